What follows belongs to an exercise in optimizing a design on an open flow for small area, a short achievable clock period and few clock cycles per item; a production flow would make more cautious choices. At most, simulation tests tie the RTL to the original design; equivalence was not proved. Order is by start time. A run may have started before the one above it ended, and the first run may already hold edits. Some runs may be left out. An edit can pass the tests and still lose a function that they never use. No functional check of the RTL was part of runs 3 to 6 and 13 to 15. No activity file was given, so power comes from the tool's default toggle rates.

==> flow/design.v <==
module desc_intake (
    input  wire        clk,
    input  wire        rst,
    input  wire [1:0]  variant,      
    input  wire        in_valid,
    output wire        in_ready,
    input  wire [31:0] in_data,
    input  wire [5:0]  in_ring,
    input  wire [63:0] in_now,
    input  wire        rel_valid,
    input  wire [6:0]  rel_slot,
    output wire        out_valid,
    input  wire        out_ready,
    output reg         out_accept,
    output reg  [7:0]  out_status,
    output reg  [31:0] out_result,
    output reg  [15:0] out_tag,
    output reg  [15:0] out_opcode,
    output reg  [5:0]  out_ring
);
    localparam [7:0] ST_DEADLINE_MISSED = 8'h03;
    localparam [7:0] ST_BAD_OPCODE      = 8'h10;
    localparam [7:0] ST_BAD_PARAM       = 8'h11;
    localparam [7:0] ST_BAD_CHECK       = 8'h12;
    localparam [7:0] ST_TAG_BUSY        = 8'h13;
    localparam [7:0] ST_UNIT_ABSENT     = 8'h14;
    localparam [64:0] SIXTY_S = 65'd60_000_000_000;
    localparam [1:0] S_RECV = 2'd0, S_CHECK = 2'd1, S_RESP = 2'd2;
    reg  [1:0]  state;
    reg  [3:0]  word;
    reg  [15:0] op_q;
    reg  [7:0]  flags_q;
    reg  [7:0]  kind_q;
    reg  [15:0] tag_q;
    reg  [15:0] index_q;
    reg  [63:0] not_before_q;
    reg  [63:0] deadline_q;
    reg  [31:0] after_q;
    reg  [5:0]  ring_q;
    reg  [63:0] now_q;
    reg         prm_err_q;    
    reg         crc_ok_q;
    reg         busy_q;       
    reg  [3:0]  busy_gen_q;   
    reg  [127:0] slot_busy;
    reg  [3:0]   slot_gen [0:127];
    reg  [31:0] crc_q;
    reg  [31:0] crc_next;
    integer     b;
    always @* begin
        crc_next = crc_q ^ in_data;
        for (b = 0; b < 32; b = b + 1)
            crc_next = crc_next[0] ? ((crc_next >> 1) ^ 32'h82F63B78) : (crc_next >> 1);
    end
    reg          op_known;
    reg  [7:0]   op_kinds;
    reg  [255:0] op_pmask;
    always @* begin
        op_known = 1'b0;
        op_kinds = 8'h00;
        op_pmask = 256'd0;
        case (op_q)
          16'h0101: begin op_known = 1'b1; op_kinds = 8'h01; op_pmask = 256'h00000000000000000000000000000000000000000000000000000000FFFFFFFF; end  
          16'h0102: begin op_known = 1'b1; op_kinds = 8'h01; op_pmask = 256'h0000000000000000000000000000000000000000000000000000000000000000; end  
          16'h0103: begin op_known = 1'b1; op_kinds = 8'h01; op_pmask = 256'h000000000000000000000000000000000000000000000000FFFFFFFFFFFFFFFF; end  
          16'h0104: begin op_known = 1'b1; op_kinds = 8'h01; op_pmask = 256'h00000000000000000000000000000000FFFFFFFFFFFFFFFF00000000FFFFFFFF; end  
          16'h0110: begin op_known = 1'b1; op_kinds = 8'h20; op_pmask = 256'h000000000000000000000000000000000001FFFF3F3FFF01FFFFFFFFFFFFFFFF; end  
          16'h0111: begin op_known = 1'b1; op_kinds = 8'h20; op_pmask = 256'h0000000000000000000000000000000000000000000000000000000000000000; end  
          16'h0112: begin op_known = 1'b1; op_kinds = 8'h20; op_pmask = 256'h0000000000000000000000000000000000000000000000000000000000000000; end  
          16'h0113: begin op_known = 1'b1; op_kinds = 8'h40; op_pmask = 256'h0000000000000000000000000000000000000003FFFFFFFFFFFFFFFFFFFFFFFF; end  
          16'h0201: begin op_known = 1'b1; op_kinds = 8'h02; op_pmask = 256'h000000000000000000000000000000000000000000000000000000000000FFFF; end  
          16'h0202: begin op_known = 1'b1; op_kinds = 8'h02; op_pmask = 256'h0000000000000000000000000000000000000000000000000000000000000000; end  
          16'h0203: begin op_known = 1'b1; op_kinds = 8'h02; op_pmask = 256'h00000000000000000000000000000000000000000000000000000000FFFFFFFF; end  
          16'h0204: begin op_known = 1'b1; op_kinds = 8'h02; op_pmask = 256'h0000000000000000000000000000000000000000000000000000000000000000; end  
          16'h0205: begin op_known = 1'b1; op_kinds = 8'h02; op_pmask = 256'h00000000000000000000000000000000000000000000000000000000FFFFFFFF; end  
          16'h0301: begin op_known = 1'b1; op_kinds = 8'h08; op_pmask = 256'h0000000000000000000000000000000000000000000000000000000000000000; end  
          16'h0302: begin op_known = 1'b1; op_kinds = 8'h08; op_pmask = 256'h0000000000000000000000000000000000000000000000000000000000000000; end  
          16'h0303: begin op_known = 1'b1; op_kinds = 8'h08; op_pmask = 256'h0000000000000000000000000000000000000000000000000000000000000000; end  
          16'h0401: begin op_known = 1'b1; op_kinds = 8'h10; op_pmask = 256'h000000000000000000000000000000000000000000000000000000000000FFFF; end  
          16'h0402: begin op_known = 1'b1; op_kinds = 8'h01; op_pmask = 256'h0000000000000000000000000000000000000000000000000000000000000000; end  
          16'h0403: begin op_known = 1'b1; op_kinds = 8'h01; op_pmask = 256'h0000000000000000000000000000000000000000000000000000FFFFFFFF000F; end  
          16'h0404: begin op_known = 1'b1; op_kinds = 8'h01; op_pmask = 256'h0000000000000000000000000000000000000000000000000000000000000000; end  
          16'h0501: begin op_known = 1'b1; op_kinds = 8'h01; op_pmask = 256'h0000000000000000000000000000000000000000000000000000FFFFFFFFFFFF; end  
          16'h0502: begin op_known = 1'b1; op_kinds = 8'h01; op_pmask = 256'h0000000000000000000000000000000000000000000000000000000000000000; end  
          16'h0503: begin op_known = 1'b1; op_kinds = 8'h01; op_pmask = 256'h0000000000000000000000000000000000000000000000000000000000000000; end  
          16'h0504: begin op_known = 1'b1; op_kinds = 8'h01; op_pmask = 256'h00000000000000000000000000000000000000000000000000000000000000FF; end  
          16'h0601: begin op_known = 1'b1; op_kinds = 8'h01; op_pmask = 256'h000000000000000000000000000000000000000000000000000000000000FFFF; end  
          16'h0602: begin op_known = 1'b1; op_kinds = 8'h01; op_pmask = 256'h0000000000000000000000000000000000000000000000000000000000000000; end  
          16'h0603: begin op_known = 1'b1; op_kinds = 8'h01; op_pmask = 256'h0000000000000000000000000000000000000000000000000000000000000000; end  
          16'h0604: begin op_known = 1'b1; op_kinds = 8'h01; op_pmask = 256'h00000000000000000000000000000000000000000000000000000000FFFF00FF; end  
          16'h0701: begin op_known = 1'b1; op_kinds = 8'h02; op_pmask = 256'h00000000000000000000000000000000FFFFFFFFFFFFFFFFFFFFFFFFFFFFFFFF; end  
          16'h0702: begin op_known = 1'b1; op_kinds = 8'h02; op_pmask = 256'h0000000000000000000000000000000000000000000000000000000000000000; end  
          16'h0801: begin op_known = 1'b1; op_kinds = 8'h01; op_pmask = 256'h00000000000000000000000000000000000000000000000000000000FFFFFFFF; end  
          16'h0901: begin op_known = 1'b1; op_kinds = 8'h01; op_pmask = 256'h00000000000000000000000000000000FFFFFFFFFFFFFFFF0000FFFFFFFFFFFF; end  
          16'h0902: begin op_known = 1'b1; op_kinds = 8'h01; op_pmask = 256'h00000000000000000000000000000000000000000000000000000000FFFFFFFF; end  
          16'h0903: begin op_known = 1'b1; op_kinds = 8'h01; op_pmask = 256'h000000000000000000000000FFFFFFFFFFFFFFFFFFFFFFFFFFFFFFFF000000FF; end  
          16'h0A01: begin op_known = 1'b1; op_kinds = 8'h01; op_pmask = 256'h000000000000000000000000000000000000000000000000FFFFFFFFFFFF00FF; end  
          16'h0A02: begin op_known = 1'b1; op_kinds = 8'h01; op_pmask = 256'h00000000000000000000000000000000000000000000000000000000000000FF; end  
          16'h0B01: begin op_known = 1'b1; op_kinds = 8'h01; op_pmask = 256'h0000000000000000000000000000000000000000000000000000000000000000; end  
          16'h0B02: begin op_known = 1'b1; op_kinds = 8'h01; op_pmask = 256'h0000000000000000000000000000000000000000000000000000000000000000; end  
          16'h0C01: begin op_known = 1'b1; op_kinds = 8'h80; op_pmask = 256'h00000000000000000000000000000000000000000000000000000000FFFFFFFF; end  
          16'h0C02: begin op_known = 1'b1; op_kinds = 8'h80; op_pmask = 256'h000000000000000000000000000000FFFFFFFFFFFFFFFFFFFFFFFFFFFFFFFFFF; end  
          16'h0C03: begin op_known = 1'b1; op_kinds = 8'h01; op_pmask = 256'h000000000000000000000000000000000000000000000000000000000000FFFF; end  
          16'h0D01: begin op_known = 1'b1; op_kinds = 8'h01; op_pmask = 256'h00000000000000000000000000000000FFFFFFFFFFFFFFFF00000000FFFFFFFF; end  
          16'h0D02: begin op_known = 1'b1; op_kinds = 8'h0B; op_pmask = 256'h000000000000000000000000000000000000000000000000FFFFFFFF000000FF; end  
          16'h0D03: begin op_known = 1'b1; op_kinds = 8'h01; op_pmask = 256'h0000000000000000000000000000000000000000000000000000000000000000; end  
            default: ;
        endcase
    end
    wire        take      = in_valid && in_ready;
    wire        last_word = (word == 4'd15);
    wire [2:0]  pword     = word[2:0] - 3'd6;    
    wire [31:0] pmask_w   = op_pmask[{pword, 5'b00000} +: 32];
    wire        prm_bad_w = (word >= 4'd6) && (word <= 4'd13) && op_known &&
                            ((in_data & ~pmask_w) != 32'd0);
    assign in_ready  = (state == S_RECV);
    assign out_valid = (state == S_RESP);
    always @(posedge clk) begin
        if (rst) begin
            word      <= 4'd0;
            crc_q     <= 32'hFFFFFFFF;
            prm_err_q <= 1'b0;
        end else if (take) begin
            word <= word + 4'd1;
            case (word)
                4'd0:  begin op_q <= in_data[15:0]; flags_q <= in_data[23:16]; kind_q <= in_data[31:24]; end
                4'd1:  begin tag_q <= in_data[15:0]; index_q <= in_data[31:16]; end
                4'd2:  not_before_q[31:0]  <= in_data;
                4'd3:  not_before_q[63:32] <= in_data;
                4'd4:  deadline_q[31:0]    <= in_data;
                4'd5:  deadline_q[63:32]   <= in_data;
                4'd14: after_q <= in_data;
                default: ;
            endcase
            if (word == 4'd0)
                prm_err_q <= 1'b0;
            else if (prm_bad_w)
                prm_err_q <= 1'b1;
            if (last_word) begin
                crc_ok_q   <= ((crc_q ^ 32'hFFFFFFFF) == in_data);
                ring_q     <= in_ring;
                now_q      <= in_now;
                busy_q     <= slot_busy[tag_q[6:0]];
                busy_gen_q <= slot_gen[tag_q[6:0]];
                crc_q      <= 32'hFFFFFFFF;
            end else begin
                crc_q <= crc_next;
            end
        end
    end
    wire       after_en  = after_q[31];
    wire       rsv_err   = (flags_q[7:2] != 6'd0) ||
                           (tag_q[15:12] != 4'd0) || tag_q[7] ||
                           (kind_q > 8'd7) ||
                           (after_en ? ((after_q & 32'h7FFFF080) != 32'd0)
                                     : (after_q[30:0] != 31'd0)) ||
                           prm_err_q;
    wire       admin_err = (op_q[15:8] == 8'h01) && (ring_q != 6'd0);
    wire [64:0] nb_limit = {1'b0, now_q} + SIXTY_S;
    wire       time_err  = ({1'b0, not_before_q} > nb_limit) ||
                           ((deadline_q != 64'd0) && (deadline_q < not_before_q));
    wire       late      = (deadline_q != 64'd0) && (now_q > deadline_q);
    wire       self_dep  = after_en && (after_q[6:0] == tag_q[6:0]);
    reg  [7:0] kind_max;
    always @* begin
        case (kind_q[2:0])
            3'd0: kind_max = 8'd0;
            3'd1: kind_max = 8'd15;
            3'd2: kind_max = 8'd31;
            3'd3: kind_max = 8'd23;
            3'd4: kind_max = 8'd3;
            3'd5: kind_max = 8'd63;
            default: kind_max = 8'd7;
        endcase
    end
    wire       target_err = !op_kinds[kind_q[2:0]] || (index_q > {8'd0, kind_max});
    reg        has_path, has_gauge, has_tdm, has_down;
    reg  [5:0] n_rails, n_phases, n_switches;
    always @* begin
        case (variant)
            2'd0:    begin has_path = 1'b1; has_gauge = 1'b1; has_tdm = 1'b1; has_down = 1'b1;
                           n_rails = 6'd16; n_phases = 6'd32; n_switches = 6'd24; end
            2'd1:    begin has_path = 1'b0; has_gauge = 1'b0; has_tdm = 1'b1; has_down = 1'b1;
                           n_rails = 6'd16; n_phases = 6'd24; n_switches = 6'd24; end
            default: begin has_path = 1'b0; has_gauge = 1'b0; has_tdm = 1'b0; has_down = 1'b0;
                           n_rails = 6'd8;  n_phases = 6'd16; n_switches = 6'd12; end
        endcase
    end
    reg absent;
    always @* begin
        if (op_q[15:8] == 8'h05)
            absent = !has_path;
        else if (op_q[15:8] == 8'h06)
            absent = !has_gauge;
        else if (op_q[15:8] == 8'h0B)
            absent = !has_tdm;
        else if (op_q == 16'h0C01 || op_q == 16'h0C02)
            absent = !has_down;
        else if (kind_q == 8'd1)
            absent = index_q >= {10'd0, n_rails};
        else if (kind_q == 8'd2)
            absent = index_q >= {10'd0, n_phases};
        else if (kind_q == 8'd3)
            absent = index_q >= {10'd0, n_switches};
        else
            absent = 1'b0;
    end
    reg        v_accept;
    reg  [7:0] v_status;
    reg [31:0] v_result;
    always @* begin
        v_accept = 1'b0;
        v_status = 8'h00;
        v_result = 32'd0;
        if (!crc_ok_q)
            v_status = ST_BAD_CHECK;
        else if (rsv_err) begin
            v_status = ST_BAD_PARAM; v_result = 32'h8000_0001;
        end else if (!op_known)
            v_status = ST_BAD_OPCODE;
        else if (admin_err) begin
            v_status = ST_BAD_PARAM; v_result = 32'h8000_0005;
        end else if (busy_q) begin
            v_status = ST_TAG_BUSY;  v_result = {16'd0, 4'd0, busy_gen_q, 1'b0, tag_q[6:0]};
        end else if (time_err) begin
            v_status = ST_BAD_PARAM; v_result = 32'h8000_0002;
        end else if (late)
            v_status = ST_DEADLINE_MISSED;
        else if (self_dep) begin
            v_status = ST_BAD_PARAM; v_result = 32'h8000_0003;
        end else if (target_err) begin
            v_status = ST_BAD_PARAM; v_result = 32'h8000_0004;
        end else if (absent)
            v_status = ST_UNIT_ABSENT;
        else
            v_accept = 1'b1;
    end
    always @(posedge clk) begin
        if (rst) begin
            state <= S_RECV;
        end else begin
            case (state)
                S_RECV:  if (take && last_word) state <= S_CHECK;
                S_CHECK: begin
                    out_accept <= v_accept;
                    out_status <= v_status;
                    out_result <= v_result;
                    out_tag    <= tag_q;
                    out_opcode <= op_q;
                    out_ring   <= ring_q;
                    state      <= S_RESP;
                end
                S_RESP:  if (out_ready) state <= S_RECV;
                default: state <= S_RECV;
            endcase
        end
    end
    integer s;
    always @(posedge clk) begin
        if (rst) begin
            slot_busy <= 128'd0;
        end else begin
            for (s = 0; s < 128; s = s + 1) begin
                if (state == S_CHECK && v_accept && tag_q[6:0] == s[6:0])
                    slot_busy[s] <= 1'b1;
                else if (rel_valid && rel_slot == s[6:0])
                    slot_busy[s] <= 1'b0;
            end
        end
    end
    always @(posedge clk) begin
        if (state == S_CHECK && v_accept)
            slot_gen[tag_q[6:0]] <= tag_q[11:8];
    end
endmodule
==> flow/run.sh <==
#!/bin/bash
# synth_recipe.tcl (not shown) runs the flow's synth.tcl, then flattens the netlist and writes it again
# the make line also repeats each setting of config.mk as NAME=value (left out here)
make -C /OpenROAD-flow-scripts/flow DESIGN_CONFIG=/design/flow/config.mk WORK_HOME=/design/flow/orfs CLKGATE_MAP_FILE= SYNTH_SCRIPT=/design/flow/synth_recipe.tcl finish
==> flow/config.mk <==
export PLATFORM = sky130hd
export DESIGN_NAME = desc_intake
export DESIGN_NICKNAME = desc_intake
export VERILOG_FILES = /design/flow/design.v
export SDC_FILE = /design/flow/constraint.sdc
export NUM_CORES = 4
export LEC_CHECK = 0
export CAP_MARGIN = 20
export CORE_MARGIN = 2
export CORE_UTILIZATION = 40
export PLACE_DENSITY = 0.6
export SLEW_MARGIN = 20
==> flow/constraint.sdc <==
create_clock -name core_clock -period 7.0 [get_ports {clk}]
set_input_delay 1.4000 -clock core_clock [delete_from_list [all_inputs] [get_ports {clk}]]
set_output_delay 1.4000 -clock core_clock [all_outputs]
set_load 0.01 [all_outputs]
==> run notes, run 1 <==
=================================================================================
Final setup skew                                                         0.105 ns
Number of vias per cell after detailed routing                               5.54
Number of DRC markers in iteration 0                                         3204
FP Rows                                                                       129
Count of yosys warnings during synthesis                                        1
Worst slack at placement                                                -0.148 ns
Result of the run                                        timing/DRC/antenna clean
Clk pin slew, worst setup/hold paths                                      0.06 ns
Clock tree from TritonCTS                                                   built
Largest net degree at the start of global routing                             151
Hold Buf Count CTS                                                              0
Total standard cell area after synthesis                               49700 um^2
Endpoint kind of the worst setup timing path                                 flop
Cell type with the highest occurrence count on the critical path           nor2_1
Minimum setup slack among reg-to-reg paths                                0.35 ns
Average wire per cell in the routed design                                25.1 um
Via count of the first global-routing pass                                  30.6k
Type of the worst setup path                                         flop to flop
Startpoint kind of the worst setup timing path                               flop
Floorplan die width                                                        356 um
Number of CTS-inserted buffers                                                109
Floorplan Core Area                                                   123000 um^2
H-Tree Depth                                                                    3
DR DRC count                                                                    0
Worst flop-to-flop path endpoint                                     slot_gen[80][0]$_DFFE_PP_
Die area                                                              127000 um^2
Ys flop type                                                             edfxtp_1
Max Clock Freq                                                            150 MHz
Number of cells traversed by the worst hold path                                0
Beginning of the worst hold path                                     ring_q[4]$_DFFE_PP_
Cell count after synthesis                                                   3489
Standard cell with the maximum stage delay on the critical path             or4_4
First-pass GRT wire length                                                 206 mm
Hold Vio Cnt, Final                                                             0
Crit-path max FO                                                               16
Number of enable flip-flop cells after synthesis                              865
Max Root-Sink Buffers                                                           3
Shortest period the worst path allows                                     6.65 ns
Port Buffers                                                                  172
Synth Register Bits                                                          1032
Antenna violations before repair                                                3
CP top delay family                                                  simple AND/OR/NAND/NOR gates
Synth-to-layout area growth                                                 17.8%
Non-filler cells, final                                                      5552
Class of the most critical hold timing path                          flop to flop
Number of placed I/O pins                                                     197
Antenna Violating Nets Remaining                                                0
Initial DRT Pass Iterations                                                     6
Initial Utilization                                                         0.402
WP data arrival                                                           7.11 ns
Source-to-sink clock delay at the later pin of the worst-skew pair        0.76 ns
Fraction of layout instances using a drive strength above 1                 0.177
# setup viols final                                                             0
Start point of the critical path                                     now_q[11]$_DFFE_PP_
Slack of the critical path                                               0.348 ns
Hold slack final                                                         0.450 ns
Buffering stage count on the worst path with inverters included                 5
Total wire length after detailed routing                                   139 mm
Syn avg cell area                                                       14.2 um^2
Final Cycle Share                                                           0.950
Total count of max-transition violations in the final report                    0
Number of clock sinks                                                        1032
Worst-Margin Slew                                                         1.21 ns
Overall die height                                                         356 um
Share of async-settable or async-resettable flops after synthesis               0
Delay of the slowest cell on the worst path                               0.55 ns
Max-cap viol count                                                              0
Dpl cells                                                                    5341
Layout fillers                                                              10.8k
Detailed-route via count                                                    30.8k
GRT Total Usage                                                             0.219
Distinct cell type count of the synthesized netlist                            75
Depth of the most critical reg-to-reg path                                     37
Post-DP HPWL                                                              97.3 mm
Total global routing overflow                                                   0
Nets                                                                         4145
Max_slew headroom                                                           0.183
Required time worst endpoint                                              7.46 ns
Worst r2r src                                                        now_q[11]$_DFFE_PP_
Routability congestion estimate from global placement                       0.967
Post-DP Area                                                           54400 um^2
Capture endpoint of the worst hold path                              out_ring[4]$_DFFE_PP_
Sequential fraction of the synthesis area                                   0.590
Library cell used as clock root buffer                                  clkbuf_16
Final design area excluding fillers                                    58500 um^2
=================================================================================
cells in the mapped netlist (18+ instances only):
master,n,area share
o21ai_0,199,0.020
xor2_1,88,0.016
nor3_1,39,0.0039
o2bb2ai_1,128,0.023
nand3_1,52,0.0052
a21o_1,49,0.0074
dfxtp_1,167,0.067
nor2_1,259,0.020
nand2_1,92,0.0070
mux4_2,210,0.095
nor2b_1,51,0.0064
ha_1,210,0.053
buf_4,25,0.0038
inv_1,159,0.012
clkbuf_1,122,0.0092
and3_1,20,0.0025
xnor2_1,262,0.046
nand2b_1,41,0.0052
a21oi_1,94,0.0095
nor4_1,60,0.0076
edfxtp_1,865,0.52
nand4_1,72,0.0091
xnor2_2,21,0.0069
buf_1,21,0.0016
or3_1,18,0.0023
registers in the layout (all words and copies together) (netlist names), 32 cells and up:
signal	cells
deadline_q	64
slot_busy	128
crc_q	32
now_q	64
after_q	32
slot_gen	512
not_before_q	64
cell usage in the layout, fill, tap and decap left out, types with 110 or more instances in the layout:
cell type | Yosys | layout
buf_4 | 25 | 179
clkbuf_16 | 0 | 110
clkdlybuf4s50_1 | 0 | 171
dfxtp_1 | 167 | 167
edfxtp_1 | 865 | 865
ha_1 | 210 | 210
inv_1 | 159 | 159
mux4_2 | 210 | 210
nor2_1 | 259 | 210
o21ai_0 | 199 | 198
o2bb2ai_1 | 128 | 128
xnor2_1 | 262 | 262
logic make-up (layout without fill, tap and decap cells):
family | after synthesis | after routing | synth area share
simple gates | 752 | 752 | 0.0760
fa+ha+maj | 210 | 210 | 0.0529
flops | 1032 | 1032 | 0.590
mux | 218 | 218 | 0.0970
other cells | 1 | 26 | 0.0000755
buf+inv | 328 | 729 | 0.0267
compound gates | 542 | 542 | 0.0713
xor+xnor | 406 | 406 | 0.0857
how the worst max path moves through the flow:
stage | end | slack (ns) | depth (start not counted)
floorplan | slot_gen[95][0]$_DFFE_PP_ | 0.58 | 32
CTS | slot_gen[72][0]$_DFFE_PP_ | 0.02 | 32
global placement | slot_gen[81][2]$_DFFE_PP_ | -0.04 | 36
finish | slot_gen[80][0]$_DFFE_PP_ | 0.35 | 37
detailed placement | slot_gen[116][3]$_DFFE_PP_ | -0.15 | 36
global route | slot_gen[109][1]$_DFFE_PP_ | -0.05 | 37
cell type report:
type                    count  area [um^2]  area share
repair buffers            365         3330      0.0570
flip-flops and latches   1032        29300       0.501
inverters                 159          597      0.0102
diodes                      2         5.00   0.0000856
multi-input cells        2152        19500       0.333
well taps                1637         2050      0.0350
clock inverters            51          704      0.0120
clock buffers             154         3000      0.0513
routing by layer:
metal | routed length [um] | track usage
met4 | 3740 | 0.0675
met1 | 61000 | 0.309
met3 | 9310 | 0.0324
met5 | 0 | 0
met2 | 65400 | 0.348
per-stage QoR:
step           utilization  TNS [ns]
5_1_grt              0.474     -4.37
6_report             0.474         0
2_1_floorplan            -         0
3_3_place_gp         0.441     -2.69
4_1_cts              0.471         0
3_5_place_dp         0.441    -15.52
repair_timing:
action / in CTS / in global routing
setup endpoints to repair: 180 / 593
hold endpoints to repair: 0 / 0
setup buffers: 0 / 4
gates resized for setup: 28 / 66
pin swaps: 0 / 4
Testbench counts, summed over its fixed seeds: cycles 57,600, items 3,200.
Power of run 1 is not shown: default switching activity piles up to over one toggle a cycle in this logic, so the estimate is an artifact.
==> run 2: changes to the inputs <==
--- a/flow/design.v
+++ b/flow/design.v
@@ -9,7 +9,7 @@
     input  wire [63:0] in_now,
     input  wire        rel_valid,
     input  wire [6:0]  rel_slot,
-    output wire        out_valid,
+    output reg         out_valid,
     input  wire        out_ready,
     output reg         out_accept,
     output reg  [7:0]  out_status,
@@ -24,31 +24,47 @@
     localparam [7:0] ST_BAD_CHECK       = 8'h12;
     localparam [7:0] ST_TAG_BUSY        = 8'h13;
     localparam [7:0] ST_UNIT_ABSENT     = 8'h14;
-    localparam [64:0] SIXTY_S = 65'd60_000_000_000;
-    localparam [1:0] S_RECV = 2'd0, S_CHECK = 2'd1, S_RESP = 2'd2;
-    reg  [1:0]  state;
-    reg  [3:0]  word;
+    localparam [31:0] SIXTY_S_LO = 32'hF847_5800;    
+    localparam [31:0] SIXTY_S_HI = 32'h0000_000D;
+    localparam [31:0] CRC_RESIDUE = 32'hB798_B438;    
+    reg         in_ready_q;
+    reg  [3:0]  word;         
+    reg         v_q;          
+    reg  [31:0] d_q;
+    reg  [31:0] n_q;          
+    reg  [5:0]  ring_q;
+    wire take = in_valid && in_ready_q;
+    assign in_ready = in_ready_q;
+    wire w0  = v_q && (word == 4'd1);
+    wire w1  = v_q && (word == 4'd2);
+    wire w2  = v_q && (word == 4'd3);
+    wire w3  = v_q && (word == 4'd4);
+    wire w4  = v_q && (word == 4'd5);
+    wire w5  = v_q && (word == 4'd6);
+    wire wp  = v_q && (word >= 4'd7) && (word <= 4'd14);    
+    wire w14 = v_q && (word == 4'd15);
+    wire w15 = v_q && (word == 4'd0);
+    wire [2:0] pword = word[2:0] - 3'd7;                      
     reg  [15:0] op_q;
-    reg  [7:0]  flags_q;
-    reg  [7:0]  kind_q;
     reg  [15:0] tag_q;
-    reg  [15:0] index_q;
-    reg  [63:0] not_before_q;
-    reg  [63:0] deadline_q;
-    reg  [31:0] after_q;
-    reg  [5:0]  ring_q;
-    reg  [63:0] now_q;
-    reg         prm_err_q;    
-    reg         crc_ok_q;
-    reg         busy_q;       
-    reg  [3:0]  busy_gen_q;   
-    reg  [127:0] slot_busy;
-    reg  [3:0]   slot_gen [0:127];
+    reg  [2:0]  kind_q;       
+    reg         kind_lo_q;    
+    reg  [31:0] nb_lo_q, nb_hi_q;
+    reg         known_q;
+    reg         rsv_q;
+    reg         target_q;
+    reg         absent_q;
+    reg         a_lo_q, a_c_q, a_q;     
+    reg         b_lo_q, c_lo_q, z_lo_q;
+    reg         time_q, late_q;
+    reg         self_q;
+    reg         busy_q;
+    reg  [3:0]  gen_q;
     reg  [31:0] crc_q;
     reg  [31:0] crc_next;
     integer     b;
     always @* begin
-        crc_next = crc_q ^ in_data;
+        crc_next = (crc_q | {32{w0}}) ^ d_q;
         for (b = 0; b < 32; b = b + 1)
             crc_next = crc_next[0] ? ((crc_next >> 1) ^ 32'h82F63B78) : (crc_next >> 1);
     end
@@ -107,63 +123,11 @@
             default: ;
         endcase
     end
-    wire        take      = in_valid && in_ready;
-    wire        last_word = (word == 4'd15);
-    wire [2:0]  pword     = word[2:0] - 3'd6;    
-    wire [31:0] pmask_w   = op_pmask[{pword, 5'b00000} +: 32];
-    wire        prm_bad_w = (word >= 4'd6) && (word <= 4'd13) && op_known &&
-                            ((in_data & ~pmask_w) != 32'd0);
-    assign in_ready  = (state == S_RECV);
-    assign out_valid = (state == S_RESP);
-    always @(posedge clk) begin
-        if (rst) begin
-            word      <= 4'd0;
-            crc_q     <= 32'hFFFFFFFF;
-            prm_err_q <= 1'b0;
-        end else if (take) begin
-            word <= word + 4'd1;
-            case (word)
-                4'd0:  begin op_q <= in_data[15:0]; flags_q <= in_data[23:16]; kind_q <= in_data[31:24]; end
-                4'd1:  begin tag_q <= in_data[15:0]; index_q <= in_data[31:16]; end
-                4'd2:  not_before_q[31:0]  <= in_data;
-                4'd3:  not_before_q[63:32] <= in_data;
-                4'd4:  deadline_q[31:0]    <= in_data;
-                4'd5:  deadline_q[63:32]   <= in_data;
-                4'd14: after_q <= in_data;
-                default: ;
-            endcase
-            if (word == 4'd0)
-                prm_err_q <= 1'b0;
-            else if (prm_bad_w)
-                prm_err_q <= 1'b1;
-            if (last_word) begin
-                crc_ok_q   <= ((crc_q ^ 32'hFFFFFFFF) == in_data);
-                ring_q     <= in_ring;
-                now_q      <= in_now;
-                busy_q     <= slot_busy[tag_q[6:0]];
-                busy_gen_q <= slot_gen[tag_q[6:0]];
-                crc_q      <= 32'hFFFFFFFF;
-            end else begin
-                crc_q <= crc_next;
-            end
-        end
-    end
-    wire       after_en  = after_q[31];
-    wire       rsv_err   = (flags_q[7:2] != 6'd0) ||
-                           (tag_q[15:12] != 4'd0) || tag_q[7] ||
-                           (kind_q > 8'd7) ||
-                           (after_en ? ((after_q & 32'h7FFFF080) != 32'd0)
-                                     : (after_q[30:0] != 31'd0)) ||
-                           prm_err_q;
-    wire       admin_err = (op_q[15:8] == 8'h01) && (ring_q != 6'd0);
-    wire [64:0] nb_limit = {1'b0, now_q} + SIXTY_S;
-    wire       time_err  = ({1'b0, not_before_q} > nb_limit) ||
-                           ((deadline_q != 64'd0) && (deadline_q < not_before_q));
-    wire       late      = (deadline_q != 64'd0) && (now_q > deadline_q);
-    wire       self_dep  = after_en && (after_q[6:0] == tag_q[6:0]);
+    wire [31:0] pmask_w = op_pmask[{pword, 5'b00000} +: 32];
+    wire [15:0] idx = d_q[31:16];
     reg  [7:0] kind_max;
     always @* begin
-        case (kind_q[2:0])
+        case (kind_q)
             3'd0: kind_max = 8'd0;
             3'd1: kind_max = 8'd15;
             3'd2: kind_max = 8'd31;
@@ -173,7 +137,7 @@
             default: kind_max = 8'd7;
         endcase
     end
-    wire       target_err = !op_kinds[kind_q[2:0]] || (index_q > {8'd0, kind_max});
+    wire target_err = !op_kinds[kind_q] || (idx > {8'd0, kind_max});
     reg        has_path, has_gauge, has_tdm, has_down;
     reg  [5:0] n_rails, n_phases, n_switches;
     always @* begin
@@ -196,15 +160,83 @@
             absent = !has_tdm;
         else if (op_q == 16'h0C01 || op_q == 16'h0C02)
             absent = !has_down;
-        else if (kind_q == 8'd1)
-            absent = index_q >= {10'd0, n_rails};
-        else if (kind_q == 8'd2)
-            absent = index_q >= {10'd0, n_phases};
-        else if (kind_q == 8'd3)
-            absent = index_q >= {10'd0, n_switches};
+        else if (kind_lo_q && kind_q == 3'd1)
+            absent = idx >= {10'd0, n_rails};
+        else if (kind_lo_q && kind_q == 3'd2)
+            absent = idx >= {10'd0, n_phases};
+        else if (kind_lo_q && kind_q == 3'd3)
+            absent = idx >= {10'd0, n_switches};
         else
             absent = 1'b0;
     end
+    wire [32:0] s_lo = {1'b0, n_q} + {1'b0, SIXTY_S_LO};
+    wire [32:0] s_hi = {1'b0, n_q} + {1'b0, SIXTY_S_HI} + {32'd0, a_c_q};
+    wire        a_hi = !s_hi[32] && ((d_q > s_hi[31:0]) || ((d_q == s_hi[31:0]) && a_lo_q));
+    wire        b_hi = (d_q < nb_hi_q) || ((d_q == nb_hi_q) && b_lo_q);
+    wire        c_hi = (n_q > d_q) || ((n_q == d_q) && c_lo_q);
+    wire        dl_set = !(z_lo_q && (d_q == 32'd0));
+    wire after_bad = d_q[31] ? ((d_q & 32'h7FFFF080) != 32'd0) : (d_q[30:0] != 31'd0);
+    wire prm_bad   = known_q && ((d_q & ~pmask_w) != 32'd0);
+    always @(posedge clk) begin
+        d_q <= in_data;
+        n_q <= word[0] ? in_now[63:32] : in_now[31:0];
+        if (take && word == 4'd15)
+            ring_q <= in_ring;
+        if (v_q)
+            crc_q <= crc_next;
+        if (w0) begin
+            op_q      <= d_q[15:0];
+            kind_q    <= d_q[26:24];
+            kind_lo_q <= (d_q[31:27] == 5'd0);
+            rsv_q     <= (d_q[23:18] != 6'd0) || (d_q[31:27] != 5'd0);
+        end
+        if (w1) begin
+            tag_q    <= d_q[15:0];
+            known_q  <= op_known;
+            target_q <= target_err;
+            absent_q <= absent;
+            if ((d_q[15:12] != 4'd0) || d_q[7])
+                rsv_q <= 1'b1;
+        end
+        if (w2) begin
+            nb_lo_q <= d_q;
+            a_lo_q  <= d_q > s_lo[31:0];
+            a_c_q   <= s_lo[32];
+        end
+        if (w3) begin
+            nb_hi_q <= d_q;
+            a_q     <= a_hi;
+        end
+        if (w4) begin
+            b_lo_q <= d_q < nb_lo_q;
+            c_lo_q <= n_q > d_q;
+            z_lo_q <= d_q == 32'd0;
+        end
+        if (w5) begin
+            time_q <= a_q || (dl_set && b_hi);
+            late_q <= dl_set && c_hi;
+        end
+        if (wp && prm_bad)
+            rsv_q <= 1'b1;
+        if (w14) begin
+            self_q <= d_q[31] && (d_q[6:0] == tag_q[6:0]);
+            if (after_bad)
+                rsv_q <= 1'b1;
+        end
+    end
+    reg  [127:0] slot_busy;
+    reg          rel_q;
+    reg  [6:0]   rel_slot_q;
+    reg  [511:0] gring;
+    reg  [2:0]   p;
+    reg          pw_v;        
+    wire [6:0] pw_slot = out_tag[6:0];
+    wire [3:0] pw_gen  = out_tag[11:8];
+    reg  pend;        
+    reg  vr;          
+    wire load = vr && !out_valid;
+    wire crc_ok    = (crc_q == CRC_RESIDUE);
+    wire admin_err = (op_q[15:8] == 8'h01) && (ring_q != 6'd0);
     reg        v_accept;
     reg  [7:0] v_status;
     reg [31:0] v_result;
@@ -212,64 +244,97 @@
         v_accept = 1'b0;
         v_status = 8'h00;
         v_result = 32'd0;
-        if (!crc_ok_q)
+        if (!crc_ok)
             v_status = ST_BAD_CHECK;
-        else if (rsv_err) begin
+        else if (rsv_q) begin
             v_status = ST_BAD_PARAM; v_result = 32'h8000_0001;
-        end else if (!op_known)
+        end else if (!known_q)
             v_status = ST_BAD_OPCODE;
         else if (admin_err) begin
             v_status = ST_BAD_PARAM; v_result = 32'h8000_0005;
         end else if (busy_q) begin
-            v_status = ST_TAG_BUSY;  v_result = {16'd0, 4'd0, busy_gen_q, 1'b0, tag_q[6:0]};
-        end else if (time_err) begin
+            v_status = ST_TAG_BUSY;  v_result = {16'd0, 4'd0, gen_q, 1'b0, tag_q[6:0]};
+        end else if (time_q) begin
             v_status = ST_BAD_PARAM; v_result = 32'h8000_0002;
-        end else if (late)
+        end else if (late_q)
             v_status = ST_DEADLINE_MISSED;
-        else if (self_dep) begin
+        else if (self_q) begin
             v_status = ST_BAD_PARAM; v_result = 32'h8000_0003;
-        end else if (target_err) begin
+        end else if (target_q) begin
             v_status = ST_BAD_PARAM; v_result = 32'h8000_0004;
-        end else if (absent)
+        end else if (absent_q)
             v_status = ST_UNIT_ABSENT;
         else
             v_accept = 1'b1;
     end
+    wire [3:0] word_n      = take ? word + 4'd1 : word;
+    wire       pend_n      = (take && word == 4'd15) || (pend && !load);
+    wire       out_valid_n = load || (out_valid && !out_ready);
     always @(posedge clk) begin
         if (rst) begin
-            state <= S_RECV;
+            word       <= 4'd0;
+            v_q        <= 1'b0;
+            pend       <= 1'b0;
+            vr         <= 1'b0;
+            out_valid  <= 1'b0;
+            in_ready_q <= 1'b1;
+            rel_q      <= 1'b0;
+            p          <= 3'd0;
         end else begin
-            case (state)
-                S_RECV:  if (take && last_word) state <= S_CHECK;
-                S_CHECK: begin
-                    out_accept <= v_accept;
-                    out_status <= v_status;
-                    out_result <= v_result;
-                    out_tag    <= tag_q;
-                    out_opcode <= op_q;
-                    out_ring   <= ring_q;
-                    state      <= S_RESP;
-                end
-                S_RESP:  if (out_ready) state <= S_RECV;
-                default: state <= S_RECV;
-            endcase
+            word       <= word_n;
+            v_q        <= take;
+            pend       <= pend_n;
+            vr         <= w15 || (vr && !load);
+            out_valid  <= out_valid_n;
+            in_ready_q <= !(word_n == 4'd0 && pend_n && out_valid_n);
+            rel_q      <= rel_valid;
+            p          <= p + 3'd1;
+        end
+        rel_slot_q <= rel_slot;
+    end
+    always @(posedge clk) begin
+        if (load) begin
+            out_accept <= v_accept;
+            out_status <= v_status;
+            out_result <= v_result;
+            out_tag    <= tag_q;
+            out_opcode <= op_q;
+            out_ring   <= ring_q;
         end
     end
     integer s;
     always @(posedge clk) begin
+        if (take && word == 4'd15)
+            busy_q <= slot_busy[tag_q[6:0]] && !(rel_q && rel_slot_q == tag_q[6:0]);
         if (rst) begin
             slot_busy <= 128'd0;
         end else begin
             for (s = 0; s < 128; s = s + 1) begin
-                if (state == S_CHECK && v_accept && tag_q[6:0] == s[6:0])
+                if (load && v_accept && tag_q[6:0] == s[6:0])
                     slot_busy[s] <= 1'b1;
-                else if (rel_valid && rel_slot == s[6:0])
+                else if (rel_q && rel_slot_q == s[6:0])
                     slot_busy[s] <= 1'b0;
             end
         end
     end
+    integer r;
     always @(posedge clk) begin
-        if (state == S_CHECK && v_accept)
-            slot_gen[tag_q[6:0]] <= tag_q[11:8];
+        for (r = 0; r < 16; r = r + 1) begin
+            gring[r*32 +: 28] <= gring[r*32 + 4 +: 28];
+            if (pw_v && pw_slot == {p, r[3:0]})
+                gring[r*32 + 28 +: 4] <= pw_gen;
+            else
+                gring[r*32 + 28 +: 4] <= gring[r*32 +: 4];
+        end
+        if (load && v_accept)
+            pw_v <= 1'b1;
+        else if (pw_slot[6:4] == p)
+            pw_v <= 1'b0;
+        if (p == tag_q[6:4]) begin
+            if (pw_v && pw_slot == tag_q[6:0])
+                gen_q <= pw_gen;
+            else
+                gen_q <= gring[{tag_q[3:0], 5'd0} +: 4];
+        end
     end
 endmodule
==> run 2 against run 1 <==
  * Wire length decreased by 33%
  * Non-clock buffer count fell by 145
  * Worst setup slack gained 0.34 ns
  * Critical path type unchanged
==> run notes, run 2 <==
=================================================================================
Sequential fraction of the synthesis area                                   0.554   -0.0364
CTS resizes                                                                     0   -100%
Crit-path max FO                                                               54   +38
Distinct cell type count of the synthesized netlist                            71   -5.3%
Synth Register Bits                                                           936   -9.3%
Max Root-Sink Buffers                                                           3   unchanged
Hold Vio Cnt, Final                                                             0   unchanged
Most instantiated cells after synthesis                              dfxtp_1, xnor2_1, nand2_1
Average wire per cell in the routed design                                20.0 um   -21%
Post-DP HPWL                                                              66.7 mm   -31%
Capture endpoint of the worst hold path                              gring[180]$_DFF_P_
Worst-Margin Slew                                                         1.08 ns   -0.132 ns
Met3 GRT Util                                                              0.0339   +0.00149
Shortest period the worst path allows                                     6.32 ns   -0.337 ns
Synth top area share                                                        0.386   -0.137
Final setup TNS                                                              0 ns   unchanged
Hold Buf Count CTS                                                              0   unchanged
First-pass GRT wire length                                                 143 mm   -31%
Setup repair after global routing missed its margin                            no
Depth of the most critical reg-to-reg path                                     16   -57%
Total standard cell area after synthesis                               37600 um^2   -24%
Count of yosys warnings during synthesis                                        1   unchanged
FP Rows                                                                       112   -13%
Synth-to-layout area growth                                                 17.3%
Startpoint kind of the worst setup timing path                               flop
WP data arrival                                                           6.76 ns   -0.35 ns
DR DRC count                                                                    0   unchanged
Port Buffers                                                                  172   unchanged
Syn avg cell area                                                       11.9 um^2   -16%
Initial Utilization                                                         0.403   +0.000857
Number of clock sinks                                                         936   -9.3%
Cell accounting for the most synthesized area                             dfxtp_1
Initial DRT Pass Iterations                                                     6   unchanged
Max-cap viol count                                                              0   unchanged
Floorplan Core Area                                                    93300 um^2   -24%
Total global routing overflow                                                   0   unchanged
Postcts setup bufs                                                              0   unchanged
Most common cell in the synthesized netlist                               dfxtp_1
Class of the most critical hold timing path                          flop to flop
Total wire length after detailed routing                                  93.7 mm   -33%
Beginning of the worst hold path                                     gring[184]$_DFF_P_
Peak-usage layer in the global routing report                                met2
Most common library cell in the layout ignoring fill and taps             dfxtp_1
Source-to-sink clock delay at the later pin of the worst-skew pair        0.72 ns   -0.04 ns
Number of placed I/O pins                                                     197   unchanged
Ys flop type                                                              dfxtp_1
Overall die height                                                         311 um   -13%
# setup viols final                                                             0   unchanged
Final Cycle Share                                                           0.902   -0.0481
Count of inserted antenna diode cells                                           0   -2
Number of enable flip-flop cells after synthesis                              210   -76%
Share of async-settable or async-resettable flops after synthesis               0   unchanged
Number of vias per cell after detailed routing                               5.02   -9.3%
Final setup skew                                                        0.0826 ns   -0.0224 ns
Required time worst endpoint                                              7.44 ns   -0.02 ns
Endpoint kind of the worst setup timing path                                 flop
H-Tree Depth                                                                    3   unchanged
Die area                                                               96500 um^2   -24%
Nets                                                                         3653   -12%
Global-route met2 utilization                                               0.303   -0.0452
Routability congestion estimate from global placement                       0.911   -5.9%
Number of cells traversed by the worst hold path                                0   unchanged
Library cell used as clock root buffer                                  clkbuf_16
Result of the run                                        timing/DRC/antenna clean
Slack of the critical path                                               0.685 ns   +0.337 ns
Worst r2r src                                                        word[2]$_SDFF_PP0_
Fraction of layout instances using a drive strength above 1                 0.129   -0.0485
Main area contributors after synthesis                               dfxtp_1, edfxtp_1, xnor2_1
GRT Total Usage                                                             0.192   -0.0264
Cell count after synthesis                                                   3148   -9.8%
Clock tree from TritonCTS                                                   built
Antenna violations before repair                                                4   +1
Via count of the first global-routing pass                                  23.3k   -24%
Max Clock Freq                                                            158 MHz   +5.3%
Worst slack at placement                                                 0.727 ns   +0.875 ns
Minimum setup slack among reg-to-reg paths                                0.68 ns   +0.34 ns
Largest register FFs                                                          512   unchanged
Floorplan die width                                                        311 um   -13%
Max_slew headroom                                                           0.273   +0.0898
Detailed-route via count                                                    23.6k   -23%
Commonest cells after routing, fill and taps aside                   dfxtp_1, xnor2_1, nand2_1, edfxtp_1, a21oi_1
Antenna Violating Nets Remaining                                                0   unchanged
Worst flop-to-flop path endpoint                                     crc_q[10]$_DFFE_PP_
Layout fillers                                                               8519   -21%
Number of DRC markers in iteration 0                                         1939   -39%
Largest net degree at the start of global routing                              75   -50%
Clk pin slew, worst setup/hold paths                                      0.07 ns   about the same
Type of the worst setup path                                         flop to flop
M1 GR Usage                                                                 0.267   -0.0429
Total count of max-transition violations in the final report                    0   unchanged
Number of CTS-inserted buffers                                                 96   -12%
=================================================================================
## run 2: how the worst max path moves through the flow
stage                             from                   to  cells past startpoint
global placement    word[1]$_SDFF_PP0_   crc_q[1]$_DFFE_PP_                     18
detailed placement  word[1]$_SDFF_PP0_  crc_q[10]$_DFFE_PP_                     18
finish              word[2]$_SDFF_PP0_  crc_q[10]$_DFFE_PP_                     16
floorplan               v_q$_SDFF_PP0_   crc_q[3]$_DFFE_PP_                     17
global route        word[1]$_SDFF_PP0_   crc_q[3]$_DFFE_PP_                     18
CTS                 word[1]$_SDFF_PP0_  crc_q[10]$_DFFE_PP_                     18
## run 2: per-stage QoR
stage	area (um^2)	util	instances	hold WS [ns]
after floorplan	37700	-	3171	0.310
after global placement	40800	0.437	4511	0.310
after detailed placement	40800	0.437	4511	0.312
after CTS	44100	0.473	4693	0.301
after global routing	44100	0.473	4693	0.315
final	44100	0.473	4693	0.295
## run 2: critical path: stages, from the launching register on
cell and delay (ns):
dfxtp_1 0.44, nor4bb_4 0.38, buf_12 0.29, nor2_2 0.11, xnor2_4 0.33, xor2_2 0.36
xnor2_1 0.24, xnor2_1 0.70, xnor3_1 0.57, xor2_2 0.41, xnor3_1 0.45, xor2_1 0.52
xnor2_1 0.22, xor2_1 0.39, xnor2_1 0.15, xnor2_1 0.34, xnor2_1 0.12
## run 2: cell type report
type | count | area [um^2] | share of cell area
Clock inverter | 52 | 618 | 0.0140
Timing Repair Buffer | 220 | 2090 | 0.0474
Tap cell | 1254 | 1570 | 0.0356
Sequential cell | 936 | 20800 | 0.472
Inverter | 131 | 493 | 0.0112
Clock buffer | 130 | 2720 | 0.0616
Multi-Input combinational cell | 1970 | 15800 | 0.358
## run 2: per-layer routing
metal	vias up	wire [um]
met3	160	5670
met1	11400	42900
li1	11300	-
met5	-	0
met4	0	2820
met2	675	42300
## run 2: logic make-up (layout without fill, tap and decap cells)
group	Yosys count	after routing	synth area share
compound gates	483	483	0.0705
simple gates	691	691	0.0918
mux	163	163	0.0673
fa+ha+maj	182	182	0.0605
buf+inv	265	533	0.0292
flops	936	936	0.554
other cells	1	24	0.0000997
xor+xnor	427	427	0.126
Testbench counts for the RTL of run 2, summed over its fixed seeds: cycles 51,224, items 3,200.
Power of run 2 is left out for the same reason.
==> run 3: changes to the inputs <==
==> flow/design.v (replaced) <==
module desc_intake (
    input  wire        clk,
    input  wire        rst,
    input  wire [1:0]  variant,      
    input  wire        in_valid,
    output wire        in_ready,
    input  wire [31:0] in_data,
    input  wire [5:0]  in_ring,
    input  wire [63:0] in_now,
    input  wire        rel_valid,
    input  wire [6:0]  rel_slot,
    output reg         out_valid,
    input  wire        out_ready,
    output reg         out_accept,
    output reg  [7:0]  out_status,
    output reg  [31:0] out_result,
    output reg  [15:0] out_tag,
    output reg  [15:0] out_opcode,
    output reg  [5:0]  out_ring
);
    localparam [7:0] ST_DEADLINE_MISSED = 8'h03;
    localparam [7:0] ST_BAD_OPCODE      = 8'h10;
    localparam [7:0] ST_BAD_PARAM       = 8'h11;
    localparam [7:0] ST_BAD_CHECK       = 8'h12;
    localparam [7:0] ST_TAG_BUSY        = 8'h13;
    localparam [7:0] ST_UNIT_ABSENT     = 8'h14;
    localparam [31:0] SIXTY_S_LO = 32'hF847_5800;    
    localparam [31:0] SIXTY_S_HI = 32'h0000_000D;
    reg         in_ready_q;
    reg  [3:0]  word;         
    reg         v_q;          
    reg  [31:0] d_q;
    reg  [31:0] n_q;          
    reg  [5:0]  ring_q;
    wire take = in_valid && in_ready_q;
    assign in_ready = in_ready_q;
    reg  [15:0] st;           
    reg  [1:0]  variant_q;
    wire w0  = st[0];
    wire w1  = st[1];
    wire w14 = st[14];
    wire w15 = st[15];
    wire wp  = |st[13:6];     
    reg  [15:0] op_q;
    reg  [15:0] tag_q;
    reg  [2:0]  kind_q;       
    reg         kind_lo_q;    
    reg  [31:0] nb1_q, nb2_q;    
    reg         known_q;
    reg         rsv_q;
    reg         target_q;
    reg         absent_q;
    reg         xc_q, xv31_q, yc_q;     
    reg         a_q;                    
    reg         z_lo_q;
    reg         time_q, late_q;
    reg         self_q;
    reg         busy_q;
    reg  [3:0]  gen_q;
    reg  [31:0] crc_q;
    reg         crc_ok_q;
    wire [31:0] x = crc_q ^ d_q;
    wire [31:0] crc_next;
    assign crc_next[0] = (((((x[1] ^ x[2]) ^ x[4]) ^ (x[5] ^ x[6])) ^ ((x[7] ^ x[9]) ^ (x[11] ^ x[14]))) ^ ((((x[15] ^ x[16]) ^ x[20]) ^ (x[23] ^ x[24])) ^ ((x[25] ^ x[26]) ^ (x[27] ^ x[28]))));
    assign crc_next[1] = (((((x[2] ^ x[3]) ^ x[5]) ^ (x[6] ^ x[7])) ^ ((x[8] ^ x[10]) ^ (x[12] ^ x[15]))) ^ ((((x[16] ^ x[17]) ^ x[21]) ^ (x[24] ^ x[25])) ^ ((x[26] ^ x[27]) ^ (x[28] ^ x[29]))));
    assign crc_next[2] = (((((x[3] ^ x[4]) ^ x[6]) ^ (x[7] ^ x[8])) ^ ((x[9] ^ x[11]) ^ (x[13] ^ x[16]))) ^ ((((x[17] ^ x[18]) ^ x[22]) ^ (x[25] ^ x[26])) ^ ((x[27] ^ x[28]) ^ (x[29] ^ x[30]))));
    assign crc_next[3] = (((((x[0] ^ x[4]) ^ x[5]) ^ (x[7] ^ x[8])) ^ (((x[9] ^ x[10]) ^ x[12]) ^ (x[14] ^ x[17]))) ^ ((((x[18] ^ x[19]) ^ x[23]) ^ (x[26] ^ x[27])) ^ ((x[28] ^ x[29]) ^ (x[30] ^ x[31]))));
    assign crc_next[4] = (((((x[0] ^ x[2]) ^ x[4]) ^ (x[7] ^ x[8])) ^ ((x[10] ^ x[13]) ^ (x[14] ^ x[16]))) ^ (((x[18] ^ x[19]) ^ (x[23] ^ x[25])) ^ ((x[26] ^ x[29]) ^ (x[30] ^ x[31]))));
    assign crc_next[5] = ((((x[0] ^ x[2]) ^ (x[3] ^ x[4])) ^ ((x[6] ^ x[7]) ^ (x[8] ^ x[16]))) ^ (((x[17] ^ x[19]) ^ (x[23] ^ x[25])) ^ ((x[28] ^ x[30]) ^ x[31])));
    assign crc_next[6] = ((((x[2] ^ x[3]) ^ (x[6] ^ x[8])) ^ ((x[11] ^ x[14]) ^ (x[15] ^ x[16]))) ^ (((x[17] ^ x[18]) ^ (x[23] ^ x[25])) ^ ((x[27] ^ x[28]) ^ (x[29] ^ x[31]))));
    assign crc_next[7] = (((((x[0] ^ x[1]) ^ x[2]) ^ (x[3] ^ x[5])) ^ ((x[6] ^ x[11]) ^ (x[12] ^ x[14]))) ^ ((((x[17] ^ x[18]) ^ x[19]) ^ (x[20] ^ x[23])) ^ ((x[25] ^ x[27]) ^ (x[29] ^ x[30]))));
    assign crc_next[8] = (((((x[1] ^ x[2]) ^ x[3]) ^ (x[4] ^ x[6])) ^ ((x[7] ^ x[12]) ^ (x[13] ^ x[15]))) ^ ((((x[18] ^ x[19]) ^ x[20]) ^ (x[21] ^ x[24])) ^ ((x[26] ^ x[28]) ^ (x[30] ^ x[31]))));
    assign crc_next[9] = (((((x[0] ^ x[1]) ^ x[3]) ^ (x[6] ^ x[8])) ^ ((x[9] ^ x[11]) ^ (x[13] ^ x[15]))) ^ ((((x[19] ^ x[21]) ^ x[22]) ^ (x[23] ^ x[24])) ^ ((x[26] ^ x[28]) ^ (x[29] ^ x[31]))));
    assign crc_next[10] = ((((x[5] ^ x[6]) ^ x[10]) ^ ((x[11] ^ x[12]) ^ x[15])) ^ (((x[22] ^ x[26]) ^ x[28]) ^ (x[29] ^ x[30])));
    assign crc_next[11] = ((((x[0] ^ x[6]) ^ x[7]) ^ ((x[11] ^ x[12]) ^ x[13])) ^ (((x[16] ^ x[23]) ^ x[27]) ^ ((x[29] ^ x[30]) ^ x[31])));
    assign crc_next[12] = (((((x[2] ^ x[4]) ^ x[5]) ^ (x[6] ^ x[8])) ^ (((x[9] ^ x[11]) ^ x[12]) ^ (x[13] ^ x[15]))) ^ ((((x[16] ^ x[17]) ^ x[20]) ^ (x[23] ^ x[25])) ^ ((x[26] ^ x[27]) ^ (x[30] ^ x[31]))));
    assign crc_next[13] = (((((x[0] ^ x[1]) ^ x[2]) ^ (x[3] ^ x[4])) ^ ((x[10] ^ x[11]) ^ (x[12] ^ x[13]))) ^ (((x[15] ^ x[17]) ^ (x[18] ^ x[20])) ^ ((x[21] ^ x[23]) ^ (x[25] ^ x[31]))));
    assign crc_next[14] = ((((x[3] ^ x[6]) ^ (x[7] ^ x[9])) ^ ((x[12] ^ x[13]) ^ (x[15] ^ x[18]))) ^ (((x[19] ^ x[20]) ^ (x[21] ^ x[22])) ^ ((x[23] ^ x[25]) ^ (x[27] ^ x[28]))));
    assign crc_next[15] = (((((x[0] ^ x[4]) ^ x[7]) ^ (x[8] ^ x[10])) ^ ((x[13] ^ x[14]) ^ (x[16] ^ x[19]))) ^ (((x[20] ^ x[21]) ^ (x[22] ^ x[23])) ^ ((x[24] ^ x[26]) ^ (x[28] ^ x[29]))));
    assign crc_next[16] = (((((x[0] ^ x[1]) ^ x[5]) ^ (x[8] ^ x[9])) ^ ((x[11] ^ x[14]) ^ (x[15] ^ x[17]))) ^ ((((x[20] ^ x[21]) ^ x[22]) ^ (x[23] ^ x[24])) ^ ((x[25] ^ x[27]) ^ (x[29] ^ x[30]))));
    assign crc_next[17] = (((((x[1] ^ x[2]) ^ x[6]) ^ (x[9] ^ x[10])) ^ ((x[12] ^ x[15]) ^ (x[16] ^ x[18]))) ^ ((((x[21] ^ x[22]) ^ x[23]) ^ (x[24] ^ x[25])) ^ ((x[26] ^ x[28]) ^ (x[30] ^ x[31]))));
    assign crc_next[18] = (((((x[0] ^ x[1]) ^ x[3]) ^ (x[4] ^ x[5])) ^ ((x[6] ^ x[9]) ^ (x[10] ^ x[13]))) ^ ((((x[14] ^ x[15]) ^ x[17]) ^ (x[19] ^ x[20])) ^ ((x[22] ^ x[28]) ^ (x[29] ^ x[31]))));
    assign crc_next[19] = ((((x[9] ^ x[10]) ^ x[18]) ^ ((x[21] ^ x[24]) ^ x[25])) ^ (((x[26] ^ x[27]) ^ x[28]) ^ (x[29] ^ x[30])));
    assign crc_next[20] = ((((x[10] ^ x[11]) ^ x[19]) ^ ((x[22] ^ x[25]) ^ x[26])) ^ (((x[27] ^ x[28]) ^ x[29]) ^ (x[30] ^ x[31])));
    assign crc_next[21] = ((((x[1] ^ x[2]) ^ (x[4] ^ x[5])) ^ ((x[6] ^ x[7]) ^ (x[9] ^ x[12]))) ^ (((x[14] ^ x[15]) ^ (x[16] ^ x[24])) ^ ((x[25] ^ x[29]) ^ (x[30] ^ x[31]))));
    assign crc_next[22] = (((((x[0] ^ x[1]) ^ x[3]) ^ (x[4] ^ x[8])) ^ ((x[9] ^ x[10]) ^ (x[11] ^ x[13]))) ^ ((((x[14] ^ x[17]) ^ x[20]) ^ (x[23] ^ x[24])) ^ ((x[27] ^ x[28]) ^ (x[30] ^ x[31]))));
    assign crc_next[23] = ((((x[6] ^ x[7]) ^ (x[10] ^ x[12])) ^ ((x[16] ^ x[18]) ^ x[20])) ^ (((x[21] ^ x[23]) ^ x[26]) ^ ((x[27] ^ x[29]) ^ x[31])));
    assign crc_next[24] = (((((x[0] ^ x[1]) ^ x[2]) ^ ((x[4] ^ x[5]) ^ x[6])) ^ (((x[8] ^ x[9]) ^ x[13]) ^ (x[14] ^ x[15]))) ^ ((((x[16] ^ x[17]) ^ x[19]) ^ (x[20] ^ x[21])) ^ (((x[22] ^ x[23]) ^ x[25]) ^ (x[26] ^ x[30]))));
    assign crc_next[25] = (((((x[1] ^ x[2]) ^ x[3]) ^ ((x[5] ^ x[6]) ^ x[7])) ^ (((x[9] ^ x[10]) ^ x[14]) ^ (x[15] ^ x[16]))) ^ ((((x[17] ^ x[18]) ^ x[20]) ^ (x[21] ^ x[22])) ^ (((x[23] ^ x[24]) ^ x[26]) ^ (x[27] ^ x[31]))));
    assign crc_next[26] = ((((x[0] ^ x[1]) ^ (x[3] ^ x[5])) ^ ((x[8] ^ x[9]) ^ (x[10] ^ x[14]))) ^ (((x[17] ^ x[18]) ^ (x[19] ^ x[20])) ^ ((x[21] ^ x[22]) ^ x[26])));
    assign crc_next[27] = ((((x[0] ^ x[1]) ^ (x[2] ^ x[4])) ^ ((x[6] ^ x[9]) ^ (x[10] ^ x[11]))) ^ (((x[15] ^ x[18]) ^ (x[19] ^ x[20])) ^ ((x[21] ^ x[22]) ^ (x[23] ^ x[27]))));
    assign crc_next[28] = (((((x[0] ^ x[1]) ^ x[2]) ^ (x[3] ^ x[5])) ^ ((x[7] ^ x[10]) ^ (x[11] ^ x[12]))) ^ (((x[16] ^ x[19]) ^ (x[20] ^ x[21])) ^ ((x[22] ^ x[23]) ^ (x[24] ^ x[28]))));
    assign crc_next[29] = (((((x[1] ^ x[2]) ^ x[3]) ^ (x[4] ^ x[6])) ^ ((x[8] ^ x[11]) ^ (x[12] ^ x[13]))) ^ (((x[17] ^ x[20]) ^ (x[21] ^ x[22])) ^ ((x[23] ^ x[24]) ^ (x[25] ^ x[29]))));
    assign crc_next[30] = (((((x[0] ^ x[2]) ^ x[3]) ^ (x[4] ^ x[5])) ^ ((x[7] ^ x[9]) ^ (x[12] ^ x[13]))) ^ ((((x[14] ^ x[18]) ^ x[21]) ^ (x[22] ^ x[23])) ^ ((x[24] ^ x[25]) ^ (x[26] ^ x[30]))));
    assign crc_next[31] = (((((x[0] ^ x[1]) ^ x[3]) ^ (x[4] ^ x[5])) ^ (((x[6] ^ x[8]) ^ x[10]) ^ (x[13] ^ x[14]))) ^ ((((x[15] ^ x[19]) ^ x[22]) ^ (x[23] ^ x[24])) ^ ((x[25] ^ x[26]) ^ (x[27] ^ x[31]))));
    reg          op_known;
    reg  [7:0]   op_kinds;
    reg  [4:0]   op_pid;
    always @* begin
        op_known = 1'b0;
        op_kinds = 8'h00;
        op_pid   = 5'd1;
        case (op_q)
          16'h0101: begin op_known = 1'b1; op_kinds = 8'h01; op_pid = 5'd0; end  
          16'h0102: begin op_known = 1'b1; op_kinds = 8'h01; op_pid = 5'd1; end  
          16'h0103: begin op_known = 1'b1; op_kinds = 8'h01; op_pid = 5'd2; end  
          16'h0104: begin op_known = 1'b1; op_kinds = 8'h01; op_pid = 5'd3; end  
          16'h0110: begin op_known = 1'b1; op_kinds = 8'h20; op_pid = 5'd4; end  
          16'h0111: begin op_known = 1'b1; op_kinds = 8'h20; op_pid = 5'd1; end  
          16'h0112: begin op_known = 1'b1; op_kinds = 8'h20; op_pid = 5'd1; end  
          16'h0113: begin op_known = 1'b1; op_kinds = 8'h40; op_pid = 5'd5; end  
          16'h0201: begin op_known = 1'b1; op_kinds = 8'h02; op_pid = 5'd6; end  
          16'h0202: begin op_known = 1'b1; op_kinds = 8'h02; op_pid = 5'd1; end  
          16'h0203: begin op_known = 1'b1; op_kinds = 8'h02; op_pid = 5'd0; end  
          16'h0204: begin op_known = 1'b1; op_kinds = 8'h02; op_pid = 5'd1; end  
          16'h0205: begin op_known = 1'b1; op_kinds = 8'h02; op_pid = 5'd0; end  
          16'h0301: begin op_known = 1'b1; op_kinds = 8'h08; op_pid = 5'd1; end  
          16'h0302: begin op_known = 1'b1; op_kinds = 8'h08; op_pid = 5'd1; end  
          16'h0303: begin op_known = 1'b1; op_kinds = 8'h08; op_pid = 5'd1; end  
          16'h0401: begin op_known = 1'b1; op_kinds = 8'h10; op_pid = 5'd6; end  
          16'h0402: begin op_known = 1'b1; op_kinds = 8'h01; op_pid = 5'd1; end  
          16'h0403: begin op_known = 1'b1; op_kinds = 8'h01; op_pid = 5'd7; end  
          16'h0404: begin op_known = 1'b1; op_kinds = 8'h01; op_pid = 5'd1; end  
          16'h0501: begin op_known = 1'b1; op_kinds = 8'h01; op_pid = 5'd8; end  
          16'h0502: begin op_known = 1'b1; op_kinds = 8'h01; op_pid = 5'd1; end  
          16'h0503: begin op_known = 1'b1; op_kinds = 8'h01; op_pid = 5'd1; end  
          16'h0504: begin op_known = 1'b1; op_kinds = 8'h01; op_pid = 5'd9; end  
          16'h0601: begin op_known = 1'b1; op_kinds = 8'h01; op_pid = 5'd6; end  
          16'h0602: begin op_known = 1'b1; op_kinds = 8'h01; op_pid = 5'd1; end  
          16'h0603: begin op_known = 1'b1; op_kinds = 8'h01; op_pid = 5'd1; end  
          16'h0604: begin op_known = 1'b1; op_kinds = 8'h01; op_pid = 5'd10; end  
          16'h0701: begin op_known = 1'b1; op_kinds = 8'h02; op_pid = 5'd11; end  
          16'h0702: begin op_known = 1'b1; op_kinds = 8'h02; op_pid = 5'd1; end  
          16'h0801: begin op_known = 1'b1; op_kinds = 8'h01; op_pid = 5'd0; end  
          16'h0901: begin op_known = 1'b1; op_kinds = 8'h01; op_pid = 5'd12; end  
          16'h0902: begin op_known = 1'b1; op_kinds = 8'h01; op_pid = 5'd0; end  
          16'h0903: begin op_known = 1'b1; op_kinds = 8'h01; op_pid = 5'd13; end  
          16'h0A01: begin op_known = 1'b1; op_kinds = 8'h01; op_pid = 5'd14; end  
          16'h0A02: begin op_known = 1'b1; op_kinds = 8'h01; op_pid = 5'd9; end  
          16'h0B01: begin op_known = 1'b1; op_kinds = 8'h01; op_pid = 5'd1; end  
          16'h0B02: begin op_known = 1'b1; op_kinds = 8'h01; op_pid = 5'd1; end  
          16'h0C01: begin op_known = 1'b1; op_kinds = 8'h80; op_pid = 5'd0; end  
          16'h0C02: begin op_known = 1'b1; op_kinds = 8'h80; op_pid = 5'd15; end  
          16'h0C03: begin op_known = 1'b1; op_kinds = 8'h01; op_pid = 5'd6; end  
          16'h0D01: begin op_known = 1'b1; op_kinds = 8'h01; op_pid = 5'd3; end  
          16'h0D02: begin op_known = 1'b1; op_kinds = 8'h0B; op_pid = 5'd16; end  
          16'h0D03: begin op_known = 1'b1; op_kinds = 8'h01; op_pid = 5'd1; end  
            default: ;
        endcase
    end
    reg  [4:0]   pid_q;
    wire [255:0] pid_pmask =
        ({256{pid_q == 5'd0}} & 256'h00000000000000000000000000000000000000000000000000000000FFFFFFFF) |
        ({256{pid_q == 5'd1}} & 256'h0000000000000000000000000000000000000000000000000000000000000000) |
        ({256{pid_q == 5'd2}} & 256'h000000000000000000000000000000000000000000000000FFFFFFFFFFFFFFFF) |
        ({256{pid_q == 5'd3}} & 256'h00000000000000000000000000000000FFFFFFFFFFFFFFFF00000000FFFFFFFF) |
        ({256{pid_q == 5'd4}} & 256'h000000000000000000000000000000000001FFFF3F3FFF01FFFFFFFFFFFFFFFF) |
        ({256{pid_q == 5'd5}} & 256'h0000000000000000000000000000000000000003FFFFFFFFFFFFFFFFFFFFFFFF) |
        ({256{pid_q == 5'd6}} & 256'h000000000000000000000000000000000000000000000000000000000000FFFF) |
        ({256{pid_q == 5'd7}} & 256'h0000000000000000000000000000000000000000000000000000FFFFFFFF000F) |
        ({256{pid_q == 5'd8}} & 256'h0000000000000000000000000000000000000000000000000000FFFFFFFFFFFF) |
        ({256{pid_q == 5'd9}} & 256'h00000000000000000000000000000000000000000000000000000000000000FF) |
        ({256{pid_q == 5'd10}} & 256'h00000000000000000000000000000000000000000000000000000000FFFF00FF) |
        ({256{pid_q == 5'd11}} & 256'h00000000000000000000000000000000FFFFFFFFFFFFFFFFFFFFFFFFFFFFFFFF) |
        ({256{pid_q == 5'd12}} & 256'h00000000000000000000000000000000FFFFFFFFFFFFFFFF0000FFFFFFFFFFFF) |
        ({256{pid_q == 5'd13}} & 256'h000000000000000000000000FFFFFFFFFFFFFFFFFFFFFFFFFFFFFFFF000000FF) |
        ({256{pid_q == 5'd14}} & 256'h000000000000000000000000000000000000000000000000FFFFFFFFFFFF00FF) |
        ({256{pid_q == 5'd15}} & 256'h000000000000000000000000000000FFFFFFFFFFFFFFFFFFFFFFFFFFFFFFFFFF) |
        ({256{pid_q == 5'd16}} & 256'h000000000000000000000000000000000000000000000000FFFFFFFF000000FF);
    reg  [31:0] pmask_w;
    integer     j;
    always @* begin
        pmask_w = 32'd0;
        for (j = 0; j < 8; j = j + 1)
            if (st[6 + j])
                pmask_w = pmask_w | pid_pmask[j*32 +: 32];
    end
    wire [15:0] idx = d_q[31:16];
    reg  [7:0] kind_max;
    always @* begin
        case (kind_q)
            3'd0: kind_max = 8'd0;
            3'd1: kind_max = 8'd15;
            3'd2: kind_max = 8'd31;
            3'd3: kind_max = 8'd23;
            3'd4: kind_max = 8'd3;
            3'd5: kind_max = 8'd63;
            default: kind_max = 8'd7;
        endcase
    end
    wire target_err = !op_kinds[kind_q] || (idx > {8'd0, kind_max});
    reg        has_path, has_gauge, has_tdm, has_down;
    reg  [5:0] n_rails, n_phases, n_switches;
    always @* begin
        case (variant_q)
            2'd0:    begin has_path = 1'b1; has_gauge = 1'b1; has_tdm = 1'b1; has_down = 1'b1;
                           n_rails = 6'd16; n_phases = 6'd32; n_switches = 6'd24; end
            2'd1:    begin has_path = 1'b0; has_gauge = 1'b0; has_tdm = 1'b1; has_down = 1'b1;
                           n_rails = 6'd16; n_phases = 6'd24; n_switches = 6'd24; end
            default: begin has_path = 1'b0; has_gauge = 1'b0; has_tdm = 1'b0; has_down = 1'b0;
                           n_rails = 6'd8;  n_phases = 6'd16; n_switches = 6'd12; end
        endcase
    end
    reg absent;
    always @* begin
        if (op_q[15:8] == 8'h05)
            absent = !has_path;
        else if (op_q[15:8] == 8'h06)
            absent = !has_gauge;
        else if (op_q[15:8] == 8'h0B)
            absent = !has_tdm;
        else if (op_q == 16'h0C01 || op_q == 16'h0C02)
            absent = !has_down;
        else if (kind_lo_q && kind_q == 3'd1)
            absent = idx >= {10'd0, n_rails};
        else if (kind_lo_q && kind_q == 3'd2)
            absent = idx >= {10'd0, n_phases};
        else if (kind_lo_q && kind_q == 3'd3)
            absent = idx >= {10'd0, n_switches};
        else
            absent = 1'b0;
    end
    function carry32(input [31:0] a, input [31:0] b, input ci);
        reg [31:0] g, p;
        integer i, l;
        begin
            g = a & b;
            p = a | b;
            for (l = 1; l < 32; l = l * 2)
                for (i = 0; i < 32; i = i + 2 * l) begin
                    g[i + 2*l - 1] = g[i + 2*l - 1] | (p[i + 2*l - 1] & g[i + l - 1]);
                    p[i + 2*l - 1] = p[i + 2*l - 1] & p[i + l - 1];
                end
            carry32 = g[31] | (p[31] & ci);
        end
    endfunction
    wire [31:0] xk = st[2] ? ~SIXTY_S_LO : st[3] ? ~SIXTY_S_HI : 32'hFFFFFFFF;
    wire [31:0] xu = d_q ^ ~n_q ^ xk;
    wire [31:0] xv = (d_q & ~n_q) | (d_q & xk) | (~n_q & xk);
    wire        x_lo = carry32(xu, {xv[30:0], 1'b1}, st[4]);    
    wire        x_hi = xv[31] && carry32(xu, {xv[30:0], xv31_q}, xc_q);
    wire        y_lo = carry32(nb2_q, ~d_q, 1'b0);
    wire        y_hi = carry32(nb2_q, ~d_q, yc_q);
    wire        dl_set = !(z_lo_q && (d_q == 32'd0));
    wire after_bad = d_q[31] ? ((d_q & 32'h7FFFF080) != 32'd0) : (d_q[30:0] != 31'd0);
    wire prm_bad   = known_q && ((d_q & ~pmask_w) != 32'd0);
    always @(posedge clk) begin
        d_q <= in_data;
        n_q <= word[0] ? in_now[63:32] : in_now[31:0];
        if (take && word == 4'd15)
            ring_q <= in_ring;
        if (rst || w15)
            crc_q <= 32'hFFFFFFFF;
        else if (v_q)
            crc_q <= crc_next;
        if (w15)
            crc_ok_q <= (crc_q == ~d_q);
        if (w0) begin
            op_q      <= d_q[15:0];
            kind_q    <= d_q[26:24];
            kind_lo_q <= (d_q[31:27] == 5'd0);
            rsv_q     <= (d_q[23:18] != 6'd0) || (d_q[31:27] != 5'd0);
        end
        if (w1) begin
            tag_q    <= d_q[15:0];
            known_q  <= op_known;
            pid_q    <= op_pid;
            target_q <= target_err;
            absent_q <= absent;
            if ((d_q[15:12] != 4'd0) || d_q[7])
                rsv_q <= 1'b1;
        end
        if (st[2] || st[4]) begin
            xc_q   <= x_lo;
            xv31_q <= xv[31];
        end
        if (st[2] || st[3])
            nb1_q <= d_q;
        if (st[3] || st[4])
            nb2_q <= nb1_q;
        if (st[3])
            a_q <= x_hi;
        if (st[4]) begin
            yc_q   <= y_lo;
            z_lo_q <= d_q == 32'd0;
        end
        if (st[5]) begin
            time_q <= a_q || (dl_set && y_hi);
            late_q <= dl_set && !x_hi;
        end
        if (wp && prm_bad)
            rsv_q <= 1'b1;
        if (w14) begin
            self_q <= d_q[31] && (d_q[6:0] == tag_q[6:0]);
            if (after_bad)
                rsv_q <= 1'b1;
        end
    end
    reg  [127:0] slot_busy;
    reg          rel_q;
    reg  [6:0]   rel_slot_q;
    reg  [511:0] gring;
    reg  [2:0]   p;
    reg          pw_v;        
    reg          acc_q;       
    wire [6:0] pw_slot = out_tag[6:0];
    wire [3:0] pw_gen  = out_tag[11:8];
    reg  pend;        
    reg  vr;          
    wire load = vr && !out_valid;
        wire admin_err = (op_q[15:8] == 8'h01) && (ring_q != 6'd0);
    reg        v_accept;
    reg  [7:0] v_status;
    reg [31:0] v_result;
    always @* begin
        v_accept = 1'b0;
        v_status = 8'h00;
        v_result = 32'd0;
        if (!crc_ok_q)
            v_status = ST_BAD_CHECK;
        else if (rsv_q) begin
            v_status = ST_BAD_PARAM; v_result = 32'h8000_0001;
        end else if (!known_q)
            v_status = ST_BAD_OPCODE;
        else if (admin_err) begin
            v_status = ST_BAD_PARAM; v_result = 32'h8000_0005;
        end else if (busy_q) begin
            v_status = ST_TAG_BUSY;  v_result = {16'd0, 4'd0, gen_q, 1'b0, tag_q[6:0]};
        end else if (time_q) begin
            v_status = ST_BAD_PARAM; v_result = 32'h8000_0002;
        end else if (late_q)
            v_status = ST_DEADLINE_MISSED;
        else if (self_q) begin
            v_status = ST_BAD_PARAM; v_result = 32'h8000_0003;
        end else if (target_q) begin
            v_status = ST_BAD_PARAM; v_result = 32'h8000_0004;
        end else if (absent_q)
            v_status = ST_UNIT_ABSENT;
        else
            v_accept = 1'b1;
    end
    wire [3:0] word_n      = take ? word + 4'd1 : word;
    wire       pend_n      = (take && word == 4'd15) || (pend && !load);
    wire       out_valid_n = load || (out_valid && !out_ready);
    always @(posedge clk) begin
        if (rst) begin
            word       <= 4'd0;
            v_q        <= 1'b0;
            st         <= 16'd0;
            pend       <= 1'b0;
            vr         <= 1'b0;
            out_valid  <= 1'b0;
            in_ready_q <= 1'b1;
            rel_q      <= 1'b0;
            acc_q      <= 1'b0;
            p          <= 3'd0;
        end else begin
            word       <= word_n;
            v_q        <= take;
            st         <= take ? (16'd1 << word) : 16'd0;
            pend       <= pend_n;
            vr         <= w15 || (vr && !load);
            out_valid  <= out_valid_n;
            in_ready_q <= !(word_n == 4'd0 && pend_n && out_valid_n);
            rel_q      <= rel_valid;
            acc_q      <= load && v_accept;
            p          <= p + 3'd1;
        end
        rel_slot_q <= rel_slot;
        variant_q  <= variant;
    end
    always @(posedge clk) begin
        if (load) begin
            out_accept <= v_accept;
            out_status <= v_status;
            out_result <= v_result;
            out_tag    <= tag_q;
            out_opcode <= op_q;
            out_ring   <= ring_q;
        end
    end
    integer s;
    always @(posedge clk) begin
        if (take && word == 4'd15)
            busy_q <= slot_busy[tag_q[6:0]] && !(rel_q && rel_slot_q == tag_q[6:0]);
        if (rst) begin
            slot_busy <= 128'd0;
        end else begin
            for (s = 0; s < 128; s = s + 1) begin
                if (acc_q && pw_slot == s[6:0])
                    slot_busy[s] <= 1'b1;
                else if (rel_q && rel_slot_q == s[6:0])
                    slot_busy[s] <= 1'b0;
            end
        end
    end
    integer r;
    always @(posedge clk) begin
        for (r = 0; r < 16; r = r + 1) begin
            gring[r*32 +: 28] <= gring[r*32 + 4 +: 28];
            if (pw_v && pw_slot == {p, r[3:0]})
                gring[r*32 + 28 +: 4] <= pw_gen;
            else
                gring[r*32 + 28 +: 4] <= gring[r*32 +: 4];
        end
        if (load && v_accept)
            pw_v <= 1'b1;
        else if (pw_slot[6:4] == p)
            pw_v <= 1'b0;
        if (p == tag_q[6:4]) begin
            if (pw_v && pw_slot == tag_q[6:0])
                gen_q <= pw_gen;
            else
                gen_q <= gring[{tag_q[3:0], 5'd0} +: 4];
        end
    end
endmodule
--- a/flow/config.mk
+++ b/flow/config.mk
@@ -9,4 +9,5 @@
 export CORE_MARGIN = 2
 export CORE_UTILIZATION = 40
 export PLACE_DENSITY = 0.6
+export SETUP_SLACK_MARGIN = 4.0
 export SLEW_MARGIN = 20
==> run 3 against run 2 <==
  * Register-to-register slack improved by 3.4 ns
  * Global-route usage rose by 0.95 points
  * Die area fell by 8.4%
  * Critical endpoint is now target_q$_DFFE_PP_
  * Critical path depth is 9 lower
  * Clock skew decreased by 0.026 ns
  * Final cell count is 9.0% lower
  * Highest routed layer is now met5
  * Non-clock buffer count up 3
==> run notes, run 3 <==
=================================================================================
Result of the run                                        timing/DRC/antenna clean
Max-cap viol count                                                              0   unchanged
Standard cell with the maximum stage delay on the critical path            nor3_1
Commonest cells after routing, fill and taps aside                   dfxtp_1, xnor2_1, nand2_1, a21oi_1, edfxtp_1
Total global routing overflow                                                   0   unchanged
Largest register FFs                                                          512   unchanged
Average wire per cell in the routed design                                21.1 um   +5.5%
Clk pin slew, worst setup/hold paths                                      0.06 ns   about the same
DR WL met3                                                                6.95 mm   +23%
Fraction of the mapped netlist area in adder cells                         0.0296   -0.0309
Floorplan die width                                                        297 um   -4.3%
Number of CTS-inserted buffers                                                 94   -2.1%
Max Root-Sink Buffers                                                           3   unchanged
Uppermost layer routed                                                       met5
Wire length on met1                                                       40.0 mm   -6.9%
Number of clock sinks                                                         960   +2.6%
Total wire length after detailed routing                                  90.0 mm   -4.0%
Fraction of the mapped netlist area in simple logic gates                  0.0864   -0.00548
Final setup skew                                                        0.0569 ns   -0.0257 ns
Buffering stage count on the worst path with inverters included                 0   -1
Distinct cell type count of the synthesized netlist                            82   +15%
Clock tree from TritonCTS                                                   built
WP data arrival                                                           3.32 ns   -3.44 ns
Max_slew headroom                                                           0.197   -0.0753
Maximum ir drop on the vdd rail                                          0.245 mV
Class of the most critical hold timing path                          flop to flop
Source-to-sink clock delay at the later pin of the worst-skew pair        0.69 ns   -0.03 ns
Worst-Margin Slew                                                         1.20 ns   +0.122 ns
# setup viols final                                                             0   unchanged
Largest family of logic cells by synthesized area                    XOR/XNOR gates
Total standard cell area after synthesis                               34400 um^2   -8.5%
Final Cycle Share                                                           0.422   -0.480
Number of DRC markers in iteration 0                                         2030   +4.7%
Number of enable flip-flop cells after synthesis                              183   -13%
Dpl cells                                                                    4079   -9.6%
Most common library cell in the layout ignoring fill and taps             dfxtp_1
Post-DP HPWL                                                              62.3 mm   -6.6%
Leakage power figure                                                      15.2 nW
List of cells traversed by the critical path                         or4_1, nor3_1, o211ai_1, o31ai_1, a31oi_1, o2111ai_1, o221ai_1
Share of async-settable or async-resettable flops after synthesis               0   unchanged
Type of the worst setup path                                         flop to flop
Via count of the first global-routing pass                                  22.3k   -4.6%
Synth-to-layout area growth                                                 19.1%
Required time worst endpoint                                              7.37 ns   -0.07 ns
Largest net degree at the start of global routing                              95   +27%
Ys flop type                                                              dfxtp_1
Synth top area share                                                        0.452   +0.0656
FP Rows                                                                       107   -4.5%
Initial Utilization                                                         0.404   +0.00110
Cell accounting for the most synthesized area                             dfxtp_1
Non-filler cells, final                                                      4270   -9.0%
Sequential fraction of the synthesis area                                   0.612   +0.0577
Number of vias per cell after detailed routing                               5.17   +2.9%
Total count of max-transition violations in the final report                    0   unchanged
Startpoint kind of the worst setup timing path                               flop
Most common cell in the synthesized netlist                               dfxtp_1
Library cell used as clock root buffer                                  clkbuf_16
Length of routed met2 wiring                                              39.7 mm   -6.2%
Final setup TNS                                                              0 ns   unchanged
Overall die height                                                         297 um   -4.3%
CP top delay family                                                  simple AND/OR/NAND/NOR gates
Xor and xnor area share after synthesis                                    0.0894   -0.0370
First-pass GRT wire length                                                 137 mm   -4.1%
Max Clock Freq                                                            338 MHz   +110%
H-Tree Depth                                                                    3   unchanged
Initial DRT Pass Iterations                                                     6   unchanged
Syn avg cell area                                                       12.1 um^2   +1.3%
Power per standard cell area                                          383 nW/um^2
Synth Register Bits                                                           960   +2.6%
Delay of the slowest cell on the worst path                               0.67 ns   -0.03 ns
Hold Vio Cnt, Final                                                             0   unchanged
Die area                                                               88400 um^2   -8.4%
Endpoint kind of the worst setup timing path                                 flop
Count of yosys warnings during synthesis                                        1   unchanged
Setup repair after global routing missed its margin                           yes
Cell count after synthesis                                                   2844   -9.7%
Main area contributors after synthesis                               dfxtp_1, edfxtp_1, xnor2_1
Most instantiated cells after synthesis                              dfxtp_1, xnor2_1, nand2_1
Multiplexer area fraction after synthesis                                  0.0750   +0.00772
Fraction of layout instances using a drive strength above 1                 0.138   +0.00942
Antenna Violating Nets Remaining                                                0   unchanged
Crit-path max FO                                                                6   -89%
DR DRC count                                                                    0   unchanged
Floorplan Core Area                                                    85100 um^2   -8.8%
Detailed-route via count                                                    22.1k   -6.3%
Number of placed I/O pins                                                     197   unchanged
Area fraction in compound gates after synthesis                            0.0793   +0.00882
Core occupancy in the finished layout                                       0.481   +0.00855
Antenna violations before repair                                                2   -2
Shortest period the worst path allows                                     2.96 ns   -3.36 ns
Routability congestion estimate from global placement                       0.931   +2.2%
Nets                                                                         3231   -12%
GRT Total Usage                                                             0.202   +0.00950
Port Buffers                                                                  172   unchanged
=================================================================================
==> run 3: cell count changes in the layout (fill, tap and decap cells not counted), moves of 25 or more <==
cell             previous run  this run
ha_1                      182        51
xnor2_1                   261       221
dfxtp_1                   725       763
clkdlybuf4s50_1           171       134
xor2_1                     86        49
inv_1                     129        93
dlygate4sd2_1               0        35
edfxtp_1                  210       183
nand4_1                    55        30
==> run 3: area by class of cell <==
cell class | instances | area [um^2]
diodes | 1 | 2.50
multi-input cells | 1674 | 12600
clock buffers | 132 | 2720
inverters | 96 | 364
fillers | 7587 | 44200
repair buffers | 223 | 2120
well taps | 1144 | 1430
clock inverters | 40 | 624
flip-flops and latches | 960 | 21100
==> run 3: final timing paths <==
kind,startpoint,to,slack [ns],depth (start not counted)
worst min-delay path,gring[371]$_DFF_P_,gring[367]$_DFF_P_,0.28,0
worst max register to register,op_q[15]$_DFFE_PP_,target_q$_DFFE_PP_,4.04,7
worst min register to register,gring[371]$_DFF_P_,gring[367]$_DFF_P_,0.28,0
worst max-delay path,op_q[15]$_DFFE_PP_,target_q$_DFFE_PP_,4.04,7
==> run 3: report_power, final <==
group | switching [W] | internal (W) | total, W
combinational | 0.00229 | 0.00224 | 0.00453
clock | 0.00219 | 0.00309 | 0.00527
sequential | 0.000146 | 0.00575 | 0.00589
==> run 3: cells by family after synthesis <==
family / Yosys count
flops: 960
simple gates: 617
compound gates: 479
xor+xnor: 312
buf+inv: 233
mux: 168
fa+ha+maj: 74
other cells: 1
==> run 3: timing repair <==
action                                  4_1_cts  5_1_grt
endpoints found under the setup margin       66       28
setup buffers                                 7       11
resized for setup                            59       30
hold buffers                                  0        0
==> run 3: metal layers <==
| layer | up-vias | GRT usage |
|---|---|---|
| met5 | - | 0 |
| met4 | 2 | 0.0798 |
| met3 | 188 | 0.0412 |
| met2 | 918 | 0.307 |
| met1 | 10700 | 0.281 |
| li1 | 10300 | - |
==> run 3: per-stage QoR <==
stage	power, W	cell area [um^2]	hold WS, ns	worst slack, ns
global placement	0.0105	37300	0.310	3.50
detailed placement	0.0104	37300	0.312	3.47
floorplan	0.00949	34500	0.310	4.23
global route	0.0164	41000	0.290	3.83
CTS	0.0158	40700	0.275	3.83
finish	0.0157	41000	0.284	4.04
==> run 4: changes to the inputs <==
--- a/flow/config.mk
+++ b/flow/config.mk
@@ -9,5 +9,4 @@
 export CORE_MARGIN = 2
 export CORE_UTILIZATION = 40
 export PLACE_DENSITY = 0.6
-export SETUP_SLACK_MARGIN = 4.0
 export SLEW_MARGIN = 20
==> run 4 against run 3 <==
  * Die area stayed put
  * Final cell count is 0.44% lower
  * Total power is 0.28% lower
  * Design area is 0.86% lower
  * Clock-buffer cell count stayed put
  * Largest cell class unchanged
==> run notes, run 4 <==
=================================================================================
Number of vias per cell after detailed routing                               5.19   +0.40%
Total wire length after detailed routing                                  89.5 mm   -0.47%
Final setup skew                                                        0.0572 ns   +0.000276 ns
Max-cap viol count                                                              0   unchanged
Worst-Margin Slew                                                         1.18 ns   -0.0233 ns
Most common library cell in the layout ignoring fill and taps             dfxtp_1
Syn avg cell area                                                       12.1 um^2   unchanged
Ys flop type                                                              dfxtp_1
Average wire per cell in the routed design                                21.1 um   about the same
Die area                                                               88400 um^2   unchanged
FP Rows                                                                       107   unchanged
# setup viols final                                                             0   unchanged
Depth of the most critical reg-to-reg path                                      6   -1
Largest register FFs                                                          512   unchanged
Total standard cell area after synthesis                               34400 um^2   unchanged
Worst r2r src                                                        tag_q[1]$_DFFE_PP_
Net switching share of the total power                                      0.294   about the same
Hold Buf Count CTS                                                              0   unchanged
Sequential fraction of the synthesis area                                   0.612   unchanged
Psw                                                                     0.00461 W   -0.34%
Buffering stage count on the worst path with inverters included                 1   +1
Floorplan die width                                                        297 um   unchanged
Largest net degree at the start of global routing                              95   unchanged
Core occupancy in the finished layout                                       0.477   -0.00416
Final Cycle Share                                                           0.508   +0.0858
Maximum ir drop on the vdd rail                                          0.245 mV   about the same
Startpoint kind of the worst setup timing path                               flop
Commonest cells after routing, fill and taps aside                   dfxtp_1, xnor2_1, nand2_1, a21oi_1, edfxtp_1
DR DRC count                                                                    0   unchanged
Synth top area share                                                        0.452   unchanged
Library cell used as clock root buffer                                  clkbuf_16
Share of async-settable or async-resettable flops after synthesis               0   unchanged
Post-DP HPWL                                                              62.3 mm   unchanged
CP top delay family                                                    flip-flops
Main area contributors after synthesis                               dfxtp_1, edfxtp_1, xnor2_1
Initial DRT Pass Iterations                                                     5   -1
Postcts setup bufs                                                              0   -7
WP data arrival                                                           2.16 ns   -1.16 ns
Antenna violations before repair                                                1   -1
Synth-to-layout area growth                                                 18.1%
GRT Total Usage                                                             0.201   -0.00107
Initial Utilization                                                         0.404   unchanged
First-pass GRT wire length                                                 136 mm   -0.34%
Cell accounting for the most synthesized area                             dfxtp_1
Nets                                                                         3213   -0.56%
Power per standard cell area                                          385 nW/um^2   +0.58%
Number of enable flip-flop cells after synthesis                              183   unchanged
Clock tree from TritonCTS                                                   built
Crit-path max FO                                                               18   +12
Max_slew headroom                                                           0.213   +0.0155
Clock Power Share                                                           0.337   about the same
Cell count after synthesis                                                   2844   unchanged
Number of clock sinks                                                         960   unchanged
Max Root-Sink Buffers                                                           3   unchanged
Total count of max-transition violations in the final report                    0   unchanged
Most instantiated cells after synthesis                              dfxtp_1, xnor2_1, nand2_1
CTS resizes                                                                     0   -100%
H-Tree Depth                                                                    3   unchanged
Slack of the critical path                                                3.44 ns   -0.601 ns
Number of cells traversed by the worst hold path                                0   unchanged
Result of the run                                        timing/DRC/antenna clean
Class of the most critical hold timing path                          flop to flop
Most common cell in the synthesized netlist                               dfxtp_1
Critical Path Stages                                                            1   -6
Delay of the slowest cell on the worst path                               0.80 ns   +0.13 ns
Endpoint kind of the worst setup timing path                          output port
Number of placed I/O pins                                                     197   unchanged
Synth Register Bits                                                           960   unchanged
Number of DRC markers in iteration 0                                         2035   +0.25%
Count of inserted antenna diode cells                                           0   -1
Start point of the critical path                                     out_tag[8]$_DFFE_PP_
Hold Vio Cnt, Final                                                             0   unchanged
Source-to-sink clock delay at the later pin of the worst-skew pair        0.69 ns   about the same
Comb power frac                                                             0.287   -0.002
Floorplan Core Area                                                    85100 um^2   unchanged
Setup repair after global routing missed its margin                            no
Standard cell with the maximum stage delay on the critical path          edfxtp_1
Beginning of the worst hold path                                     gring[371]$_DFF_P_
Distinct cell type count of the synthesized netlist                            82   unchanged
Fraction of layout instances using a drive strength above 1                 0.124   -0.0140
Count of yosys warnings during synthesis                                        1   unchanged
List of cells traversed by the critical path                         clkdlybuf4s50_1
Port Buffers                                                                  172   unchanged
Antenna Violating Nets Remaining                                                0   unchanged
Type of the worst setup path                                         flop to output port
Seq pwr share                                                               0.376   about the same
Overall die height                                                         297 um   unchanged
Via count of the first global-routing pass                                  22.2k   -0.23%
Worst slack at placement                                                  3.47 ns   unchanged
Required time worst endpoint                                              5.60 ns   -1.77 ns
Total global routing overflow                                                   0   unchanged
Final setup TNS                                                              0 ns   unchanged
Detailed-route via count                                                    22.1k   -0.050%
Leakage power figure                                                      15.0 nW   -1.4%
Clk pin slew, worst setup/hold paths                                      0.06 ns   about the same
Number of CTS-inserted buffers                                                 94   unchanged
Max Clock Freq                                                            281 MHz   -17%
Shortest period the worst path allows                                     3.56 ns   +0.601 ns
Routability congestion estimate from global placement                       0.931   unchanged
Cell Int Power                                                           0.0110 W   -0.26%
=================================================================================
run 4: cell counts after synthesis:
No cell type changed its count.
run 4: cells by family (layout without fill, tap and decap cells):
logic type,after synthesis,count (layout),share of synthesized area
fa+ha+maj,74,74,0.0296
simple gates,617,617,0.0864
other cells,1,24,0.000109
buf+inv,233,473,0.0284
compound gates,479,479,0.0793
mux,168,168,0.0750
xor+xnor,312,312,0.0894
flops,960,960,0.612
run 4: routing by layer:
metal	track usage	wire [um]	vias up
met5	0	16	-
met3	0.0394	6510	190
met2	0.304	39300	916
met1	0.281	40200	10700
li1	-	-	10200
met4	0.0824	3480	2
run 4: path summary, 6_finish.rpt:
path / end / slack [ns]
setup reg to reg: busy_q$_DFFE_PP_ / 3.46
hold reg to reg: gring[367]$_DFF_P_ / 0.29
setup / recovery: out_tag[8] / 3.44
hold / removal: gring[367]$_DFF_P_ / 0.29
run 4: stage by stage:
step	cells	total power (W)	hold WS [ns]	instance area [um^2]
floorplan	2867	0.00949	0.310	34500
global placement	4079	0.0105	0.310	37300
detailed placement	4079	0.0104	0.312	37300
CTS	4251	0.0157	0.275	40600
global route	4251	0.0163	0.290	40600
finish	4251	0.0157	0.288	40600
run 4: power by group through the flow:
stage               Sequential, W  Combinational [W]  Clock (W)
floorplan                 0.00594            0.00355          0
CTS                       0.00588            0.00447    0.00538
global route              0.00589            0.00484    0.00561
global placement          0.00600            0.00446          0
finish                    0.00588            0.00450    0.00527
detailed placement        0.00600            0.00443          0
run 4: layout make-up:
cell class              count  area [um^2]
clock buffers             132         2720
clock inverters            40          624
fillers                  7604        44500
inverters                  96          360
multi-input cells        1674        12500
flip-flops and latches    960        21100
well taps                1144         1430
repair buffers            205         1970
==> run 5: changes to the inputs <==
--- a/flow/design.v
+++ b/flow/design.v
@@ -28,19 +28,26 @@
     localparam [31:0] SIXTY_S_HI = 32'h0000_000D;
     reg         in_ready_q;
     reg  [3:0]  word;         
-    reg         v_q;          
-    reg  [31:0] d_q;
-    reg  [31:0] n_q;          
     reg  [5:0]  ring_q;
+    reg  [1:0]  variant_q;
     wire take = in_valid && in_ready_q;
     assign in_ready = in_ready_q;
-    reg  [15:0] st;           
-    reg  [1:0]  variant_q;
+    wire [31:0] wd = in_data;                                    
+    wire [31:0] nh = word[0] ? in_now[63:32] : in_now[31:0];    
+    wire [15:0] st;           
+    genvar k;
+    generate
+        for (k = 0; k < 16; k = k + 1) begin : g_st
+            assign st[k] = take && (word == k);
+        end
+    endgenerate
     wire w0  = st[0];
     wire w1  = st[1];
     wire w14 = st[14];
     wire w15 = st[15];
     wire wp  = |st[13:6];     
+    wire [7:0] pw_sel = {word == 4'd13, word == 4'd12, word == 4'd11, word == 4'd10,
+                         word == 4'd9,  word == 4'd8,  word == 4'd7,  word == 4'd6};
     reg  [15:0] op_q;
     reg  [15:0] tag_q;
     reg  [2:0]  kind_q;       
@@ -59,7 +66,7 @@
     reg  [3:0]  gen_q;
     reg  [31:0] crc_q;
     reg         crc_ok_q;
-    wire [31:0] x = crc_q ^ d_q;
+    wire [31:0] x = crc_q ^ wd;
     wire [31:0] crc_next;
     assign crc_next[0] = (((((x[1] ^ x[2]) ^ x[4]) ^ (x[5] ^ x[6])) ^ ((x[7] ^ x[9]) ^ (x[11] ^ x[14]))) ^ ((((x[15] ^ x[16]) ^ x[20]) ^ (x[23] ^ x[24])) ^ ((x[25] ^ x[26]) ^ (x[27] ^ x[28]))));
     assign crc_next[1] = (((((x[2] ^ x[3]) ^ x[5]) ^ (x[6] ^ x[7])) ^ ((x[8] ^ x[10]) ^ (x[12] ^ x[15]))) ^ ((((x[16] ^ x[17]) ^ x[21]) ^ (x[24] ^ x[25])) ^ ((x[26] ^ x[27]) ^ (x[28] ^ x[29]))));
@@ -172,10 +179,10 @@
     always @* begin
         pmask_w = 32'd0;
         for (j = 0; j < 8; j = j + 1)
-            if (st[6 + j])
+            if (pw_sel[j])
                 pmask_w = pmask_w | pid_pmask[j*32 +: 32];
     end
-    wire [15:0] idx = d_q[31:16];
+    wire [15:0] idx = wd[31:16];
     reg  [7:0] kind_max;
     always @* begin
         case (kind_q)
@@ -234,40 +241,38 @@
             carry32 = g[31] | (p[31] & ci);
         end
     endfunction
-    wire [31:0] xk = st[2] ? ~SIXTY_S_LO : st[3] ? ~SIXTY_S_HI : 32'hFFFFFFFF;
-    wire [31:0] xu = d_q ^ ~n_q ^ xk;
-    wire [31:0] xv = (d_q & ~n_q) | (d_q & xk) | (~n_q & xk);
-    wire        x_lo = carry32(xu, {xv[30:0], 1'b1}, st[4]);    
+    wire [31:0] xk = (word == 4'd2) ? ~SIXTY_S_LO : (word == 4'd3) ? ~SIXTY_S_HI : 32'hFFFFFFFF;
+    wire [31:0] xu = wd ^ ~nh ^ xk;
+    wire [31:0] xv = (wd & ~nh) | (wd & xk) | (~nh & xk);
+    wire        x_lo = carry32(xu, {xv[30:0], 1'b1}, word == 4'd4);    
     wire        x_hi = xv[31] && carry32(xu, {xv[30:0], xv31_q}, xc_q);
-    wire        y_lo = carry32(nb2_q, ~d_q, 1'b0);
-    wire        y_hi = carry32(nb2_q, ~d_q, yc_q);
-    wire        dl_set = !(z_lo_q && (d_q == 32'd0));
-    wire after_bad = d_q[31] ? ((d_q & 32'h7FFFF080) != 32'd0) : (d_q[30:0] != 31'd0);
-    wire prm_bad   = known_q && ((d_q & ~pmask_w) != 32'd0);
+    wire        y_lo = carry32(nb2_q, ~wd, 1'b0);
+    wire        y_hi = carry32(nb2_q, ~wd, yc_q);
+    wire        dl_set = !(z_lo_q && (wd == 32'd0));
+    wire after_bad = wd[31] ? ((wd & 32'h7FFFF080) != 32'd0) : (wd[30:0] != 31'd0);
+    wire prm_bad   = known_q && ((wd & ~pmask_w) != 32'd0);
     always @(posedge clk) begin
-        d_q <= in_data;
-        n_q <= word[0] ? in_now[63:32] : in_now[31:0];
-        if (take && word == 4'd15)
+        if (w15)
             ring_q <= in_ring;
         if (rst || w15)
             crc_q <= 32'hFFFFFFFF;
-        else if (v_q)
+        else if (take)
             crc_q <= crc_next;
         if (w15)
-            crc_ok_q <= (crc_q == ~d_q);
+            crc_ok_q <= (crc_q == ~wd);
         if (w0) begin
-            op_q      <= d_q[15:0];
-            kind_q    <= d_q[26:24];
-            kind_lo_q <= (d_q[31:27] == 5'd0);
-            rsv_q     <= (d_q[23:18] != 6'd0) || (d_q[31:27] != 5'd0);
+            op_q      <= wd[15:0];
+            kind_q    <= wd[26:24];
+            kind_lo_q <= (wd[31:27] == 5'd0);
+            rsv_q     <= (wd[23:18] != 6'd0) || (wd[31:27] != 5'd0);
         end
         if (w1) begin
-            tag_q    <= d_q[15:0];
+            tag_q    <= wd[15:0];
             known_q  <= op_known;
             pid_q    <= op_pid;
             target_q <= target_err;
             absent_q <= absent;
-            if ((d_q[15:12] != 4'd0) || d_q[7])
+            if ((wd[15:12] != 4'd0) || wd[7])
                 rsv_q <= 1'b1;
         end
         if (st[2] || st[4]) begin
@@ -275,14 +280,14 @@
             xv31_q <= xv[31];
         end
         if (st[2] || st[3])
-            nb1_q <= d_q;
+            nb1_q <= wd;
         if (st[3] || st[4])
             nb2_q <= nb1_q;
         if (st[3])
             a_q <= x_hi;
         if (st[4]) begin
             yc_q   <= y_lo;
-            z_lo_q <= d_q == 32'd0;
+            z_lo_q <= wd == 32'd0;
         end
         if (st[5]) begin
             time_q <= a_q || (dl_set && y_hi);
@@ -291,7 +296,7 @@
         if (wp && prm_bad)
             rsv_q <= 1'b1;
         if (w14) begin
-            self_q <= d_q[31] && (d_q[6:0] == tag_q[6:0]);
+            self_q <= wd[31] && (wd[6:0] == tag_q[6:0]);
             if (after_bad)
                 rsv_q <= 1'b1;
         end
@@ -345,8 +350,6 @@
     always @(posedge clk) begin
         if (rst) begin
             word       <= 4'd0;
-            v_q        <= 1'b0;
-            st         <= 16'd0;
             pend       <= 1'b0;
             vr         <= 1'b0;
             out_valid  <= 1'b0;
@@ -356,8 +359,6 @@
             p          <= 3'd0;
         end else begin
             word       <= word_n;
-            v_q        <= take;
-            st         <= take ? (16'd1 << word) : 16'd0;
             pend       <= pend_n;
             vr         <= w15 || (vr && !load);
             out_valid  <= out_valid_n;
@@ -381,7 +382,7 @@
     end
     integer s;
     always @(posedge clk) begin
-        if (take && word == 4'd15)
+        if (w15)
             busy_q <= slot_busy[tag_q[6:0]] && !(rel_q && rel_slot_q == tag_q[6:0]);
         if (rst) begin
             slot_busy <= 128'd0;
--- a/flow/config.mk
+++ b/flow/config.mk
@@ -9,4 +9,5 @@
 export CORE_MARGIN = 2
 export CORE_UTILIZATION = 40
 export PLACE_DENSITY = 0.6
+export SETUP_SLACK_MARGIN = 5
 export SLEW_MARGIN = 20
==> run 5 against run 4 <==
  * Still clean on timing, DRC and antenna
  * Critical path depth rose by 8
  * Hold slack improved by 0.021 ns
  * First-iteration DRC count fell by 9.5%
  * Clock skew fell by 0.024 ns
  * Core utilization rose by 8.6 points
  * Register-to-register slack improved by 0.22 ns
  * Worst setup slack improved by 0.19 ns
  * Design area rose by 12%
  * Maximum frequency rose by 5.6%
  * Combinational power rose by 100%
==> run notes, run 5 <==
=================================================================================
Antenna Violating Nets Remaining                                                0   unchanged
Crit-path max FO                                                                2   -16
Number of cells traversed by the worst hold path                                0   unchanged
Setup repair after global routing missed its margin                           yes
Nets                                                                         3381   +5.2%
Number of clock sinks                                                         879   -8.4%
Floorplan Core Area                                                    80700 um^2   -5.2%
Port Buffers                                                                  172   unchanged
Sequential fraction of the synthesis area                                   0.595   -0.0165
GRT Total Usage                                                             0.233   +0.0321
Floorplan die width                                                        290 um   -2.6%
Number of CTS-inserted buffers                                                 88   -6.4%
Layout fillers                                                               6469   -15%
Max_slew headroom                                                           0.437   +0.224
Synth Register Bits                                                           879   -8.4%
DR DRC count                                                                    0   unchanged
Required time worst endpoint                                              7.40 ns   +1.80 ns
Core occupancy in the finished layout                                       0.563   +0.0858
Number of enable flip-flop cells after synthesis                              183   unchanged
Dpl cells                                                                    3864   -5.3%
Total wire length after detailed routing                                  99.9 mm   +12%
Power per standard cell area                                          428 nW/um^2   +11%
Number of placed I/O pins                                                     197   unchanged
Antenna violations before repair                                                3   +2
M1 GR Usage                                                                 0.310   +0.0297
Total global routing overflow                                                   0   unchanged
Max Clock Freq                                                            297 MHz   +5.6%
Synth top area share                                                        0.427   -0.0252
Maximum ir drop on the vdd rail                                          0.431 mV   +76%
Clock tree from TritonCTS                                                   built
Hold Vio Cnt, Final                                                             0   unchanged
FP Rows                                                                       104   -2.8%
Distinct cell type count of the synthesized netlist                            86   +4.9%
WP data arrival                                                           3.78 ns   +1.62 ns
Depth of the most critical reg-to-reg path                                     14   +8
Largest register FFs                                                          512   unchanged
Post-DP HPWL                                                              62.8 mm   +0.89%
Syn avg cell area                                                       12.0 um^2   -0.70%
Initial Utilization                                                         0.405   +0.000475
Worst flop-to-flop path endpoint                                     late_q$_DFFE_PP_
Most common library cell in the layout ignoring fill and taps             dfxtp_1
Endpoint kind of the worst setup timing path                                 flop
Cell count after synthesis                                                   2717   -4.5%
Cell accounting for the most synthesized area                             dfxtp_1
Clk pin slew, worst setup/hold paths                                      0.07 ns   about the same
Total count of max-transition violations in the final report                    0   unchanged
Final Cycle Share                                                           0.481   -0.0267
Largest net degree at the start of global routing                              90   -5.3%
Type of the worst setup path                                         input pin to flop
Max-cap viol count                                                              0   unchanged
Routability congestion estimate from global placement                       0.912   -2.0%
Initial DRT Pass Iterations                                                     6   +1
Synth-to-layout area growth                                                 39.1%
Most instantiated cells after synthesis                              dfxtp_1, xnor2_1, nand2_1
Overall die height                                                         290 um   -2.6%
Global-route met2 utilization                                               0.373   +0.0689
Peak-usage layer in the global routing report                                met2
Die area                                                               83900 um^2   -5.1%
Library cell used as clock root buffer                                  clkbuf_16
Final setup TNS                                                              0 ns   unchanged
Count of yosys warnings during synthesis                                        1   unchanged
Class of the most critical hold timing path                          flop to flop
Non-filler cells, final                                                      4334   +2.0%
Tot Pwr                                                                  0.0195 W   +24%
Max Root-Sink Buffers                                                           3   unchanged
Result of the run                                        timing/DRC/antenna clean
Most common cell in the synthesized netlist                               dfxtp_1
Beginning of the worst hold path                                     gring[405]$_DFF_P_
First-pass GRT wire length                                                 146 mm   +6.8%
Via count of the first global-routing pass                                  23.2k   +4.5%
Source-to-sink clock delay at the later pin of the worst-skew pair        0.65 ns   -0.04 ns
Shortest period the worst path allows                                     3.37 ns   -0.187 ns
Hold slack final                                                         0.308 ns   +0.0205 ns
Minimum setup slack among reg-to-reg paths                                3.68 ns   +0.22 ns
Startpoint kind of the worst setup timing path                          input pin
Commonest cells after routing, fill and taps aside                   dfxtp_1, nand2_1, buf_4, edfxtp_1, a21oi_1
Worst r2r src                                                        word[0]$_SDFF_PP0_
Final setup skew                                                        0.0327 ns   -0.0245 ns
H-Tree Depth                                                                    3   unchanged
Ys flop type                                                              dfxtp_1
Detailed-route via count                                                    23.2k   +5.4%
Average wire per cell in the routed design                                23.0 um   +9.4%
Capture endpoint of the worst hold path                              gring[401]$_DFF_P_
Fraction of layout instances using a drive strength above 1                 0.357   +0.233
Number of DRC markers in iteration 0                                         1841   -9.5%
Met3 GRT Util                                                              0.0434   +0.00397
Worst-Margin Slew                                                        0.844 ns   -0.337 ns
Number of vias per cell after detailed routing                               5.36   +3.3%
Share of async-settable or async-resettable flops after synthesis               0   unchanged
Leakage power figure                                                      17.0 nW   +13%
Main area contributors after synthesis                               dfxtp_1, edfxtp_1, xnor2_1
# setup viols final                                                             0   unchanged
Total standard cell area after synthesis                               32600 um^2   -5.1%
=================================================================================
==> run 5: worst max-delay path, cell delays in order <==
cell and delay (ns):
clkdlybuf4s50_1 0.39, mux2_2 0.31, fa_1 0.48, a222oi_1 0.36, and3_1 0.23, and4_4 0.24
o31ai_2 0.09, a41oi_2 0.21, a21oi_1 0.07
==> run 5: kinds of logic (layout without fill, tap and decap cells) <==
logic type               count (synthesis)  count (layout)  synth area share
multiplexers                           165             165            0.0780
flip-flops                             879             879             0.595
other                                    1              25          0.000115
AO/OA/AOI/OAI                          479             479            0.0854
XOR/XNOR                               319             319            0.0944
buffers and inverters                  214             746            0.0283
adder cells (fa/ha/maj)                 68              68            0.0291
AND/OR/NAND/NOR                        592             593            0.0895
==> run 5: where the power goes <==
| group | switching (W) | internal [W] | total, W |
|---|---|---|---|
| sequential | 0.000159 | 0.00530 | 0.00545 |
| combinational | 0.00430 | 0.00488 | 0.00918 |
| clock | 0.00202 | 0.00280 | 0.00482 |
==> run 5: routing by layer <==
| metal | up-vias | wire (um) |
|---|---|---|
| li1 | 10500 | - |
| met1 | 11500 | 42300 |
| met2 | 1022 | 46700 |
| met3 | 238 | 6920 |
| met4 | 2 | 3960 |
| met5 | - | 12 |
==> run 5: layout make-up <==
type | count | area [um^2] | share of cell area
timing repair inverter | 2 | 15.0 | 0.000331
inverter | 81 | 340 | 0.00749
antenna | 1 | 2.50 | 0.0000551
sequential | 879 | 19400 | 0.428
multi-input combinational | 1648 | 16100 | 0.354
clock buffer | 120 | 2550 | 0.0561
tap | 1060 | 1330 | 0.0292
timing repair buffer | 502 | 5180 | 0.114
clock inverter | 41 | 472 | 0.0104
==> run 5: worst max-delay path by stage <==
| stage | startpoint | cells after the start | to |
|---|---|---|---|
| floorplan | in_now[14] | 9 | late_q$_DFFE_PP_ |
| global placement | in_data[2] | 9 | a_q$_DFFE_PP_ |
| detailed placement | in_data[2] | 10 | late_q$_DFFE_PP_ |
| CTS | in_now[14] | 10 | late_q$_DFFE_PP_ |
| global route | in_now[14] | 11 | late_q$_DFFE_PP_ |
| finish | in_now[60] | 9 | late_q$_DFFE_PP_ |
==> run 5: through the flow <==
step / area (um^2) / setup slack (ns)
floorplan: 34100 / 3.37
global placement: 36500 / 2.34
detailed placement: 36500 / 2.23
CTS: 43800 / 3.64
global route: 45400 / 3.51
finish: 45400 / 3.63
==> run 5: repair_timing <==
item | in CTS | in global routing
setup buffers | 228 | 69
cloned | 10 | 1
resized for setup | 941 | 210
pin swaps | 213 | 152
endpoints found under the setup margin | 467 | 366
hold buffers | 0 | 0
==> run 6: changes to the inputs <==
--- a/flow/config.mk
+++ b/flow/config.mk
@@ -9,5 +9,5 @@
 export CORE_MARGIN = 2
 export CORE_UTILIZATION = 40
 export PLACE_DENSITY = 0.6
-export SETUP_SLACK_MARGIN = 5
+export SETUP_SLACK_MARGIN = 4.5
 export SLEW_MARGIN = 20
==> run 6 against run 5 <==
  * First-iteration DRC count grew 13%
  * Critical path depth increased by 1
  * Critical endpoint unchanged
  * Clock power up 3%
==> run notes, run 6 <==
=================================================================================
DR DRC count                                                                    0   unchanged
Total wire length after detailed routing                                  97.3 mm   -2.6%
Ys flop type                                                              dfxtp_1
Type of the worst setup path                                         input pin to flop
Start point of the critical path                                       in_now[14]
Final setup skew                                                        0.0603 ns   +0.0276 ns
Synth top area share                                                        0.427   unchanged
Count of yosys warnings during synthesis                                        1   unchanged
Hold Buf Count CTS                                                              0   unchanged
Antenna Violating Nets Remaining                                                0   unchanged
Synth Register Bits                                                           879   unchanged
Commonest cells after routing, fill and taps aside                   dfxtp_1, nand2_1, buf_4, edfxtp_1, a21oi_1
Number of enable flip-flop cells after synthesis                              183   unchanged
Number of placed I/O pins                                                     197   unchanged
Library cell used as clock root buffer                                  clkbuf_16
Initial DRT Pass Iterations                                                     8   +2
Largest net degree at the start of global routing                              97   +7.8%
Most common library cell in the layout ignoring fill and taps             dfxtp_1
Final Cycle Share                                                           0.495   +0.0132
GRT Total Usage                                                             0.227   -0.00541
Final design area excluding fillers                                    44000 um^2   -3.2%
Fraction of the mapped netlist area in simple logic gates                  0.0895   unchanged
Via count of the first global-routing pass                                  22.8k   -1.8%
Number of clock sinks                                                         879   unchanged
Fraction of the mapped netlist area in adder cells                         0.0291   unchanged
Initial Utilization                                                         0.405   unchanged
Power per standard cell area                                          443 nW/um^2   +3.4%
Required time worst endpoint                                              7.38 ns   -0.02 ns
Floorplan Core Area                                                    80700 um^2   unchanged
Worst-Margin Slew                                                        0.954 ns   +0.110 ns
Hold Vio Cnt, Final                                                             0   unchanged
Endpoint kind of the worst setup timing path                                 flop
Sequential fraction of the synthesis area                                   0.595   unchanged
Multiplexer area fraction after synthesis                                  0.0780   unchanged
Worst slack at placement                                                  2.10 ns   -0.122 ns
Distinct cell type count of the synthesized netlist                            86   unchanged
H-Tree Depth                                                                    3   unchanged
Clock tree from TritonCTS                                                   built
Area fraction in compound gates after synthesis                            0.0854   unchanged
Final setup TNS                                                              0 ns   unchanged
Startpoint kind of the worst setup timing path                          input pin
Overall die height                                                         290 um   unchanged
Max Clock Freq                                                            289 MHz   -2.7%
Maximum ir drop on the vdd rail                                          0.678 mV   +57%
Max Root-Sink Buffers                                                           3   unchanged
Number of CTS-inserted buffers                                                 87   -1.1%
Synth-to-layout area growth                                                 34.7%
Nets                                                                         3325   -1.7%
Syn avg cell area                                                       12.0 um^2   unchanged
Cell count after synthesis                                                   2717   unchanged
Cell accounting for the most synthesized area                             dfxtp_1
Setup repair after global routing missed its margin                           yes
Register area                                                          19400 um^2   about the same
Number of DRC markers in iteration 0                                         2076   +13%
Detailed-route via count                                                    22.8k   -1.7%
Die area                                                               83900 um^2   unchanged
Slack of the critical path                                                3.54 ns   -0.0921 ns
Crit-path max FO                                                                2   unchanged
Largest family of logic cells by synthesized area                    XOR/XNOR gates
Main area contributors after synthesis                               dfxtp_1, edfxtp_1, xnor2_1
Class of the most critical hold timing path                          flop to flop
Total standard cell area after synthesis                               32600 um^2   unchanged
Max_slew headroom                                                           0.359   -0.0781
FP Rows                                                                       104   unchanged
Antenna violations before repair                                                1   -2
Xor and xnor area share after synthesis                                    0.0944   unchanged
Worst r2r src                                                        word[0]$_SDFF_PP0_
Max-cap viol count                                                              0   unchanged
Total global routing overflow                                                   0   unchanged
Share of async-settable or async-resettable flops after synthesis               0   unchanged
Most instantiated cells after synthesis                              dfxtp_1, xnor2_1, nand2_1
Clk pin slew, worst setup/hold paths                                      0.06 ns   about the same
Area occupied by multi-input gates                                     15300 um^2   -4.9%
Most common cell in the synthesized netlist                               dfxtp_1
Post-DP Area                                                           36300 um^2   -0.44%
Average wire per cell in the routed design                                22.7 um   -1.4%
Floorplan die width                                                        290 um   unchanged
Layout fillers                                                               6601   +2.0%
# setup viols final                                                             0   unchanged
Port Buffers                                                                  172   unchanged
Leakage power figure                                                      16.5 nW   -3.1%
Number of vias per cell after detailed routing                               5.34   -0.54%
Result of the run                                        timing/DRC/antenna clean
Beginning of the worst hold path                                     gring[282]$_DFF_P_
Total count of max-transition violations in the final report                    0   unchanged
First-pass GRT wire length                                                 143 mm   -1.9%
Routability congestion estimate from global placement                       0.911   -0.13%
Post-DP HPWL                                                              62.2 mm   -1.0%
Fraction of layout instances using a drive strength above 1                 0.318   -0.0399
Largest register FFs                                                          512   unchanged
Shortest period the worst path allows                                     3.46 ns   +0.0921 ns
WP data arrival                                                           3.84 ns   +0.06 ns
Source-to-sink clock delay at the later pin of the worst-skew pair        0.66 ns   about the same
=================================================================================
## run 6: cell types whose count changed in the layout (fill, tap and decap cells not counted), moves of 8 or more
cell,previous run,this run
xnor2_2,80,62
and3_1,8,21
buf_6,109,89
nor2_1,59,78
buf_12,55,32
nor2_4,38,15
and3_4,13,2
mux2_4,64,12
o21ai_2,11,3
mux2_2,30,82
buf_4,197,184
nand2_1,202,213
xnor2_1,113,133
## run 6: final cells by class
type                       instances  share of cell area
timing repair buffer             447               0.100
timing repair inverter             1            0.000171
clock buffer                     124              0.0577
antenna                            1           0.0000569
inverter                          81             0.00745
sequential                       879               0.442
tap                             1060              0.0302
multi-input combinational       1649               0.348
clock inverter                    40              0.0144
## run 6: kinds of logic (layout without fill, tap and decap cells)
family,after synthesis,in the layout
adders and majority gates,68,68
and+or+nand+nor,592,593
AOI/OAI and AO/OA,479,480
buffers and inverters,214,693
other,1,25
muxes,165,165
DFF,879,879
xor gates and xnor gates,319,319
## run 6: through the flow
stage                     hold slack, ns  power (W)  utilization  cells
after floorplan                    0.310     0.0102            -   2740
after global placement             0.310     0.0115        0.450   3858
after detailed placement           0.312     0.0115        0.450   3859
after CTS                          0.286     0.0184        0.532   4238
after global routing               0.287     0.0201        0.545   4281
final                              0.297     0.0195        0.545   4282
## run 6: path summary, 6_finish.rpt
check | end | slack, ns | depth (start not counted)
max | late_q$_DFFE_PP_ | 3.54 | 10
min | gring[278]$_DFF_P_ | 0.30 | 0
min reg2reg | gring[278]$_DFF_P_ | 0.30 | 0
max reg2reg | late_q$_DFFE_PP_ | 3.63 | 13
## run 6: routing by layer
layer	routed length, um	up-vias	track usage
li1	-	10300	-
met1	42100	11300	0.316
met2	44300	1024	0.358
met3	7360	219	0.0410
met4	3530	0	0.0779
met5	0	-	0
## run 6: report_power, final
part | switching [W] | internal, W | total, W
Clock | 0.00205 | 0.00291 | 0.00496
Sequential | 0.000155 | 0.00530 | 0.00545
Combinational | 0.00431 | 0.00476 | 0.00908
Total | 0.00652 | 0.0130 | 0.0195
## run 6: worst max-delay path, cell delays in order
cell and delay (ns):
buf_6 0.09, mux2_4 0.28, fa_1 0.47, a222oi_1 0.42
nand3_1 0.25, a211o_1 0.36, a211oi_2 0.19, o31ai_2 0.10
a41oi_2 0.23, a21oi_2 0.05
## run 6: what timing repair did
action,CTS,global route
pin swaps,212,137
setup buffers,209,40
setup endpoints to repair,306,169
gates cloned,6,3
resized for setup,823,129
==> run 7: changes to the inputs <==
--- a/flow/design.v
+++ b/flow/design.v
@@ -28,26 +28,19 @@
     localparam [31:0] SIXTY_S_HI = 32'h0000_000D;
     reg         in_ready_q;
     reg  [3:0]  word;         
+    reg         v_q;          
+    reg  [31:0] d_q;
+    reg  [31:0] n_q;          
     reg  [5:0]  ring_q;
-    reg  [1:0]  variant_q;
     wire take = in_valid && in_ready_q;
     assign in_ready = in_ready_q;
-    wire [31:0] wd = in_data;                                    
-    wire [31:0] nh = word[0] ? in_now[63:32] : in_now[31:0];    
-    wire [15:0] st;           
-    genvar k;
-    generate
-        for (k = 0; k < 16; k = k + 1) begin : g_st
-            assign st[k] = take && (word == k);
-        end
-    endgenerate
+    reg  [15:0] st;           
+    reg  [1:0]  variant_q;
     wire w0  = st[0];
     wire w1  = st[1];
     wire w14 = st[14];
     wire w15 = st[15];
     wire wp  = |st[13:6];     
-    wire [7:0] pw_sel = {word == 4'd13, word == 4'd12, word == 4'd11, word == 4'd10,
-                         word == 4'd9,  word == 4'd8,  word == 4'd7,  word == 4'd6};
     reg  [15:0] op_q;
     reg  [15:0] tag_q;
     reg  [2:0]  kind_q;       
@@ -55,7 +48,7 @@
     reg  [31:0] nb1_q, nb2_q;    
     reg         known_q;
     reg         rsv_q;
-    reg         target_q;
+    reg         kind_ok_q, idx_gt_q;    
     reg         absent_q;
     reg         xc_q, xv31_q, yc_q;     
     reg         a_q;                    
@@ -66,7 +59,7 @@
     reg  [3:0]  gen_q;
     reg  [31:0] crc_q;
     reg         crc_ok_q;
-    wire [31:0] x = crc_q ^ wd;
+    wire [31:0] x = crc_q ^ d_q;
     wire [31:0] crc_next;
     assign crc_next[0] = (((((x[1] ^ x[2]) ^ x[4]) ^ (x[5] ^ x[6])) ^ ((x[7] ^ x[9]) ^ (x[11] ^ x[14]))) ^ ((((x[15] ^ x[16]) ^ x[20]) ^ (x[23] ^ x[24])) ^ ((x[25] ^ x[26]) ^ (x[27] ^ x[28]))));
     assign crc_next[1] = (((((x[2] ^ x[3]) ^ x[5]) ^ (x[6] ^ x[7])) ^ ((x[8] ^ x[10]) ^ (x[12] ^ x[15]))) ^ ((((x[16] ^ x[17]) ^ x[21]) ^ (x[24] ^ x[25])) ^ ((x[26] ^ x[27]) ^ (x[28] ^ x[29]))));
@@ -179,10 +172,10 @@
     always @* begin
         pmask_w = 32'd0;
         for (j = 0; j < 8; j = j + 1)
-            if (pw_sel[j])
+            if (st[6 + j])
                 pmask_w = pmask_w | pid_pmask[j*32 +: 32];
     end
-    wire [15:0] idx = wd[31:16];
+    wire [15:0] idx = d_q[31:16];
     reg  [7:0] kind_max;
     always @* begin
         case (kind_q)
@@ -195,7 +188,7 @@
             default: kind_max = 8'd7;
         endcase
     end
-    wire target_err = !op_kinds[kind_q] || (idx > {8'd0, kind_max});
+    wire idx_gt = idx > {8'd0, kind_max};
     reg        has_path, has_gauge, has_tdm, has_down;
     reg  [5:0] n_rails, n_phases, n_switches;
     always @* begin
@@ -241,38 +234,41 @@
             carry32 = g[31] | (p[31] & ci);
         end
     endfunction
-    wire [31:0] xk = (word == 4'd2) ? ~SIXTY_S_LO : (word == 4'd3) ? ~SIXTY_S_HI : 32'hFFFFFFFF;
-    wire [31:0] xu = wd ^ ~nh ^ xk;
-    wire [31:0] xv = (wd & ~nh) | (wd & xk) | (~nh & xk);
-    wire        x_lo = carry32(xu, {xv[30:0], 1'b1}, word == 4'd4);    
+    wire [31:0] xk = st[2] ? ~SIXTY_S_LO : st[3] ? ~SIXTY_S_HI : 32'hFFFFFFFF;
+    wire [31:0] xu = d_q ^ ~n_q ^ xk;
+    wire [31:0] xv = (d_q & ~n_q) | (d_q & xk) | (~n_q & xk);
+    wire        x_lo = carry32(xu, {xv[30:0], 1'b1}, st[4]);    
     wire        x_hi = xv[31] && carry32(xu, {xv[30:0], xv31_q}, xc_q);
-    wire        y_lo = carry32(nb2_q, ~wd, 1'b0);
-    wire        y_hi = carry32(nb2_q, ~wd, yc_q);
-    wire        dl_set = !(z_lo_q && (wd == 32'd0));
-    wire after_bad = wd[31] ? ((wd & 32'h7FFFF080) != 32'd0) : (wd[30:0] != 31'd0);
-    wire prm_bad   = known_q && ((wd & ~pmask_w) != 32'd0);
+    wire        y_lo = carry32(nb2_q, ~d_q, 1'b0);
+    wire        y_hi = carry32(nb2_q, ~d_q, yc_q);
+    wire        dl_set = !(z_lo_q && (d_q == 32'd0));
+    wire after_bad = d_q[31] ? ((d_q & 32'h7FFFF080) != 32'd0) : (d_q[30:0] != 31'd0);
+    wire prm_bad   = known_q && ((d_q & ~pmask_w) != 32'd0);
     always @(posedge clk) begin
-        if (w15)
+        d_q <= in_data;
+        n_q <= word[0] ? in_now[63:32] : in_now[31:0];
+        if (take && word == 4'd15)
             ring_q <= in_ring;
         if (rst || w15)
             crc_q <= 32'hFFFFFFFF;
-        else if (take)
+        else if (v_q)
             crc_q <= crc_next;
         if (w15)
-            crc_ok_q <= (crc_q == ~wd);
+            crc_ok_q <= (crc_q == ~d_q);
         if (w0) begin
-            op_q      <= wd[15:0];
-            kind_q    <= wd[26:24];
-            kind_lo_q <= (wd[31:27] == 5'd0);
-            rsv_q     <= (wd[23:18] != 6'd0) || (wd[31:27] != 5'd0);
+            op_q      <= d_q[15:0];
+            kind_q    <= d_q[26:24];
+            kind_lo_q <= (d_q[31:27] == 5'd0);
+            rsv_q     <= (d_q[23:18] != 6'd0) || (d_q[31:27] != 5'd0);
         end
         if (w1) begin
-            tag_q    <= wd[15:0];
+            tag_q    <= d_q[15:0];
             known_q  <= op_known;
             pid_q    <= op_pid;
-            target_q <= target_err;
+            kind_ok_q <= op_kinds[kind_q];
+            idx_gt_q  <= idx_gt;
             absent_q <= absent;
-            if ((wd[15:12] != 4'd0) || wd[7])
+            if ((d_q[15:12] != 4'd0) || d_q[7])
                 rsv_q <= 1'b1;
         end
         if (st[2] || st[4]) begin
@@ -280,14 +276,14 @@
             xv31_q <= xv[31];
         end
         if (st[2] || st[3])
-            nb1_q <= wd;
+            nb1_q <= d_q;
         if (st[3] || st[4])
             nb2_q <= nb1_q;
         if (st[3])
             a_q <= x_hi;
         if (st[4]) begin
             yc_q   <= y_lo;
-            z_lo_q <= wd == 32'd0;
+            z_lo_q <= d_q == 32'd0;
         end
         if (st[5]) begin
             time_q <= a_q || (dl_set && y_hi);
@@ -296,20 +292,21 @@
         if (wp && prm_bad)
             rsv_q <= 1'b1;
         if (w14) begin
-            self_q <= wd[31] && (wd[6:0] == tag_q[6:0]);
+            self_q <= d_q[31] && (d_q[6:0] == tag_q[6:0]);
             if (after_bad)
                 rsv_q <= 1'b1;
         end
     end
-    reg  [127:0] slot_busy;
+    reg  [127:0] bring;       
+    reg          sb_q;        
     reg          rel_q;
     reg  [6:0]   rel_slot_q;
     reg  [511:0] gring;
     reg  [2:0]   p;
     reg          pw_v;        
-    reg          acc_q;       
     wire [6:0] pw_slot = out_tag[6:0];
     wire [3:0] pw_gen  = out_tag[11:8];
+    wire       rel_hit = rel_q && rel_slot_q == tag_q[6:0];
     reg  pend;        
     reg  vr;          
     wire load = vr && !out_valid;
@@ -337,7 +334,7 @@
             v_status = ST_DEADLINE_MISSED;
         else if (self_q) begin
             v_status = ST_BAD_PARAM; v_result = 32'h8000_0003;
-        end else if (target_q) begin
+        end else if (!kind_ok_q || idx_gt_q) begin
             v_status = ST_BAD_PARAM; v_result = 32'h8000_0004;
         end else if (absent_q)
             v_status = ST_UNIT_ABSENT;
@@ -350,21 +347,23 @@
     always @(posedge clk) begin
         if (rst) begin
             word       <= 4'd0;
+            v_q        <= 1'b0;
+            st         <= 16'd0;
             pend       <= 1'b0;
             vr         <= 1'b0;
             out_valid  <= 1'b0;
             in_ready_q <= 1'b1;
             rel_q      <= 1'b0;
-            acc_q      <= 1'b0;
             p          <= 3'd0;
         end else begin
             word       <= word_n;
+            v_q        <= take;
+            st         <= take ? (16'd1 << word) : 16'd0;
             pend       <= pend_n;
             vr         <= w15 || (vr && !load);
             out_valid  <= out_valid_n;
             in_ready_q <= !(word_n == 4'd0 && pend_n && out_valid_n);
             rel_q      <= rel_valid;
-            acc_q      <= load && v_accept;
             p          <= p + 3'd1;
         end
         rel_slot_q <= rel_slot;
@@ -380,34 +379,37 @@
             out_ring   <= ring_q;
         end
     end
-    integer s;
-    always @(posedge clk) begin
-        if (w15)
-            busy_q <= slot_busy[tag_q[6:0]] && !(rel_q && rel_slot_q == tag_q[6:0]);
-        if (rst) begin
-            slot_busy <= 128'd0;
-        end else begin
-            for (s = 0; s < 128; s = s + 1) begin
-                if (acc_q && pw_slot == s[6:0])
-                    slot_busy[s] <= 1'b1;
-                else if (rel_q && rel_slot_q == s[6:0])
-                    slot_busy[s] <= 1'b0;
-            end
-        end
-    end
-    integer r;
+    wire [2:0] rel_pos = rel_slot_q[6:4] - p;    
+    integer r, j2;
     always @(posedge clk) begin
         for (r = 0; r < 16; r = r + 1) begin
             gring[r*32 +: 28] <= gring[r*32 + 4 +: 28];
-            if (pw_v && pw_slot == {p, r[3:0]})
+            for (j2 = 0; j2 < 7; j2 = j2 + 1)
+                bring[r*8 + j2] <= bring[r*8 + j2 + 1] &&
+                    !(rst || (rel_q && rel_slot_q[3:0] == r[3:0] && rel_pos == j2[2:0] + 3'd1));
+            if (pw_v && pw_slot == {p, r[3:0]}) begin
                 gring[r*32 + 28 +: 4] <= pw_gen;
-            else
+                bring[r*8 + 7] <= !(rst || (rel_q && rel_slot_q[3:0] == r[3:0] && rel_pos == 3'd0));
+            end else begin
                 gring[r*32 + 28 +: 4] <= gring[r*32 +: 4];
+                bring[r*8 + 7] <= bring[r*8] &&
+                    !(rst || (rel_q && rel_slot_q[3:0] == r[3:0] && rel_pos == 3'd0));
+            end
         end
-        if (load && v_accept)
+        if (rst)
+            pw_v <= 1'b0;
+        else if (load && v_accept)
             pw_v <= 1'b1;
-        else if (pw_slot[6:4] == p)
+        else if (pw_slot[6:4] == p || (rel_q && rel_slot_q == pw_slot))
             pw_v <= 1'b0;
+        if (rst)
+            sb_q <= 1'b0;
+        else if (p == tag_q[6:4])
+            sb_q <= ((pw_v && pw_slot == tag_q[6:0]) || bring[{tag_q[3:0], 3'd0}]) && !rel_hit;
+        else
+            sb_q <= sb_q && !rel_hit;
+        if (take && word == 4'd15)
+            busy_q <= sb_q && !rel_hit;
         if (p == tag_q[6:4]) begin
             if (pw_v && pw_slot == tag_q[6:0])
                 gen_q <= pw_gen;
==> run 7 against run 6 <==
  * Still clean on timing, DRC and antenna
  * Sequential share of layout area is 6.8 points higher
  * Synthesized area is 1.3% higher
  * Synthesized cell count is 3.6% lower
  * Final cell count is 3.5% lower
==> run notes, run 7 <==
=================================================================================
Max-cap viol count                                                              0   unchanged
Delay of the slowest cell on the worst path                               0.51 ns   +0.04 ns
Synth Register Bits                                                           961   +9.3%
Final setup TNS                                                              0 ns   unchanged
Count of inserted antenna diode cells                                           0   -1
Endpoint kind of the worst setup timing path                          output port
Maximum ir drop on the vdd rail                                          0.217 mV   -68%
Register area                                                          21200 um^2   +8.8%
Total standard cell area after synthesis                               33100 um^2   +1.3%
Final setup skew                                                        0.0849 ns   +0.0246 ns
H-Tree Depth                                                                    3   unchanged
Startpoint kind of the worst setup timing path                               flop
Most common library cell in the layout ignoring fill and taps             dfxtp_1
First-pass GRT wire length                                                 131 mm   -8.5%
Setup repair after global routing missed its margin                           yes
Number of enable flip-flop cells after synthesis                              184   +0.55%
Shortest period the worst path allows                                     2.76 ns   -0.699 ns
Post-DP HPWL                                                              59.4 mm   -4.5%
Worst-Margin Slew                                                         1.07 ns   +0.113 ns
Total count of max-transition violations in the final report                    0   unchanged
Depth of the most critical reg-to-reg path                                      9   -4
Number of vias per cell after detailed routing                               4.99   -6.5%
Largest net degree at the start of global routing                             135   +39%
Port Buffers                                                                  172   unchanged
Number of DRC markers in iteration 0                                         1407   -32%
Number of cells traversed by the worst hold path                                0   unchanged
Synth-to-layout area growth                                                 25.5%
Library cell used as clock root buffer                                  clkbuf_16
Type of the worst setup path                                         flop to output port
Number of placed I/O pins                                                     197   unchanged
DR WL met3                                                                4.34 mm   -41%
Buffering stage count on the worst path with inverters included                 1   unchanged
Critical Path Stages                                                            1   -9
Largest register FFs                                                          512   unchanged
Crit-path max FO                                                                2   unchanged
WP data arrival                                                           1.36 ns   -2.48 ns
Via count of the first global-routing pass                                  21.1k   -7.5%
Number of clock sinks                                                         961   +9.3%
Worst r2r src                                                        d_q[22]$_DFF_P_
FP Rows                                                                       105   +0.96%
Main area contributors after synthesis                               dfxtp_1, edfxtp_1, xnor2_1
Distinct cell type count of the synthesized netlist                            81   -5.8%
Hold Vio Cnt, Final                                                             0   unchanged
Nets                                                                         3164   -4.8%
Clk pin slew, worst setup/hold paths                                      0.06 ns   about the same
Standard cell with the maximum stage delay on the critical path          edfxtp_1
Final Cycle Share                                                           0.395   -0.0998
Share of async-settable or async-resettable flops after synthesis               0   unchanged
Area occupied by multi-input gates                                     12300 um^2   -19%
Source-to-sink clock delay at the later pin of the worst-skew pair        0.69 ns   +0.03 ns
Max Root-Sink Buffers                                                           3   unchanged
Layout fillers                                                               7137   +8.1%
Most common cell in the synthesized netlist                               dfxtp_1
Average wire per cell in the routed design                                21.3 um   -6.3%
Result of the run                                        timing/DRC/antenna clean
CP top delay family                                                    flip-flops
Die area                                                               85000 um^2   +1.3%
Detailed-route via count                                                    20.6k   -9.8%
Leakage power figure                                                      16.0 nW   -2.7%
Wire length on met1                                                       38.2 mm   -9.2%
Initial DRT Pass Iterations                                                     5   -3
Max Clock Freq                                                            362 MHz   +25%
# setup viols final                                                             0   unchanged
Length of routed met2 wiring                                              42.0 mm   -5.3%
Antenna violations before repair                                                5   +4
Commonest cells after routing, fill and taps aside                   dfxtp_1, xnor2_1, edfxtp_1, a21oi_1, buf_4
Start point of the critical path                                     out_tag[9]$_DFFE_PP_
Fraction of layout instances using a drive strength above 1                 0.226   -0.0918
Sequential fraction of the synthesis area                                   0.637   +0.0420
Cell accounting for the most synthesized area                             dfxtp_1
Clock tree from TritonCTS                                                   built
DR DRC count                                                                    0   unchanged
Overall die height                                                         292 um   +0.66%
List of cells traversed by the critical path                                buf_2
Cell count after synthesis                                                   2618   -3.6%
Initial Utilization                                                         0.404   -0.00105
Power per standard cell area                                          383 nW/um^2   -14%
Max_slew headroom                                                           0.283   -0.0757
GRT Total Usage                                                             0.205   -0.0225
Floorplan Core Area                                                    82000 um^2   +1.6%
Required time worst endpoint                                              5.60 ns   -1.78 ns
Number of CTS-inserted buffers                                                 94   +8.0%
Count of yosys warnings during synthesis                                        1   unchanged
Routability congestion estimate from global placement                       0.932   +2.4%
Synth top area share                                                        0.470   +0.0433
Beginning of the worst hold path                                     gring[469]$_DFF_P_
Hold slack final                                                         0.298 ns   +0.000405 ns
Antenna Violating Nets Remaining                                                0   unchanged
Syn avg cell area                                                       12.6 um^2   +5.2%
Ys flop type                                                              dfxtp_1
Most instantiated cells after synthesis                              dfxtp_1, xnor2_1, edfxtp_1
Total wire length after detailed routing                                  87.9 mm   -9.6%
Class of the most critical hold timing path                          flop to flop
Total global routing overflow                                                   0   unchanged
Uppermost layer routed                                                       met5
Floorplan die width                                                        292 um   +0.66%
=================================================================================
==> run 7: cell type report <==
type                    count  share of cell area
clock buffers             133              0.0653
clock inverters            43              0.0130
inverters                  98             0.00919
multi-input cells        1472               0.297
flip-flops and latches    961               0.510
well taps                1070              0.0323
repair buffers            353              0.0735
==> run 7: cells by family after synthesis <==
family                   after synthesis  share of synthesized area
buffers and inverters                208                     0.0264
AO/OA/AOI/OAI                        365                     0.0674
multiplexers                         129                     0.0523
adder cells (fa/ha/maj)               70                     0.0300
other                                  1                   0.000113
AND/OR/NAND/NOR                      562                     0.0936
XOR/XNOR                             322                     0.0931
flip-flops                           961                      0.637
==> run 7: worst paths after layout <==
path / endpoint / slack [ns]
worst max-delay path: out_tag[9] / 4.24
worst min-delay path: gring[465]$_DFF_P_ / 0.30
worst max register to register: late_q$_DFFE_PP_ / 4.33
worst min register to register: gring[465]$_DFF_P_ / 0.30
==> run 7: report_power, final <==
part	switching (W)	leakage (nW)	internal, W
sequential	0.000141	7.96	0.00574
combinational	0.00243	6.47	0.00247
clock	0.00217	1.60	0.00293
==> run 7: timing repair <==
| action | in CTS | in global routing |
|---|---|---|
| gates resized for setup | 398 | 71 |
| endpoints found under the setup margin | 223 | 256 |
| pin swaps | 29 | 45 |
| setup buffers | 78 | 64 |
| hold buffers | 0 | 0 |
==> run 7: per-layer routing <==
metal  up-vias  global-route usage
met5         -                   0
met4         6              0.0998
met1     10100               0.264
li1       9726                   -
met2       621               0.334
met3       152              0.0348
==> run 7: worst reg2reg max path, stage by stage (launching register included) <==
cell and delay [ns]:
dfxtp_2 0.46, inv_1 0.21, fa_1 0.56, a22oi_1 0.21, nand3_1 0.14, a211oi_2 0.30
and4_1 0.26, nand3_1 0.07, nand4_1 0.13, a21boi_1 0.08
==> run 7: per-stage QoR <==
stage	worst slack, ns	std cells	area [um^2]	util	power, W
2_1_floorplan	4.49	2641	33200	-	0.00940
5_1_grt	4.20	4130	41500	0.506	0.0166
4_1_cts	4.19	4065	40500	0.494	0.0157
6_report	4.24	4130	41500	0.506	0.0159
3_3_place_gp	3.49	3811	36000	0.439	0.0104
3_5_place_dp	3.50	3811	36000	0.440	0.0104
Testbench counts for the RTL of run 7, summed over its fixed seeds: cycles 51,224, items 3,200.
==> run 8: changes to the inputs <==
--- a/flow/config.mk
+++ b/flow/config.mk
@@ -8,6 +8,8 @@
 export CAP_MARGIN = 20
 export CORE_MARGIN = 2
 export CORE_UTILIZATION = 40
+export CTS_CLUSTER_DIAMETER = 100
+export CTS_CLUSTER_SIZE = 30
 export PLACE_DENSITY = 0.6
-export SETUP_SLACK_MARGIN = 4.5
+export SETUP_SLACK_MARGIN = 5
 export SLEW_MARGIN = 20
==> run 8 against run 7 <==
  * Via count is 5.7% higher
  * Maximum frequency rose by 1.6%
  * Synthesized area did not move
  * Still clean
  * Highest routed layer unchanged
  * Sequential share of layout area down 3.6 points
  * Worst setup slack better by 0.044 ns
==> run notes, run 8 <==
=================================================================================
Ys flop type                                                              dfxtp_1
Final setup skew                                                        0.0383 ns   -0.0466 ns
Source-to-sink clock delay at the later pin of the worst-skew pair        0.63 ns   -0.06 ns
Largest register FFs                                                          512   unchanged
Result of the run                                        timing/DRC/antenna clean
Delay of the slowest cell on the worst path                               0.51 ns   about the same
Seq pwr share                                                               0.368   -0.002
Number of enable flip-flop cells after synthesis                              184   unchanged
Most common library cell in the layout ignoring fill and taps             dfxtp_1
Total global routing overflow                                                   0   unchanged
Initial DRT Pass Iterations                                                     6   +1
Fraction of the mapped netlist area in adder cells                         0.0300   unchanged
Floorplan Core Area                                                    82000 um^2   unchanged
Power per standard cell area                                          357 nW/um^2   -6.6%
Total wire length after detailed routing                                  94.7 mm   +7.7%
Commonest cells after routing, fill and taps aside                   dfxtp_1, buf_4, edfxtp_1, nand2b_1, clkdlybuf4s50_1
Leakage power figure                                                      17.1 nW   +6.5%
Largest family of logic cells by synthesized area                    simple AND/OR/NAND/NOR gates
Most common cell in the synthesized netlist                               dfxtp_1
Number of vias per cell after detailed routing                               5.16   +3.4%
Antenna Violating Nets Remaining                                                0   unchanged
Library cell used as clock root buffer                                  clkbuf_16
Beginning of the worst hold path                                     gring[495]$_DFF_P_
Startpoint kind of the worst setup timing path                               flop
Fraction of layout instances using a drive strength above 1                 0.357   +0.131
Sequential fraction of the synthesis area                                   0.637   unchanged
Post-DP HPWL                                                              57.2 mm   -3.7%
Via count of the first global-routing pass                                  21.4k   +1.6%
Number of placed I/O pins                                                     197   unchanged
Type of the worst setup path                                         flop to output port
Port Buffers                                                                  172   unchanged
Buffering stage count on the worst path with inverters included                 1   unchanged
Synth-to-layout area growth                                                 35.4%
Max-cap viol count                                                              0   unchanged
Final setup TNS                                                              0 ns   unchanged
Detailed-route via count                                                    21.8k   +5.7%
DR DRC count                                                                    0   unchanged
Multiplexer area fraction after synthesis                                  0.0523   unchanged
Class of the most critical hold timing path                          flop to flop
Hold Vio Cnt, Final                                                             0   unchanged
Clock Power Share                                                           0.180   -0.141
Cell count after synthesis                                                   2618   unchanged
Clk pin slew, worst setup/hold paths                                      0.10 ns   +0.04 ns
Floorplan die width                                                        292 um   unchanged
Cell Int Power                                                           0.0108 W   -3.1%
Cell accounting for the most synthesized area                             dfxtp_1
Count of inserted antenna diode cells                                           0   unchanged
Routability congestion estimate from global placement                       0.889   -4.6%
Synth Register Bits                                                           961   unchanged
Worst-Margin Slew                                                         1.12 ns   +0.0576 ns
Clock tree from TritonCTS                                                   built
Die area                                                               85000 um^2   unchanged
# setup viols final                                                             0   unchanged
First-pass GRT wire length                                                 135 mm   +3.2%
Xor and xnor area share after synthesis                                    0.0931   unchanged
Average wire per cell in the routed design                                22.4 um   +5.3%
List of cells traversed by the critical path                                buf_2
Psw                                                                     0.00522 W   +10%
GRT Total Usage                                                             0.210   +0.00490
Most instantiated cells after synthesis                              dfxtp_1, xnor2_1, edfxtp_1
H-Tree Depth                                                                    2   -1
Nets                                                                         3313   +4.7%
Max Clock Freq                                                            368 MHz   +1.6%
Main area contributors after synthesis                               dfxtp_1, edfxtp_1, xnor2_1
Maximum ir drop on the vdd rail                                          0.297 mV   +37%
Hold Buf Count CTS                                                              0   unchanged
Share of async-settable or async-resettable flops after synthesis               0   unchanged
Post-DP Area                                                           36800 um^2   +2.2%
Crit-path max FO                                                                2   unchanged
Net switching share of the total power                                      0.326   +0.0272
Count of yosys warnings during synthesis                                        1   unchanged
Largest net degree at the start of global routing                              89   -34%
Max Root-Sink Buffers                                                           3   unchanged
Synth top area share                                                        0.470   unchanged
Max_slew headroom                                                           0.250   -0.0339
Final Cycle Share                                                           0.388   -0.00634
Shortest period the worst path allows                                     2.72 ns   -0.0444 ns
Initial Utilization                                                         0.404   unchanged
Total standard cell area after synthesis                               33100 um^2   unchanged
Required time worst endpoint                                              5.60 ns   about the same
Number of clock sinks                                                         961   unchanged
Syn avg cell area                                                       12.6 um^2   unchanged
Fraction of the mapped netlist area in simple logic gates                  0.0936   unchanged
Area fraction in compound gates after synthesis                            0.0674   unchanged
Final design area excluding fillers                                    44800 um^2   +7.9%
Worst r2r src                                                        op_q[7]$_DFFE_PP_
Setup repair after global routing missed its margin                           yes
CP top delay family                                                    flip-flops
Number of CTS-inserted buffers                                                 40   -57%
Distinct cell type count of the synthesized netlist                            81   unchanged
Overall die height                                                         292 um   unchanged
Standard cell with the maximum stage delay on the critical path          edfxtp_1
Total count of max-transition violations in the final report                    0   unchanged
Number of DRC markers in iteration 0                                         1815   +29%
WP data arrival                                                           1.32 ns   -0.04 ns
Comb power frac                                                             0.452   +0.143
Endpoint kind of the worst setup timing path                          output port
FP Rows                                                                       105   unchanged
Antenna violations before repair                                                1   -4
Start point of the critical path                                     out_tag[9]$_DFFE_PP_
=================================================================================
-- run 8: cell types whose count changed in the layout (fill, tap and decap cells not counted), sizes merged --
cell and delta:
buf +195, clkbuf -70, clkinv -22, inv -7, bufinv -5, clkdlybuf4s50 -1
clkinvlp +1, dlygate4sd2 +1, or4 +1
-- run 8: metrics by stage --
| step | utilization | hold slack, ns | total power, W | setup WS [ns] | std cells |
|---|---|---|---|---|---|
| 2_1_floorplan | - | 0.310 | 0.00965 | 4.60 | 2641 |
| 3_3_place_gp | 0.449 | 0.310 | 0.0106 | 3.71 | 3790 |
| 3_5_place_dp | 0.449 | 0.312 | 0.0106 | 3.63 | 3790 |
| 4_1_cts | 0.516 | 0.321 | 0.0150 | 4.24 | 4122 |
| 5_1_grt | 0.547 | 0.334 | 0.0166 | 4.23 | 4223 |
| 6_report | 0.547 | 0.318 | 0.0160 | 4.28 | 4223 |
-- run 8: cells by family (layout without fill, tap and decap cells) --
group           count (synthesis)  after routing
compound gates                365            365
xor+xnor                      322            322
fa+ha+maj                      70             70
buf+inv                       208            719
flops                         961            961
mux                           129            129
other cells                     1             24
simple gates                  562            563
-- run 8: cell type report --
class / count / area [um^2]
repair inverters: 1 / 7.51
fillers: 6587 / 37200
multi-input cells: 1473 / 15100
well taps: 1070 / 1340
inverters: 98 / 394
flip-flops and latches: 961 / 21200
clock buffers: 57 / 1090
repair buffers: 554 / 5520
clock inverters: 9 / 188
-- run 8: timing repair --
item / 4_1_cts / 5_1_grt
setup buffers: 259 / 96
gates cloned: 7 / 5
resized for setup: 622 / 321
pin swaps: 184 / 179
setup endpoints to repair: 386 / 337
-- run 8: metal layers --
layer	share of wire	track usage	vias up	routed length, um
met5	0.00014	0	-	13
met4	0.053	0.0869	2	5050
met3	0.058	0.0298	231	5500
met2	0.46	0.341	843	43800
met1	0.43	0.281	10700	40300
li1	-	-	9963	-
-- run 8: final timing paths --
| path | to | slack (ns) | cells past startpoint |
|---|---|---|---|
| setup / recovery | out_tag[9] | 4.28 | 1 |
| hold / removal | gring[491]$_DFF_P_ | 0.32 | 0 |
| hold reg to reg | gring[491]$_DFF_P_ | 0.32 | 0 |
| setup reg to reg | pid_q[0]$_SDFFCE_PN1P_ | 4.31 | 7 |
-- run 8: power by group through the flow --
stage               sequential, W  combinational, W  clock (W)
detailed placement        0.00604           0.00456          0
global route              0.00592           0.00755    0.00316
global placement          0.00604           0.00457          0
CTS                       0.00590           0.00615    0.00296
finish                    0.00590           0.00724    0.00288
floorplan                 0.00597           0.00368          0
==> run 9: changes to the inputs <==
--- a/flow/config.mk
+++ b/flow/config.mk
@@ -7,9 +7,9 @@
 export LEC_CHECK = 0
 export CAP_MARGIN = 20
 export CORE_MARGIN = 2
-export CORE_UTILIZATION = 40
+export CORE_UTILIZATION = 60
 export CTS_CLUSTER_DIAMETER = 100
 export CTS_CLUSTER_SIZE = 30
-export PLACE_DENSITY = 0.6
-export SETUP_SLACK_MARGIN = 5
+export PLACE_DENSITY = 0.75
+export SETUP_SLACK_MARGIN = 4.5
 export SLEW_MARGIN = 20
==> run 9 against run 8 <==
  * Still clean on timing, DRC and antenna
  * Design area shrank 13%
  * Synthesized cell count did not move
  * Die area shrank 33%
  * Combinational power fell by 32%
  * Non-clock buffer count decreased by 204
  * Clock skew shrank 0.0089 ns
  * Total power fell by 15%
  * Synthesized area did not move
  * Sequential share of layout area rose by 7.0 points
==> run notes, run 9 <==
=================================================================================
Result of the run                                        timing/DRC/antenna clean
Antenna violations before repair                                                3   +2
Fraction of the mapped netlist area in simple logic gates                  0.0936   unchanged
Cell type with the highest occurrence count on the critical path          nand3_1
Share of async-settable or async-resettable flops after synthesis               0   unchanged
Initial DRT Pass Iterations                                                     6   unchanged
Endpoint kind of the worst setup timing path                                 flop
Final setup skew                                                        0.0294 ns   -0.00889 ns
Area fraction in compound gates after synthesis                            0.0674   unchanged
Multiplexer area fraction after synthesis                                  0.0523   unchanged
Worst-Margin Slew                                                        0.945 ns   -0.179 ns
Total wire length after detailed routing                                  82.4 mm   -13%
Synth Register Bits                                                           961   unchanged
Final Cycle Share                                                           0.393   +0.00495
Count of yosys warnings during synthesis                                        1   unchanged
Cell count after synthesis                                                   2618   unchanged
Syn avg cell area                                                       12.6 um^2   unchanged
Post-DP HPWL                                                              56.2 mm   -1.7%
Average wire per cell in the routed design                                22.6 um   +0.77%
Max-cap viol count                                                              0   unchanged
Startpoint kind of the worst setup timing path                               flop
GRT Total Usage                                                             0.285   +0.0750
FP Rows                                                                        86   -18%
Die area                                                               57000 um^2   -33%
Nets                                                                         3106   -6.2%
Number of clock sinks                                                         961   unchanged
Shortest period the worst path allows                                     2.75 ns   +0.0347 ns
Largest register FFs                                                          512   unchanged
Class of the most critical hold timing path                          flop to flop
Xor and xnor area share after synthesis                                    0.0931   unchanged
Most instantiated cells after synthesis                              dfxtp_1, xnor2_1, edfxtp_1
Antenna Violating Nets Remaining                                                0   unchanged
Total global routing overflow                                                   0   unchanged
Routability congestion estimate from global placement                       0.925   +4.1%
Number of enable flip-flop cells after synthesis                              184   unchanged
Worst slack at placement                                                  3.45 ns   -0.184 ns
Largest family of logic cells by synthesized area                    simple AND/OR/NAND/NOR gates
Type of the worst setup path                                         flop to flop
Overall die height                                                         239 um   -18%
Delay of the slowest cell on the worst path                               0.48 ns   -0.03 ns
Synth top area share                                                        0.470   unchanged
WP data arrival                                                           3.12 ns   +1.80 ns
Hold Buf Count CTS                                                              0   unchanged
Commonest cells after routing, fill and taps aside                   dfxtp_1, xnor2_1, edfxtp_1, a21oi_1, buf_4
Count of inserted antenna diode cells                                           0   unchanged
Maximum ir drop on the vdd rail                                          0.242 mV   -19%
DR DRC count                                                                    0   unchanged
Most common cell in the synthesized netlist                               dfxtp_1
Via count of the first global-routing pass                                  20.6k   -4.1%
Max Clock Freq                                                            363 MHz   -1.3%
Max_slew headroom                                                           0.365   +0.115
Main area contributors after synthesis                               dfxtp_1, edfxtp_1, xnor2_1
Required time worst endpoint                                              7.37 ns   +1.77 ns
Sequential fraction of the synthesis area                                   0.637   unchanged
Largest net degree at the start of global routing                             147   +65%
Source-to-sink clock delay at the later pin of the worst-skew pair        0.62 ns   about the same
Number of vias per cell after detailed routing                               5.63   +9.2%
Detailed-route via count                                                    20.6k   -5.6%
Total count of max-transition violations in the final report                    0   unchanged
Total standard cell area after synthesis                               33100 um^2   unchanged
Clock tree from TritonCTS                                                   built
Floorplan Core Area                                                    54800 um^2   -33%
Fraction of the mapped netlist area in adder cells                         0.0300   unchanged
Cell accounting for the most synthesized area                             dfxtp_1
Clk pin slew, worst setup/hold paths                                      0.11 ns   about the same
# setup viols final                                                             0   unchanged
Crit-path max FO                                                                3   +1
Max Root-Sink Buffers                                                           3   unchanged
List of cells traversed by the critical path                         buf_6, fa_1, a222oi_1, nand3_1, a221oi_2, and4_1, nand3_1, nand4_1, a21boi_4
Synth-to-layout area growth                                                 17.7%
Distinct cell type count of the synthesized netlist                            81   unchanged
Standard cell with the maximum stage delay on the critical path              fa_1
First-pass GRT wire length                                                 122 mm   -9.4%
Port Buffers                                                                  172   unchanged
Library cell used as clock root buffer                                  clkbuf_16
Fraction of layout instances using a drive strength above 1                 0.202   -0.154
Setup repair after global routing missed its margin                           yes
Floorplan die width                                                        239 um   -18%
Slack of the critical path                                                4.25 ns   -0.0347 ns
Final setup TNS                                                              0 ns   unchanged
Number of placed I/O pins                                                     197   unchanged
H-Tree Depth                                                                    2   unchanged
Ys flop type                                                              dfxtp_1
Power per standard cell area                                          348 nW/um^2   -2.6%
Initial Utilization                                                         0.604   +0.200
Hold Vio Cnt, Final                                                             0   unchanged
Number of DRC markers in iteration 0                                         1617   -11%
Number of CTS-inserted buffers                                                 39   -2.5%
Leakage power figure                                                      15.0 nW   -12%
Tot Pwr                                                                  0.0136 W   -15%
Most common library cell in the layout ignoring fill and taps             dfxtp_1
=================================================================================
## run 9: changes by cell type in the layout (fill, tap and decap cells not counted), sizes merged
cell / before / now
inv: 97 / 102
clkbuf: 63 / 59
buf: 434 / 234
clkdlybuf4s50: 113 / 114
dlygate4sd2: 1 / 0
clkinv: 7 / 3
clkinvlp: 4 / 0
or4: 13 / 12
## run 9: cell type report
| cell class | count | area [um^2] |
|---|---|---|
| flip-flops and latches | 961 | 21200 |
| fillers | 3741 | 15800 |
| multi-input cells | 1472 | 12400 |
| repair buffers | 350 | 2960 |
| clock buffers | 57 | 1040 |
| well taps | 704 | 881 |
| inverters | 98 | 378 |
| clock inverters | 7 | 148 |
## run 9: routing by layer
metal  routed length [um]  global-route usage  vias up
met5                   27                   0        -
met4                 4200               0.129        4
li1                     -                   -     9531
met2                40100               0.485      784
met1                33400               0.361    10000
met3                 4650              0.0404      213
## run 9: through the flow
| step | cells | area [um^2] | hold WS, ns | utilization |
|---|---|---|---|---|
| after detailed placement | 3441 | 35500 | 0.312 | 0.649 |
| after global placement | 3441 | 35500 | 0.310 | 0.649 |
| after global routing | 3649 | 38900 | 0.334 | 0.711 |
| final | 3649 | 38900 | 0.326 | 0.711 |
| after CTS | 3570 | 37700 | 0.328 | 0.688 |
| after floorplan | 2641 | 33200 | 0.310 | - |
## run 9: what timing repair did
item                                    4_1_cts  5_1_grt
setup buffers                                65       78
gates cloned                                  0        1
endpoints found under the setup margin      201      187
gates resized for setup                     381      115
pin swaps                                    32       54
## run 9: power by group
part | internal [W] | leakage (nW) | switching (W)
clock network | 0.00110 | 0.565 | 0.00168
logic | 0.00245 | 6.46 | 0.00244
registers | 0.00574 | 7.96 | 0.000147
## run 9: cell families (layout without fill, tap and decap cells)
kind of cell | after synthesis | count (layout)
AND/OR/NAND/NOR | 562 | 562
adder cells (fa/ha/maj) | 70 | 70
flip-flops | 961 | 961
multiplexers | 129 | 129
AO/OA/AOI/OAI | 365 | 365
XOR/XNOR | 322 | 322
other | 1 | 24
buffers and inverters | 208 | 512
## run 9: critical path: cells and delay by family, from the launching register on
kind / cells / cell delay (ns)
flip-flops: 1 / 0.40
AND/OR/NAND/NOR: 4 / 0.70
adder cells (fa/ha/maj): 1 / 0.48
buffers and inverters: 1 / 0.14
AO/OA/AOI/OAI: 3 / 0.78
## run 9: path summary, 6_finish.rpt
check,from,to,depth (start not counted),slack (ns)
worst max-delay path,st[2]$_SDFF_PP0_,late_q$_DFFE_PP_,9,4.25
worst min-delay path,gring[391]$_DFF_P_,gring[387]$_DFF_P_,0,0.33
worst max register to register,st[2]$_SDFF_PP0_,late_q$_DFFE_PP_,9,4.25
worst min register to register,gring[391]$_DFF_P_,gring[387]$_DFF_P_,0,0.33
==> run 10: changes to the inputs <==
--- a/flow/config.mk
+++ b/flow/config.mk
@@ -7,9 +7,9 @@
 export LEC_CHECK = 0
 export CAP_MARGIN = 20
 export CORE_MARGIN = 2
-export CORE_UTILIZATION = 60
+export CORE_UTILIZATION = 40
 export CTS_CLUSTER_DIAMETER = 100
 export CTS_CLUSTER_SIZE = 30
-export PLACE_DENSITY = 0.75
+export PLACE_DENSITY = 0.6
 export SETUP_SLACK_MARGIN = 4.5
 export SLEW_MARGIN = 20
==> run 10 against run 9 <==
  * Global-route usage decreased by 8.4 points
  * Critical endpoint is now out_tag[9]
  * Synthesized cell count unchanged
  * Maximum frequency increased by 0.75%
  * Critical path type is now flop to output port
  * Highest routed layer unchanged
  * Still clean on timing, DRC and antenna
  * Register-to-register slack improved by 0.07 ns
  * Critical path depth decreased by 8
  * Sequential share of layout area decreased by 0.83 points
  * Total power increased by 0.86%
  * Synthesized area unchanged
  * First-iteration DRC count decreased by 9.8%
  * Combinational power about the same
==> run notes, run 10 <==
=================================================================================
Seq pwr share                                                               0.430   -0.004
Synth Register Bits                                                           961   unchanged
Standard cell with the maximum stage delay on the critical path          edfxtp_1
Type of the worst setup path                                         flop to output port
Power per standard cell area                                          346 nW/um^2   -0.69%
Required time worst endpoint                                              5.60 ns   -1.77 ns
Die area                                                               85000 um^2   +49%
Most common cell in the synthesized netlist                               dfxtp_1
Share of async-settable or async-resettable flops after synthesis               0   unchanged
DR DRC count                                                                    0   unchanged
First-pass GRT wire length                                                 129 mm   +5.6%
H-Tree Depth                                                                    2   unchanged
Commonest cells after routing, fill and taps aside                   dfxtp_1, xnor2_1, edfxtp_1, a21oi_1, buf_4
Worst-Margin Slew                                                         1.08 ns   +0.131 ns
Depth of the most critical reg-to-reg path                                      9   unchanged
Ys flop type                                                              dfxtp_1
Overall die height                                                         292 um   +22%
Total wire length after detailed routing                                  86.8 mm   +5.3%
Detailed-route via count                                                    20.3k   -1.3%
Antenna violations before repair                                                4   +1
Number of enable flip-flop cells after synthesis                              184   unchanged
Area occupied by multi-input gates                                     12300 um^2   -0.58%
Number of vias per cell after detailed routing                               5.03   -11%
Cell accounting for the most synthesized area                             dfxtp_1
Largest register FFs                                                          512   unchanged
Startpoint kind of the worst setup timing path                               flop
Crit-path max FO                                                                2   -1
Tot Pwr                                                                  0.0137 W   +0.86%
Max Clock Freq                                                            366 MHz   +0.75%
Total global routing overflow                                                   0   unchanged
List of cells traversed by the critical path                                buf_2
Max Root-Sink Buffers                                                           3   unchanged
Final setup TNS                                                              0 ns   unchanged
Number of clock sinks                                                         961   unchanged
Beginning of the worst hold path                                     gring[301]$_DFF_P_
Comb power frac                                                             0.357   -0.004
Initial Utilization                                                         0.404   -0.200
Buffering stage count on the worst path with inverters included                 1   unchanged
Number of placed I/O pins                                                     197   unchanged
Endpoint kind of the worst setup timing path                          output port
# setup viols final                                                             0   unchanged
Fraction of layout instances using a drive strength above 1                 0.203   +0.000257
Clk pin slew, worst setup/hold paths                                      0.11 ns   about the same
Post-DP HPWL                                                              59.4 mm   +5.6%
Setup repair after global routing missed its margin                           yes
Initial DRT Pass Iterations                                                     5   -1
Most common library cell in the layout ignoring fill and taps             dfxtp_1
Class of the most critical hold timing path                          flop to flop
Result of the run                                        timing/DRC/antenna clean
Max-cap viol count                                                              0   unchanged
Antenna Violating Nets Remaining                                                0   unchanged
Number of CTS-inserted buffers                                                 41   +5.1%
Clock tree from TritonCTS                                                   built
Cell count after synthesis                                                   2618   unchanged
Shortest period the worst path allows                                     2.73 ns   -0.0205 ns
Psw                                                                     0.00430 W   +0.65%
Max_slew headroom                                                           0.277   -0.0879
FP Rows                                                                       105   +22%
Synth top area share                                                        0.470   unchanged
Distinct cell type count of the synthesized netlist                            81   unchanged
Floorplan die width                                                        292 um   +22%
Leakage power figure                                                      15.0 nW   +0.29%
Maximum ir drop on the vdd rail                                          0.220 mV   -8.8%
Largest net degree at the start of global routing                             135   -8.2%
Worst r2r src                                                        st[2]$_SDFF_PP0_
Nets                                                                         3121   +0.48%
Clock Power Share                                                           0.213   +0.008
CP top delay family                                                    flip-flops
Critical Path Stages                                                            1   -8
Net switching share of the total power                                      0.315   -0.000664
Via count of the first global-routing pass                                  20.5k   -0.47%
Final setup skew                                                        0.0362 ns   +0.00686 ns
Number of cells traversed by the worst hold path                                0   unchanged
Syn avg cell area                                                       12.6 um^2   unchanged
Layout fillers                                                               7304   +95%
Synth-to-layout area growth                                                 19.5%
Register area                                                          21200 um^2   about the same
Routability congestion estimate from global placement                       0.932   +0.73%
WP data arrival                                                           1.33 ns   -1.79 ns
Most instantiated cells after synthesis                              dfxtp_1, xnor2_1, edfxtp_1
Delay of the slowest cell on the worst path                               0.52 ns   +0.04 ns
Total standard cell area after synthesis                               33100 um^2   unchanged
Hold Vio Cnt, Final                                                             0   unchanged
Number of DRC markers in iteration 0                                         1459   -9.8%
Port Buffers                                                                  172   unchanged
Sequential fraction of the synthesis area                                   0.637   unchanged
Total count of max-transition violations in the final report                    0   unchanged
Cell Int Power                                                          0.00937 W   +0.96%
Source-to-sink clock delay at the later pin of the worst-skew pair        0.64 ns   +0.02 ns
Library cell used as clock root buffer                                  clkbuf_16
GRT Total Usage                                                             0.201   -0.0839
Average wire per cell in the routed design                                21.5 um   -4.7%
Final Cycle Share                                                           0.390   -0.00293
Count of yosys warnings during synthesis                                        1   unchanged
Floorplan Core Area                                                    82000 um^2   +50%
Main area contributors after synthesis                               dfxtp_1, edfxtp_1, xnor2_1
Start point of the critical path                                     out_tag[9]$_DFFE_PP_
=================================================================================
==> run 10: cell counts after synthesis <==
No cell type changed its count.
==> run 10: power by group through the flow <==
stage	Combinational [W]	Clock, W	Sequential [W]
5_1_grt	0.00522	0.00320	0.00589
3_5_place_dp	0.00438	0	0.00599
2_1_floorplan	0.00347	0	0.00593
3_3_place_gp	0.00441	0	0.00598
6_report	0.00488	0.00291	0.00587
4_1_cts	0.00465	0.00301	0.00587
==> run 10: logic make-up (layout without fill, tap and decap cells) <==
group	after synthesis	after routing	synth area share
flip-flops	961	961	0.637
XOR/XNOR	322	322	0.0931
other	1	25	0.000113
multiplexers	129	129	0.0523
buffers and inverters	208	528	0.0264
AO/OA/AOI/OAI	365	365	0.0674
AND/OR/NAND/NOR	562	562	0.0936
adder cells (fa/ha/maj)	70	70	0.0300
==> run 10: final cells by class <==
class / count / area share
Sequential cell: 961 / 0.535
Clock inverter: 11 / 0.00532
Clock buffer: 56 / 0.0276
Tap cell: 1070 / 0.0339
Multi-Input combinational cell: 1472 / 0.311
Inverter: 98 / 0.00959
Antenna cell: 1 / 0.0000633
Timing Repair Buffer: 363 / 0.0776
==> run 10: metrics by stage <==
stage / hold WS, ns / cells / worst slack [ns] / instance area [um^2] / util
after floorplan: 0.310 / 2641 / 4.49 / 33200 / -
after global placement: 0.310 / 3811 / 3.49 / 36000 / 0.439
after detailed placement: 0.312 / 3811 / 3.50 / 36000 / 0.440
after CTS: 0.315 / 3957 / 4.22 / 38500 / 0.470
after global routing: 0.328 / 4031 / 4.21 / 39500 / 0.482
final: 0.319 / 4032 / 4.27 / 39500 / 0.482
==> run 10: final timing paths <==
path              slack (ns)                  to
setup / recovery        4.27          out_tag[9]
hold / removal          0.32  gring[297]$_DFF_P_
setup reg to reg        4.32    late_q$_DFFE_PP_
hold reg to reg         0.32  gring[297]$_DFF_P_
==> run 10: metal layers <==
| metal | wire length, um | track usage | vias up |
|---|---|---|---|
| li1 | - | - | 9574 |
| met4 | 2500 | 0.0611 | 2 |
| met2 | 41900 | 0.343 | 597 |
| met5 | 12 | 0 | - |
| met3 | 4060 | 0.0225 | 115 |
| met1 | 38300 | 0.268 | 9996 |
==> run 10: what timing repair did <==
item,CTS,global route
setup endpoints to repair,231,239
setup buffers,79,73
gates resized for setup,403,62
hold buffers,0,0
pin swaps,33,48
==> run 11: changes to the inputs <==
==> flow/flow/run.sh (new file) <==
#!/bin/bash
# The standard layout, with plain buffers (rather than the resizer's pick of a
# delay cell) on the ports.
export BUFFER_PORTS_ARGS="-buffer_cell sky130_fd_sc_hd__buf_2"
bash standard.sh > standard.log 2>&1
==> flow/standard.sh (new file) <==
#!/bin/bash
# synth_recipe.tcl (not shown) runs the flow's synth.tcl, then flattens the netlist and writes it again
# the make line also repeats each setting of config.mk as NAME=value (left out here)
make -C /OpenROAD-flow-scripts/flow DESIGN_CONFIG=/design/flow/config.mk WORK_HOME=/design/flow/orfs CLKGATE_MAP_FILE= SYNTH_SCRIPT=/design/flow/synth_recipe.tcl "${@:-finish}"
removed: flow/run.sh
==> run 11 against run 10 <==
  * Via count increased by 0.34%
  * Clock-buffer cell count down 3
  * Global-route usage decreased by 0.28 points
  * Design area is 1.9% lower
  * Clock skew fell by 0.0040 ns
  * Sequential power is essentially flat
  * Still clean
  * Die area did not move
==> run notes, run 11 <==
=================================================================================
Most common cell in the synthesized netlist                               dfxtp_1
Max_slew headroom                                                           0.245   -0.0322
Result of the run                                        timing/DRC/antenna clean
First-pass GRT wire length                                                 128 mm   -1.2%
Cell count after synthesis                                                   2618   unchanged
# setup viols final                                                             0   unchanged
Worst-Margin Slew                                                         1.12 ns   +0.0462 ns
Commonest cells after routing, fill and taps aside                   dfxtp_1, xnor2_1, edfxtp_1, a21oi_1, buf_2
Crit-path max FO                                                                2   unchanged
Average wire per cell in the routed design                                21.5 um   about the same
Floorplan Core Area                                                    82000 um^2   unchanged
Syn avg cell area                                                       12.6 um^2   unchanged
Number of DRC markers in iteration 0                                         1488   +2.0%
Type of the worst setup path                                         flop to output port
Source-to-sink clock delay at the later pin of the worst-skew pair        0.63 ns   about the same
Final setup TNS                                                              0 ns   unchanged
Total wire length after detailed routing                                  86.2 mm   -0.71%
Buffering stage count on the worst path with inverters included                 1   unchanged
Antenna Violating Nets Remaining                                                0   unchanged
Distinct cell type count of the synthesized netlist                            81   unchanged
Layout fillers                                                               7394   +1.2%
Number of vias per cell after detailed routing                               5.08   +0.96%
Synth Register Bits                                                           961   unchanged
Count of yosys warnings during synthesis                                        1   unchanged
Standard cell with the maximum stage delay on the critical path          edfxtp_1
Required time worst endpoint                                              5.60 ns   about the same
Synth-to-layout area growth                                                 17.2%
Ys flop type                                                              dfxtp_1
Most instantiated cells after synthesis                              dfxtp_1, xnor2_1, edfxtp_1
Detailed-route via count                                                    20.4k   +0.34%
Count of inserted antenna diode cells                                           0   -1
Number of CTS-inserted buffers                                                 40   -2.4%
List of cells traversed by the critical path                                buf_6
Sequential fraction of the synthesis area                                   0.637   unchanged
Class of the most critical hold timing path                          flop to flop
Shortest period the worst path allows                                     2.72 ns   -0.0100 ns
Cell accounting for the most synthesized area                             dfxtp_1
Nets                                                                         3097   -0.77%
GRT Total Usage                                                             0.198   -0.00282
Total standard cell area after synthesis                               33100 um^2   unchanged
H-Tree Depth                                                                    2   unchanged
Share of async-settable or async-resettable flops after synthesis               0   unchanged
Total global routing overflow                                                   0   unchanged
Most common library cell in the layout ignoring fill and taps             dfxtp_1
Final Cycle Share                                                           0.389   -0.00143
Setup repair after global routing missed its margin                           yes
Worst slack at placement                                                  3.77 ns   +0.273 ns
Routability congestion estimate from global placement                       0.952   +2.1%
Synth top area share                                                        0.470   unchanged
Floorplan die width                                                        292 um   unchanged
Leakage power figure                                                      14.9 nW   -0.56%
Library cell used as clock root buffer                                  clkbuf_16
Number of placed I/O pins                                                     197   unchanged
Max Root-Sink Buffers                                                           3   unchanged
CP top delay family                                                    flip-flops
Total count of max-transition violations in the final report                    0   unchanged
FP Rows                                                                       105   unchanged
Hold Vio Cnt, Final                                                             0   unchanged
DR DRC count                                                                    0   unchanged
Max-cap viol count                                                              0   unchanged
Initial DRT Pass Iterations                                                     5   unchanged
Endpoint kind of the worst setup timing path                          output port
Port Buffers                                                                  172   unchanged
Antenna violations before repair                                                3   -1
Largest register FFs                                                          512   unchanged
Clk pin slew, worst setup/hold paths                                      0.11 ns   about the same
WP data arrival                                                           1.32 ns   about the same
Number of clock sinks                                                         961   unchanged
Fraction of layout instances using a drive strength above 1                 0.239   +0.0360
Max Clock Freq                                                            367 MHz   +0.37%
Number of enable flip-flop cells after synthesis                              184   unchanged
Delay of the slowest cell on the worst path                               0.52 ns   about the same
Slack of the critical path                                                4.28 ns   +0.0100 ns
Maximum ir drop on the vdd rail                                          0.242 mV   +9.7%
Post-DP HPWL                                                              59.5 mm   +0.24%
Die area                                                               85000 um^2   unchanged
Main area contributors after synthesis                               dfxtp_1, edfxtp_1, xnor2_1
Initial Utilization                                                         0.404   unchanged
Power per standard cell area                                          352 nW/um^2   +2.0%
Overall die height                                                         292 um   unchanged
Largest net degree at the start of global routing                             135   unchanged
Final setup skew                                                        0.0323 ns   -0.00397 ns
Clock tree from TritonCTS                                                   built
Hold Buf Count CTS                                                              0   unchanged
Startpoint kind of the worst setup timing path                               flop
Via count of the first global-routing pass                                  20.0k   -2.4%
=================================================================================
==> run 11: cell counts after synthesis <==
No cell type changed its count.
==> run 11: logic make-up after synthesis <==
family,count (synthesis),synth area share
AO/OA/AOI/OAI,365,0.0674
XOR/XNOR,322,0.0931
adder cells (fa/ha/maj),70,0.0300
buffers and inverters,208,0.0264
flip-flops,961,0.637
multiplexers,129,0.0523
other,1,0.000113
AND/OR/NAND/NOR,562,0.0936
==> run 11: timing repair <==
item                       4_1_cts  5_1_grt
setup endpoints to repair      251      259
setup buffers                   67       63
resized for setup              163       94
pin swaps                       30       52
==> run 11: area by class of cell <==
| class | count | area [um^2] | area share |
|---|---|---|---|
| multi-input combinational | 1472 | 12400 | 0.319 |
| tap | 1070 | 1340 | 0.0345 |
| timing repair buffer | 340 | 2320 | 0.0598 |
| clock buffer | 53 | 1050 | 0.0271 |
| inverter | 98 | 375 | 0.00968 |
| clock inverter | 13 | 179 | 0.00461 |
| sequential | 961 | 21200 | 0.546 |
==> run 11: worst paths after layout <==
| kind | start | to | slack, ns | cells past startpoint |
|---|---|---|---|---|
| setup reg to reg | st[2]$_SDFF_PP0_ | late_q$_DFFE_PP_ | 4.29 | 9 |
| hold reg to reg | gring[274]$_DFF_P_ | gring[270]$_DFF_P_ | 0.31 | 0 |
| setup / recovery | out_tag[11]$_DFFE_PP_ | out_tag[11] | 4.28 | 1 |
| hold / removal | gring[274]$_DFF_P_ | gring[270]$_DFF_P_ | 0.31 | 0 |
==> run 11: power by group <==
part | switching [W] | total [W] | internal [W]
Clock | 0.00172 | 0.00284 | 0.00112
Sequential | 0.000145 | 0.00588 | 0.00574
Combinational | 0.00248 | 0.00495 | 0.00247
Total | 0.00435 | 0.0137 | 0.00933
==> run 11: per-layer routing <==
| metal | share of wire | GRT usage | vias to the layer above | wire length [um] |
|---|---|---|---|---|
| met5 | 0.00015 | 0 | - | 13 |
| met4 | 0.035 | 0.0639 | 2 | 3050 |
| met3 | 0.048 | 0.0251 | 144 | 4150 |
| met2 | 0.47 | 0.326 | 632 | 40400 |
| met1 | 0.45 | 0.271 | 10000 | 38600 |
| li1 | - | - | 9534 | - |
==> run 11: through the flow <==
| stage | hold WS (ns) | util | instance area, um^2 | std cells | total power [W] |
|---|---|---|---|---|---|
| 6_report | 0.314 | 0.473 | 38800 | 4007 | 0.0137 |
| 2_1_floorplan | 0.310 | - | 33200 | 2641 | 0.00940 |
| 3_5_place_dp | 0.312 | 0.429 | 35200 | 3811 | 0.0104 |
| 5_1_grt | 0.331 | 0.473 | 38800 | 4007 | 0.0143 |
| 3_3_place_gp | 0.310 | 0.429 | 35200 | 3811 | 0.0104 |
| 4_1_cts | 0.318 | 0.461 | 37800 | 3944 | 0.0135 |
==> run 12: changes to the inputs <==
==> flow/run.sh (new file) <==
#!/bin/bash
# synth_recipe.tcl (not shown) runs the flow's synth.tcl, then flattens the netlist and writes it again
# the make line also repeats each setting of config.mk as NAME=value (left out here)
make -C /OpenROAD-flow-scripts/flow DESIGN_CONFIG=/design/flow/config.mk WORK_HOME=/design/flow/orfs CLKGATE_MAP_FILE= SYNTH_SCRIPT=/design/flow/synth_recipe.tcl finish
--- a/flow/config.mk
+++ b/flow/config.mk
@@ -11,5 +11,6 @@
 export CTS_CLUSTER_DIAMETER = 100
 export CTS_CLUSTER_SIZE = 30
 export PLACE_DENSITY = 0.6
-export SETUP_SLACK_MARGIN = 4.5
+export SETUP_SLACK_MARGIN = 4.6
 export SLEW_MARGIN = 20
+export TNS_END_PERCENT = 5
removed: flow/flow/run.sh
removed: flow/standard.sh
==> run 12 against run 11 <==
  * Still clean
  * Sequential share of layout area down 0.39 points
  * Final cell count down 0.60%
  * First-iteration DRC count down 6.9%
  * Hold slack better by 0.0079 ns
  * Register-to-register slack worse by 0.02 ns
  * Clock-buffer cell count up 3
  * Total power down 0.17%
  * Synthesized area unchanged
  * Critical path type unchanged
==> run notes, run 12 <==
=================================================================================
DR DRC count                                                                    0   unchanged
Most instantiated cells after synthesis                              dfxtp_1, xnor2_1, edfxtp_1
Number of enable flip-flop cells after synthesis                              184   unchanged
Synth Register Bits                                                           961   unchanged
Number of vias per cell after detailed routing                               5.02   -1.1%
Die area                                                               85000 um^2   unchanged
Number of DRC markers in iteration 0                                         1386   -6.9%
Number of placed I/O pins                                                     197   unchanged
Clock tree from TritonCTS                                                   built
H-Tree Depth                                                                    2   unchanged
Number of clock sinks                                                         961   unchanged
# setup viols final                                                             0   unchanged
Nets                                                                         3073   -0.77%
Main area contributors after synthesis                               dfxtp_1, edfxtp_1, xnor2_1
Count of yosys warnings during synthesis                                        1   unchanged
Fraction of layout instances using a drive strength above 1                 0.167   -0.0715
Maximum ir drop on the vdd rail                                          0.221 mV   -8.5%
Number of CTS-inserted buffers                                                 40   unchanged
Port Buffers                                                                  172   unchanged
GRT Total Usage                                                             0.194   -0.00372
Cell accounting for the most synthesized area                             dfxtp_1
WP data arrival                                                           1.35 ns   +0.03 ns
Post-DP HPWL                                                              59.0 mm   -0.80%
Max Root-Sink Buffers                                                           3   unchanged
Hold Vio Cnt, Final                                                             0   unchanged
Endpoint kind of the worst setup timing path                          output port
Startpoint kind of the worst setup timing path                               flop
M1 GR Usage                                                                 0.260   -0.0103
Result of the run                                        timing/DRC/antenna clean
Floorplan Core Area                                                    82000 um^2   unchanged
Total standard cell area after synthesis                               33100 um^2   unchanged
Via count of the first global-routing pass                                  19.8k   -0.78%
Detailed-route via count                                                    20.0k   -1.7%
Met3 GRT Util                                                              0.0236   -0.00152
Setup repair after global routing missed its margin                           yes
Synth top area share                                                        0.470   unchanged
Synth-to-layout area growth                                                 18.0%
Max-cap viol count                                                              0   unchanged
Initial Utilization                                                         0.404   unchanged
Buffering stage count on the worst path with inverters included                 1   unchanged
Type of the worst setup path                                         flop to output port
Total count of max-transition violations in the final report                    0   unchanged
FP Rows                                                                       105   unchanged
Routability congestion estimate from global placement                       0.944   -0.75%
Commonest cells after routing, fill and taps aside                   dfxtp_1, xnor2_1, edfxtp_1, a21oi_1, nand2b_1
Power per standard cell area                                          350 nW/um^2   -0.83%
Total wire length after detailed routing                                  84.3 mm   -2.2%
Largest register FFs                                                          512   unchanged
Initial DRT Pass Iterations                                                     5   unchanged
Most common library cell in the layout ignoring fill and taps             dfxtp_1
Distinct cell type count of the synthesized netlist                            81   unchanged
Final Cycle Share                                                           0.393   +0.00433
Cell count after synthesis                                                   2618   unchanged
Final setup skew                                                        0.0465 ns   +0.0143 ns
Crit-path max FO                                                                1   -1
Max_slew headroom                                                           0.290   +0.0453
Peak-usage layer in the global routing report                                met2
List of cells traversed by the critical path                         dlygate4sd2_1
First-pass GRT wire length                                                 125 mm   -2.3%
Standard cell with the maximum stage delay on the critical path          edfxtp_1
Core occupancy in the finished layout                                       0.476   +0.00316
Overall die height                                                         292 um   unchanged
Count of inserted antenna diode cells                                           0   unchanged
Antenna Violating Nets Remaining                                                0   unchanged
Ys flop type                                                              dfxtp_1
Delay of the slowest cell on the worst path                               0.43 ns   -0.09 ns
Final setup TNS                                                              0 ns   unchanged
Floorplan die width                                                        292 um   unchanged
Share of async-settable or async-resettable flops after synthesis               0   unchanged
Clk pin slew, worst setup/hold paths                                      0.11 ns   about the same
Most common cell in the synthesized netlist                               dfxtp_1
Syn avg cell area                                                       12.6 um^2   unchanged
Worst-Margin Slew                                                         1.06 ns   -0.0657 ns
Leakage power figure                                                      14.8 nW   -1.0%
Max Clock Freq                                                            363 MHz   -1.1%
Average wire per cell in the routed design                                21.2 um   -1.6%
Largest net degree at the start of global routing                             109   -19%
CP top delay family                                                    flip-flops
Global-route met2 utilization                                               0.322   -0.00430
Source-to-sink clock delay at the later pin of the worst-skew pair        0.63 ns   about the same
Library cell used as clock root buffer                                  clkbuf_16
Required time worst endpoint                                              5.60 ns   about the same
Total global routing overflow                                                   0   unchanged
Sequential fraction of the synthesis area                                   0.637   unchanged
Class of the most critical hold timing path                          flop to flop
Antenna violations before repair                                                2   -1
Shortest period the worst path allows                                     2.75 ns   +0.0303 ns
=================================================================================
## run 12: cell counts after synthesis
No cell type changed its count.
## run 12: repair_timing
| item | in CTS | in global routing |
|---|---|---|
| gates cloned | 0 | 0 |
| pin swaps | 6 | 48 |
| endpoints found under the setup margin | 268 | 304 |
| setup buffers | 32 | 76 |
| gates resized for setup | 170 | 121 |
| hold buffers | 0 | 0 |
## run 12: through the flow
step | power [W] | setup slack, ns | cell area, um^2 | instances | hold WS, ns
global placement | 0.0104 | 3.53 | 36000 | 3809 | 0.310
finish | 0.0136 | 4.25 | 39000 | 3983 | 0.322
floorplan | 0.00940 | 4.55 | 33200 | 2641 | 0.310
CTS | 0.0133 | 4.20 | 37800 | 3907 | 0.318
detailed placement | 0.0104 | 3.50 | 36000 | 3809 | 0.312
global route | 0.0143 | 4.17 | 39000 | 3983 | 0.322
## run 12: routing by layer
layer | up-vias | routed length, um | share of wire
met5 | - | 0 | 0
met4 | 0 | 3270 | 0.039
met3 | 121 | 3690 | 0.044
met2 | 554 | 39500 | 0.47
met1 | 9850 | 37800 | 0.45
li1 | 9483 | - | -
## run 12: power breakdown
group          leakage (nW)  switching (W)  internal, W
clock                 0.593        0.00172      0.00114
sequential             7.96       0.000153      0.00574
combinational          6.24        0.00243      0.00247
## run 12: worst paths after layout
path                               startpoint                  to  slack (ns)  depth (start not counted)
hold reg to reg            gring[377]$_DFF_P_  gring[373]$_DFF_P_        0.32                          0
setup / recovery  out_result[9]$_SDFFCE_PP0P_       out_result[9]        4.25                          1
setup reg to reg             st[2]$_SDFF_PP0_    late_q$_DFFE_PP_        4.27                          9
hold / removal             gring[377]$_DFF_P_  gring[373]$_DFF_P_        0.32                          0
## run 12: final cells by class
class	instances	area, um^2
Sequential cell	961	21200
Inverter	98	375
Tap cell	1070	1340
Clock buffer	56	1070
Fill cell	7347	42900
Timing Repair Buffer	316	2830
Multi-Input combinational cell	1472	12100
Clock inverter	10	166
## run 12: cells by family after synthesis
kind of cell               after synthesis  synth area share
muxes                                  129            0.0523
adders and majority gates               70            0.0300
AOI/OAI and AO/OA                      365            0.0674
xor gates and xnor gates               322            0.0931
other                                    1          0.000113
and+or+nand+nor                        562            0.0936
DFF                                    961             0.637
buffers and inverters                  208            0.0264
==> run 13: changes to the inputs <==
--- a/flow/design.v
+++ b/flow/design.v
@@ -61,38 +61,114 @@
     reg         crc_ok_q;
     wire [31:0] x = crc_q ^ d_q;
     wire [31:0] crc_next;
-    assign crc_next[0] = (((((x[1] ^ x[2]) ^ x[4]) ^ (x[5] ^ x[6])) ^ ((x[7] ^ x[9]) ^ (x[11] ^ x[14]))) ^ ((((x[15] ^ x[16]) ^ x[20]) ^ (x[23] ^ x[24])) ^ ((x[25] ^ x[26]) ^ (x[27] ^ x[28]))));
-    assign crc_next[1] = (((((x[2] ^ x[3]) ^ x[5]) ^ (x[6] ^ x[7])) ^ ((x[8] ^ x[10]) ^ (x[12] ^ x[15]))) ^ ((((x[16] ^ x[17]) ^ x[21]) ^ (x[24] ^ x[25])) ^ ((x[26] ^ x[27]) ^ (x[28] ^ x[29]))));
-    assign crc_next[2] = (((((x[3] ^ x[4]) ^ x[6]) ^ (x[7] ^ x[8])) ^ ((x[9] ^ x[11]) ^ (x[13] ^ x[16]))) ^ ((((x[17] ^ x[18]) ^ x[22]) ^ (x[25] ^ x[26])) ^ ((x[27] ^ x[28]) ^ (x[29] ^ x[30]))));
-    assign crc_next[3] = (((((x[0] ^ x[4]) ^ x[5]) ^ (x[7] ^ x[8])) ^ (((x[9] ^ x[10]) ^ x[12]) ^ (x[14] ^ x[17]))) ^ ((((x[18] ^ x[19]) ^ x[23]) ^ (x[26] ^ x[27])) ^ ((x[28] ^ x[29]) ^ (x[30] ^ x[31]))));
-    assign crc_next[4] = (((((x[0] ^ x[2]) ^ x[4]) ^ (x[7] ^ x[8])) ^ ((x[10] ^ x[13]) ^ (x[14] ^ x[16]))) ^ (((x[18] ^ x[19]) ^ (x[23] ^ x[25])) ^ ((x[26] ^ x[29]) ^ (x[30] ^ x[31]))));
-    assign crc_next[5] = ((((x[0] ^ x[2]) ^ (x[3] ^ x[4])) ^ ((x[6] ^ x[7]) ^ (x[8] ^ x[16]))) ^ (((x[17] ^ x[19]) ^ (x[23] ^ x[25])) ^ ((x[28] ^ x[30]) ^ x[31])));
-    assign crc_next[6] = ((((x[2] ^ x[3]) ^ (x[6] ^ x[8])) ^ ((x[11] ^ x[14]) ^ (x[15] ^ x[16]))) ^ (((x[17] ^ x[18]) ^ (x[23] ^ x[25])) ^ ((x[27] ^ x[28]) ^ (x[29] ^ x[31]))));
-    assign crc_next[7] = (((((x[0] ^ x[1]) ^ x[2]) ^ (x[3] ^ x[5])) ^ ((x[6] ^ x[11]) ^ (x[12] ^ x[14]))) ^ ((((x[17] ^ x[18]) ^ x[19]) ^ (x[20] ^ x[23])) ^ ((x[25] ^ x[27]) ^ (x[29] ^ x[30]))));
-    assign crc_next[8] = (((((x[1] ^ x[2]) ^ x[3]) ^ (x[4] ^ x[6])) ^ ((x[7] ^ x[12]) ^ (x[13] ^ x[15]))) ^ ((((x[18] ^ x[19]) ^ x[20]) ^ (x[21] ^ x[24])) ^ ((x[26] ^ x[28]) ^ (x[30] ^ x[31]))));
-    assign crc_next[9] = (((((x[0] ^ x[1]) ^ x[3]) ^ (x[6] ^ x[8])) ^ ((x[9] ^ x[11]) ^ (x[13] ^ x[15]))) ^ ((((x[19] ^ x[21]) ^ x[22]) ^ (x[23] ^ x[24])) ^ ((x[26] ^ x[28]) ^ (x[29] ^ x[31]))));
-    assign crc_next[10] = ((((x[5] ^ x[6]) ^ x[10]) ^ ((x[11] ^ x[12]) ^ x[15])) ^ (((x[22] ^ x[26]) ^ x[28]) ^ (x[29] ^ x[30])));
-    assign crc_next[11] = ((((x[0] ^ x[6]) ^ x[7]) ^ ((x[11] ^ x[12]) ^ x[13])) ^ (((x[16] ^ x[23]) ^ x[27]) ^ ((x[29] ^ x[30]) ^ x[31])));
-    assign crc_next[12] = (((((x[2] ^ x[4]) ^ x[5]) ^ (x[6] ^ x[8])) ^ (((x[9] ^ x[11]) ^ x[12]) ^ (x[13] ^ x[15]))) ^ ((((x[16] ^ x[17]) ^ x[20]) ^ (x[23] ^ x[25])) ^ ((x[26] ^ x[27]) ^ (x[30] ^ x[31]))));
-    assign crc_next[13] = (((((x[0] ^ x[1]) ^ x[2]) ^ (x[3] ^ x[4])) ^ ((x[10] ^ x[11]) ^ (x[12] ^ x[13]))) ^ (((x[15] ^ x[17]) ^ (x[18] ^ x[20])) ^ ((x[21] ^ x[23]) ^ (x[25] ^ x[31]))));
-    assign crc_next[14] = ((((x[3] ^ x[6]) ^ (x[7] ^ x[9])) ^ ((x[12] ^ x[13]) ^ (x[15] ^ x[18]))) ^ (((x[19] ^ x[20]) ^ (x[21] ^ x[22])) ^ ((x[23] ^ x[25]) ^ (x[27] ^ x[28]))));
-    assign crc_next[15] = (((((x[0] ^ x[4]) ^ x[7]) ^ (x[8] ^ x[10])) ^ ((x[13] ^ x[14]) ^ (x[16] ^ x[19]))) ^ (((x[20] ^ x[21]) ^ (x[22] ^ x[23])) ^ ((x[24] ^ x[26]) ^ (x[28] ^ x[29]))));
-    assign crc_next[16] = (((((x[0] ^ x[1]) ^ x[5]) ^ (x[8] ^ x[9])) ^ ((x[11] ^ x[14]) ^ (x[15] ^ x[17]))) ^ ((((x[20] ^ x[21]) ^ x[22]) ^ (x[23] ^ x[24])) ^ ((x[25] ^ x[27]) ^ (x[29] ^ x[30]))));
-    assign crc_next[17] = (((((x[1] ^ x[2]) ^ x[6]) ^ (x[9] ^ x[10])) ^ ((x[12] ^ x[15]) ^ (x[16] ^ x[18]))) ^ ((((x[21] ^ x[22]) ^ x[23]) ^ (x[24] ^ x[25])) ^ ((x[26] ^ x[28]) ^ (x[30] ^ x[31]))));
-    assign crc_next[18] = (((((x[0] ^ x[1]) ^ x[3]) ^ (x[4] ^ x[5])) ^ ((x[6] ^ x[9]) ^ (x[10] ^ x[13]))) ^ ((((x[14] ^ x[15]) ^ x[17]) ^ (x[19] ^ x[20])) ^ ((x[22] ^ x[28]) ^ (x[29] ^ x[31]))));
-    assign crc_next[19] = ((((x[9] ^ x[10]) ^ x[18]) ^ ((x[21] ^ x[24]) ^ x[25])) ^ (((x[26] ^ x[27]) ^ x[28]) ^ (x[29] ^ x[30])));
-    assign crc_next[20] = ((((x[10] ^ x[11]) ^ x[19]) ^ ((x[22] ^ x[25]) ^ x[26])) ^ (((x[27] ^ x[28]) ^ x[29]) ^ (x[30] ^ x[31])));
-    assign crc_next[21] = ((((x[1] ^ x[2]) ^ (x[4] ^ x[5])) ^ ((x[6] ^ x[7]) ^ (x[9] ^ x[12]))) ^ (((x[14] ^ x[15]) ^ (x[16] ^ x[24])) ^ ((x[25] ^ x[29]) ^ (x[30] ^ x[31]))));
-    assign crc_next[22] = (((((x[0] ^ x[1]) ^ x[3]) ^ (x[4] ^ x[8])) ^ ((x[9] ^ x[10]) ^ (x[11] ^ x[13]))) ^ ((((x[14] ^ x[17]) ^ x[20]) ^ (x[23] ^ x[24])) ^ ((x[27] ^ x[28]) ^ (x[30] ^ x[31]))));
-    assign crc_next[23] = ((((x[6] ^ x[7]) ^ (x[10] ^ x[12])) ^ ((x[16] ^ x[18]) ^ x[20])) ^ (((x[21] ^ x[23]) ^ x[26]) ^ ((x[27] ^ x[29]) ^ x[31])));
-    assign crc_next[24] = (((((x[0] ^ x[1]) ^ x[2]) ^ ((x[4] ^ x[5]) ^ x[6])) ^ (((x[8] ^ x[9]) ^ x[13]) ^ (x[14] ^ x[15]))) ^ ((((x[16] ^ x[17]) ^ x[19]) ^ (x[20] ^ x[21])) ^ (((x[22] ^ x[23]) ^ x[25]) ^ (x[26] ^ x[30]))));
-    assign crc_next[25] = (((((x[1] ^ x[2]) ^ x[3]) ^ ((x[5] ^ x[6]) ^ x[7])) ^ (((x[9] ^ x[10]) ^ x[14]) ^ (x[15] ^ x[16]))) ^ ((((x[17] ^ x[18]) ^ x[20]) ^ (x[21] ^ x[22])) ^ (((x[23] ^ x[24]) ^ x[26]) ^ (x[27] ^ x[31]))));
-    assign crc_next[26] = ((((x[0] ^ x[1]) ^ (x[3] ^ x[5])) ^ ((x[8] ^ x[9]) ^ (x[10] ^ x[14]))) ^ (((x[17] ^ x[18]) ^ (x[19] ^ x[20])) ^ ((x[21] ^ x[22]) ^ x[26])));
-    assign crc_next[27] = ((((x[0] ^ x[1]) ^ (x[2] ^ x[4])) ^ ((x[6] ^ x[9]) ^ (x[10] ^ x[11]))) ^ (((x[15] ^ x[18]) ^ (x[19] ^ x[20])) ^ ((x[21] ^ x[22]) ^ (x[23] ^ x[27]))));
-    assign crc_next[28] = (((((x[0] ^ x[1]) ^ x[2]) ^ (x[3] ^ x[5])) ^ ((x[7] ^ x[10]) ^ (x[11] ^ x[12]))) ^ (((x[16] ^ x[19]) ^ (x[20] ^ x[21])) ^ ((x[22] ^ x[23]) ^ (x[24] ^ x[28]))));
-    assign crc_next[29] = (((((x[1] ^ x[2]) ^ x[3]) ^ (x[4] ^ x[6])) ^ ((x[8] ^ x[11]) ^ (x[12] ^ x[13]))) ^ (((x[17] ^ x[20]) ^ (x[21] ^ x[22])) ^ ((x[23] ^ x[24]) ^ (x[25] ^ x[29]))));
-    assign crc_next[30] = (((((x[0] ^ x[2]) ^ x[3]) ^ (x[4] ^ x[5])) ^ ((x[7] ^ x[9]) ^ (x[12] ^ x[13]))) ^ ((((x[14] ^ x[18]) ^ x[21]) ^ (x[22] ^ x[23])) ^ ((x[24] ^ x[25]) ^ (x[26] ^ x[30]))));
-    assign crc_next[31] = (((((x[0] ^ x[1]) ^ x[3]) ^ (x[4] ^ x[5])) ^ (((x[6] ^ x[8]) ^ x[10]) ^ (x[13] ^ x[14]))) ^ ((((x[15] ^ x[19]) ^ x[22]) ^ (x[23] ^ x[24])) ^ ((x[25] ^ x[26]) ^ (x[27] ^ x[31]))));
+    wire t32 = x[6] ^ x[15];
+    wire t33 = x[0] ^ x[23];
+    wire t34 = x[1] ^ x[20];
+    wire t35 = x[2] ^ x[25];
+    wire t36 = x[10] ^ x[26];
+    wire t37 = x[4] ^ x[13];
+    wire t38 = x[21] ^ x[22];
+    wire t39 = x[5] ^ x[14];
+    wire t40 = x[7] ^ x[16];
+    wire t41 = x[3] ^ x[17];
+    wire t42 = x[9] ^ x[27];
+    wire t43 = x[28] ^ x[29];
+    wire t44 = x[30] ^ x[31];
+    wire t45 = x[19] ^ t33;
+    wire t46 = x[12] ^ x[18];
+    wire t47 = x[11] ^ t34;
+    wire t48 = x[24] ^ t32;
+    wire t49 = x[8] ^ t37;
+    wire t50 = t35 ^ t41;
+    wire t51 = t36 ^ t43;
+    wire t52 = x[9] ^ t38;
+    wire t53 = x[5] ^ x[12];
+    wire t54 = x[6] ^ x[29];
+    wire t55 = x[23] ^ t42;
+    wire t56 = x[26] ^ t35;
+    wire t57 = x[7] ^ t46;
+    wire t58 = t40 ^ t44;
+    wire t59 = x[30] ^ t39;
+    wire t60 = x[24] ^ t38;
+    wire t61 = t39 ^ t48;
+    wire t62 = t45 ^ t49;
+    wire t63 = x[10] ^ t47;
+    wire t64 = x[11] ^ x[22];
+    wire t65 = x[27] ^ x[31];
+    wire t66 = x[3] ^ x[28];
+    wire t67 = x[18] ^ t41;
+    wire t68 = x[25] ^ t42;
+    wire t69 = x[16] ^ t32;
+    wire t70 = x[19] ^ t34;
+    wire t71 = x[8] ^ t50;
+    wire t72 = x[4] ^ t45;
+    wire t73 = x[8] ^ x[17];
+    wire t74 = x[14] ^ x[18];
+    wire t75 = x[1] ^ x[3];
+    wire t76 = x[11] ^ x[13];
+    wire t77 = x[19] ^ x[25];
+    wire t78 = x[21] ^ t40;
+    wire t79 = x[26] ^ t43;
+    wire t80 = x[30] ^ t64;
+    wire t81 = t42 ^ t44;
+    wire t82 = x[29] ^ t35;
+    wire t83 = x[23] ^ t65;
+    wire t84 = x[27] ^ t54;
+    wire t85 = x[2] ^ t66;
+    wire t86 = x[21] ^ t37;
+    wire t87 = x[15] ^ t33;
+    wire t88 = t32 ^ t38;
+    wire t89 = t36 ^ t46;
+    wire t90 = x[0] ^ t39;
+    wire t91 = x[24] ^ t33;
+    wire t92 = t40 ^ t55;
+    wire t93 = x[27] ^ t51;
+    wire t94 = t58 ^ t82;
+    wire t95 = x[11] ^ t69;
+    wire t96 = t46 ^ t50;
+    wire t97 = t47 ^ t59;
+    wire t98 = t44 ^ t48;
+    wire t99 = x[8] ^ t52;
+    wire t100 = x[17] ^ t56;
+    wire t101 = x[20] ^ t55;
+    wire t102 = t40 ^ t60;
+    wire t103 = t70 ^ t90;
+    wire t104 = t52 ^ t59;
+    wire t105 = t36 ^ t67;
+    wire t106 = x[4] ^ t61;
+    wire t107 = t36 ^ t62;
+    assign crc_next[0] = (t106 ^ (t92 ^ (t56 ^ (x[28] ^ t47))));
+    assign crc_next[1] = ((t71 ^ t93) ^ (t78 ^ (t53 ^ t48)));
+    assign crc_next[2] = ((t79 ^ t80) ^ (((x[6] ^ t40) ^ t49) ^ (t67 ^ t68)));
+    assign crc_next[3] = (t72 ^ (((t39 ^ t73) ^ t51) ^ (t57 ^ t81)));
+    assign crc_next[4] = ((t74 ^ t94) ^ t107);
+    assign crc_next[5] = (t72 ^ (((x[28] ^ x[6]) ^ t58) ^ t71));
+    assign crc_next[6] = (t95 ^ (((t43 ^ t74) ^ t83) ^ t71));
+    assign crc_next[7] = (t97 ^ ((t45 ^ t84) ^ t96));
+    assign crc_next[8] = (((x[26] ^ t57) ^ t98) ^ (t86 ^ (t70 ^ t85)));
+    assign crc_next[9] = (((t76 ^ (x[31] ^ t75)) ^ t99) ^ (t79 ^ (t45 ^ t48)));
+    assign crc_next[10] = (t80 ^ ((t32 ^ t53) ^ t51));
+    assign crc_next[11] = ((t58 ^ t84) ^ (t76 ^ (x[12] ^ t33)));
+    assign crc_next[12] = ((((t44 ^ t53) ^ t49) ^ t100) ^ (t101 ^ t95));
+    assign crc_next[13] = ((t63 ^ t96) ^ (t87 ^ (x[31] ^ t86)));
+    assign crc_next[14] = (t101 ^ ((t57 ^ t88) ^ (t77 ^ (x[13] ^ t66))));
+    assign crc_next[15] = (t62 ^ (((x[14] ^ x[20]) ^ t51) ^ t102));
+    assign crc_next[16] = (t97 ^ (((x[29] ^ t73) ^ t60) ^ (t68 ^ t87)));
+    assign crc_next[17] = (t98 ^ ((t35 ^ ((x[16] ^ x[1]) ^ (x[23] ^ x[28]))) ^ (t52 ^ t89)));
+    assign crc_next[18] = (t103 ^ ((t41 ^ t43) ^ (((x[10] ^ x[22]) ^ (x[31] ^ x[9])) ^ (t32 ^ t37))));
+    assign crc_next[19] = (t68 ^ (((x[18] ^ x[21]) ^ (x[24] ^ x[30])) ^ t51));
+    assign crc_next[20] = ((t77 ^ (t44 ^ t64)) ^ t93);
+    assign crc_next[21] = (((x[9] ^ (x[12] ^ x[1])) ^ t94) ^ t106);
+    assign crc_next[22] = (t63 ^ ((((x[14] ^ x[28]) ^ t41) ^ t49) ^ (t81 ^ t91)));
+    assign crc_next[23] = (((x[20] ^ t54) ^ t78) ^ (t83 ^ t89));
+    assign crc_next[24] = (((t34 ^ t69) ^ t100) ^ (t104 ^ t62));
+    assign crc_next[25] = (((t38 ^ ((x[2] ^ x[31]) ^ t34)) ^ t105) ^ (t61 ^ t92));
+    assign crc_next[26] = (t99 ^ (t103 ^ t105));
+    assign crc_next[27] = (t72 ^ ((((x[18] ^ x[2]) ^ t42) ^ t88) ^ t63));
+    assign crc_next[28] = ((t102 ^ t63) ^ (t85 ^ (t53 ^ t45)));
+    assign crc_next[29] = ((t49 ^ t50) ^ (t60 ^ (((x[12] ^ x[23]) ^ t54) ^ t47)));
+    assign crc_next[30] = (t104 ^ (((x[3] ^ t37) ^ t56) ^ (t57 ^ t91)));
+    assign crc_next[31] = (((t75 ^ ((x[22] ^ x[25]) ^ t65)) ^ t61) ^ t107);
     reg          op_known;
     reg  [7:0]   op_kinds;
     reg  [4:0]   op_pid;
--- a/flow/config.mk
+++ b/flow/config.mk
@@ -11,6 +11,5 @@
 export CTS_CLUSTER_DIAMETER = 100
 export CTS_CLUSTER_SIZE = 30
 export PLACE_DENSITY = 0.6
-export SETUP_SLACK_MARGIN = 4.6
+export SETUP_SLACK_MARGIN = 4.5
 export SLEW_MARGIN = 20
-export TNS_END_PERCENT = 5
==> run 13 against run 12 <==
  * Hold slack got worse by 0.0021 ns
  * Synthesized cell count decreased by 2.6%
  * Flip-flop and latch count unchanged
  * Clock-buffer cell count decreased by 3
  * Largest power group unchanged
  * Still clean on timing, DRC and antenna
  * Maximum frequency decreased by 2.9%
  * Critical path type is now flop to flop
  * Final cell count decreased by 1.2%
==> run notes, run 13 <==
=================================================================================
Leakage power figure                                                      14.9 nW   +0.55%
Number of placed I/O pins                                                     197   unchanged
Result of the run                                        timing/DRC/antenna clean
Cell count after synthesis                                                   2551   -2.6%
Layout fillers                                                               7059   -3.9%
Sequential fraction of the synthesis area                                   0.646   +0.00879
Max Root-Sink Buffers                                                           3   unchanged
Max-cap viol count                                                              0   unchanged
Fraction of layout instances using a drive strength above 1                 0.214   +0.0465
Maximum ir drop on the vdd rail                                          0.253 mV   +14%
Routability congestion estimate from global placement                       0.896   -5.1%
Worst-Margin Slew                                                         1.15 ns   +0.0897 ns
Standard cell with the maximum stage delay on the critical path              fa_2
Count of yosys warnings during synthesis                                        1   unchanged
Hold Vio Cnt, Final                                                             0   unchanged
Clk pin slew, worst setup/hold paths                                      0.11 ns   about the same
Distinct cell type count of the synthesized netlist                            87   +7.4%
Final Cycle Share                                                           0.405   +0.0116
Shortest period the worst path allows                                     2.83 ns   +0.0812 ns
Source-to-sink clock delay at the later pin of the worst-skew pair        0.63 ns   about the same
Max Clock Freq                                                            353 MHz   -2.9%
Depth of the most critical reg-to-reg path                                     11   +2
Floorplan Core Area                                                    80700 um^2   -1.6%
Average wire per cell in the routed design                                21.0 um   -0.53%
Worst flop-to-flop path endpoint                                     a_q$_DFFE_PP_
Class of the most critical hold timing path                          flop to flop
Total wire length after detailed routing                                  82.8 mm   -1.8%
Detailed-route via count                                                    19.8k   -1.2%
Crit-path max FO                                                                4   +3
DR DRC count                                                                    0   unchanged
Nets                                                                         3023   -1.6%
Die area                                                               83900 um^2   -1.3%
Number of vias per cell after detailed routing                               5.02   about the same
Antenna violations before repair                                                2   unchanged
Hold Buf Count CTS                                                              0   unchanged
List of cells traversed by the critical path                         buf_12, inv_8, nand2_4, inv_4, fa_2, o21ai_2, a2111o_1, a211o_1, o211ai_1, a31oi_1, o41a_1
Cell accounting for the most synthesized area                             dfxtp_1
Area occupied by multi-input gates                                     12100 um^2   about the same
Minimum setup slack among reg-to-reg paths                                4.17 ns   -0.10 ns
GRT Total Usage                                                             0.195   +0.000416
# setup viols final                                                             0   unchanged
Register area                                                          21200 um^2   about the same
Crit path capture                                                    a_q$_DFFE_PP_
Number of enable flip-flop cells after synthesis                              184   unchanged
Synth Register Bits                                                           961   unchanged
Largest net degree at the start of global routing                              96   -12%
Ys flop type                                                              dfxtp_1
Number of DRC markers in iteration 0                                         1599   +15%
Synth top area share                                                        0.477   +0.00649
Power per standard cell area                                          343 nW/um^2   -1.9%
Synth-to-layout area growth                                                 20.4%
First-pass GRT wire length                                                 122 mm   -1.8%
Endpoint kind of the worst setup timing path                                 flop
Required time worst endpoint                                              7.36 ns   +1.76 ns
Most common cell in the synthesized netlist                               dfxtp_1
Floorplan die width                                                        290 um   -0.67%
Final setup skew                                                        0.0262 ns   -0.0204 ns
Commonest cells after routing, fill and taps aside                   dfxtp_1, edfxtp_1, a21oi_1, xnor2_1, buf_4
Number of CTS-inserted buffers                                                 41   +2.5%
Library cell used as clock root buffer                                  clkbuf_16
H-Tree Depth                                                                    2   unchanged
Number of clock sinks                                                         961   unchanged
Overall die height                                                         290 um   -0.67%
Clock tree from TritonCTS                                                   built
Delay of the slowest cell on the worst path                               0.57 ns   +0.14 ns
Total standard cell area after synthesis                               32600 um^2   -1.4%
Final setup TNS                                                              0 ns   unchanged
WP data arrival                                                           3.19 ns   +1.84 ns
Post-DP HPWL                                                              55.9 mm   -5.3%
Largest register FFs                                                          512   unchanged
Antenna Violating Nets Remaining                                                0   unchanged
Main area contributors after synthesis                               dfxtp_1, edfxtp_1, xnor2_1
FP Rows                                                                       104   -0.95%
Setup repair after global routing missed its margin                           yes
Port Buffers                                                                  172   unchanged
Most common library cell in the layout ignoring fill and taps             dfxtp_1
Total count of max-transition violations in the final report                    0   unchanged
Hold slack final                                                         0.320 ns   -0.00213 ns
Via count of the first global-routing pass                                  19.5k   -1.6%
Syn avg cell area                                                       12.8 um^2   +1.2%
Startpoint kind of the worst setup timing path                               flop
Start point of the critical path                                     st[2]$_SDFF_PP0_
Max_slew headroom                                                           0.235   -0.0554
Most instantiated cells after synthesis                              dfxtp_1, xnor2_1, a21oi_1, edfxtp_1, nand2b_1
Type of the worst setup path                                         flop to flop
Initial Utilization                                                         0.404   +0.000926
Initial DRT Pass Iterations                                                     5   unchanged
Count of inserted antenna diode cells                                           0   unchanged
Worst r2r src                                                        st[2]$_SDFF_PP0_
Share of async-settable or async-resettable flops after synthesis               0   unchanged
Total global routing overflow                                                   0   unchanged
=================================================================================
[run 13: cell types whose count changed after synthesis, moves of 7 or more]
cell | previous run | this run
nor4_1 | 23 | 34
inv_1 | 98 | 78
xor2_1 | 57 | 38
nand4_1 | 25 | 16
ha_1 | 52 | 39
xnor2_1 | 242 | 210
a21oi_1 | 175 | 184
o21ai_0 | 52 | 45
[run 13: stage by stage]
stage          instance area [um^2]  power, W   util  cells  setup WS [ns]
2_1_floorplan                 32800   0.00892      -   2574           4.29
3_3_place_gp                  35500   0.00989  0.440   3723           3.60
3_5_place_dp                  35500   0.00986  0.441   3723           3.51
4_1_cts                       38100    0.0131  0.472   3864           4.22
5_1_grt                       39300    0.0140  0.487   3934           4.07
6_report                      39300    0.0135  0.487   3934           4.17
[run 13: power by group]
group	switching (W)	leakage, nW	internal, W	total (W)
logic	0.00228	6.28	0.00236	0.00464
registers	0.000146	7.96	0.00573	0.00588
clock network	0.00176	0.634	0.00120	0.00295
[run 13: final cells by class]
type                    count  area share
inverters                  79     0.00809
multi-input cells        1421       0.309
clock buffers              53      0.0283
flip-flops and latches    961       0.539
repair buffers            348      0.0773
well taps                1060      0.0338
clock inverters            12     0.00510
[run 13: cell families (layout without fill, tap and decap cells)]
group / Yosys count / after routing / share of synthesized area
other cells: 1 / 24 / 0.000115
flops: 961 / 961 / 0.646
compound gates: 370 / 370 / 0.0700
fa+ha+maj: 58 / 58 / 0.0257
buf+inv: 192 / 492 / 0.0253
xor+xnor: 279 / 279 / 0.0863
simple gates: 560 / 560 / 0.0934
mux: 130 / 130 / 0.0533
[run 13: worst min path at each step]
stage                        from  cells past startpoint                  to
2_1_floorplan    gring[4]$_DFF_P_                      0    gring[0]$_DFF_P_
5_1_grt        gring[255]$_DFF_P_                      0  gring[251]$_DFF_P_
4_1_cts        gring[454]$_DFF_P_                      0  gring[450]$_DFF_P_
3_3_place_gp   gring[462]$_DFF_P_                      0  gring[458]$_DFF_P_
6_report       gring[295]$_DFF_P_                      0  gring[291]$_DFF_P_
3_5_place_dp   gring[105]$_DFF_P_                      0  gring[101]$_DFF_P_
[run 13: what timing repair did]
item	in CTS	in global routing
setup endpoints to repair	255	247
pin swaps	31	54
resized for setup	413	94
setup buffers	76	70
endpoints found under the hold margin	0	0
[run 13: worst max-delay path: cells and delay by family (launching register included)]
family / cells / cell delay [ns]
buf+inv: 3 / 0.20
simple gates: 1 / 0.07
flops: 1 / 0.43
fa+ha+maj: 1 / 0.57
compound gates: 6 / 1.31
[run 13: routing by layer]
layer	vias up	global-route usage	wire length (um)
li1	9370	-	-
met1	9673	0.264	36500
met2	592	0.326	39600
met3	124	0.0242	4190
met4	0	0.0610	2430
met5	-	0	0
==> run 14: changes to the inputs <==
--- a/flow/design.v
+++ b/flow/design.v
@@ -135,13 +135,11 @@
     wire t103 = t70 ^ t90;
     wire t104 = t52 ^ t59;
     wire t105 = t36 ^ t67;
-    wire t106 = x[4] ^ t61;
-    wire t107 = t36 ^ t62;
-    assign crc_next[0] = (t106 ^ (t92 ^ (t56 ^ (x[28] ^ t47))));
+    assign crc_next[0] = ((t56 ^ ((x[28] ^ x[4]) ^ t47)) ^ (t61 ^ t92));
     assign crc_next[1] = ((t71 ^ t93) ^ (t78 ^ (t53 ^ t48)));
     assign crc_next[2] = ((t79 ^ t80) ^ (((x[6] ^ t40) ^ t49) ^ (t67 ^ t68)));
     assign crc_next[3] = (t72 ^ (((t39 ^ t73) ^ t51) ^ (t57 ^ t81)));
-    assign crc_next[4] = ((t74 ^ t94) ^ t107);
+    assign crc_next[4] = (t94 ^ ((t36 ^ t74) ^ t62));
     assign crc_next[5] = (t72 ^ (((x[28] ^ x[6]) ^ t58) ^ t71));
     assign crc_next[6] = (t95 ^ (((t43 ^ t74) ^ t83) ^ t71));
     assign crc_next[7] = (t97 ^ ((t45 ^ t84) ^ t96));
@@ -158,7 +156,7 @@
     assign crc_next[18] = (t103 ^ ((t41 ^ t43) ^ (((x[10] ^ x[22]) ^ (x[31] ^ x[9])) ^ (t32 ^ t37))));
     assign crc_next[19] = (t68 ^ (((x[18] ^ x[21]) ^ (x[24] ^ x[30])) ^ t51));
     assign crc_next[20] = ((t77 ^ (t44 ^ t64)) ^ t93);
-    assign crc_next[21] = (((x[9] ^ (x[12] ^ x[1])) ^ t94) ^ t106);
+    assign crc_next[21] = (t94 ^ (((x[12] ^ x[1]) ^ (x[4] ^ x[9])) ^ t61));
     assign crc_next[22] = (t63 ^ ((((x[14] ^ x[28]) ^ t41) ^ t49) ^ (t81 ^ t91)));
     assign crc_next[23] = (((x[20] ^ t54) ^ t78) ^ (t83 ^ t89));
     assign crc_next[24] = (((t34 ^ t69) ^ t100) ^ (t104 ^ t62));
@@ -168,7 +166,7 @@
     assign crc_next[28] = ((t102 ^ t63) ^ (t85 ^ (t53 ^ t45)));
     assign crc_next[29] = ((t49 ^ t50) ^ (t60 ^ (((x[12] ^ x[23]) ^ t54) ^ t47)));
     assign crc_next[30] = (t104 ^ (((x[3] ^ t37) ^ t56) ^ (t57 ^ t91)));
-    assign crc_next[31] = (((t75 ^ ((x[22] ^ x[25]) ^ t65)) ^ t61) ^ t107);
+    assign crc_next[31] = (t62 ^ ((((x[22] ^ x[25]) ^ t36) ^ (t65 ^ t75)) ^ t61));
     reg          op_known;
     reg  [7:0]   op_kinds;
     reg  [4:0]   op_pid;
==> run 14 against run 13 <==
  * Sequential share of layout area about the same
  * Critical path depth decreased by 1
  * Clock skew increased by 0.021 ns
  * Synthesized area increased by 0.66%
  * Total power increased by 4.3%
  * Critical endpoint unchanged
  * First-iteration DRC count increased by 17%
  * Combinational power increased by 12%
  * Flip-flop and latch count unchanged
  * Maximum frequency increased by 3.3%
==> run notes, run 14 <==
=================================================================================
Overall die height                                                         291 um   +0.33%
Hold Vio Cnt, Final                                                             0   unchanged
Largest register FFs                                                          512   unchanged
Crit-path max FO                                                                4   unchanged
List of cells traversed by the critical path                         inv_8, nand2_4, inv_2, fa_2, o21ai_2, a2111o_1, a211o_1, o211ai_1, a31oi_1, o41a_1
FP Rows                                                                       105   +0.96%
Nets                                                                         3037   +0.46%
First-pass GRT wire length                                                 124 mm   +0.99%
Most common cell in the synthesized netlist                               dfxtp_1
Delay of the slowest cell on the worst path                               0.57 ns   about the same
Number of enable flip-flop cells after synthesis                              184   unchanged
Final setup skew                                                        0.0472 ns   +0.0211 ns
Average wire per cell in the routed design                                20.8 um   -1.3%
Max Root-Sink Buffers                                                           3   unchanged
Total standard cell area after synthesis                               32900 um^2   +0.66%
DR DRC count                                                                    0   unchanged
Total count of max-transition violations in the final report                    0   unchanged
Dpl cells                                                                    3747   +0.64%
Library cell used as clock root buffer                                  clkbuf_16
Cell accounting for the most synthesized area                             dfxtp_1
Standard cell with the maximum stage delay on the critical path              fa_2
Maximum ir drop on the vdd rail                                          0.259 mV   +2.6%
Power per standard cell area                                          358 nW/um^2   +4.5%
Routability congestion estimate from global placement                       0.893   -0.31%
Via count of the first global-routing pass                                  19.7k   +1.2%
Distinct cell type count of the synthesized netlist                            83   -4.6%
Total global routing overflow                                                   0   unchanged
Final Cycle Share                                                           0.392   -0.0130
Die area                                                               84400 um^2   +0.65%
Initial DRT Pass Iterations                                                     6   +1
Antenna Violating Nets Remaining                                                0   unchanged
Clock tree from TritonCTS                                                   built
Number of placed I/O pins                                                     197   unchanged
Post-DP HPWL                                                              55.2 mm   -1.2%
Most common library cell in the layout ignoring fill and taps             dfxtp_1
Number of vias per cell after detailed routing                               5.06   +0.82%
Layout fillers                                                               7190   +1.9%
Class of the most critical hold timing path                          flop to flop
Main area contributors after synthesis                               dfxtp_1, edfxtp_1, xnor2_1
Start point of the critical path                                     st[2]$_SDFF_PP0_
Post-DP Area                                                           35800 um^2   +0.62%
Max_slew headroom                                                           0.286   +0.0517
H-Tree Depth                                                                    2   unchanged
Floorplan Core Area                                                    81700 um^2   +1.3%
Buffering stage count on the worst path with inverters included                 2   -1
Synth top area share                                                        0.474   -0.00314
Worst-Margin Slew                                                         1.06 ns   -0.0841 ns
Max Clock Freq                                                            364 MHz   +3.3%
Area occupied by multi-input gates                                     12100 um^2   -0.45%
WP data arrival                                                           3.12 ns   -0.07 ns
Initial Utilization                                                         0.402   -0.00249
Max-cap viol count                                                              0   unchanged
Endpoint kind of the worst setup timing path                                 flop
Startpoint kind of the worst setup timing path                               flop
Fraction of layout instances using a drive strength above 1                 0.205   -0.00901
Synth-to-layout area growth                                                 19.4%
Number of CTS-inserted buffers                                                 41   unchanged
Ys flop type                                                              dfxtp_1
Worst r2r src                                                        st[2]$_SDFF_PP0_
CP top delay family                                                  compound AO/OA/AOI/OAI gates
Total wire length after detailed routing                                  82.3 mm   -0.61%
Tot Pwr                                                                  0.0141 W   +4.3%
Share of async-settable or async-resettable flops after synthesis               0   unchanged
Port Buffers                                                                  172   unchanged
Most instantiated cells after synthesis                              dfxtp_1, xnor2_1, a21oi_1
Commonest cells after routing, fill and taps aside                   dfxtp_1, a21oi_1, edfxtp_1, xnor2_1, buf_4
Non-filler cells, final                                                      3963   +0.74%
Floorplan die width                                                        291 um   +0.33%
Type of the worst setup path                                         flop to flop
Clk pin slew, worst setup/hold paths                                      0.11 ns   about the same
Sequential fraction of the synthesis area                                   0.642   -0.00426
# setup viols final                                                             0   unchanged
Final design area excluding fillers                                    39200 um^2   -0.17%
Synth Register Bits                                                           961   unchanged
GRT Total Usage                                                             0.191   -0.00347
Required time worst endpoint                                              7.37 ns   about the same
Setup repair after global routing missed its margin                           yes
Count of inserted antenna diode cells                                           0   unchanged
Number of DRC markers in iteration 0                                         1868   +17%
Antenna violations before repair                                                1   -1
Result of the run                                        timing/DRC/antenna clean
Beginning of the worst hold path                                     gring[212]$_DFF_P_
Shortest period the worst path allows                                     2.74 ns   -0.0907 ns
Source-to-sink clock delay at the later pin of the worst-skew pair        0.65 ns   +0.02 ns
Hold Buf Count CTS                                                              0   unchanged
Count of yosys warnings during synthesis                                        1   unchanged
Syn avg cell area                                                       12.8 um^2   +0.23%
Register area                                                          21200 um^2   about the same
Leakage power figure                                                      14.8 nW   -0.46%
Number of clock sinks                                                         961   unchanged
Final setup TNS                                                              0 ns   unchanged
Cell count after synthesis                                                   2562   +0.43%
Detailed-route via count                                                    20.1k   +1.6%
Largest net degree at the start of global routing                             135   +41%
=================================================================================
[run 14: cell count changes after synthesis, sizes merged, moves of 7 or more]
cell / delta
o21ai: -7
nor2: -12
nor3: +9
nor4: -21
nor2b: +8
nand4: +9
xnor2: +9
nand2: +7
[run 14: kinds of logic after synthesis]
| group | synth area share |
|---|---|
| adder cells (fa/ha/maj) | 0.0255 |
| AO/OA/AOI/OAI | 0.0706 |
| multiplexers | 0.0532 |
| AND/OR/NAND/NOR | 0.0914 |
| other | 0.000114 |
| flip-flops | 0.642 |
| XOR/XNOR | 0.0925 |
| buffers and inverters | 0.0249 |
[run 14: per-layer routing]
| metal | global-route usage | share of wire | vias up |
|---|---|---|---|
| met5 | 0 | 0.00016 | - |
| met4 | 0.0567 | 0.033 | 2 |
| met3 | 0.0244 | 0.052 | 145 |
| met2 | 0.302 | 0.45 | 684 |
| met1 | 0.275 | 0.47 | 9826 |
| li1 | - | - | 9411 |
[run 14: through the flow]
stage / hold WS (ns) / utilization / worst slack, ns
after floorplan: 0.310 / - / 4.43
after global placement: 0.310 / 0.438 / 3.34
after detailed placement: 0.312 / 0.438 / 3.36
after CTS: 0.327 / 0.467 / 4.08
after global routing: 0.327 / 0.480 / 4.17
final: 0.327 / 0.480 / 4.26
[run 14: where the power goes]
part,internal [W],switching (W)
clock network,0.00118,0.00175
registers,0.00575,0.000158
logic,0.00264,0.00258
[run 14: area by class of cell]
class                           count  area share
Clock inverter                     13     0.00530
Tap cell                         1070      0.0341
Clock buffer                       57      0.0282
Multi-Input combinational cell   1433       0.308
Timing Repair Buffer              349      0.0770
Inverter                           80     0.00820
Sequential cell                   961       0.539
[run 14: what timing repair did]
action | CTS | global route
pin swaps | 26 | 46
resized for setup | 371 | 96
setup buffers | 76 | 70
setup endpoints to repair | 223 | 226
hold endpoints to repair | 0 | 0
[run 14: final timing paths]
check	end	slack, ns	cells past startpoint
setup / recovery	a_q$_DFFE_PP_	4.26	10
hold / removal	gring[208]$_DFF_P_	0.33	0
setup reg to reg	a_q$_DFFE_PP_	4.26	10
hold reg to reg	gring[208]$_DFF_P_	0.33	0
==> run 15: changes to the inputs <==
--- a/flow/design.v
+++ b/flow/design.v
@@ -61,112 +61,38 @@
     reg         crc_ok_q;
     wire [31:0] x = crc_q ^ d_q;
     wire [31:0] crc_next;
-    wire t32 = x[6] ^ x[15];
-    wire t33 = x[0] ^ x[23];
-    wire t34 = x[1] ^ x[20];
-    wire t35 = x[2] ^ x[25];
-    wire t36 = x[10] ^ x[26];
-    wire t37 = x[4] ^ x[13];
-    wire t38 = x[21] ^ x[22];
-    wire t39 = x[5] ^ x[14];
-    wire t40 = x[7] ^ x[16];
-    wire t41 = x[3] ^ x[17];
-    wire t42 = x[9] ^ x[27];
-    wire t43 = x[28] ^ x[29];
-    wire t44 = x[30] ^ x[31];
-    wire t45 = x[19] ^ t33;
-    wire t46 = x[12] ^ x[18];
-    wire t47 = x[11] ^ t34;
-    wire t48 = x[24] ^ t32;
-    wire t49 = x[8] ^ t37;
-    wire t50 = t35 ^ t41;
-    wire t51 = t36 ^ t43;
-    wire t52 = x[9] ^ t38;
-    wire t53 = x[5] ^ x[12];
-    wire t54 = x[6] ^ x[29];
-    wire t55 = x[23] ^ t42;
-    wire t56 = x[26] ^ t35;
-    wire t57 = x[7] ^ t46;
-    wire t58 = t40 ^ t44;
-    wire t59 = x[30] ^ t39;
-    wire t60 = x[24] ^ t38;
-    wire t61 = t39 ^ t48;
-    wire t62 = t45 ^ t49;
-    wire t63 = x[10] ^ t47;
-    wire t64 = x[11] ^ x[22];
-    wire t65 = x[27] ^ x[31];
-    wire t66 = x[3] ^ x[28];
-    wire t67 = x[18] ^ t41;
-    wire t68 = x[25] ^ t42;
-    wire t69 = x[16] ^ t32;
-    wire t70 = x[19] ^ t34;
-    wire t71 = x[8] ^ t50;
-    wire t72 = x[4] ^ t45;
-    wire t73 = x[8] ^ x[17];
-    wire t74 = x[14] ^ x[18];
-    wire t75 = x[1] ^ x[3];
-    wire t76 = x[11] ^ x[13];
-    wire t77 = x[19] ^ x[25];
-    wire t78 = x[21] ^ t40;
-    wire t79 = x[26] ^ t43;
-    wire t80 = x[30] ^ t64;
-    wire t81 = t42 ^ t44;
-    wire t82 = x[29] ^ t35;
-    wire t83 = x[23] ^ t65;
-    wire t84 = x[27] ^ t54;
-    wire t85 = x[2] ^ t66;
-    wire t86 = x[21] ^ t37;
-    wire t87 = x[15] ^ t33;
-    wire t88 = t32 ^ t38;
-    wire t89 = t36 ^ t46;
-    wire t90 = x[0] ^ t39;
-    wire t91 = x[24] ^ t33;
-    wire t92 = t40 ^ t55;
-    wire t93 = x[27] ^ t51;
-    wire t94 = t58 ^ t82;
-    wire t95 = x[11] ^ t69;
-    wire t96 = t46 ^ t50;
-    wire t97 = t47 ^ t59;
-    wire t98 = t44 ^ t48;
-    wire t99 = x[8] ^ t52;
-    wire t100 = x[17] ^ t56;
-    wire t101 = x[20] ^ t55;
-    wire t102 = t40 ^ t60;
-    wire t103 = t70 ^ t90;
-    wire t104 = t52 ^ t59;
-    wire t105 = t36 ^ t67;
-    assign crc_next[0] = ((t56 ^ ((x[28] ^ x[4]) ^ t47)) ^ (t61 ^ t92));
-    assign crc_next[1] = ((t71 ^ t93) ^ (t78 ^ (t53 ^ t48)));
-    assign crc_next[2] = ((t79 ^ t80) ^ (((x[6] ^ t40) ^ t49) ^ (t67 ^ t68)));
-    assign crc_next[3] = (t72 ^ (((t39 ^ t73) ^ t51) ^ (t57 ^ t81)));
-    assign crc_next[4] = (t94 ^ ((t36 ^ t74) ^ t62));
-    assign crc_next[5] = (t72 ^ (((x[28] ^ x[6]) ^ t58) ^ t71));
-    assign crc_next[6] = (t95 ^ (((t43 ^ t74) ^ t83) ^ t71));
-    assign crc_next[7] = (t97 ^ ((t45 ^ t84) ^ t96));
-    assign crc_next[8] = (((x[26] ^ t57) ^ t98) ^ (t86 ^ (t70 ^ t85)));
-    assign crc_next[9] = (((t76 ^ (x[31] ^ t75)) ^ t99) ^ (t79 ^ (t45 ^ t48)));
-    assign crc_next[10] = (t80 ^ ((t32 ^ t53) ^ t51));
-    assign crc_next[11] = ((t58 ^ t84) ^ (t76 ^ (x[12] ^ t33)));
-    assign crc_next[12] = ((((t44 ^ t53) ^ t49) ^ t100) ^ (t101 ^ t95));
-    assign crc_next[13] = ((t63 ^ t96) ^ (t87 ^ (x[31] ^ t86)));
-    assign crc_next[14] = (t101 ^ ((t57 ^ t88) ^ (t77 ^ (x[13] ^ t66))));
-    assign crc_next[15] = (t62 ^ (((x[14] ^ x[20]) ^ t51) ^ t102));
-    assign crc_next[16] = (t97 ^ (((x[29] ^ t73) ^ t60) ^ (t68 ^ t87)));
-    assign crc_next[17] = (t98 ^ ((t35 ^ ((x[16] ^ x[1]) ^ (x[23] ^ x[28]))) ^ (t52 ^ t89)));
-    assign crc_next[18] = (t103 ^ ((t41 ^ t43) ^ (((x[10] ^ x[22]) ^ (x[31] ^ x[9])) ^ (t32 ^ t37))));
-    assign crc_next[19] = (t68 ^ (((x[18] ^ x[21]) ^ (x[24] ^ x[30])) ^ t51));
-    assign crc_next[20] = ((t77 ^ (t44 ^ t64)) ^ t93);
-    assign crc_next[21] = (t94 ^ (((x[12] ^ x[1]) ^ (x[4] ^ x[9])) ^ t61));
-    assign crc_next[22] = (t63 ^ ((((x[14] ^ x[28]) ^ t41) ^ t49) ^ (t81 ^ t91)));
-    assign crc_next[23] = (((x[20] ^ t54) ^ t78) ^ (t83 ^ t89));
-    assign crc_next[24] = (((t34 ^ t69) ^ t100) ^ (t104 ^ t62));
-    assign crc_next[25] = (((t38 ^ ((x[2] ^ x[31]) ^ t34)) ^ t105) ^ (t61 ^ t92));
-    assign crc_next[26] = (t99 ^ (t103 ^ t105));
-    assign crc_next[27] = (t72 ^ ((((x[18] ^ x[2]) ^ t42) ^ t88) ^ t63));
-    assign crc_next[28] = ((t102 ^ t63) ^ (t85 ^ (t53 ^ t45)));
-    assign crc_next[29] = ((t49 ^ t50) ^ (t60 ^ (((x[12] ^ x[23]) ^ t54) ^ t47)));
-    assign crc_next[30] = (t104 ^ (((x[3] ^ t37) ^ t56) ^ (t57 ^ t91)));
-    assign crc_next[31] = (t62 ^ ((((x[22] ^ x[25]) ^ t36) ^ (t65 ^ t75)) ^ t61));
+    assign crc_next[0] = (((((x[1] ^ x[2]) ^ x[4]) ^ (x[5] ^ x[6])) ^ ((x[7] ^ x[9]) ^ (x[11] ^ x[14]))) ^ ((((x[15] ^ x[16]) ^ x[20]) ^ (x[23] ^ x[24])) ^ ((x[25] ^ x[26]) ^ (x[27] ^ x[28]))));
+    assign crc_next[1] = (((((x[2] ^ x[3]) ^ x[5]) ^ (x[6] ^ x[7])) ^ ((x[8] ^ x[10]) ^ (x[12] ^ x[15]))) ^ ((((x[16] ^ x[17]) ^ x[21]) ^ (x[24] ^ x[25])) ^ ((x[26] ^ x[27]) ^ (x[28] ^ x[29]))));
+    assign crc_next[2] = (((((x[3] ^ x[4]) ^ x[6]) ^ (x[7] ^ x[8])) ^ ((x[9] ^ x[11]) ^ (x[13] ^ x[16]))) ^ ((((x[17] ^ x[18]) ^ x[22]) ^ (x[25] ^ x[26])) ^ ((x[27] ^ x[28]) ^ (x[29] ^ x[30]))));
+    assign crc_next[3] = (((((x[0] ^ x[4]) ^ x[5]) ^ (x[7] ^ x[8])) ^ (((x[9] ^ x[10]) ^ x[12]) ^ (x[14] ^ x[17]))) ^ ((((x[18] ^ x[19]) ^ x[23]) ^ (x[26] ^ x[27])) ^ ((x[28] ^ x[29]) ^ (x[30] ^ x[31]))));
+    assign crc_next[4] = (((((x[0] ^ x[2]) ^ x[4]) ^ (x[7] ^ x[8])) ^ ((x[10] ^ x[13]) ^ (x[14] ^ x[16]))) ^ (((x[18] ^ x[19]) ^ (x[23] ^ x[25])) ^ ((x[26] ^ x[29]) ^ (x[30] ^ x[31]))));
+    assign crc_next[5] = ((((x[0] ^ x[2]) ^ (x[3] ^ x[4])) ^ ((x[6] ^ x[7]) ^ (x[8] ^ x[16]))) ^ (((x[17] ^ x[19]) ^ (x[23] ^ x[25])) ^ ((x[28] ^ x[30]) ^ x[31])));
+    assign crc_next[6] = ((((x[2] ^ x[3]) ^ (x[6] ^ x[8])) ^ ((x[11] ^ x[14]) ^ (x[15] ^ x[16]))) ^ (((x[17] ^ x[18]) ^ (x[23] ^ x[25])) ^ ((x[27] ^ x[28]) ^ (x[29] ^ x[31]))));
+    assign crc_next[7] = (((((x[0] ^ x[1]) ^ x[2]) ^ (x[3] ^ x[5])) ^ ((x[6] ^ x[11]) ^ (x[12] ^ x[14]))) ^ ((((x[17] ^ x[18]) ^ x[19]) ^ (x[20] ^ x[23])) ^ ((x[25] ^ x[27]) ^ (x[29] ^ x[30]))));
+    assign crc_next[8] = (((((x[1] ^ x[2]) ^ x[3]) ^ (x[4] ^ x[6])) ^ ((x[7] ^ x[12]) ^ (x[13] ^ x[15]))) ^ ((((x[18] ^ x[19]) ^ x[20]) ^ (x[21] ^ x[24])) ^ ((x[26] ^ x[28]) ^ (x[30] ^ x[31]))));
+    assign crc_next[9] = (((((x[0] ^ x[1]) ^ x[3]) ^ (x[6] ^ x[8])) ^ ((x[9] ^ x[11]) ^ (x[13] ^ x[15]))) ^ ((((x[19] ^ x[21]) ^ x[22]) ^ (x[23] ^ x[24])) ^ ((x[26] ^ x[28]) ^ (x[29] ^ x[31]))));
+    assign crc_next[10] = ((((x[5] ^ x[6]) ^ x[10]) ^ ((x[11] ^ x[12]) ^ x[15])) ^ (((x[22] ^ x[26]) ^ x[28]) ^ (x[29] ^ x[30])));
+    assign crc_next[11] = ((((x[0] ^ x[6]) ^ x[7]) ^ ((x[11] ^ x[12]) ^ x[13])) ^ (((x[16] ^ x[23]) ^ x[27]) ^ ((x[29] ^ x[30]) ^ x[31])));
+    assign crc_next[12] = (((((x[2] ^ x[4]) ^ x[5]) ^ (x[6] ^ x[8])) ^ (((x[9] ^ x[11]) ^ x[12]) ^ (x[13] ^ x[15]))) ^ ((((x[16] ^ x[17]) ^ x[20]) ^ (x[23] ^ x[25])) ^ ((x[26] ^ x[27]) ^ (x[30] ^ x[31]))));
+    assign crc_next[13] = (((((x[0] ^ x[1]) ^ x[2]) ^ (x[3] ^ x[4])) ^ ((x[10] ^ x[11]) ^ (x[12] ^ x[13]))) ^ (((x[15] ^ x[17]) ^ (x[18] ^ x[20])) ^ ((x[21] ^ x[23]) ^ (x[25] ^ x[31]))));
+    assign crc_next[14] = ((((x[3] ^ x[6]) ^ (x[7] ^ x[9])) ^ ((x[12] ^ x[13]) ^ (x[15] ^ x[18]))) ^ (((x[19] ^ x[20]) ^ (x[21] ^ x[22])) ^ ((x[23] ^ x[25]) ^ (x[27] ^ x[28]))));
+    assign crc_next[15] = (((((x[0] ^ x[4]) ^ x[7]) ^ (x[8] ^ x[10])) ^ ((x[13] ^ x[14]) ^ (x[16] ^ x[19]))) ^ (((x[20] ^ x[21]) ^ (x[22] ^ x[23])) ^ ((x[24] ^ x[26]) ^ (x[28] ^ x[29]))));
+    assign crc_next[16] = (((((x[0] ^ x[1]) ^ x[5]) ^ (x[8] ^ x[9])) ^ ((x[11] ^ x[14]) ^ (x[15] ^ x[17]))) ^ ((((x[20] ^ x[21]) ^ x[22]) ^ (x[23] ^ x[24])) ^ ((x[25] ^ x[27]) ^ (x[29] ^ x[30]))));
+    assign crc_next[17] = (((((x[1] ^ x[2]) ^ x[6]) ^ (x[9] ^ x[10])) ^ ((x[12] ^ x[15]) ^ (x[16] ^ x[18]))) ^ ((((x[21] ^ x[22]) ^ x[23]) ^ (x[24] ^ x[25])) ^ ((x[26] ^ x[28]) ^ (x[30] ^ x[31]))));
+    assign crc_next[18] = (((((x[0] ^ x[1]) ^ x[3]) ^ (x[4] ^ x[5])) ^ ((x[6] ^ x[9]) ^ (x[10] ^ x[13]))) ^ ((((x[14] ^ x[15]) ^ x[17]) ^ (x[19] ^ x[20])) ^ ((x[22] ^ x[28]) ^ (x[29] ^ x[31]))));
+    assign crc_next[19] = ((((x[9] ^ x[10]) ^ x[18]) ^ ((x[21] ^ x[24]) ^ x[25])) ^ (((x[26] ^ x[27]) ^ x[28]) ^ (x[29] ^ x[30])));
+    assign crc_next[20] = ((((x[10] ^ x[11]) ^ x[19]) ^ ((x[22] ^ x[25]) ^ x[26])) ^ (((x[27] ^ x[28]) ^ x[29]) ^ (x[30] ^ x[31])));
+    assign crc_next[21] = ((((x[1] ^ x[2]) ^ (x[4] ^ x[5])) ^ ((x[6] ^ x[7]) ^ (x[9] ^ x[12]))) ^ (((x[14] ^ x[15]) ^ (x[16] ^ x[24])) ^ ((x[25] ^ x[29]) ^ (x[30] ^ x[31]))));
+    assign crc_next[22] = (((((x[0] ^ x[1]) ^ x[3]) ^ (x[4] ^ x[8])) ^ ((x[9] ^ x[10]) ^ (x[11] ^ x[13]))) ^ ((((x[14] ^ x[17]) ^ x[20]) ^ (x[23] ^ x[24])) ^ ((x[27] ^ x[28]) ^ (x[30] ^ x[31]))));
+    assign crc_next[23] = ((((x[6] ^ x[7]) ^ (x[10] ^ x[12])) ^ ((x[16] ^ x[18]) ^ x[20])) ^ (((x[21] ^ x[23]) ^ x[26]) ^ ((x[27] ^ x[29]) ^ x[31])));
+    assign crc_next[24] = (((((x[0] ^ x[1]) ^ x[2]) ^ ((x[4] ^ x[5]) ^ x[6])) ^ (((x[8] ^ x[9]) ^ x[13]) ^ (x[14] ^ x[15]))) ^ ((((x[16] ^ x[17]) ^ x[19]) ^ (x[20] ^ x[21])) ^ (((x[22] ^ x[23]) ^ x[25]) ^ (x[26] ^ x[30]))));
+    assign crc_next[25] = (((((x[1] ^ x[2]) ^ x[3]) ^ ((x[5] ^ x[6]) ^ x[7])) ^ (((x[9] ^ x[10]) ^ x[14]) ^ (x[15] ^ x[16]))) ^ ((((x[17] ^ x[18]) ^ x[20]) ^ (x[21] ^ x[22])) ^ (((x[23] ^ x[24]) ^ x[26]) ^ (x[27] ^ x[31]))));
+    assign crc_next[26] = ((((x[0] ^ x[1]) ^ (x[3] ^ x[5])) ^ ((x[8] ^ x[9]) ^ (x[10] ^ x[14]))) ^ (((x[17] ^ x[18]) ^ (x[19] ^ x[20])) ^ ((x[21] ^ x[22]) ^ x[26])));
+    assign crc_next[27] = ((((x[0] ^ x[1]) ^ (x[2] ^ x[4])) ^ ((x[6] ^ x[9]) ^ (x[10] ^ x[11]))) ^ (((x[15] ^ x[18]) ^ (x[19] ^ x[20])) ^ ((x[21] ^ x[22]) ^ (x[23] ^ x[27]))));
+    assign crc_next[28] = (((((x[0] ^ x[1]) ^ x[2]) ^ (x[3] ^ x[5])) ^ ((x[7] ^ x[10]) ^ (x[11] ^ x[12]))) ^ (((x[16] ^ x[19]) ^ (x[20] ^ x[21])) ^ ((x[22] ^ x[23]) ^ (x[24] ^ x[28]))));
+    assign crc_next[29] = (((((x[1] ^ x[2]) ^ x[3]) ^ (x[4] ^ x[6])) ^ ((x[8] ^ x[11]) ^ (x[12] ^ x[13]))) ^ (((x[17] ^ x[20]) ^ (x[21] ^ x[22])) ^ ((x[23] ^ x[24]) ^ (x[25] ^ x[29]))));
+    assign crc_next[30] = (((((x[0] ^ x[2]) ^ x[3]) ^ (x[4] ^ x[5])) ^ ((x[7] ^ x[9]) ^ (x[12] ^ x[13]))) ^ ((((x[14] ^ x[18]) ^ x[21]) ^ (x[22] ^ x[23])) ^ ((x[24] ^ x[25]) ^ (x[26] ^ x[30]))));
+    assign crc_next[31] = (((((x[0] ^ x[1]) ^ x[3]) ^ (x[4] ^ x[5])) ^ (((x[6] ^ x[8]) ^ x[10]) ^ (x[13] ^ x[14]))) ^ ((((x[15] ^ x[19]) ^ x[22]) ^ (x[23] ^ x[24])) ^ ((x[25] ^ x[26]) ^ (x[27] ^ x[31]))));
     reg          op_known;
     reg  [7:0]   op_kinds;
     reg  [4:0]   op_pid;
@@ -378,8 +304,8 @@
     reg  [511:0] gring;
     reg  [2:0]   p;
     reg          pw_v;        
-    wire [6:0] pw_slot = out_tag[6:0];
-    wire [3:0] pw_gen  = out_tag[11:8];
+    reg  [6:0] pw_slot;       
+    reg  [3:0] pw_gen;
     wire       rel_hit = rel_q && rel_slot_q == tag_q[6:0];
     reg  pend;        
     reg  vr;          
@@ -449,6 +375,8 @@
             out_status <= v_status;
             out_result <= v_result;
             out_tag    <= tag_q;
+            pw_slot    <= tag_q[6:0];
+            pw_gen     <= tag_q[11:8];
             out_opcode <= op_q;
             out_ring   <= ring_q;
         end
==> run 15 against run 14 <==
  * Still clean
  * Global-route usage is 0.13 points higher
  * Sequential share of layout area down 0.95 points
  * Sequential power about the same
  * Synthesized area rose by 1.5%
  * First-iteration DRC count shrank 28%
  * Critical path type is now flop to output port
==> run notes, run 15 <==
=================================================================================
Max Root-Sink Buffers                                                           3   unchanged
WP data arrival                                                           1.38 ns   -1.74 ns
Shortest period the worst path allows                                     2.78 ns   +0.0405 ns
Via count of the first global-routing pass                                  19.8k   +0.24%
Total count of max-transition violations in the final report                    0   unchanged
Syn avg cell area                                                       12.9 um^2   +0.85%
Synth-to-layout area growth                                                 19.9%
Synth top area share                                                        0.466   -0.00711
Ys flop type                                                              dfxtp_1
Tot Pwr                                                                  0.0139 W   -1.2%
Final setup TNS                                                              0 ns   unchanged
Clk pin slew, worst setup/hold paths                                      0.11 ns   about the same
Number of CTS-inserted buffers                                                 40   -2.4%
Fraction of the mapped netlist area in adder cells                         0.0309   +0.00539
Floorplan die width                                                        293 um   +0.75%
Startpoint kind of the worst setup timing path                               flop
Class of the most critical hold timing path                          flop to flop
Result of the run                                        timing/DRC/antenna clean
Maximum ir drop on the vdd rail                                          0.228 mV   -12%
Total standard cell area after synthesis                               33400 um^2   +1.5%
Most common library cell in the layout ignoring fill and taps             dfxtp_1
CP top delay family                                                    flip-flops
List of cells traversed by the critical path                                buf_2
Library cell used as clock root buffer                                  clkbuf_16
Setup repair after global routing missed its margin                           yes
Commonest cells after routing, fill and taps aside                   dfxtp_1, edfxtp_1, a21oi_1, xnor2_1, buf_4
Max Clock Freq                                                            359 MHz   -1.5%
Main area contributors after synthesis                               dfxtp_1, edfxtp_1, xnor2_1
Sequential fraction of the synthesis area                                   0.632   -0.00963
Most common cell in the synthesized netlist                               dfxtp_1
Count of yosys warnings during synthesis                                        1   unchanged
Share of async-settable or async-resettable flops after synthesis               0   unchanged
Distinct cell type count of the synthesized netlist                            81   -2.4%
H-Tree Depth                                                                    2   unchanged
Port Buffers                                                                  172   unchanged
Area fraction in compound gates after synthesis                            0.0622   -0.00838
Antenna violations before repair                                                2   +1
Fraction of layout instances using a drive strength above 1                 0.214   +0.00965
Final Cycle Share                                                           0.398   +0.00578
Multiplexer area fraction after synthesis                                  0.0609   +0.00760
Routability congestion estimate from global placement                       0.938   +5.0%
Layout fillers                                                               7178   -0.17%
Number of vias per cell after detailed routing                               5.04   -0.46%
Number of DRC markers in iteration 0                                         1354   -28%
Power per standard cell area                                          347 nW/um^2   -3.1%
Endpoint kind of the worst setup timing path                          output port
Final setup skew                                                        0.0467 ns   -0.000559 ns
Most instantiated cells after synthesis                              dfxtp_1, xnor2_1, edfxtp_1
DR DRC count                                                                    0   unchanged
Number of placed I/O pins                                                     197   unchanged
Die area                                                               85700 um^2   +1.5%
Largest family of logic cells by synthesized area                    XOR/XNOR gates
Required time worst endpoint                                              5.60 ns   -1.77 ns
Overall die height                                                         293 um   +0.75%
Synth Register Bits                                                           961   unchanged
First-pass GRT wire length                                                 125 mm   +1.6%
Max-cap viol count                                                              0   unchanged
Detailed-route via count                                                    20.1k   +0.015%
Xor and xnor area share after synthesis                                     0.101   +0.00863
Worst-Margin Slew                                                         1.05 ns   -0.0121 ns
Count of inserted antenna diode cells                                           0   unchanged
FP Rows                                                                       105   unchanged
Fraction of the mapped netlist area in simple logic gates                  0.0868   -0.00460
Register area                                                          21200 um^2   +0.20%
# setup viols final                                                             0   unchanged
Average wire per cell in the routed design                                21.0 um   +1.3%
Leakage power figure                                                      15.4 nW   +3.7%
Largest net degree at the start of global routing                             129   -4.4%
Initial Utilization                                                         0.405   +0.00287
Antenna Violating Nets Remaining                                                0   unchanged
Number of enable flip-flop cells after synthesis                              184   unchanged
Standard cell with the maximum stage delay on the critical path          edfxtp_1
Total wire length after detailed routing                                  83.8 mm   +1.8%
Delay of the slowest cell on the worst path                               0.54 ns   -0.03 ns
Number of clock sinks                                                         961   unchanged
Type of the worst setup path                                         flop to output port
Post-DP HPWL                                                              57.7 mm   +4.5%
GRT Total Usage                                                             0.192   +0.00134
Initial DRT Pass Iterations                                                     5   -1
Largest register FFs                                                          512   unchanged
Clock tree from TritonCTS                                                   built
Floorplan Core Area                                                    82400 um^2   +0.80%
Cell count after synthesis                                                   2579   +0.66%
Hold Vio Cnt, Final                                                             0   unchanged
Cell accounting for the most synthesized area                             dfxtp_1
Source-to-sink clock delay at the later pin of the worst-skew pair        0.65 ns   about the same
Nets                                                                         3071   +1.1%
Max_slew headroom                                                           0.298   +0.0118
Total global routing overflow                                                   0   unchanged
Area occupied by multi-input gates                                     12800 um^2   +5.9%
Crit-path max FO                                                                3   -1
Buffering stage count on the worst path with inverters included                 1   -1
=================================================================================
==> run 15: path summary, 6_finish.rpt <==
| check | endpoint | slack [ns] | from | depth (start not counted) |
|---|---|---|---|---|
| setup / recovery | out_tag[10] | 4.22 | out_tag[10]$_DFFE_PP_ | 1 |
| hold reg to reg | gring[162]$_DFF_P_ | 0.31 | gring[166]$_DFF_P_ | 0 |
| setup reg to reg | late_q$_DFFE_PP_ | 4.27 | st[2]$_SDFF_PP0_ | 9 |
| hold / removal | gring[162]$_DFF_P_ | 0.31 | gring[166]$_DFF_P_ | 0 |
==> run 15: power breakdown <==
group          total [W]  internal (W)  switching, W  leakage [nW]
registers        0.00590       0.00573      0.000163          7.96
logic            0.00509       0.00276       0.00233          6.79
clock network    0.00290       0.00118       0.00172         0.603
==> run 15: metrics by stage <==
stage                     setup WS (ns)  hold slack (ns)   util  cell area, um^2  cells
final                              4.22            0.313  0.485            40000   3982
after global routing               4.18            0.330  0.485            40000   3982
after CTS                          4.18            0.326  0.471            38800   3911
after detailed placement           3.59            0.312  0.440            36300   3760
after global placement             3.61            0.310  0.440            36300   3760
after floorplan                    4.38            0.310      -            33500   2602
==> run 15: cell type report <==
class,count,area share
well taps,1070,0.0335
clock buffers,58,0.0273
inverters,98,0.00945
clock inverters,9,0.00426
repair buffers,350,0.0762
multi-input cells,1436,0.319
flip-flops and latches,961,0.530
==> run 15: worst register-to-register path: stages, from the launching register on <==
cell,delay (ns)
dfxtp_4,0.41
inv_8,0.05
fa_1,0.50
inv_1,0.05
a222oi_1,0.46
o2111a_1,0.31
o21ai_1,0.10
o21bai_1,0.18
o211a_1,0.15
o221a_4,0.25
==> run 15: routing by layer <==
| metal | GRT usage | routed length [um] | part of all wire |
|---|---|---|---|
| met3 | 0.0251 | 4280 | 0.051 |
| met2 | 0.301 | 37400 | 0.45 |
| met5 | 0 | 0 | 0 |
| met1 | 0.283 | 40100 | 0.48 |
| met4 | 0.0439 | 2000 | 0.024 |
==> run 15: what timing repair did <==
action,4_1_cts,5_1_grt
hold buffers,0,0
pin swaps,39,60
endpoints found under the setup margin,257,202
setup buffers,84,71
resized for setup,396,119
==> run 15: kinds of logic (layout without fill, tap and decap cells) <==
family	count (synthesis)	count (layout)
adder cells (fa/ha/maj)	74	74
AO/OA/AOI/OAI	333	333
AND/OR/NAND/NOR	543	543
XOR/XNOR	303	303
multiplexers	159	159
buffers and inverters	205	515
other	1	24
flip-flops	961	961
==> run 16: changes to the inputs <==
--- a/flow/design.v
+++ b/flow/design.v
@@ -304,8 +304,8 @@
     reg  [511:0] gring;
     reg  [2:0]   p;
     reg          pw_v;        
-    reg  [6:0] pw_slot;       
-    reg  [3:0] pw_gen;
+    wire [6:0] pw_slot = out_tag[6:0];
+    wire [3:0] pw_gen  = out_tag[11:8];
     wire       rel_hit = rel_q && rel_slot_q == tag_q[6:0];
     reg  pend;        
     reg  vr;          
@@ -375,8 +375,6 @@
             out_status <= v_status;
             out_result <= v_result;
             out_tag    <= tag_q;
-            pw_slot    <= tag_q[6:0];
-            pw_gen     <= tag_q[11:8];
             out_opcode <= op_q;
             out_ring   <= ring_q;
         end
--- a/flow/config.mk
+++ b/flow/config.mk
@@ -7,9 +7,9 @@
 export LEC_CHECK = 0
 export CAP_MARGIN = 20
 export CORE_MARGIN = 2
-export CORE_UTILIZATION = 40
+export CORE_UTILIZATION = 45
 export CTS_CLUSTER_DIAMETER = 100
 export CTS_CLUSTER_SIZE = 30
-export PLACE_DENSITY = 0.6
-export SETUP_SLACK_MARGIN = 4.5
+export PLACE_DENSITY = 0.65
+export SETUP_SLACK_MARGIN = 4.4
 export SLEW_MARGIN = 20
==> run 16 against run 15 <==
  * Clock skew fell by 0.020 ns
  * Sequential share of layout area rose by 1.9 points
  * Clock-buffer cell count fell by 1
  * Global-route usage rose by 2.2 points
  * Register-to-register slack got worse by 0.04 ns
  * Maximum frequency rose by 0.44%
  * Clock power fell by 3%
  * Sequential power fell by 0.7%
  * Critical endpoint is now late_q$_DFFE_PP_
  * Largest cell class unchanged
==> run notes, run 16 <==
=================================================================================
Average wire per cell in the routed design                                21.4 um   +1.5%
Cell type with the highest occurrence count on the critical path          nand3_1
Post-DP Area                                                           35900 um^2   -0.90%
Synth top area share                                                        0.470   +0.00376
Distinct cell type count of the synthesized netlist                            81   unchanged
Shortest period the worst path allows                                     2.77 ns   -0.0122 ns
Number of cells traversed by the worst hold path                                0   unchanged
Final Cycle Share                                                           0.396   -0.00174
Hold Buf Count CTS                                                              0   unchanged
Number of clock sinks                                                         961   unchanged
Antenna Violating Nets Remaining                                                0   unchanged
Depth of the most critical reg-to-reg path                                      9   unchanged
Total global routing overflow                                                   0   unchanged
Sequential fraction of the synthesis area                                   0.637   +0.00509
Count of yosys warnings during synthesis                                        1   unchanged
Clock tree from TritonCTS                                                   built
Endpoint kind of the worst setup timing path                                 flop
Final setup skew                                                        0.0268 ns   -0.0198 ns
Syn avg cell area                                                       12.6 um^2   -2.3%
Floorplan die width                                                        275 um   -6.0%
Synth Register Bits                                                           961   unchanged
Synth-to-layout area growth                                                 16.2%
Via count of the first global-routing pass                                  19.8k   -0.16%
Nets                                                                         3065   -0.20%
Most common cell in the synthesized netlist                               dfxtp_1
Delay of the slowest cell on the worst path                               0.45 ns   -0.09 ns
H-Tree Depth                                                                    2   unchanged
Result of the run                                        timing/DRC/antenna clean
Number of placed I/O pins                                                     197   unchanged
Total standard cell area after synthesis                               33100 um^2   -0.80%
Capture endpoint of the worst hold path                              gring[346]$_DFF_P_
List of cells traversed by the critical path                         buf_8, fa_2, a222oi_1, nand3_1, a221oi_4, o211ai_1, nand3_1, a21oi_1, a21boi_2
Maximum ir drop on the vdd rail                                          0.231 mV   +1.0%
Hold Vio Cnt, Final                                                             0   unchanged
Final design area excluding fillers                                    38500 um^2   -3.8%
Total count of max-transition violations in the final report                    0   unchanged
Main area contributors after synthesis                               dfxtp_1, edfxtp_1, xnor2_1
Number of enable flip-flop cells after synthesis                              184   unchanged
Cell count after synthesis                                                   2618   +1.5%
Worst-Margin Slew                                                         1.02 ns   -0.0266 ns
DR DRC count                                                                    0   unchanged
# setup viols final                                                             0   unchanged
Routability congestion estimate from global placement                       0.914   -2.5%
Total wire length after detailed routing                                  82.6 mm   -1.4%
Count of inserted antenna diode cells                                           0   unchanged
Floorplan Core Area                                                    72800 um^2   -12%
Layout fillers                                                               6143   -14%
Antenna violations before repair                                                3   +1
Initial Utilization                                                         0.454   +0.0494
Clk pin slew, worst setup/hold paths                                      0.11 ns   about the same
Worst r2r src                                                        st[2]$_SDFF_PP0_
Library cell used as clock root buffer                                  clkbuf_16
Fraction of layout instances using a drive strength above 1                 0.174   -0.0405
Type of the worst setup path                                         flop to flop
Post-DP HPWL                                                              56.8 mm   -1.6%
Number of vias per cell after detailed routing                               5.19   +3.0%
First-pass GRT wire length                                                 123 mm   -2.4%
Overall die height                                                         275 um   -6.0%
Beginning of the worst hold path                                     gring[350]$_DFF_P_
Minimum setup slack among reg-to-reg paths                                4.23 ns   -0.04 ns
Setup repair after global routing missed its margin                           yes
Crit-path max FO                                                                4   +1
Worst flop-to-flop path endpoint                                     late_q$_DFFE_PP_
Commonest cells after routing, fill and taps aside                   dfxtp_1, xnor2_1, edfxtp_1, a21oi_1, nand2b_1
Die area                                                               75700 um^2   -12%
Required time worst endpoint                                              7.37 ns   +1.77 ns
Largest net degree at the start of global routing                              88   -32%
Source-to-sink clock delay at the later pin of the worst-skew pair        0.63 ns   -0.02 ns
Standard cell with the maximum stage delay on the critical path              fa_2
Startpoint kind of the worst setup timing path                               flop
Final setup TNS                                                              0 ns   unchanged
Cell accounting for the most synthesized area                             dfxtp_1
Leakage power figure                                                      14.6 nW   -4.8%
Ys flop type                                                              dfxtp_1
Max Clock Freq                                                            361 MHz   +0.44%
FP Rows                                                                        99   -5.7%
Number of CTS-inserted buffers                                                 39   -2.5%
Initial DRT Pass Iterations                                                     6   +1
Detailed-route via count                                                    20.1k   -0.055%
GRT Total Usage                                                             0.215   +0.0222
Most instantiated cells after synthesis                              dfxtp_1, xnor2_1, edfxtp_1
Max-cap viol count                                                              0   unchanged
Port Buffers                                                                  172   unchanged
WP data arrival                                                           3.14 ns   +1.76 ns
Buffering stage count on the worst path with inverters included                 1   unchanged
Max Root-Sink Buffers                                                           3   unchanged
Share of async-settable or async-resettable flops after synthesis               0   unchanged
Class of the most critical hold timing path                          flop to flop
Most common library cell in the layout ignoring fill and taps             dfxtp_1
Largest register FFs                                                          512   unchanged
CP top delay family                                                  compound AO/OA/AOI/OAI gates
Max_slew headroom                                                           0.317   +0.0186
Power per standard cell area                                          349 nW/um^2   +0.62%
Number of DRC markers in iteration 0                                         1563   +15%
=================================================================================
-- run 16: cell types whose count changed after synthesis, moves of 7 or more --
cell      previous run  this run
xnor2_1            196       242
nand2_1             96        64
mux2i_1             34         4
o21ai_0             31        52
nor2_1             100       118
xnor3_1             26         8
xnor2_2             21         8
xor2_1              45        57
a21oi_1            164       175
nand2b_1           140       151
nor4_1              15        23
a31oi_1             11        18
-- run 16: cell families after synthesis --
group	count (synthesis)	share of synthesized area
adders and majority gates	70	0.0300
and+or+nand+nor	562	0.0936
DFF	961	0.637
muxes	129	0.0523
other	1	0.000113
AOI/OAI and AO/OA	365	0.0674
buffers and inverters	208	0.0264
xor gates and xnor gates	322	0.0931
-- run 16: per-stage QoR --
step | utilization | setup slack (ns) | total power [W] | hold WS, ns | std cells
2_1_floorplan | - | 4.41 | 0.00940 | 0.310 | 2641
5_1_grt | 0.528 | 4.18 | 0.0140 | 0.324 | 3865
3_3_place_gp | 0.493 | 3.58 | 0.0104 | 0.310 | 3707
6_report | 0.528 | 4.23 | 0.0134 | 0.325 | 3865
3_5_place_dp | 0.493 | 3.60 | 0.0104 | 0.312 | 3707
4_1_cts | 0.517 | 4.18 | 0.0133 | 0.313 | 3819
-- run 16: area by class of cell --
class / instances / area (um^2) / share of cell area
timing repair buffer: 309 / 2560 / 0.0667
inverter: 98 / 375 / 0.00976
multi-input combinational: 1472 / 12000 / 0.312
sequential: 961 / 21100 / 0.549
clock buffer: 57 / 1060 / 0.0277
tap: 959 / 1200 / 0.0312
clock inverter: 9 / 135 / 0.00351
-- run 16: worst reg2reg max path: stages, from the launching register on --
cell,delay [ns]
dfxtp_4,0.44
buf_8,0.15
fa_2,0.45
a222oi_1,0.39
nand3_1,0.21
a221oi_4,0.33
o211ai_1,0.18
nand3_1,0.14
a21oi_1,0.08
a21boi_2,0.17
-- run 16: timing repair --
item	in CTS	in global routing
pin swaps	17	23
resized for setup	328	71
endpoints found under the setup margin	203	136
setup buffers	46	46
-- run 16: worst max path at each step --
| stage | endpoint | start | cells after the start | slack, ns |
|---|---|---|---|---|
| after detailed placement | st[13]$_SDFF_PP0_ | rst | 5 | 3.60 |
| after CTS | out_tag[8] | out_tag[8]$_DFFE_PP_ | 1 | 4.18 |
| after global routing | late_q$_DFFE_PP_ | st[2]$_SDFF_PP0_ | 9 | 4.18 |
| after global placement | in_ready_q$_SDFF_PP1_ | in_valid | 6 | 3.58 |
| final | late_q$_DFFE_PP_ | st[2]$_SDFF_PP0_ | 9 | 4.23 |
| after floorplan | a_q$_DFFE_PP_ | st[2]$_SDFF_PP0_ | 10 | 4.41 |
-- run 16: power by group --
| group | leakage (nW) | total, W | internal, W | switching, W |
|---|---|---|---|---|
| Sequential | 7.95 | 0.00586 | 0.00574 | 0.000125 |
| Combinational | 6.09 | 0.00476 | 0.00235 | 0.00241 |
| Clock | 0.580 | 0.00282 | 0.00112 | 0.00170 |
| Total | 14.6 | 0.0134 | 0.00920 | 0.00424 |
-- run 16: routing by layer --
metal  vias up  track usage  share of wire
li1       9453            -              -
met1      9897        0.285           0.44
met2       572        0.365           0.48
met3       138       0.0292          0.048
met4         0       0.0657          0.031
met5         -            0              0
Testbench counts for the RTL of run 16, summed over its fixed seeds: cycles 51,224, items 3,200.

## static timing again, ports no longer ideal
Ports are ideal in the flow. The routed layouts listed here were re-timed in OpenROAD. Step 1 assumes that a clkbuf_16 drives the clock port and a buf_2 every other input. Step 2, shift: input delay + t, output delay - t, t = (earliest + latest rising clock arrival at the registers) / 2. This alone moves slack from input paths to output paths. a / b / c = ideal ports / drivers / drivers and shift; a / b = the first two.
| run | t (ns) | setup WS [ns] | latest minus earliest clock arrival (ns) | slew at the worst register clock pin (ns) | cell pins on the clock port's net |
|---|---|---|---|---|---|
| run 1 | 0.787 | 0.348 / 0.348 / 0.238 | 0.105 / 0.104 | 0.07 / 0.07 | 1 |
| run 2 | 0.744 | 0.685 / 0.685 / 0.685 | 0.083 / 0.083 | 0.07 / 0.07 | 1 |
| run 3 | 0.726 | 4.043 / 3.993 / 3.394 | 0.057 / 0.058 | 0.06 / 0.06 | 1 |
| run 4 | 0.724 | 3.443 / 3.377 / 3.393 | 0.058 / 0.057 | 0.07 / 0.07 | 1 |
| run 5 | 0.702 | 3.630 / 3.670 / 2.968 | 0.037 / 0.036 | 0.07 / 0.07 | 1 |
| run 6 | 0.695 | 3.537 / 3.568 / 2.873 | 0.067 / 0.068 | 0.07 / 0.07 | 1 |
| run 7 | 0.712 | 4.236 / 4.174 / 3.951 | 0.093 / 0.093 | 0.07 / 0.07 | 1 |
| run 8 | 0.682 | 4.281 / 4.218 / 4.308 | 0.046 / 0.046 | 0.12 / 0.12 | 1 |
| run 9 | 0.667 | 4.246 / 4.202 / 3.962 | 0.030 / 0.030 | 0.12 / 0.12 | 1 |
| run 10 | 0.682 | 4.267 / 4.203 / 4.010 | 0.040 / 0.039 | 0.12 / 0.12 | 1 |
| run 11 | 0.681 | 4.277 / 4.213 / 3.988 | 0.037 / 0.037 | 0.12 / 0.12 | 1 |
| run 12 | 0.671 | 4.246 / 4.184 / 3.773 | 0.055 / 0.055 | 0.12 / 0.12 | 1 |
| run 13 | 0.685 | 4.165 / 4.165 / 4.000 | 0.027 / 0.027 | 0.12 / 0.12 | 1 |
| run 14 | 0.690 | 4.256 / 4.215 / 3.931 | 0.047 / 0.047 | 0.12 / 0.12 | 1 |
| run 15 | 0.684 | 4.215 / 4.151 / 3.995 | 0.052 / 0.051 | 0.12 / 0.12 | 1 |
| run 16 | 0.677 | 4.228 / 4.228 / 3.883 | 0.028 / 0.028 | 0.12 / 0.12 | 1 |
After both steps every run listed still meets setup and hold. The setup slack of run 6, which loses most, moves by +0.031 ns with the drivers and by -0.664 ns with both steps.
